This design comes from an exercise in tuning for small area, a short achievable clock period and few clock cycles per item on the open sky130 flow, not from production work.
At most, simulation tests tie the RTL to the original design; equivalence was not proved.
Runs are listed by start time; runs that overlapped did not see each other's results, and the first one shown may already differ from the original design.
The series may have gaps, and a smaller design here may also do less where the tests do not look.
No functional check of the RTL was part of runs 5 to 7.
Power is estimated from default activity; no workload was simulated.

===== flow/design.v =====
module pq_engine (
  input  wire         clk,
  input  wire         rst_n,
  input  wire         in_valid,
  output wire         in_ready,
  input  wire [63:0] in_data,
  input  wire [4:0]   in_lost_a,
  input  wire [4:0]   in_lost_b,
  output wire         out_valid,
  input  wire         out_ready,
  output reg  [63:0] out_a,
  output reg  [63:0] out_b
);
  localparam [1:0] S_ACC = 2'd0, S_SOLVE = 2'd1, S_OUT = 2'd2;
  function [7:0] gf_mul;
    input [7:0] a;
    input [7:0] b;
    integer i;
    reg [7:0] p, x;
    begin
      p = 8'h00;
      x = a;
      for (i = 0; i < 8; i = i + 1) begin
        if (b[i]) p = p ^ x;
        x = {x[6:0], 1'b0} ^ (x[7] ? 8'h1d : 8'h00);
      end
      gf_mul = p;
    end
  endfunction
  function [7:0] gf_exp;
    input [4:0] u;
    begin
      case (u)
      5'd0: gf_exp = 8'h01;
      5'd1: gf_exp = 8'h02;
      5'd2: gf_exp = 8'h04;
      5'd3: gf_exp = 8'h08;
      5'd4: gf_exp = 8'h10;
      5'd5: gf_exp = 8'h20;
      5'd6: gf_exp = 8'h40;
      5'd7: gf_exp = 8'h80;
      5'd8: gf_exp = 8'h1d;
      5'd9: gf_exp = 8'h3a;
      5'd10: gf_exp = 8'h74;
      5'd11: gf_exp = 8'he8;
      5'd12: gf_exp = 8'hcd;
      5'd13: gf_exp = 8'h87;
      5'd14: gf_exp = 8'h13;
      5'd15: gf_exp = 8'h26;
      5'd16: gf_exp = 8'h4c;
      5'd17: gf_exp = 8'h98;
      5'd18: gf_exp = 8'h2d;
      5'd19: gf_exp = 8'h5a;
      5'd20: gf_exp = 8'hb4;
      5'd21: gf_exp = 8'h75;
      5'd22: gf_exp = 8'hea;
      5'd23: gf_exp = 8'hc9;
      5'd24: gf_exp = 8'h8f;
      5'd25: gf_exp = 8'h03;
      5'd26: gf_exp = 8'h06;
      5'd27: gf_exp = 8'h0c;
      5'd28: gf_exp = 8'h18;
      5'd29: gf_exp = 8'h30;
      5'd30: gf_exp = 8'h60;
      5'd31: gf_exp = 8'hc0;
      default: gf_exp = 8'h01;
      endcase
    end
  endfunction
  function [7:0] gf_inv;
    input [7:0] a;
    begin
      case (a)
      8'h00: gf_inv = 8'h00;
      8'h01: gf_inv = 8'h01;
      8'h02: gf_inv = 8'h8e;
      8'h03: gf_inv = 8'hf4;
      8'h04: gf_inv = 8'h47;
      8'h05: gf_inv = 8'ha7;
      8'h06: gf_inv = 8'h7a;
      8'h07: gf_inv = 8'hba;
      8'h08: gf_inv = 8'had;
      8'h09: gf_inv = 8'h9d;
      8'h0a: gf_inv = 8'hdd;
      8'h0b: gf_inv = 8'h98;
      8'h0c: gf_inv = 8'h3d;
      8'h0d: gf_inv = 8'haa;
      8'h0e: gf_inv = 8'h5d;
      8'h0f: gf_inv = 8'h96;
      8'h10: gf_inv = 8'hd8;
      8'h11: gf_inv = 8'h72;
      8'h12: gf_inv = 8'hc0;
      8'h13: gf_inv = 8'h58;
      8'h14: gf_inv = 8'he0;
      8'h15: gf_inv = 8'h3e;
      8'h16: gf_inv = 8'h4c;
      8'h17: gf_inv = 8'h66;
      8'h18: gf_inv = 8'h90;
      8'h19: gf_inv = 8'hde;
      8'h1a: gf_inv = 8'h55;
      8'h1b: gf_inv = 8'h80;
      8'h1c: gf_inv = 8'ha0;
      8'h1d: gf_inv = 8'h83;
      8'h1e: gf_inv = 8'h4b;
      8'h1f: gf_inv = 8'h2a;
      8'h20: gf_inv = 8'h6c;
      8'h21: gf_inv = 8'hed;
      8'h22: gf_inv = 8'h39;
      8'h23: gf_inv = 8'h51;
      8'h24: gf_inv = 8'h60;
      8'h25: gf_inv = 8'h56;
      8'h26: gf_inv = 8'h2c;
      8'h27: gf_inv = 8'h8a;
      8'h28: gf_inv = 8'h70;
      8'h29: gf_inv = 8'hd0;
      8'h2a: gf_inv = 8'h1f;
      8'h2b: gf_inv = 8'h4a;
      8'h2c: gf_inv = 8'h26;
      8'h2d: gf_inv = 8'h8b;
      8'h2e: gf_inv = 8'h33;
      8'h2f: gf_inv = 8'h6e;
      8'h30: gf_inv = 8'h48;
      8'h31: gf_inv = 8'h89;
      8'h32: gf_inv = 8'h6f;
      8'h33: gf_inv = 8'h2e;
      8'h34: gf_inv = 8'ha4;
      8'h35: gf_inv = 8'hc3;
      8'h36: gf_inv = 8'h40;
      8'h37: gf_inv = 8'h5e;
      8'h38: gf_inv = 8'h50;
      8'h39: gf_inv = 8'h22;
      8'h3a: gf_inv = 8'hcf;
      8'h3b: gf_inv = 8'ha9;
      8'h3c: gf_inv = 8'hab;
      8'h3d: gf_inv = 8'h0c;
      8'h3e: gf_inv = 8'h15;
      8'h3f: gf_inv = 8'he1;
      8'h40: gf_inv = 8'h36;
      8'h41: gf_inv = 8'h5f;
      8'h42: gf_inv = 8'hf8;
      8'h43: gf_inv = 8'hd5;
      8'h44: gf_inv = 8'h92;
      8'h45: gf_inv = 8'h4e;
      8'h46: gf_inv = 8'ha6;
      8'h47: gf_inv = 8'h04;
      8'h48: gf_inv = 8'h30;
      8'h49: gf_inv = 8'h88;
      8'h4a: gf_inv = 8'h2b;
      8'h4b: gf_inv = 8'h1e;
      8'h4c: gf_inv = 8'h16;
      8'h4d: gf_inv = 8'h67;
      8'h4e: gf_inv = 8'h45;
      8'h4f: gf_inv = 8'h93;
      8'h50: gf_inv = 8'h38;
      8'h51: gf_inv = 8'h23;
      8'h52: gf_inv = 8'h68;
      8'h53: gf_inv = 8'h8c;
      8'h54: gf_inv = 8'h81;
      8'h55: gf_inv = 8'h1a;
      8'h56: gf_inv = 8'h25;
      8'h57: gf_inv = 8'h61;
      8'h58: gf_inv = 8'h13;
      8'h59: gf_inv = 8'hc1;
      8'h5a: gf_inv = 8'hcb;
      8'h5b: gf_inv = 8'h63;
      8'h5c: gf_inv = 8'h97;
      8'h5d: gf_inv = 8'h0e;
      8'h5e: gf_inv = 8'h37;
      8'h5f: gf_inv = 8'h41;
      8'h60: gf_inv = 8'h24;
      8'h61: gf_inv = 8'h57;
      8'h62: gf_inv = 8'hca;
      8'h63: gf_inv = 8'h5b;
      8'h64: gf_inv = 8'hb9;
      8'h65: gf_inv = 8'hc4;
      8'h66: gf_inv = 8'h17;
      8'h67: gf_inv = 8'h4d;
      8'h68: gf_inv = 8'h52;
      8'h69: gf_inv = 8'h8d;
      8'h6a: gf_inv = 8'hef;
      8'h6b: gf_inv = 8'hb3;
      8'h6c: gf_inv = 8'h20;
      8'h6d: gf_inv = 8'hec;
      8'h6e: gf_inv = 8'h2f;
      8'h6f: gf_inv = 8'h32;
      8'h70: gf_inv = 8'h28;
      8'h71: gf_inv = 8'hd1;
      8'h72: gf_inv = 8'h11;
      8'h73: gf_inv = 8'hd9;
      8'h74: gf_inv = 8'he9;
      8'h75: gf_inv = 8'hfb;
      8'h76: gf_inv = 8'hda;
      8'h77: gf_inv = 8'h79;
      8'h78: gf_inv = 8'hdb;
      8'h79: gf_inv = 8'h77;
      8'h7a: gf_inv = 8'h06;
      8'h7b: gf_inv = 8'hbb;
      8'h7c: gf_inv = 8'h84;
      8'h7d: gf_inv = 8'hcd;
      8'h7e: gf_inv = 8'hfe;
      8'h7f: gf_inv = 8'hfc;
      8'h80: gf_inv = 8'h1b;
      8'h81: gf_inv = 8'h54;
      8'h82: gf_inv = 8'ha1;
      8'h83: gf_inv = 8'h1d;
      8'h84: gf_inv = 8'h7c;
      8'h85: gf_inv = 8'hcc;
      8'h86: gf_inv = 8'he4;
      8'h87: gf_inv = 8'hb0;
      8'h88: gf_inv = 8'h49;
      8'h89: gf_inv = 8'h31;
      8'h8a: gf_inv = 8'h27;
      8'h8b: gf_inv = 8'h2d;
      8'h8c: gf_inv = 8'h53;
      8'h8d: gf_inv = 8'h69;
      8'h8e: gf_inv = 8'h02;
      8'h8f: gf_inv = 8'hf5;
      8'h90: gf_inv = 8'h18;
      8'h91: gf_inv = 8'hdf;
      8'h92: gf_inv = 8'h44;
      8'h93: gf_inv = 8'h4f;
      8'h94: gf_inv = 8'h9b;
      8'h95: gf_inv = 8'hbc;
      8'h96: gf_inv = 8'h0f;
      8'h97: gf_inv = 8'h5c;
      8'h98: gf_inv = 8'h0b;
      8'h99: gf_inv = 8'hdc;
      8'h9a: gf_inv = 8'hbd;
      8'h9b: gf_inv = 8'h94;
      8'h9c: gf_inv = 8'hac;
      8'h9d: gf_inv = 8'h09;
      8'h9e: gf_inv = 8'hc7;
      8'h9f: gf_inv = 8'ha2;
      8'ha0: gf_inv = 8'h1c;
      8'ha1: gf_inv = 8'h82;
      8'ha2: gf_inv = 8'h9f;
      8'ha3: gf_inv = 8'hc6;
      8'ha4: gf_inv = 8'h34;
      8'ha5: gf_inv = 8'hc2;
      8'ha6: gf_inv = 8'h46;
      8'ha7: gf_inv = 8'h05;
      8'ha8: gf_inv = 8'hce;
      8'ha9: gf_inv = 8'h3b;
      8'haa: gf_inv = 8'h0d;
      8'hab: gf_inv = 8'h3c;
      8'hac: gf_inv = 8'h9c;
      8'had: gf_inv = 8'h08;
      8'hae: gf_inv = 8'hbe;
      8'haf: gf_inv = 8'hb7;
      8'hb0: gf_inv = 8'h87;
      8'hb1: gf_inv = 8'he5;
      8'hb2: gf_inv = 8'hee;
      8'hb3: gf_inv = 8'h6b;
      8'hb4: gf_inv = 8'heb;
      8'hb5: gf_inv = 8'hf2;
      8'hb6: gf_inv = 8'hbf;
      8'hb7: gf_inv = 8'haf;
      8'hb8: gf_inv = 8'hc5;
      8'hb9: gf_inv = 8'h64;
      8'hba: gf_inv = 8'h07;
      8'hbb: gf_inv = 8'h7b;
      8'hbc: gf_inv = 8'h95;
      8'hbd: gf_inv = 8'h9a;
      8'hbe: gf_inv = 8'hae;
      8'hbf: gf_inv = 8'hb6;
      8'hc0: gf_inv = 8'h12;
      8'hc1: gf_inv = 8'h59;
      8'hc2: gf_inv = 8'ha5;
      8'hc3: gf_inv = 8'h35;
      8'hc4: gf_inv = 8'h65;
      8'hc5: gf_inv = 8'hb8;
      8'hc6: gf_inv = 8'ha3;
      8'hc7: gf_inv = 8'h9e;
      8'hc8: gf_inv = 8'hd2;
      8'hc9: gf_inv = 8'hf7;
      8'hca: gf_inv = 8'h62;
      8'hcb: gf_inv = 8'h5a;
      8'hcc: gf_inv = 8'h85;
      8'hcd: gf_inv = 8'h7d;
      8'hce: gf_inv = 8'ha8;
      8'hcf: gf_inv = 8'h3a;
      8'hd0: gf_inv = 8'h29;
      8'hd1: gf_inv = 8'h71;
      8'hd2: gf_inv = 8'hc8;
      8'hd3: gf_inv = 8'hf6;
      8'hd4: gf_inv = 8'hf9;
      8'hd5: gf_inv = 8'h43;
      8'hd6: gf_inv = 8'hd7;
      8'hd7: gf_inv = 8'hd6;
      8'hd8: gf_inv = 8'h10;
      8'hd9: gf_inv = 8'h73;
      8'hda: gf_inv = 8'h76;
      8'hdb: gf_inv = 8'h78;
      8'hdc: gf_inv = 8'h99;
      8'hdd: gf_inv = 8'h0a;
      8'hde: gf_inv = 8'h19;
      8'hdf: gf_inv = 8'h91;
      8'he0: gf_inv = 8'h14;
      8'he1: gf_inv = 8'h3f;
      8'he2: gf_inv = 8'he6;
      8'he3: gf_inv = 8'hf0;
      8'he4: gf_inv = 8'h86;
      8'he5: gf_inv = 8'hb1;
      8'he6: gf_inv = 8'he2;
      8'he7: gf_inv = 8'hf1;
      8'he8: gf_inv = 8'hfa;
      8'he9: gf_inv = 8'h74;
      8'hea: gf_inv = 8'hf3;
      8'heb: gf_inv = 8'hb4;
      8'hec: gf_inv = 8'h6d;
      8'hed: gf_inv = 8'h21;
      8'hee: gf_inv = 8'hb2;
      8'hef: gf_inv = 8'h6a;
      8'hf0: gf_inv = 8'he3;
      8'hf1: gf_inv = 8'he7;
      8'hf2: gf_inv = 8'hb5;
      8'hf3: gf_inv = 8'hea;
      8'hf4: gf_inv = 8'h03;
      8'hf5: gf_inv = 8'h8f;
      8'hf6: gf_inv = 8'hd3;
      8'hf7: gf_inv = 8'hc9;
      8'hf8: gf_inv = 8'h42;
      8'hf9: gf_inv = 8'hd4;
      8'hfa: gf_inv = 8'he8;
      8'hfb: gf_inv = 8'h75;
      8'hfc: gf_inv = 8'h7f;
      8'hfd: gf_inv = 8'hff;
      8'hfe: gf_inv = 8'h7e;
      8'hff: gf_inv = 8'hfd;
      default: gf_inv = 8'h00;
      endcase
    end
  endfunction
  reg [1:0]   state;
  reg [4:0]   unit;       
  reg [4:0]   lost_a, lost_b;
  reg [63:0] sp;         
  reg [63:0] sq;         
  assign in_ready  = (state == S_ACC);
  assign out_valid = (state == S_OUT);
  wire       accept = in_valid && in_ready;
  wire [4:0] la     = (unit == 5'd0) ? in_lost_a : lost_a;
  wire [4:0] lb     = (unit == 5'd0) ? in_lost_b : lost_b;
  wire       skip   = (unit == la) || (unit == lb);
  wire [7:0]  coef = gf_exp(unit);
  reg  [63:0] q_term;
  integer k;
  always @(*) begin
    for (k = 0; k < 8; k = k + 1)
      q_term[8*k +: 8] = gf_mul(coef, in_data[8*k +: 8]);
  end
  wire [4:0] lo = (lost_a <= lost_b) ? lost_a : lost_b;
  wire [4:0] hi = (lost_a <= lost_b) ? lost_b : lost_a;
  wire [7:0] g_lo   = gf_exp(lo);
  wire [7:0] g_hi   = gf_exp(hi);
  wire [7:0] inv_lo = gf_inv(g_lo);
  wire [7:0] inv_dd = gf_inv(g_lo ^ g_hi);
  reg [63:0] r_lo, r_hi;
  reg [7:0]   t;
  integer j;
  always @(*) begin
    for (j = 0; j < 8; j = j + 1) begin
      t = 8'h00;
      if (lo == hi) begin
        r_lo[8*j +: 8] = (lo == 5'd31) ? sq[8*j +: 8] : sp[8*j +: 8];
        r_hi[8*j +: 8] = r_lo[8*j +: 8];
      end else if (lo == 5'd30) begin
        r_lo[8*j +: 8] = sp[8*j +: 8];
        r_hi[8*j +: 8] = sq[8*j +: 8];
      end else if (hi == 5'd31) begin
        r_lo[8*j +: 8] = sp[8*j +: 8];
        r_hi[8*j +: 8] = sq[8*j +: 8] ^ gf_mul(g_lo, sp[8*j +: 8]);
      end else if (hi == 5'd30) begin
        r_lo[8*j +: 8] = gf_mul(inv_lo, sq[8*j +: 8]);
        r_hi[8*j +: 8] = sp[8*j +: 8] ^ r_lo[8*j +: 8];
      end else begin
        t = gf_mul(g_hi, sp[8*j +: 8]) ^ sq[8*j +: 8];
        r_lo[8*j +: 8] = gf_mul(inv_dd, t);
        r_hi[8*j +: 8] = sp[8*j +: 8] ^ r_lo[8*j +: 8];
      end
    end
  end
  always @(posedge clk) begin
    if (!rst_n) begin
      state <= S_ACC;
      unit  <= 5'd0;
    end else begin
      case (state)
        S_ACC: if (accept) begin
          unit <= unit + 5'd1;
          if (unit == 5'd31) state <= S_SOLVE;
        end
        S_SOLVE: state <= S_OUT;
        S_OUT: if (out_ready) state <= S_ACC;
        default: state <= S_ACC;
      endcase
    end
  end
  always @(posedge clk) begin
    if (state == S_ACC && accept) begin
      if (unit == 5'd0) begin
        lost_a <= in_lost_a;
        lost_b <= in_lost_b;
      end
      if (unit == 5'd0) begin
        sp <= (!skip && unit != 5'd31) ? in_data : 64'd0;
        sq <= skip ? 64'd0 : q_term;
      end else begin
        if (!skip && unit != 5'd31) sp <= sp ^ in_data;
        if (!skip && unit == 5'd31) sq <= sq ^ in_data;
        else if (!skip && unit != 5'd30) sq <= sq ^ q_term;
      end
    end
    if (state == S_SOLVE) begin
      if (lost_a <= lost_b) begin
        out_a <= r_lo;
        out_b <= r_hi;
      end else begin
        out_a <= r_hi;
        out_b <= r_lo;
      end
    end
  end
endmodule

===== flow/run.sh =====
#!/bin/bash
# synth_recipe.tcl (not shown) runs the flow's synth.tcl, then flattens the netlist and writes it again
# the make line also repeats each setting of config.mk as NAME=value (left out here)
make -C /OpenROAD-flow-scripts/flow DESIGN_CONFIG=/design/flow/config.mk WORK_HOME=/design/flow/orfs CLKGATE_MAP_FILE= SYNTH_SCRIPT=/design/flow/synth_recipe.tcl finish

===== flow/config.mk =====
export PLATFORM = sky130hd
export DESIGN_NAME = pq_engine
export DESIGN_NICKNAME = pq_engine
export VERILOG_FILES = /design/flow/design.v
export SDC_FILE = /design/flow/constraint.sdc
export NUM_CORES = 4
export LEC_CHECK = 0
export CAP_MARGIN = 20
export CORE_MARGIN = 2
export CORE_UTILIZATION = 30
export SLEW_MARGIN = 20

===== flow/constraint.sdc =====
create_clock -name core_clock -period 12.0 [get_ports {clk}]
set_input_delay 2.4000 -clock core_clock [delete_from_list [all_inputs] [get_ports {clk}]]
set_output_delay 2.4000 -clock core_clock [all_outputs]
set_load 0.01 [all_outputs]

==> run_results.csv, run 1 <==
group,metric,value,unit
synth,postSynthAreaPerCell,6.86,um^2
cells_and_area,finalInstanceArea,72300,um^2
route,wl,389,mm
synth,synth_area,65100,um^2
clock_network,clock_path_buffers,3,
min_path,hold_depth,2,
placed_design,routabilityCongestion,1.06,
route,vias,74955,
clock_network,cts.sinks,281,
clock_network,cts_inserted_buffers,37,
clock_network,cts_tree,"built",
critical_path,critPathKind,"flop to flop",
sta,finalHoldViolations,0,
synth,yosys_most_used_dff,"edfxtp_1",
clock_network,hold_buffers,0,
synth,yosysSeqAreaShare,12.7,%
synth,synth_top_area_share,24.6,%
synth,async_flop_share,0,%
placed_design,place_area,71000,um^2
cells_and_area,multi_input_area,53300,um^2
sta,min_period,11.61,ns
critical_path,arrival,11.99,ns
sta,max-slew-margin-rel,15.0,%
critical_path,cpMostUsedCell,"inv_1",
synth,synth.distinct_cells,125,
grt,grt-ovfl-total,0,
sta,fin_crit_sh,96.8,%
cells_and_area,fin_nets,9391,
grt,first_global_vias,68137,
clock_network,clock-root-buffer,"clkbuf_16",
grt,antenna_found_initial,24,
synth,syn_nets,9620,
critical_path,path_max_fanout,48,
cells_and_area,drive_gt1_share,8.67,%
synth,yosysTopAreaCell,"xnor2_1",
die,floorplan.initialDensity,30.3,%
sta,fmax,86.1,MHz
sta,setup_slack,0.387,ns
critical_path,r2r_slack,0.39,ns
die,die_w,470,um
die,ios,208,
placed_design,port_buffers,207,
placed_design,pre_cts_ws,0.531,ns
route,drtAntennaViolNets,0,
sta,tightest_slew,1.28,ns
grt,grt_max_degree,105,
placed_design,place_inst,12052,
critical_path,cpPeakStageDelay,0.89,ns
cells_and_area,layout.cells.non_filler,12128,
clock_network,postCtsSetupBuffers,0,
synth,ys_top_cells_by_area,"xnor2_1 (25%), nand2_1 (13%), edfxtp_1 (12%), o21ai_0 (5.3%), nor2_1 (4.4%)",
synth,synth-edff-count,266,
min_path,hp-class,"flop to flop",
placed_design,place_hpwl,270,mm
grt,grt_use_total,33.5,%
die,core,215000,um^2
run,drv_cap,0,
die,die_area,221000,um^2
route,first_iter_violations,12311,
cells_and_area,seq_area,8290,um^2
synth,syn_inst,9483,
sta,whs,0.658,ns
route,dr.pass1.iters,7,
die,core.rowCount,170,
critical_path,ff2ff_path_depth,33,
sta,drv_slew,0,
sta,setup_viol,0,
critical_path,startpoint_type,"flop",
critical_path,slowest_stage,"a211oi_4",
critical_path,cp.required,12.38,ns
grt,grt_pass1_wl,539,mm
sta,clock_skew,0.0382,ns
clock_network,cts_resized,0,
run_status,status,"finished clean",
clock_network,cts.clk_slew.worst_paths,0.07,ns
clock_network,worstSkewPairLatency,0.62,ns
clock_network,cts_max_level,2,
synth,synth.ff_latch_count,281,
cells_and_area,syn2layout_area_growth,11.2,%
critical_path,worstSetupEndpointType,"flop",
route,wire_per_inst,32.1,um
die,die_h,470,um
route,drc,0,
cells_and_area,num-fill-cells,22855,
synth,synth-warning-count,1,
route,avgViaCountPerCell,6.18,
[cells by family after synthesis]
family / synth area share [%]
adders and majority gates: 1.13
AOI/OAI and AO/OA: 21.8
and+or+nand+nor: 21.9
DFF: 12.7
xor gates and xnor gates: 33.4
muxes: 2.72
buffers and inverters: 6.42
[per-layer routing]
| layer | track usage (%) | part of all wire [%] | up-vias |
|---|---|---|---|
| met5 | 0 | 0.029 | - |
| met2 | 47.5 | 40 | 6001 |
| met1 | 43.6 | 38 | 35998 |
| met3 | 10.6 | 14 | 1326 |
| li1 | - | - | 31614 |
| met4 | 20.8 | 7.6 | 16 |
[path summary, 6_finish.rpt]
check             startpoint        end
setup / recovery   lost_b[4]  out_b[13]
hold / removal        sp[56]     sp[56]
setup reg to reg   lost_b[4]  out_b[13]
hold reg to reg       sp[56]     sp[56]
[synth_stat cells, types with 21 or more instances]
cell type and instances:
xnor2_2 22, and2_1 22, nor3_1 138, nand3_1 88
o221ai_1 56, o2111ai_1 21, buf_1 135, nor2b_1 29
a21o_1 27, nand2_1 2240, nor2_1 764, o31ai_1 55
o211ai_1 82, a31oi_1 56, a21oi_1 379, o22ai_1 119
buf_2 135, mux2_2 58, mux2i_1 90, o21ai_0 692
ha_1 59, xnor2_1 1831, o21ai_1 29, a311oi_1 28
xnor3_1 93, o21a_1 21, or3_1 28, nand2b_1 65
a221oi_1 34, inv_1 66, edfxtp_1 266, a211oi_1 83
clkbuf_1 653, xor2_1 327, a22oi_1 167, a211o_1 28
[worst max-delay path, delay by kind of cell, from the launching register on]
family                     cells  cell delay (ns)
xor gates and xnor gates       5             1.87
buffers and inverters          7             2.33
adders and majority gates      3             1.42
DFF                            1             0.73
and+or+nand+nor                5             0.66
AOI/OAI and AO/OA             13             4.27
[layout by cell type, fill, tap and decap left out, types with 27 or more instances in the layout]
cell type        count
a211oi_1            80
nand2b_1            65
or3_1               28
o221ai_1            56
xnor3_1             93
xnor2_2             46
o31ai_1             55
a311oi_1            28
o22ai_1            118
o211ai_1            82
buf_4              471
clkbuf_16           37
o21ai_1             29
nor2_1             756
a31oi_1             54
clkdlybuf4s50_1    207
nor2b_1             28
o21ai_0            690
a21oi_1            373
a21o_1              27
inv_1               66
nor3_1             137
nand2_1           2236
mux2_2              58
mux2i_1             89
edfxtp_1           266
xor2_1             320
nand3_1             86
xnor2_1           1803
a221oi_1            34
a22oi_1            167
a211o_1             28
ha_1                59
[registers in the layout, summed over array words and instances (netlist names)]
name,flops
sp,64
lost_a,5
coef,8
state,2
unit,5
out_a,64
out_b,64
sq,64
lost_b,5
[metrics by stage]
stage / util, % / TNS (ns)
2_1_floorplan: - / 0
3_3_place_gp: 33.0 / 0
3_5_place_dp: 33.0 / 0
4_1_cts: 33.6 / 0
5_1_grt: 33.6 / -0.0198
6_report: 33.6 / 0
[area by class of cell]
type                    count  area share [%]
multi-input cells        8175            73.6
flip-flops and latches    281            11.5
repair buffers            684            7.89
well taps                2838            4.91
clock buffers              42            1.31
clock inverters            25           0.394
inverters                  75           0.389
diodes                      8          0.0277
Testbench counts, summed over its fixed seeds: cycles 54,400, items 1,600.
Power of run 1 is not shown: default switching activity piles up to over one toggle a cycle in this logic, so the estimate is an artifact.
==> run 2: changes to the inputs <==
==> flow/design.v (replaced) <==
module pq_engine (
  input  wire         clk,
  input  wire         rst_n,
  input  wire         in_valid,
  output wire         in_ready,
  input  wire [63:0] in_data,
  input  wire [4:0]   in_lost_a,
  input  wire [4:0]   in_lost_b,
  output wire         out_valid,
  input  wire         out_ready,
  output reg  [63:0] out_a,
  output reg  [63:0] out_b
);
  function [7:0] gf_mul;
    input [7:0] a;
    input [7:0] b;
    integer i;
    reg [7:0] p, x;
    begin
      p = 8'h00;
      x = a;
      for (i = 0; i < 8; i = i + 1) begin
        if (b[i]) p = p ^ x;
        x = {x[6:0], 1'b0} ^ (x[7] ? 8'h1d : 8'h00);
      end
      gf_mul = p;
    end
  endfunction
  function [7:0] mul_g;
    input [7:0] x;
    mul_g = {x[6:0], 1'b0} ^ (x[7] ? 8'h1d : 8'h00);
  endfunction
  function [7:0] mul_ginv;
    input [7:0] x;
    mul_ginv = {1'b0, x[7:1]} ^ (x[0] ? 8'h8e : 8'h00);
  endfunction
  function [7:0] h;
    input [5:0] d;
    begin
      case (d)
        6'd35: h = 8'h88;
        6'd36: h = 8'hdf;
        6'd37: h = 8'hab;
        6'd38: h = 8'hbb;
        6'd39: h = 8'h8f;
        6'd40: h = 8'h03;
        6'd41: h = 8'hd3;
        6'd42: h = 8'hb5;
        6'd43: h = 8'he8;
        6'd44: h = 8'hf3;
        6'd45: h = 8'h62;
        6'd46: h = 8'h27;
        6'd47: h = 8'hdd;
        6'd48: h = 8'h66;
        6'd49: h = 8'h8b;
        6'd50: h = 8'hc1;
        6'd51: h = 8'he5;
        6'd52: h = 8'h84;
        6'd53: h = 8'h75;
        6'd54: h = 8'hfa;
        6'd55: h = 8'ha8;
        6'd56: h = 8'ha1;
        6'd57: h = 8'h55;
        6'd58: h = 8'h5e;
        6'd59: h = 8'hec;
        6'd60: h = 8'h73;
        6'd61: h = 8'h9c;
        6'd62: h = 8'ha6;
        6'd63: h = 8'hf5;
        6'd1: h = 8'hf4;
        6'd2: h = 8'ha7;
        6'd3: h = 8'h9d;
        6'd4: h = 8'h72;
        6'd5: h = 8'hed;
        6'd6: h = 8'h5f;
        6'd7: h = 8'h54;
        6'd8: h = 8'ha0;
        6'd9: h = 8'ha9;
        6'd10: h = 8'hfb;
        6'd11: h = 8'h74;
        6'd12: h = 8'h85;
        6'd13: h = 8'he4;
        6'd14: h = 8'hc0;
        6'd15: h = 8'h8a;
        6'd16: h = 8'h67;
        6'd17: h = 8'hdc;
        6'd18: h = 8'h26;
        6'd19: h = 8'h63;
        6'd20: h = 8'hf2;
        6'd21: h = 8'he9;
        6'd22: h = 8'hb4;
        6'd23: h = 8'hd2;
        6'd24: h = 8'h02;
        6'd25: h = 8'h8e;
        6'd26: h = 8'hba;
        6'd27: h = 8'haa;
        6'd28: h = 8'hde;
        6'd29: h = 8'h89;
        default: h = 8'h00;
      endcase
    end
  endfunction
  reg        acc_st;     
  reg        solve_st;   
  reg        out_st;     
  reg [4:0]  unit;       
  reg [2:0]  scnt;
  reg [4:0]  la, lb;
  reg        skip_r;     
  reg [7:0]  k1, k2;     
  assign in_ready  = acc_st;
  assign out_valid = out_st;
  wire       accept = in_valid & acc_st;
  wire       first  = (unit == 5'd0);
  wire       skip   = first ? (in_lost_a == 5'd0 || in_lost_b == 5'd0) : skip_r;
  wire       take   = accept & ~skip;
  wire [63:0] d     = in_data & {64{take}};
  always @(posedge clk) begin
    if (!rst_n) begin
      acc_st   <= 1'b1;
      solve_st <= 1'b0;
      out_st   <= 1'b0;
      unit     <= 5'd0;
    end else begin
      if (accept) begin
        unit <= unit + 5'd1;
        if (unit == 5'd31) begin
          acc_st   <= 1'b0;
          solve_st <= 1'b1;
        end
      end
      if (solve_st && scnt == 3'd7) begin
        solve_st <= 1'b0;
        out_st   <= 1'b1;
      end
      if (out_st && out_ready) begin
        out_st <= 1'b0;
        acc_st <= 1'b1;
      end
    end
  end
  always @(posedge clk) begin
    if (solve_st) scnt <= scnt + 3'd1;
    else          scnt <= 3'd0;
  end
  wire [4:0] la_e = first ? in_lost_a : la;
  wire [4:0] lb_e = first ? in_lost_b : lb;
  always @(posedge clk) begin
    if (accept) begin
      if (first) begin
        la <= in_lost_a;
        lb <= in_lost_b;
      end
      skip_r <= (unit + 5'd1 == la_e) || (unit + 5'd1 == lb_e);
    end
  end
  wire a_data = (la < 5'd30);
  wire b_data = (lb < 5'd30);
  wire case_c = (la == 5'd31 && b_data) || (lb == 5'd31 && a_data);   
  wire case_d = (la == 5'd30 && b_data) || (lb == 5'd30 && a_data);   
  wire case_e = a_data && b_data && (la != lb);                       
  wire [4:0] n = a_data ? la : lb;           
  wire [7:0] hv = h({1'b0, lb} - {1'b0, la});
  wire [4:0] um1 = unit - 5'd1;
  always @(posedge clk) begin
    if (accept) begin
      if (unit == 5'd1) begin
        k1 <= case_e ? (hv ^ 8'h01) : case_c ? 8'h01 : 8'h00;
        k2 <= case_e ? hv : 8'h01;
      end else if (unit >= 5'd2 && um1 <= n) begin
        if (case_c) k1 <= mul_g(k1);
        if (case_d || case_e) k2 <= mul_ginv(k2);
      end
    end
  end
  wire [7:0] e1 = out_a[7:0];
  wire [7:0] e2 = out_b[7:0];
  wire [7:0] x  = gf_mul(k1, e1) ^ gf_mul(k2, e2);
  reg a_e1, a_x, b_e1, b_x;
  always @(*) begin
    if (la == 5'd31)                 begin a_e1 = 1'b0; a_x = 1'b1; end
    else if (la == lb || lb == 5'd31) begin a_e1 = 1'b1; a_x = 1'b0; end
    else if (la == 5'd30)            begin a_e1 = 1'b1; a_x = 1'b1; end
    else                             begin a_e1 = 1'b0; a_x = 1'b1; end
    if (lb == 5'd31)                 begin b_e1 = 1'b0; b_x = 1'b1; end
    else if (la == lb || la == 5'd31) begin b_e1 = 1'b1; b_x = 1'b0; end
    else if (lb == 5'd30)            begin b_e1 = 1'b1; b_x = 1'b1; end
    else if (la == 5'd30)            begin b_e1 = 1'b0; b_x = 1'b1; end
    else                             begin b_e1 = 1'b1; b_x = 1'b1; end
  end
  wire [7:0] na = (e1 & {8{a_e1}}) ^ (x & {8{a_x}});
  wire [7:0] nb = (e1 & {8{b_e1}}) ^ (x & {8{b_x}});
  integer j;
  reg [63:0] b_ginv, b_g29;
  always @(*) begin
    for (j = 0; j < 8; j = j + 1) begin
      b_ginv[8*j +: 8] = mul_ginv(out_b[8*j +: 8]);
      b_g29[8*j +: 8]  = gf_mul(out_b[8*j +: 8], 8'h30);
    end
  end
  always @(posedge clk) begin
    if (solve_st) begin
      out_a <= {na, out_a[63:8]};
      out_b <= {nb, out_b[63:8]};
    end else if (accept) begin
      if (unit != 5'd31)
        out_a <= (first ? 64'd0 : out_a) ^ d;
      if (unit == 5'd31)
        out_b <= b_g29 ^ d;
      else if (unit != 5'd30)
        out_b <= (first ? 64'd0 : b_ginv) ^ d;
    end
  end
endmodule
==> run 2 against run 1 <==
  * Sequential cell count decreased by 115
  * Die area shrank 77%
  * Fmax up 150%
  * First-iteration DRC count down 90%
  * Routed wire length fell by 88%
  * Critical path type is now input port to flop
  * Highest routed layer unchanged
==> run_results.csv, run 2 <==
group,metric,value,unit
run_status,status,"finished clean",
synth,syn_nets,1892,
power_and_ir_drop,power.internal,1.73,mW
placed_design,place_area,17300,um^2
power_and_ir_drop,switchingPower,1.16,mW
synth,yosysTopAreaCell,"edfxtp_1",
cells_and_area,mostFrequentLayoutCells,"nand2_1 (472), xnor2_1 (306), clkdlybuf4s50_1 (207)",
synth,async_flop_share,0,%
power_and_ir_drop,power_density,162,nW/um^2
route,wire_per_inst,18.6,um
sta,clock_skew,0.0207,ns
route,avgViaCountPerCell,5.08,
synth,synth.ff_latch_count,166,
synth,synthMostInstantiatedCell,"nand2_1",
sta,fin_crit_sh,39.0,%
clock_network,clock-root-buffer,"clkbuf_16",
grt,grt_pass1_wl,73.3,mm
cells_and_area,post-route-util,36.5,%
critical_path,worstSetupEndpointType,"flop",
synth,synth_area,14800,um^2
sta,rsz0062_at_grt,"false",
synth,yosysSeqAreaShare,33.0,%
grt,grt-ovfl-total,0,
critical_path,arrival,4.84,ns
cells_and_area,num-fill-cells,5027,
route,drtAntennaViolNets,0,
clock_network,cts_max_level,4,
grt,grt_use_total,18.5,%
min_path,hp-class,"flop to flop",
clock_network,cts_tree,"built",
sta,setup_tns,0,ns
die,core,48800,um^2
synth,synth.distinct_cells,67,
sta,drv_slew,0,
synth,syn_inst,1788,
critical_path,critPathKind,"input port to flop",
die,die_w,226,um
placed_design,routabilityCongestion,0.860,
placed_design,port_buffers,207,
placed_design,place_hpwl,33.3,mm
clock_network,hold_buffers,0,
route,wl,47.8,mm
cells_and_area,finalInstanceArea,17800,um^2
clock_network,cts.clk_slew.worst_paths,0.07,ns
clock_network,worstSkewPairLatency,0.45,ns
cells_and_area,syn2layout_area_growth,20.7,%
die,die_area,51100,um^2
synth,synth_top_area_share,31.5,%
clock_network,cts_inserted_buffers,17,
die,core.rowCount,81,
route,first_iter_violations,1210,
power_and_ir_drop,switching_share,40.2,%
route,dr.pass1.iters,5,
critical_path,startpoint_type,"input port",
power_and_ir_drop,vdd_drop_max,0.137,mV
run,drv_cap,0,
clock_network,clock_path_buffers,2,
synth,ys_top_cells_by_area,"edfxtp_1 (31%), xnor2_1 (18%), nand2_1 (12%), xor2_1 (5.7%), o21ai_0 (5.6%)",
cells_and_area,layout.cells.non_filler,2565,
grt,grt_max_degree,109,
clock_network,postCtsSetupBuffers,0,
route,drc,0,
power_and_ir_drop,seqPwrFrac,31.1,%
power_and_ir_drop,power,2.90,mW
clock_network,cts_resized,0,
die,floorplan.initialDensity,30.3,%
route,vias,13028,
sta,max-slew-margin-rel,28.3,%
cells_and_area,final_common_cell,"nand2_1",
sta,fmax,214,MHz
synth,postSynthAreaPerCell,8.27,um^2
synth,synth-warning-count,1,
synth,synth-edff-count,155,
grt,first_global_vias,12446,
clock_network,cts.sinks,166,
sta,min_period,4.67,ns
die,die_h,226,um
sta,finalHoldViolations,0,
synth,ys_top_cells_by_count,"nand2_1 (473), xnor2_1 (307), o21ai_0 (164), edfxtp_1 (155), clkbuf_1 (106)",
placed_design,place_inst,2530,
cells_and_area,drive_gt1_share,3.37,%
sta,tightest_slew,1.07,ns
power_and_ir_drop,p_clk_share,18.7,%
sta,setup_viol,0,
grt,antenna_found_initial,4,
die,ios,208,
cells_and_area,largestRegisters,"out_a (64), out_b (64)",
power_and_ir_drop,p_leak,6.26,nW
synth,yosys_most_used_dff,"edfxtp_1",
cells_and_area,fin_nets,1990,
power_and_ir_drop,p_comb_share,50.2,%
critical_path,cp.required,12.17,ns
critical_path,path_max_fanout,64,
[run 2: cell count changes after synthesis, sizes merged, moves of 82 or more]
cell,before,now
nand2,2240,473
o22ai,121,2
nor3,141,34
xnor2,1856,309
a22oi,167,4
a211oi,89,7
xor2,335,97
a21oi,381,82
buf,299,34
nor2,771,85
edfxtp,266,155
clkbuf,654,106
o21ai,724,164
[run 2: per-layer routing]
| metal | routed length (um) | GRT usage, % | vias to the layer above | part of all wire [%] |
|---|---|---|---|---|
| li1 | - | - | 6221 | - |
| met1 | 22100 | 25.8 | 6305 | 46 |
| met2 | 22100 | 29.4 | 441 | 46 |
| met3 | 2580 | 2.68 | 59 | 5.4 |
| met4 | 1090 | 5.67 | 2 | 2.3 |
| met5 | 14 | 0 | - | 0.029 |
[run 2: path summary, 6_finish.rpt]
kind | startpoint | end | slack (ns) | cells past startpoint
max | in_lost_a[1] | out_b[10] | 7.33 | 9
min | scnt[0] | scnt[0] | 0.42 | 1
max reg2reg | lb[0] | k1[5] | 8.05 | 14
min reg2reg | scnt[0] | scnt[0] | 0.42 | 1
[run 2: logic make-up (layout without fill, tap and decap cells)]
| group | after synthesis | in the layout | synth area share [%] |
|---|---|---|---|
| mux | 21 | 21 | 1.71 |
| buf+inv | 158 | 268 | 4.31 |
| other cells | 0 | 3 | 0 |
| compound gates | 342 | 342 | 13.5 |
| flops | 166 | 166 | 33.0 |
| simple gates | 646 | 646 | 17.6 |
| xor+xnor | 429 | 429 | 27.7 |
| fa+ha+maj | 26 | 26 | 2.25 |
[run 2: cell type report]
cell class,count,area (um^2),share of cell area [%]
diodes,3,7.51,0.0421
clock buffers,18,429,2.40
clock inverters,13,121,0.680
inverters,18,67.6,0.379
multi-input cells,1464,9340,52.3
flip-flops and latches,166,4880,27.3
well taps,664,831,4.66
repair buffers,219,2170,12.2
[run 2: stage by stage]
stage               hold WS, ns  setup slack, ns
floorplan                 0.390             4.34
global placement          0.402             6.91
detailed placement        0.405             6.89
CTS                       0.420             7.35
global route              0.453             7.19
finish                    0.418             7.33
[run 2: power by group through the flow]
stage	combinational [mW]	sequential, mW	clock, mW
2_1_floorplan	1.07	0.840	0
3_3_place_gp	1.42	0.910	0
3_5_place_dp	1.43	0.910	0
4_1_cts	1.44	0.899	0.550
5_1_grt	1.58	0.912	0.567
6_report	1.46	0.900	0.541
[run 2: critical path: stages]
cell and delay, ns:
clkdlybuf4s50_1 0.48, or4_1 0.11, o22a_1 0.19, nor2_1 0.08, a211oi_4 0.21, buf_4 0.65
nand2_1 0.26, xnor2_1 0.26, o21ai_0 0.10
Testbench counts for the RTL of run 2, summed over its fixed seeds: cycles 65,600, items 1,600.
==> run 3: changes to the inputs <==
--- a/flow/design.v
+++ b/flow/design.v
@@ -101,4 +101,8 @@
     end
   endfunction
+  function [7:0] mul_g29;
+    input [7:0] x;
+    mul_g29 = gf_mul(x, 8'h30);
+  endfunction
   reg        acc_st;     
   reg        solve_st;   
@@ -109,4 +113,9 @@
   reg        skip_r;     
   reg [7:0]  k1, k2;     
+  reg [63:0] beat_r;
+  reg        first_r;    
+  reg        t1_r;       
+  reg        t2_r;       
+  reg        h2_r;       
   assign in_ready  = acc_st;
   assign out_valid = out_st;
@@ -114,6 +123,4 @@
   wire       first  = (unit == 5'd0);
   wire       skip   = first ? (in_lost_a == 5'd0 || in_lost_b == 5'd0) : skip_r;
-  wire       take   = accept & ~skip;
-  wire [63:0] d     = in_data & {64{take}};
   always @(posedge clk) begin
     if (!rst_n) begin
@@ -122,4 +129,8 @@
       out_st   <= 1'b0;
       unit     <= 5'd0;
+      first_r  <= 1'b0;
+      t1_r     <= 1'b0;
+      t2_r     <= 1'b0;
+      h2_r     <= 1'b0;
     end else begin
       if (accept) begin
@@ -138,4 +149,8 @@
         acc_st <= 1'b1;
       end
+      first_r <= accept & first;
+      t1_r    <= accept & ~skip & (unit != 5'd31);
+      t2_r    <= accept & ~skip & (unit < 5'd30);
+      h2_r    <= accept & (unit < 5'd30);
     end
   end
@@ -160,4 +175,5 @@
   wire case_d = (la == 5'd30 && b_data) || (lb == 5'd30 && a_data);   
   wire case_e = a_data && b_data && (la != lb);                       
+  wire q_in   = (la != 5'd31) && (lb != 5'd31);                       
   wire [4:0] n = a_data ? la : lb;           
   wire [7:0] hv = h({1'b0, lb} - {1'b0, la});
@@ -175,6 +191,6 @@
   end
   wire [7:0] e1 = out_a[7:0];
-  wire [7:0] e2 = out_b[7:0];
-  wire [7:0] x  = gf_mul(k1, e1) ^ gf_mul(k2, e2);
+  wire [7:0] s2 = mul_g29(out_b[7:0]) ^ (beat_r[7:0] & {8{q_in}});
+  wire [7:0] x  = gf_mul(k1, e1) ^ gf_mul(k2, s2);
   reg a_e1, a_x, b_e1, b_x;
   always @(*) begin
@@ -192,23 +208,20 @@
   wire [7:0] nb = (e1 & {8{b_e1}}) ^ (x & {8{b_x}});
   integer j;
-  reg [63:0] b_ginv, b_g29;
+  reg [63:0] b_ginv;
   always @(*) begin
-    for (j = 0; j < 8; j = j + 1) begin
+    for (j = 0; j < 8; j = j + 1)
       b_ginv[8*j +: 8] = mul_ginv(out_b[8*j +: 8]);
-      b_g29[8*j +: 8]  = gf_mul(out_b[8*j +: 8], 8'h30);
-    end
-  end
-  always @(posedge clk) begin
-    if (solve_st) begin
-      out_a <= {na, out_a[63:8]};
-      out_b <= {nb, out_b[63:8]};
-    end else if (accept) begin
-      if (unit != 5'd31)
-        out_a <= (first ? 64'd0 : out_a) ^ d;
-      if (unit == 5'd31)
-        out_b <= b_g29 ^ d;
-      else if (unit != 5'd30)
-        out_b <= (first ? 64'd0 : b_ginv) ^ d;
-    end
+  end
+  always @(posedge clk) begin
+    if (solve_st) beat_r <= {beat_r[7:0], beat_r[63:8]};
+    else          beat_r <= in_data;
+  end
+  always @(posedge clk) begin
+    if (solve_st) out_a <= {na, out_a[63:8]};
+    else          out_a <= (out_a & {64{~first_r}}) ^ (beat_r & {64{t1_r}});
+  end
+  always @(posedge clk) begin
+    if (solve_st)  out_b <= {nb, out_b[63:8]};
+    else if (h2_r) out_b <= (first_r ? 64'd0 : b_ginv) ^ (beat_r & {64{t2_r}});
   end
 endmodule
==> run 3 against run 2 <==
  * Clock power increased by 55%
  * First-iteration DRC count decreased by 20%
  * Cell count increased by 4.2%
  * Cell area increased by 9.3%
  * Sequential power increased by 34%
  * Core utilization increased by 0.37 points
  * Die area increased by 8.8%
  * Sequential cell count increased by 68
  * Critical path depth decreased by 8
  * Critical endpoint is now out_a[6]
  * Largest cell class unchanged
  * Highest routed layer unchanged
==> run_results.csv, run 3 <==
group,metric,value,unit
critical_path,arrival,2.24,ns
synth,yosysSeqAreaShare,34.7,%
clock_network,clock_path_buffers,3,
route,wl,52.2,mm
min_path,hp-start,"scnt[0]",
route,drc,0,
route,vias,13352,
grt,first_global_vias,12921,
cells_and_area,num-fill-cells,5309,
route,drtAntennaViolNets,0,
power_and_ir_drop,p_clk_share,20.8,%
synth,synth.ff_latch_count,234,
clock_network,cts_resized,0,
synth,syn_nets,1953,
power_and_ir_drop,p_leak,6.97,nW
die,die_h,236,um
power_and_ir_drop,seqPwrFrac,29.8,%
synth,ys_top_cells_by_count,"nand2_1 (333), xnor2_1 (271), o21ai_0 (144), dfxtp_1 (143), nor2_1 (128)",
synth,ys_top_cells_by_area,"dfxtp_1 (18%), edfxtp_1 (17%), xnor2_1 (15%), nand2_1 (7.8%), mux2_2 (6.6%)",
cells_and_area,mostFrequentLayoutCells,"nand2_1 (333), xnor2_1 (269), clkdlybuf4s50_1 (207)",
critical_path,cp.required,9.60,ns
synth,yosysTopAreaCell,"dfxtp_1",
critical_path,startpoint_type,"flop",
cells_and_area,num_antenna_cells,0,
route,dr.pass1.iters,5,
synth,synth.distinct_cells,76,
synth,synth_top_area_share,17.8,%
power_and_ir_drop,p_comb_share,49.5,%
grt,grt_max_degree,213,
critical_path,r2r_slack,7.93,ns
route,first_iter_violations,969,
power_and_ir_drop,switchingPower,1.63,mW
critical_path,slowest_stage,"dfxtp_1",
clock_network,cts_max_level,1,
placed_design,routabilityCongestion,0.869,
sta,drv_slew,0,
run_status,status,"finished clean",
die,core.rowCount,84,
cells_and_area,largestRegisters,"beat_r (64), out_a (64), out_b (64)",
cells_and_area,final_common_cell,"nand2_1",
grt,grt_pass1_wl,79.9,mm
clock_network,postCtsSetupBuffers,0,
clock_network,hold_buffers,0,
clock_network,cts.clk_slew.worst_paths,0.06,ns
synth,synth-edff-count,91,
placed_design,place_hpwl,37.4,mm
critical_path,reg2reg_from,"la[0]",
sta,min_period,4.64,ns
power_and_ir_drop,switching_share,40.2,%
sta,tightest_slew,1.16,ns
synth,syn_inst,1850,
grt,grt_use_total,18.3,%
clock_network,cts_tree,"built",
critical_path,ff2ff_path_depth,10,
grt,grt-ovfl-total,0,
sta,rsz0062_at_grt,"false",
synth,async_flop_share,0,%
synth,synthMostInstantiatedCell,"nand2_1",
die,ios,208,
power_and_ir_drop,vdd_drop_max,0.114,mV
cells_and_area,drive_gt1_share,8.61,%
min_path,whs_endpoint,"scnt[0]",
synth,yosys_most_used_dff,"dfxtp_1",
critical_path,critPathBufInv,1,
sta,max-slew-margin-rel,21.8,%
placed_design,port_buffers,207,
sta,setup_tns,0,ns
die,die_w,236,um
min_path,hold_depth,1,
clock_network,worstSkewPairLatency,0.57,ns
placed_design,place_area,18600,um^2
run,drv_cap,0,
die,die_area,55600,um^2
sta,fmax,216,MHz
cells_and_area,post-route-util,36.9,%
critical_path,crit_family,"flip-flops",
critical_path,cpPeakStageDelay,0.96,ns
sta,clock_skew,0.0128,ns
sta,setup_viol,0,
die,floorplan.initialDensity,30.5,%
critical_path,path_max_fanout,21,
cells_and_area,fin_nets,2067,
critical_path,cp_cell_sequence,"clkdlybuf4s50_1",
sta,finalHoldViolations,0,
grt,antenna_found_initial,1,
synth,synth-warning-count,1,
die,core,52900,um^2
critical_path,critPathKind,"flop to output pin",
cells_and_area,syn2layout_area_growth,21.1,%
route,avgViaCountPerCell,5.00,
clock_network,cts.sinks,234,
critical_path,worstSetupEndpointType,"output pin",
power_and_ir_drop,power_density,208,nW/um^2
cells_and_area,layout.cells.non_filler,2673,
cells_and_area,finalInstanceArea,19500,um^2
synth,synth_area,16100,um^2
route,wire_per_inst,19.5,um
power_and_ir_drop,power.internal,2.42,mW
clock_network,cts_inserted_buffers,27,
synth,postSynthAreaPerCell,8.71,um^2
clock_network,clock-root-buffer,"clkbuf_16",
sta,fin_crit_sh,38.7,%
critical_path,timing.rr.end,"k1[1]",
placed_design,place_inst,2622,
min_path,hp-class,"flop to flop",
==> run 3: changes by cell type after synthesis, moves of 50 or more <==
cell      delta
edfxtp_1    -64
nand2b_1    +99
dfxtp_1    +132
xor2_1      -50
mux2_2      +90
nand2_1    -140
==> run 3: logic make-up after synthesis <==
| kind of cell | Yosys count | synth area share [%] |
|---|---|---|
| multiplexers | 110 | 7.65 |
| XOR/XNOR | 342 | 20.6 |
| AO/OA/AOI/OAI | 304 | 12.0 |
| flip-flops | 234 | 34.7 |
| adder cells (fa/ha/maj) | 25 | 1.99 |
| buffers and inverters | 163 | 4.12 |
| AND/OR/NAND/NOR | 672 | 18.9 |
==> run 3: worst register-to-register path, delay by kind of cell, from the launching register on <==
family / cells / cell delay (ns)
compound gates: 5 / 1.05
flops: 1 / 0.84
xor+xnor: 1 / 0.83
fa+ha+maj: 2 / 0.73
simple gates: 1 / 0.44
buf+inv: 1 / 0.06
==> run 3: worst max-delay path by stage <==
stage / startpoint / to / cells after the start
2_1_floorplan: in_valid / k2[0] / 4
3_3_place_gp: in_valid / k2[4] / 5
3_5_place_dp: in_valid / k2[3] / 5
4_1_cts: out_a[6] / out_a[6] / 1
5_1_grt: out_a[6] / out_a[6] / 1
6_report: out_a[6] / out_a[6] / 1
==> run 3: per-layer routing <==
metal  track usage [%]  vias up  wire, um
met4              3.84        2       897
li1                  -     6464         -
met3              2.78       55      2780
met5                 0        -        13
met2              29.2      372     23900
met1              26.0     6459     24600
==> run 3: power groups by stage <==
stage | sequential, mW | clock, mW | combinational (mW)
detailed placement | 1.22 | 0 | 1.97
global route | 1.23 | 0.885 | 2.17
global placement | 1.22 | 0 | 1.96
finish | 1.21 | 0.840 | 2.00
CTS | 1.21 | 0.855 | 1.99
floorplan | 1.12 | 0 | 1.38
==> run 3: final cells by class <==
cell class,count,area [um^2],area share [%]
multi-input combinational,1453,9870,50.6
sequential,234,5610,28.7
timing repair buffer,218,2170,11.1
tap,688,861,4.41
clock buffer,40,797,4.08
inverter,30,113,0.577
clock inverter,10,95.1,0.487
==> run 3: per-stage QoR <==
stage          total power, mW  hold WS [ns]  setup WS, ns
2_1_floorplan             2.50         0.398          7.78
3_3_place_gp              3.18         0.407          7.50
3_5_place_dp              3.19         0.425          7.39
4_1_cts                   4.05         0.435          7.37
5_1_grt                   4.28         0.472          7.24
6_report                  4.05         0.426          7.36
Testbench counts for the RTL of run 3, summed over its fixed seeds: cycles 65,600, items 1,600.
==> run 4: changes to the inputs <==
--- a/flow/design.v
+++ b/flow/design.v
@@ -101,8 +101,4 @@
     end
   endfunction
-  function [7:0] mul_g29;
-    input [7:0] x;
-    mul_g29 = gf_mul(x, 8'h30);
-  endfunction
   reg        acc_st;     
   reg        solve_st;   
@@ -113,9 +109,4 @@
   reg        skip_r;     
   reg [7:0]  k1, k2;     
-  reg [63:0] beat_r;
-  reg        first_r;    
-  reg        t1_r;       
-  reg        t2_r;       
-  reg        h2_r;       
   assign in_ready  = acc_st;
   assign out_valid = out_st;
@@ -123,4 +114,6 @@
   wire       first  = (unit == 5'd0);
   wire       skip   = first ? (in_lost_a == 5'd0 || in_lost_b == 5'd0) : skip_r;
+  wire       take   = accept & ~skip;
+  wire [63:0] d     = in_data & {64{take}};
   always @(posedge clk) begin
     if (!rst_n) begin
@@ -129,8 +122,4 @@
       out_st   <= 1'b0;
       unit     <= 5'd0;
-      first_r  <= 1'b0;
-      t1_r     <= 1'b0;
-      t2_r     <= 1'b0;
-      h2_r     <= 1'b0;
     end else begin
       if (accept) begin
@@ -149,8 +138,4 @@
         acc_st <= 1'b1;
       end
-      first_r <= accept & first;
-      t1_r    <= accept & ~skip & (unit != 5'd31);
-      t2_r    <= accept & ~skip & (unit < 5'd30);
-      h2_r    <= accept & (unit < 5'd30);
     end
   end
@@ -175,5 +160,4 @@
   wire case_d = (la == 5'd30 && b_data) || (lb == 5'd30 && a_data);   
   wire case_e = a_data && b_data && (la != lb);                       
-  wire q_in   = (la != 5'd31) && (lb != 5'd31);                       
   wire [4:0] n = a_data ? la : lb;           
   wire [7:0] hv = h({1'b0, lb} - {1'b0, la});
@@ -191,6 +175,6 @@
   end
   wire [7:0] e1 = out_a[7:0];
-  wire [7:0] s2 = mul_g29(out_b[7:0]) ^ (beat_r[7:0] & {8{q_in}});
-  wire [7:0] x  = gf_mul(k1, e1) ^ gf_mul(k2, s2);
+  wire [7:0] e2 = out_b[7:0];
+  wire [7:0] x  = gf_mul(k1, e1) ^ gf_mul(k2, e2);
   reg a_e1, a_x, b_e1, b_x;
   always @(*) begin
@@ -208,20 +192,25 @@
   wire [7:0] nb = (e1 & {8{b_e1}}) ^ (x & {8{b_x}});
   integer j;
-  reg [63:0] b_ginv;
+  reg [63:0] b_ginv, b_g29;
   always @(*) begin
-    for (j = 0; j < 8; j = j + 1)
+    for (j = 0; j < 8; j = j + 1) begin
       b_ginv[8*j +: 8] = mul_ginv(out_b[8*j +: 8]);
-  end
-  always @(posedge clk) begin
-    if (solve_st) beat_r <= {beat_r[7:0], beat_r[63:8]};
-    else          beat_r <= in_data;
-  end
+      b_g29[8*j +: 8]  = gf_mul(out_b[8*j +: 8], 8'h30);
+    end
+  end
+  wire clr = accept & first;
   always @(posedge clk) begin
     if (solve_st) out_a <= {na, out_a[63:8]};
-    else          out_a <= (out_a & {64{~first_r}}) ^ (beat_r & {64{t1_r}});
-  end
-  always @(posedge clk) begin
-    if (solve_st)  out_b <= {nb, out_b[63:8]};
-    else if (h2_r) out_b <= (first_r ? 64'd0 : b_ginv) ^ (beat_r & {64{t2_r}});
+    else          out_a <= (out_a & {64{~clr}}) ^ ((unit == 5'd31) ? 64'd0 : d);
+  end
+  always @(posedge clk) begin
+    if (solve_st) begin
+      out_b <= {nb, out_b[63:8]};
+    end else if (accept) begin
+      if (unit == 5'd31)
+        out_b <= b_g29 ^ d;
+      else if (unit != 5'd30)
+        out_b <= (first ? 64'd0 : b_ginv) ^ d;
+    end
   end
 endmodule
==> run 4 against run 3 <==
  * Power is 17% lower
  * Sequential power is 19% lower
  * Largest cell class unchanged
  * Sequential share of layout area is 4.3 points lower
  * Non-clock buffer count is 8 higher
  * Combinational power is 11% lower
  * Area after synthesis is 12% lower
  * Sequential cell count is 68 lower
  * Clock skew is 0.0019 ns higher
  * Global-route usage is 1.2 points higher
  * Count of clock-buffer cells in the layout is 20 lower
  * Critical path depth is 10 higher
==> run_results.csv, run 4 <==
group,metric,value,unit
sta,setup_tns,0,ns
synth,synth.ff_latch_count,166,
grt,met3_usage,3.17,%
die,die_w,221,um
run,drv_cap,0,
synth,async_flop_share,0,%
critical_path,cpMostUsedCell,"buf_4",
critical_path,cpPeakStageDelay,0.64,ns
synth,ys_top_cells_by_count,"nand2_1 (519), xnor2_1 (305), o21ai_0 (152), clkbuf_1 (118), xor2_1 (102)",
grt,grt_max_degree,127,
synth,syn_nets,1938,
clock_network,cts_resized,0,
clock_network,clock-root-buffer,"clkbuf_16",
sta,fin_crit_sh,45.4,%
grt,first_global_vias,12943,
sta,min_period,5.45,ns
cells_and_area,drive_gt1_share,3.94,%
synth,synthMostInstantiatedCell,"nand2_1",
grt,busiest_layer,"met2",
run_status,status,"finished clean",
cells_and_area,layout.cells.non_filler,2564,
route,wire_per_inst,18.8,um
die,core,46700,um^2
power_and_ir_drop,vdd_drop_max,0.140,mV
die,die_h,221,um
sta,finalHoldViolations,0,
placed_design,pre_cts_ws,6.06,ns
clock_network,cts.sinks,166,
placed_design,place_area,16700,um^2
power_and_ir_drop,power_density,194,nW/um^2
critical_path,cp_cell_sequence,"clkdlybuf4s50_1, or4_1, o22ai_1, a211oi_4, buf_4, nor2b_4, buf_4, nand2_1, xor2_1, nor2_1, a21oi_1",
power_and_ir_drop,p_leak,6.21,nW
route,dr.pass1.iters,18,
cells_and_area,fin_nets,2044,
sta,fmax,184,MHz
critical_path,critPathBufInv,3,
cells_and_area,largestRegisters,"out_a (64), out_b (64)",
critical_path,slowest_stage,"nor2b_4",
power_and_ir_drop,power,3.37,mW
sta,rsz0062_at_grt,"false",
critical_path,crit_start,"in_lost_b[2]",
clock_network,clock_path_buffers,2,
placed_design,place_inst,2526,
synth,synth_area,14200,um^2
critical_path,reg2reg_from,"unit[0]",
clock_network,hold_buffers,0,
cells_and_area,multi_input_area,9380,um^2
sta,tightest_slew,0.947,ns
route,wl,48.3,mm
critical_path,arrival,5.76,ns
grt,grt_use_total,19.5,%
synth,syn_inst,1834,
clock_network,postCtsSetupBuffers,0,
clock_network,cts.clk_slew.worst_paths,0.07,ns
cells_and_area,post-route-util,37.2,%
clock_network,cts_tree,"built",
placed_design,routabilityCongestion,0.853,
sta,setup_viol,0,
cells_and_area,mostFrequentLayoutCells,"nand2_1 (518), xnor2_1 (304), clkdlybuf4s50_1 (207)",
synth,synth.distinct_cells,64,
grt,antenna_found_initial,3,
min_path,hp-class,"flop to flop",
cells_and_area,num-fill-cells,4757,
critical_path,critPathKind,"input port to flop",
placed_design,place_hpwl,34.2,mm
clock_network,worstSkewPairLatency,0.46,ns
critical_path,startpoint_type,"input port",
synth,yosys_most_used_dff,"edfxtp_1",
synth,postSynthAreaPerCell,7.74,um^2
placed_design,port_buffers,207,
critical_path,crit_family,"buffers and inverters",
route,avgViaCountPerCell,5.13,
grt,grt_use_met2,31.1,%
clock_network,cts_max_level,4,
grt,use_met1,26.8,%
sta,clock_skew,0.0147,ns
sta,drv_slew,0,
route,drc,0,
sta,setup_slack,6.55,ns
die,die_area,49100,um^2
die,floorplan.initialDensity,30.4,%
die,core.rowCount,79,
critical_path,worstSetupEndpointType,"flop",
sta,max-slew-margin-rel,36.6,%
clock_network,cts_inserted_buffers,17,
die,ios,208,
grt,grt_pass1_wl,75.7,mm
grt,grt-ovfl-total,0,
synth,ys_top_cells_by_area,"edfxtp_1 (19%), xnor2_1 (19%), nand2_1 (14%), dfxtp_1 (11%), xor2_1 (6.3%)",
route,drtAntennaViolNets,0,
cells_and_area,syn2layout_area_growth,22.2,%
synth,yosysTopAreaCell,"edfxtp_1",
sta,whs,0.438,ns
synth,synth_top_area_share,19.3,%
route,vias,13148,
min_path,hp-start,"scnt[0]",
route,first_iter_violations,1270,
synth,synth-edff-count,91,
critical_path,cp.required,12.32,ns
cells_and_area,seq_area,4240,um^2
synth,synth-warning-count,1,
cells_and_area,final_common_cell,"nand2_1",
synth,yosysSeqAreaShare,29.8,%
critical_path,path_max_fanout,65,
cells_and_area,finalInstanceArea,17300,um^2
==> run 4: cell count changes after synthesis, sizes merged, moves of 10 or more <==
cell,previous run,this run
xnor2,272,307
clkbuf,103,118
xor2,50,108
nand2,333,519
mux2i,14,3
nand2b,102,4
nor2b,25,10
nor2,128,73
mux2,95,4
dfxtp,143,75
a21oi,37,76
a22oi,9,19
nor3,18,31
==> run 4: final timing paths <==
check	to	slack, ns	cells after the start
worst max-delay path	out_a[57]	6.55	11
worst min-delay path	scnt[0]	0.44	1
worst max register to register	out_a[57]	7.35	12
worst min register to register	scnt[0]	0.44	1
==> run 4: logic make-up (layout without fill, tap and decap cells) <==
kind of cell             Yosys count  count (layout)  synth area share [%]
other                              0               4                     0
XOR/XNOR                         427             427                  28.0
adder cells (fa/ha/maj)           26              26                  2.35
flip-flops                       166             166                  29.8
multiplexers                       8               8                 0.688
AO/OA/AOI/OAI                    358             358                  15.2
AND/OR/NAND/NOR                  688             688                  19.5
buffers and inverters            161             280                  4.46
==> run 4: area by class of cell <==
class                           instances  area share (%)
Sequential cell                       166            24.4
Multi-Input combinational cell       1507            54.1
Antenna cell                            4          0.0577
Timing Repair Buffer                  226            13.0
Clock inverter                         12           0.714
Inverter                               22           0.476
Clock buffer                           20            2.89
Tap cell                              607            4.38
==> run 4: power breakdown <==
group	internal (mW)	leakage, nW	switching [mW]	total [mW]
clock network	0.329	0.308	0.265	0.594
logic	0.898	4.37	0.894	1.79
registers	0.739	1.53	0.240	0.979
==> run 4: routing by layer <==
metal	share of wire, %	vias to the layer above
met5	0	-
met1	45	6233
li1	-	6313
met4	2.5	0
met2	46	518
met3	6.9	84
==> run 4: worst reg2reg max path: cells and delay by family (launching register included) <==
| kind | cells | cell delay (ns) |
|---|---|---|
| AO/OA/AOI/OAI | 2 | 0.28 |
| XOR/XNOR | 1 | 0.18 |
| adder cells (fa/ha/maj) | 1 | 0.25 |
| buffers and inverters | 3 | 1.37 |
| flip-flops | 1 | 0.40 |
| AND/OR/NAND/NOR | 5 | 2.06 |
Testbench counts for the RTL of run 4, summed over its fixed seeds: cycles 65,600, items 1,600.
==> run 5: changes to the inputs <==
--- a/flow/design.v
+++ b/flow/design.v
@@ -34,4 +34,15 @@
     input [7:0] x;
     mul_ginv = {1'b0, x[7:1]} ^ (x[0] ? 8'h8e : 8'h00);
+  endfunction
+  function [7:0] mul_g29;
+    input [7:0] x;
+    reg t8, t9, t10;
+    begin
+      t8  = x[3] ^ x[6];
+      t9  = x[4] ^ x[7];
+      t10 = x[5] ^ t8;
+      mul_g29 = {t8 ^ x[2], x[1] ^ x[2] ^ x[5], x[0] ^ x[1] ^ t9, x[0] ^ t8,
+                 t10, t9 ^ t10, x[4] ^ x[5], x[3] ^ t9};
+    end
   endfunction
   function [7:0] h;
@@ -113,7 +124,9 @@
   wire       accept = in_valid & acc_st;
   wire       first  = (unit == 5'd0);
-  wire       skip   = first ? (in_lost_a == 5'd0 || in_lost_b == 5'd0) : skip_r;
-  wire       take   = accept & ~skip;
-  wire [63:0] d     = in_data & {64{take}};
+  reg        lost0_r;    
+  wire       clr    = accept & (first | (unit == 5'd1 & lost0_r));
+  wire       take   = accept & (first | ~skip_r);
+  wire [63:0] d1    = in_data & {64{take & (unit != 5'd31)}};
+  wire [63:0] d2    = in_data & {64{take & (unit != 5'd30)}};
   always @(posedge clk) begin
     if (!rst_n) begin
@@ -151,4 +164,5 @@
         la <= in_lost_a;
         lb <= in_lost_b;
+        lost0_r <= (in_lost_a == 5'd0) || (in_lost_b == 5'd0);
       end
       skip_r <= (unit + 5'd1 == la_e) || (unit + 5'd1 == lb_e);
@@ -196,21 +210,18 @@
     for (j = 0; j < 8; j = j + 1) begin
       b_ginv[8*j +: 8] = mul_ginv(out_b[8*j +: 8]);
-      b_g29[8*j +: 8]  = gf_mul(out_b[8*j +: 8], 8'h30);
-    end
-  end
-  wire clr = accept & first;
-  always @(posedge clk) begin
-    if (solve_st) out_a <= {na, out_a[63:8]};
-    else          out_a <= (out_a & {64{~clr}}) ^ ((unit == 5'd31) ? 64'd0 : d);
-  end
-  always @(posedge clk) begin
-    if (solve_st) begin
-      out_b <= {nb, out_b[63:8]};
-    end else if (accept) begin
-      if (unit == 5'd31)
-        out_b <= b_g29 ^ d;
-      else if (unit != 5'd30)
-        out_b <= (first ? 64'd0 : b_ginv) ^ d;
-    end
-  end
+      b_g29[8*j +: 8]  = mul_g29(out_b[8*j +: 8]);
+    end
+  end
+  wire        kill = clr | solve_st;
+  wire [63:0] rot_a = {na, out_a[63:8]};
+  wire [63:0] rot_b = {nb, out_b[63:8]};
+  wire [63:0] inj_a = (rot_a & {64{solve_st}}) | d1;
+  wire [63:0] inj_b = (rot_b & {64{solve_st}}) | d2;
+  always @(posedge clk)
+    out_a <= (out_a & {64{~kill}}) ^ inj_a;
+  wire        sel29  = accept & (unit == 5'd31);
+  wire        selinv = accept & ~clr & (unit != 5'd31);
+  always @(posedge clk)
+    if (solve_st || (accept && unit != 5'd30))
+      out_b <= (b_g29 & {64{sel29}}) ^ (b_ginv & {64{selinv}}) ^ inj_b;
 endmodule
==> flow/flow/run.sh (new file) <==
#!/bin/bash
# The standard layout, with repair_timing aimed at a setup slack of
# SETUP_SLACK_MARGIN (so paths are sped up well past the 12 ns clock) and
# faster port buffers. The SDC and every other step are the standard flow's own.
set -euo pipefail
bash standard.sh SETUP_SLACK_MARGIN=8.8 \
  "BUFFER_PORTS_ARGS=-buffer_cell sky130_fd_sc_hd__buf_2" finish > standard.log 2>&1
==> flow/standard.sh (new file) <==
#!/bin/bash
# synth_recipe.tcl (not shown) runs the flow's synth.tcl, then flattens the netlist and writes it again
# the make line also repeats each setting of config.mk as NAME=value (left out here)
make -C /OpenROAD-flow-scripts/flow DESIGN_CONFIG=/design/flow/config.mk WORK_HOME=/design/flow/orfs CLKGATE_MAP_FILE= SYNTH_SCRIPT=/design/flow/synth_recipe.tcl "${@:-finish}"
removed: flow/run.sh
==> run 5 against run 4 <==
  * Still clean on timing, DRC and antenna
  * Cell count increased by 1.4%
  * Register-to-register slack improved by 1.5 ns
  * Power increased by 11%
  * Sequential power decreased by 12%
==> run_results.csv, run 5 <==
group,metric,value,unit
sta,rsz0062_at_grt,"true",
synth,synth.distinct_cells,80,
grt,grt_pass1_wl,85.2,mm
sta,fmax,280,MHz
min_path,whs_endpoint,"scnt[0]",
clock_network,cts.clk_slew.worst_paths,0.08,ns
critical_path,ff2ff_path_depth,9,
synth,syn_inst,1561,
grt,grt_max_degree,77,
power_and_ir_drop,p_leak,8.26,nW
clock_network,clock-root-buffer,"clkbuf_16",
critical_path,arrival,1.17,ns
synth,yosys_most_used_dff,"edfxtp_1",
critical_path,critPathKind,"flop to output pin",
critical_path,path_depth,1,
clock_network,clock_path_buffers,2,
grt,antenna_found_initial,6,
critical_path,timing.rr.end,"out_b[63]",
die,die_h,220,um
sta,clock_skew,0.0153,ns
synth,synthMostInstantiatedCell,"nand2_1",
grt,grt-ovfl-total,0,
cells_and_area,fin_nets,2079,
cells_and_area,largestRegisters,"out_a (64), out_b (64)",
synth,postSynthAreaPerCell,8.94,um^2
route,wire_per_inst,23.6,um
synth,yosysTopAreaCell,"edfxtp_1",
sta,max-slew-margin-rel,31.4,%
sta,drv_slew,0,
critical_path,cpPeakStageDelay,0.51,ns
synth,ys_top_cells_by_count,"nand2_1 (242), xnor2_1 (225), xor2_1 (166), a22oi_1 (157), clkbuf_1 (93)",
cells_and_area,drive_gt1_share,43.3,%
synth,synth.ff_latch_count,167,
run_status,status,"finished clean",
grt,grt_use_total,23.1,%
power_and_ir_drop,power_density,176,nW/um^2
die,floorplan.initialDensity,30.2,%
die,core,46300,um^2
critical_path,reg2reg_from,"k2[4]",
clock_network,cts.sinks,167,
cells_and_area,final_common_cell,"buf_4",
route,avgViaCountPerCell,5.74,
grt,first_global_vias,13834,
critical_path,cp.required,9.60,ns
cells_and_area,syn2layout_area_growth,51.2,%
sta,setup_viol,0,
clock_network,cts_max_level,4,
clock_network,worstSkewPairLatency,0.47,ns
route,wl,61.4,mm
critical_path,critPathBufInv,1,
cells_and_area,mostFrequentLayoutCells,"buf_4 (232), nand2_1 (231), xnor2_1 (222)",
route,first_iter_violations,1972,
die,ios,208,
sta,fin_crit_sh,29.8,%
synth,async_flop_share,0,%
placed_design,port_buffers,207,
synth,ys_top_cells_by_area,"edfxtp_1 (20%), xnor2_1 (14%), dfxtp_1 (11%), xor2_1 (10%), a22oi_1 (8.4%)",
route,vias,14934,
synth,synth_area,14000,um^2
sta,tightest_slew,1.03,ns
critical_path,cp_cell_sequence,"buf_2",
power_and_ir_drop,power,3.72,mW
min_path,hp-start,"scnt[0]",
die,core.rowCount,79,
placed_design,routabilityCongestion,0.888,
route,dr.pass1.iters,5,
sta,min_period,3.57,ns
min_path,hp-class,"flop to flop",
critical_path,r2r_slack,8.81,ns
critical_path,startpoint_type,"flop",
critical_path,crit_family,"flip-flops",
placed_design,place_hpwl,33.3,mm
run,drv_cap,0,
die,die_w,220,um
min_path,hold_depth,1,
critical_path,worstSetupEndpointType,"output pin",
synth,synth_top_area_share,19.8,%
power_and_ir_drop,vdd_drop_max,0.140,mV
critical_path,path_max_fanout,2,
route,drtAntennaViolNets,0,
clock_network,cts_inserted_buffers,17,
sta,setup_tns,0,ns
sta,finalHoldViolations,0,
clock_network,cts_tree,"built",
synth,synth-warning-count,1,
synth,yosysSeqAreaShare,30.6,%
die,die_area,48300,um^2
synth,synth-edff-count,92,
synth,syn_nets,1665,
route,drc,0,
critical_path,slowest_stage,"edfxtp_1",
run 5: how the worst max path moves through the flow:
stage              start   endpoint  slack [ns]
6_report       out_b[29]  out_b[29]        8.43
5_1_grt         in_valid  out_a[28]        8.34
4_1_cts        out_b[29]  out_b[29]        8.48
3_5_place_dp    in_valid  out_b[59]        7.57
3_3_place_gp    in_valid  out_b[59]        7.61
2_1_floorplan   in_valid  out_b[47]        8.38
run 5: final cells by class:
class                           instances  area [um^2]
Fill cell                            4142        25200
Clock inverter                         12          109
Timing Repair Buffer                  523         5000
Clock buffer                           20          479
Multi-Input combinational cell       1239        10200
Sequential cell                       167         4420
Antenna cell                            6         15.0
Tap cell                              607          759
Inverter                               27          119
run 5: cell families (layout without fill, tap and decap cells):
| group | count (synthesis) | after routing | synth area share (%) |
|---|---|---|---|
| buffers and inverters | 155 | 582 | 4.57 |
| other | 0 | 6 | 0 |
| adder cells (fa/ha/maj) | 26 | 26 | 2.39 |
| XOR/XNOR | 419 | 419 | 28.8 |
| multiplexers | 18 | 18 | 1.52 |
| flip-flops | 167 | 167 | 30.6 |
| AO/OA/AOI/OAI | 387 | 387 | 20.0 |
| AND/OR/NAND/NOR | 389 | 389 | 12.2 |
run 5: report_power, final:
| part | switching [mW] | internal (mW) |
|---|---|---|
| logic | 1.18 | 1.09 |
| clock network | 0.274 | 0.314 |
| registers | 0.113 | 0.747 |
| total | 1.57 | 2.15 |
run 5: metal layers:
layer	vias up	part of all wire, %	GRT usage [%]
li1	6400	-	-
met1	7268	39	30.1
met2	1023	47	38.3
met4	0	4.6	9.11
met5	-	0	0
met3	243	9.6	3.64
run 5: timing repair:
item	CTS	global route
pin swaps	81	100
cloned	20	9
setup buffers	199	72
setup endpoints to repair	340	280
resized for setup	346	89
hold buffers	0	0
run 5: stage by stage:
| step | instance area (um^2) | instances | hold slack, ns | util, % | worst slack, ns |
|---|---|---|---|---|---|
| after detailed placement | 15800 | 2262 | 0.409 | 34.1 | 7.57 |
| after global routing | 21100 | 2601 | 0.462 | 45.6 | 8.34 |
| final | 21100 | 2601 | 0.430 | 45.6 | 8.43 |
| after CTS | 19900 | 2513 | 0.423 | 43.0 | 8.48 |
| after floorplan | 14600 | 1561 | 0.390 | - | 8.38 |
| after global placement | 15800 | 2262 | 0.402 | 34.1 | 7.61 |
==> run 6: changes to the inputs <==
==> flow/run.sh (new file) <==
#!/bin/bash
# synth_recipe.tcl (not shown) runs the flow's synth.tcl, then flattens the netlist and writes it again
# the make line also repeats each setting of config.mk as NAME=value (left out here)
make -C /OpenROAD-flow-scripts/flow DESIGN_CONFIG=/design/flow/config.mk WORK_HOME=/design/flow/orfs CLKGATE_MAP_FILE= SYNTH_SCRIPT=/design/flow/synth_recipe.tcl finish
removed: flow/flow/run.sh
removed: flow/standard.sh
==> run 6 against run 5 <==
  * Critical endpoint is now out_b[56]
  * Cell area fell by 20%
  * Via count fell by 17%
  * Power fell by 17%
  * Combinational power fell by about 30%
  * Area after synthesis did not move
  * Hold slack got worse by 0.0093 ns
  * Still clean
  * Highest routed layer unchanged
  * Largest cell class unchanged
  * Count of clock-buffer cells in the layout fell by 3
  * Routed wire length fell by 23%
==> run_results.csv, run 6 <==
group,metric,value,unit
run_status,status,"finished clean",
critical_path,critPathKind,"input port to flop",
clock_network,cts.sinks,167,
clock_network,postCtsSetupBuffers,0,
die,die_area,48300,um^2
cells_and_area,largestRegisters,"out_a (64), out_b (64)",
synth,yosys.area_share.xor_xnor,28.8,%
synth,synth-warning-count,1,
route,wire_per_inst,20.5,um
critical_path,crit_start,"in_valid",
route,drtAntennaViolNets,0,
die,core.rowCount,79,
synth,async_flop_share,0,%
clock_network,hold_buffers,0,
clock_network,cts_inserted_buffers,17,
placed_design,place_hpwl,33.3,mm
placed_design,pre_cts_ws,6.65,ns
placed_design,place_area,16400,um^2
power_and_ir_drop,power_density,181,nW/um^2
power_and_ir_drop,vdd_drop_max,0.135,mV
synth,synthMostInstantiatedCell,"nand2_1",
power_and_ir_drop,p_leak,5.96,nW
sta,clock_skew,0.0122,ns
clock_network,cts_resized,0,
critical_path,worstSetupEndpointType,"flop",
cells_and_area,final_common_cell,"nand2_1",
die,die_w,220,um
clock_network,clock_path_buffers,2,
critical_path,startpoint_type,"input port",
route,dr.pass1.iters,6,
route,first_iter_violations,1238,
route,drc,0,
synth,synthAdderAreaFrac,2.39,%
clock_network,cts_tree,"built",
critical_path,path_max_fanout,68,
grt,first_global_vias,11896,
synth,synth_mux_area_share,1.52,%
synth,postSynthAreaPerCell,8.94,um^2
synth,synth.ff_latch_count,167,
die,core,46300,um^2
critical_path,timing.rr.end,"k2[0]",
cells_and_area,fin_nets,1777,
synth,yosysSeqAreaShare,30.6,%
sta,setup_tns,0,ns
run,drv_cap,0,
grt,grt_max_degree,108,
synth,synth_comb_area_leader,"XOR/XNOR gates",
critical_path,reg2reg_from,"lb[0]",
grt,grt-ovfl-total,0,
synth,yosysTopAreaCell,"edfxtp_1",
die,floorplan.initialDensity,30.2,%
clock_network,worstSkewPairLatency,0.45,ns
route,wl,47.1,mm
placed_design,port_buffers,207,
synth,syn_inst,1561,
grt,antenna_found_initial,2,
synth,synth.distinct_cells,80,
sta,fin_crit_sh,40.0,%
cells_and_area,drive_gt1_share,5.58,%
cells_and_area,syn2layout_area_growth,21.7,%
sta,min_period,4.81,ns
synth,yosys_most_used_dff,"edfxtp_1",
cells_and_area,finalInstanceArea,17000,um^2
critical_path,ff2ff_path_depth,12,
cells_and_area,post-route-util,36.7,%
grt,grt_pass1_wl,71.3,mm
synth,synth_area,14000,um^2
clock_network,cts.clk_slew.worst_paths,0.08,ns
sta,setup_slack,7.19,ns
sta,tightest_slew,1.04,ns
clock_network,clock-root-buffer,"clkbuf_16",
synth,yosys.area_share.simple,12.2,%
critical_path,arrival,5.00,ns
synth,synth_top_area_share,19.8,%
grt,grt_use_total,19.0,%
sta,finalHoldViolations,0,
synth,ys_top_cells_by_count,"nand2_1 (242), xnor2_1 (225), xor2_1 (166), a22oi_1 (157), clkbuf_1 (93)",
cells_and_area,mostFrequentLayoutCells,"nand2_1 (240), xnor2_1 (224), clkdlybuf4s50_1 (207)",
synth,syn_nets,1665,
sta,setup_viol,0,
synth,synth-compound-area-share,20.0,%
placed_design,routabilityCongestion,0.858,
critical_path,cp.required,12.20,ns
die,ios,208,
sta,max-slew-margin-rel,30.8,%
critical_path,crit_end,"out_b[56]",
sta,fmax,208,MHz
synth,ys_top_cells_by_area,"edfxtp_1 (20%), xnor2_1 (14%), dfxtp_1 (11%), xor2_1 (10%), a22oi_1 (8.4%)",
sta,drv_slew,0,
clock_network,cts_max_level,4,
critical_path,r2r_slack,8.23,ns
min_path,hp-class,"flop to flop",
synth,synth-edff-count,92,
power_and_ir_drop,power,3.08,mW
route,avgViaCountPerCell,5.38,
sta,rsz0062_at_grt,"false",
min_path,hp-start,"scnt[0]",
route,vias,12342,
die,die_h,220,um
run 6: cell families (layout without fill, tap and decap cells):
logic type / Yosys count / after routing
other: 0 / 3
XOR/XNOR: 419 / 419
flip-flops: 167 / 167
adder cells (fa/ha/maj): 26 / 26
AND/OR/NAND/NOR: 389 / 389
multiplexers: 18 / 18
AO/OA/AOI/OAI: 387 / 387
buffers and inverters: 155 / 280
run 6: cell type report:
type | count | area [um^2]
Fill cell | 4703 | 29300
Multi-Input combinational cell | 1239 | 9100
Sequential cell | 167 | 4270
Timing Repair Buffer | 221 | 2180
Tap cell | 607 | 759
Clock buffer | 17 | 425
Clock inverter | 15 | 140
Inverter | 27 | 101
Antenna cell | 3 | 7.51
run 6: where the power goes:
part / switching [mW] / internal, mW
sequential: 0.199 / 0.725
clock: 0.265 / 0.291
combinational: 0.835 / 0.769
total: 1.30 / 1.78
run 6: stage by stage:
stage | std cells | hold slack, ns
detailed placement | 2261 | 0.405
floorplan | 1561 | 0.390
finish | 2296 | 0.420
global placement | 2261 | 0.403
CTS | 2293 | 0.421
global route | 2295 | 0.456
run 6: worst min path at each step:
stage,to,depth (start not counted)
2_1_floorplan,scnt[0],1
3_3_place_gp,scnt[0],1
3_5_place_dp,scnt[0],1
4_1_cts,scnt[0],1
5_1_grt,scnt[0],1
6_report,scnt[0],1
run 6: worst max-delay path, cell delays in order:
cell and delay, ns:
clkdlybuf4s50_1 0.41, nand2_1 0.22, clkinv_1 0.55, nand2_1 0.36
a21oi_4 0.04, buf_4 0.37, a2111oi_0 0.53, nor4b_1 0.10
run 6: layer usage:
layer,routed length (um),vias to the layer above,GRT usage (%)
met2,22600,427,31.1
met3,2640,58,3.00
met5,0,-,0
met1,20700,6098,25.8
li1,-,5759,-
met4,1100,0,5.23
==> run 7: changes to the inputs <==
--- a/flow/design.v
+++ b/flow/design.v
@@ -221,7 +221,7 @@
     out_a <= (out_a & {64{~kill}}) ^ inj_a;
   wire        sel29  = accept & (unit == 5'd31);
-  wire        selinv = accept & ~clr & (unit != 5'd31);
+  wire        selinv = accept & ~clr & (unit < 5'd30);
+  wire        selkp  = ~solve_st & ~(accept & (unit != 5'd30));
   always @(posedge clk)
-    if (solve_st || (accept && unit != 5'd30))
-      out_b <= (b_g29 & {64{sel29}}) ^ (b_ginv & {64{selinv}}) ^ inj_b;
+    out_b <= ((out_b & {64{selkp}}) | (b_g29 & {64{sel29}}) | (b_ginv & {64{selinv}})) ^ inj_b;
 endmodule
==> flow/flow/run.sh (new file) <==
#!/bin/bash
# The standard layout, with repair_timing aimed at a setup slack of
# SETUP_SLACK_MARGIN (so paths are sped up well past the 12 ns clock) and
# faster port buffers. The SDC and every other step are the standard flow's own.
set -euo pipefail
bash standard.sh SETUP_SLACK_MARGIN=8.6 \
  "BUFFER_PORTS_ARGS=-buffer_cell sky130_fd_sc_hd__buf_2" finish > standard.log 2>&1
==> flow/standard.sh (new file) <==
#!/bin/bash
# synth_recipe.tcl (not shown) runs the flow's synth.tcl, then flattens the netlist and writes it again
# the make line also repeats each setting of config.mk as NAME=value (left out here)
make -C /OpenROAD-flow-scripts/flow DESIGN_CONFIG=/design/flow/config.mk WORK_HOME=/design/flow/orfs CLKGATE_MAP_FILE= SYNTH_SCRIPT=/design/flow/synth_recipe.tcl "${@:-finish}"
removed: flow/run.sh
==> run 7 against run 6 <==
  * Still clean on timing, DRC and antenna
  * Cell area is 0.55% higher
  * Global-route usage increased by 1.5 points
  * Fmax increased by 41%
  * Critical path type is now flop to output pin
  * Highest routed layer unchanged
==> run_results.csv, run 7 <==
group,metric,value,unit
synth,postSynthAreaPerCell,8.45,um^2
grt,grt_use_total,20.5,%
sta,tightest_slew,0.908,ns
critical_path,path_max_fanout,2,
sta,min_period,3.42,ns
grt,first_global_vias,12367,
synth,synth_top_area_share,21.0,%
min_path,hp-start,"scnt[0]",
clock_network,cts_tree,"built",
critical_path,crit_family,"flip-flops",
sta,rsz0062_at_grt,"true",
sta,drv_slew,0,
cells_and_area,mostFrequentLayoutCells,"nand2_1 (280), xor2_1 (242), buf_2 (193)",
critical_path,cp.required,9.60,ns
die,core.rowCount,77,
cells_and_area,largestRegisters,"out_a (64), out_b (64)",
grt,antenna_found_initial,2,
sta,setup_tns,0,ns
synth,ys_top_cells_by_count,"nand2_1 (283), xor2_1 (243), xnor2_1 (157), dfxtp_1 (139), a22oi_1 (124)",
min_path,hp-class,"flop to flop",
synth,synthMostInstantiatedCell,"nand2_1",
synth,synth_area,13300,um^2
placed_design,pre_cts_ws,7.61,ns
clock_network,cts_max_level,4,
grt,grt-ovfl-total,0,
critical_path,critPathBufInv,2,
clock_network,clock_path_buffers,2,
cells_and_area,final_common_cell,"nand2_1",
clock_network,cts.clk_slew.worst_paths,0.07,ns
run,drv_cap,0,
clock_network,hold_buffers,0,
critical_path,startpoint_type,"flop",
cells_and_area,syn2layout_area_growth,28.8,%
route,first_iter_violations,1461,
min_path,hold_depth,1,
die,ios,208,
synth,synth.distinct_cells,71,
route,wire_per_inst,20.5,um
die,die_h,214,um
critical_path,critPathKind,"flop to output pin",
route,drtAntennaViolNets,0,
grt,grt_max_degree,83,
sta,fin_crit_sh,28.5,%
critical_path,timing.rr.end,"k2[0]",
sta,setup_viol,0,
route,dr.pass1.iters,10,
synth,yosysTopAreaCell,"dfxtp_1",
synth,yosysSeqAreaShare,27.3,%
route,drc,0,
sta,finalHoldViolations,0,
cells_and_area,layout.cells.non_filler,2403,
clock_network,worstSkewPairLatency,0.45,ns
cells_and_area,drive_gt1_share,30.9,%
placed_design,port_buffers,207,
route,avgViaCountPerCell,5.41,
critical_path,r2r_slack,8.73,ns
synth,async_flop_share,0,%
critical_path,slowest_stage,"dfxtp_4",
critical_path,ff2ff_path_depth,12,
power_and_ir_drop,power_density,239,nW/um^2
die,die_w,214,um
sta,fmax,293,MHz
die,die_area,45900,um^2
sta,max-slew-margin-rel,39.4,%
synth,synth-edff-count,28,
clock_network,cts_inserted_buffers,17,
power_and_ir_drop,vdd_drop_max,0.117,mV
clock_network,clock-root-buffer,"clkbuf_16",
die,core,43900,um^2
synth,yosys_most_used_dff,"dfxtp_1",
cells_and_area,fin_nets,1900,
route,wl,49.3,mm
route,vias,13005,
power_and_ir_drop,p_leak,7.00,nW
run_status,status,"finished clean",
placed_design,routabilityCongestion,0.896,
sta,setup_slack,8.58,ns
critical_path,cpPeakStageDelay,0.35,ns
critical_path,cp_cell_sequence,"buf_12, buf_6",
sta,clock_skew,0.0120,ns
critical_path,worstSetupEndpointType,"output pin",
synth,synth-warning-count,1,
min_path,whs_endpoint,"scnt[0]",
synth,synth.ff_latch_count,167,
synth,ys_top_cells_by_area,"dfxtp_1 (21%), xor2_1 (16%), xnor2_1 (10%), nand2_1 (8.0%), a22oi_1 (7.0%)",
synth,syn_nets,1672,
synth,syn_inst,1568,
critical_path,reg2reg_from,"lb[0]",
die,floorplan.initialDensity,30.2,%
placed_design,place_inst,2236,
placed_design,place_hpwl,31.3,mm
grt,grt_pass1_wl,74.7,mm
clock_network,cts.sinks,167,
critical_path,arrival,1.02,ns
==> run 7: cell types whose count changed after synthesis, sizes merged, moves of 17 or more <==
cell,previous run,this run
nand3,26,9
dfxtp,75,139
nand2,244,283
a221oi,5,27
a22oi,158,126
nor2,44,74
edfxtp,92,28
a222oi,0,39
xnor2,234,167
o22ai,29,6
xor2,170,250
==> run 7: kinds of logic (layout without fill, tap and decap cells) <==
group | Yosys count | after routing | share of synthesized area (%)
adder cells (fa/ha/maj) | 26 | 26 | 2.51
multiplexers | 16 | 16 | 1.43
other | 0 | 2 | 0
flip-flops | 167 | 167 | 27.3
XOR/XNOR | 431 | 433 | 31.1
AO/OA/AOI/OAI | 341 | 341 | 19.3
AND/OR/NAND/NOR | 422 | 424 | 13.1
buffers and inverters | 165 | 402 | 5.16
==> run 7: layout make-up <==
cell class / instances / area, um^2
Clock inverter: 10 / 93.8
Timing Repair inverter: 1 / 16.3
Timing Repair Buffer: 346 / 2380
Sequential cell: 167 / 3950
Inverter: 23 / 113
Tap cell: 592 / 741
Clock buffer: 22 / 485
Antenna cell: 2 / 5.00
Fill cell: 4400 / 26900
Multi-Input combinational cell: 1240 / 9300
==> run 7: worst max-delay path by stage <==
stage	start	endpoint	slack [ns]	cells past startpoint
floorplan	in_valid	out_b[55]	8.42	7
global placement	in_valid	out_b[51]	7.67	7
detailed placement	in_valid	out_b[19]	7.61	7
CTS	out_a[2]	out_a[2]	8.43	1
global route	out_b[4]	out_b[4]	8.55	2
finish	out_b[4]	out_b[4]	8.58	2
==> run 7: timing repair <==
action	4_1_cts	5_1_grt
cloned	10	2
setup buffers	72	49
pin swaps	6	6
setup endpoints to repair	252	174
gates resized for setup	225	30
==> run 7: power breakdown <==
part	switching [mW]	leakage [nW]	internal, mW
clock	0.248	0.278	0.310
combinational	1.41	5.25	1.17
sequential	0.165	1.47	0.783
total	1.82	7.00	2.26
==> run 7: layer usage <==
metal | vias up | GRT usage, % | wire, um
met2 | 653 | 33.0 | 23000
met5 | - | 0 | 0
met1 | 6342 | 28.3 | 21200
met3 | 78 | 3.30 | 4000
met4 | 0 | 5.42 | 1180
li1 | 5932 | - | -
==> run 7: through the flow <==
stage          hold slack [ns]  power (mW)  cell area, um^2  util, %
2_1_floorplan            0.398        2.57            13500        -
3_3_place_gp             0.414        3.14            14700     33.4
3_5_place_dp             0.421        3.16            14700     33.4
4_1_cts                  0.432        3.98            16600     37.7
5_1_grt                  0.451        4.32            17100     38.9
6_report                 0.431        4.09            17100     38.9
==> run 8: changes to the inputs <==
--- a/flow/design.v
+++ b/flow/design.v
@@ -46,77 +46,9 @@
     end
   endfunction
-  function [7:0] h;
-    input [5:0] d;
-    begin
-      case (d)
-        6'd35: h = 8'h88;
-        6'd36: h = 8'hdf;
-        6'd37: h = 8'hab;
-        6'd38: h = 8'hbb;
-        6'd39: h = 8'h8f;
-        6'd40: h = 8'h03;
-        6'd41: h = 8'hd3;
-        6'd42: h = 8'hb5;
-        6'd43: h = 8'he8;
-        6'd44: h = 8'hf3;
-        6'd45: h = 8'h62;
-        6'd46: h = 8'h27;
-        6'd47: h = 8'hdd;
-        6'd48: h = 8'h66;
-        6'd49: h = 8'h8b;
-        6'd50: h = 8'hc1;
-        6'd51: h = 8'he5;
-        6'd52: h = 8'h84;
-        6'd53: h = 8'h75;
-        6'd54: h = 8'hfa;
-        6'd55: h = 8'ha8;
-        6'd56: h = 8'ha1;
-        6'd57: h = 8'h55;
-        6'd58: h = 8'h5e;
-        6'd59: h = 8'hec;
-        6'd60: h = 8'h73;
-        6'd61: h = 8'h9c;
-        6'd62: h = 8'ha6;
-        6'd63: h = 8'hf5;
-        6'd1: h = 8'hf4;
-        6'd2: h = 8'ha7;
-        6'd3: h = 8'h9d;
-        6'd4: h = 8'h72;
-        6'd5: h = 8'hed;
-        6'd6: h = 8'h5f;
-        6'd7: h = 8'h54;
-        6'd8: h = 8'ha0;
-        6'd9: h = 8'ha9;
-        6'd10: h = 8'hfb;
-        6'd11: h = 8'h74;
-        6'd12: h = 8'h85;
-        6'd13: h = 8'he4;
-        6'd14: h = 8'hc0;
-        6'd15: h = 8'h8a;
-        6'd16: h = 8'h67;
-        6'd17: h = 8'hdc;
-        6'd18: h = 8'h26;
-        6'd19: h = 8'h63;
-        6'd20: h = 8'hf2;
-        6'd21: h = 8'he9;
-        6'd22: h = 8'hb4;
-        6'd23: h = 8'hd2;
-        6'd24: h = 8'h02;
-        6'd25: h = 8'h8e;
-        6'd26: h = 8'hba;
-        6'd27: h = 8'haa;
-        6'd28: h = 8'hde;
-        6'd29: h = 8'h89;
-        default: h = 8'h00;
-      endcase
-    end
-  endfunction
   reg        acc_st;     
   reg        solve_st;   
   reg        out_st;     
   reg [4:0]  unit;       
-  reg [2:0]  scnt;
   reg [4:0]  la, lb;
-  reg        skip_r;     
   reg [7:0]  k1, k2;     
   assign in_ready  = acc_st;
@@ -124,7 +56,6 @@
   wire       accept = in_valid & acc_st;
   wire       first  = (unit == 5'd0);
-  reg        lost0_r;    
-  wire       clr    = accept & (first | (unit == 5'd1 & lost0_r));
-  wire       take   = accept & (first | ~skip_r);
+  wire       clr    = accept & (first | (unit == 5'd1 & (la == 5'd0 | lb == 5'd0)));
+  wire       take   = accept & (first | ~((unit == la) | (unit == lb)));
   wire [63:0] d1    = in_data & {64{take & (unit != 5'd31)}};
   wire [63:0] d2    = in_data & {64{take & (unit != 5'd30)}};
@@ -136,12 +67,11 @@
       unit     <= 5'd0;
     end else begin
-      if (accept) begin
-        unit <= unit + 5'd1;
-        if (unit == 5'd31) begin
-          acc_st   <= 1'b0;
-          solve_st <= 1'b1;
-        end
+      if (accept || solve_st)
+        unit <= (accept && unit == 5'd31) ? 5'd24 : unit + 5'd1;
+      if (accept && unit == 5'd31) begin
+        acc_st   <= 1'b0;
+        solve_st <= 1'b1;
       end
-      if (solve_st && scnt == 3'd7) begin
+      if (solve_st && unit == 5'd31) begin
         solve_st <= 1'b0;
         out_st   <= 1'b1;
@@ -154,17 +84,7 @@
   end
   always @(posedge clk) begin
-    if (solve_st) scnt <= scnt + 3'd1;
-    else          scnt <= 3'd0;
-  end
-  wire [4:0] la_e = first ? in_lost_a : la;
-  wire [4:0] lb_e = first ? in_lost_b : lb;
-  always @(posedge clk) begin
-    if (accept) begin
-      if (first) begin
-        la <= in_lost_a;
-        lb <= in_lost_b;
-        lost0_r <= (in_lost_a == 5'd0) || (in_lost_b == 5'd0);
-      end
-      skip_r <= (unit + 5'd1 == la_e) || (unit + 5'd1 == lb_e);
+    if (accept && first) begin
+      la <= in_lost_a;
+      lb <= in_lost_b;
     end
   end
@@ -175,12 +95,51 @@
   wire case_e = a_data && b_data && (la != lb);                       
   wire [4:0] n = a_data ? la : lb;           
-  wire [7:0] hv = h({1'b0, lb} - {1'b0, la});
-  wire [4:0] um1 = unit - 5'd1;
+  wire [5:0] dd = {1'b0, lb} - {1'b0, la};
+  wire       dneg = dd[5];
+  wire [4:0] dmag = (dd[4:0] ^ {5{dneg}}) + {4'd0, dneg};
+  reg  [7:0] hm;
+  always @(*) begin
+    case (dmag)
+        5'd1: hm = 8'hf4;
+        5'd2: hm = 8'ha7;
+        5'd3: hm = 8'h9d;
+        5'd4: hm = 8'h72;
+        5'd5: hm = 8'hed;
+        5'd6: hm = 8'h5f;
+        5'd7: hm = 8'h54;
+        5'd8: hm = 8'ha0;
+        5'd9: hm = 8'ha9;
+        5'd10: hm = 8'hfb;
+        5'd11: hm = 8'h74;
+        5'd12: hm = 8'h85;
+        5'd13: hm = 8'he4;
+        5'd14: hm = 8'hc0;
+        5'd15: hm = 8'h8a;
+        5'd16: hm = 8'h67;
+        5'd17: hm = 8'hdc;
+        5'd18: hm = 8'h26;
+        5'd19: hm = 8'h63;
+        5'd20: hm = 8'hf2;
+        5'd21: hm = 8'he9;
+        5'd22: hm = 8'hb4;
+        5'd23: hm = 8'hd2;
+        5'd24: hm = 8'h02;
+        5'd25: hm = 8'h8e;
+        5'd26: hm = 8'hba;
+        5'd27: hm = 8'haa;
+        5'd28: hm = 8'hde;
+        5'd29: hm = 8'h89;
+        default: hm = 8'h00;
+    endcase
+  end
+  wire [7:0] hv = hm ^ {7'd0, dneg};
+  reg step_r;
   always @(posedge clk) begin
     if (accept) begin
+      step_r <= (unit != 5'd0) && (unit <= n);
       if (unit == 5'd1) begin
         k1 <= case_e ? (hv ^ 8'h01) : case_c ? 8'h01 : 8'h00;
         k2 <= case_e ? hv : 8'h01;
-      end else if (unit >= 5'd2 && um1 <= n) begin
+      end else if (step_r) begin
         if (case_c) k1 <= mul_g(k1);
         if (case_d || case_e) k2 <= mul_ginv(k2);
--- a/flow/flow/run.sh
+++ b/flow/flow/run.sh
@@ -4,4 +4,4 @@
 # faster port buffers. The SDC and every other step are the standard flow's own.
 set -euo pipefail
-bash standard.sh SETUP_SLACK_MARGIN=8.6 \
+bash standard.sh SETUP_SLACK_MARGIN=8.7 \
   "BUFFER_PORTS_ARGS=-buffer_cell sky130_fd_sc_hd__buf_2" finish > standard.log 2>&1
==> run 8 against run 7 <==
  * Non-clock buffer count is 121 higher
  * Fmax shrank 0.43%
  * Register-to-register slack got worse by 0.16 ns
  * Hold slack improved by 0.070 ns
  * Count of clock-buffer cells in the layout fell by 4
  * Power increased by 18%
  * Core utilization is 6.7 points higher
  * Synthesized cell count decreased by 4.8%
  * Die area shrank 3.9%
  * Sequential power increased by 3.6%
  * Worst setup slack got worse by 0.015 ns
  * Largest power group unchanged
  * Highest routed layer unchanged
==> run_results.csv, run 8 <==
group,metric,value,unit
grt,grt_max_degree,96,
die,die_w,210,um
synth,synth-warning-count,1,
run,drv_cap,0,
grt,antenna_found_initial,4,
die,core,41900,um^2
power_and_ir_drop,power_density,252,nW/um^2
route,first_iter_violations,1741,
synth,ys_top_cells_by_count,"nand2_1 (228), xor2_1 (219), xnor2_1 (191), dfxtp_1 (136), a22oi_1 (125)",
synth,synth_top_area_share,21.4,%
clock_network,clock-root-buffer,"clkbuf_16",
power_and_ir_drop,p_leak,7.89,nW
synth,syn_inst,1493,
route,drc,0,
route,wl,57.1,mm
sta,fin_crit_sh,28.6,%
route,avgViaCountPerCell,5.67,
grt,grt_pass1_wl,75.6,mm
sta,rsz0062_at_grt,"true",
critical_path,reg2reg_from,"lb[0]",
die,core.rowCount,75,
synth,synth.ff_latch_count,163,
critical_path,ff2ff_path_depth,15,
cells_and_area,syn2layout_area_growth,50.3,%
power_and_ir_drop,power,4.82,mW
power_and_ir_drop,vdd_drop_max,0.134,mV
sta,drv_slew,0,
clock_network,cts_max_level,4,
critical_path,arrival,3.63,ns
synth,synth-edff-count,27,
critical_path,timing.rr.end,"k2[0]",
route,dr.pass1.iters,9,
sta,clock_skew,0.0156,ns
power_and_ir_drop,p_clk_share,12.4,%
cells_and_area,final_common_cell,"xor2_1",
sta,finalHoldViolations,0,
die,die_area,44100,um^2
clock_network,cts.sinks,163,
sta,setup_viol,0,
placed_design,place_hpwl,29.6,mm
synth,yosys_most_used_dff,"dfxtp_1",
synth,postSynthAreaPerCell,8.53,um^2
power_and_ir_drop,switching_share,44.1,%
critical_path,worstSetupEndpointType,"flop",
synth,syn_nets,1596,
route,vias,13631,
cells_and_area,drive_gt1_share,41.7,%
cells_and_area,largestRegisters,"out_a (64), out_b (64)",
grt,grt-ovfl-total,0,
critical_path,startpoint_type,"flop",
clock_network,clock_path_buffers,2,
power_and_ir_drop,switchingPower,2.13,mW
critical_path,r2r_slack,8.57,ns
sta,setup_tns,0,ns
placed_design,routabilityCongestion,0.845,
die,floorplan.initialDensity,30.3,%
min_path,hp-class,"flop to flop",
critical_path,crit_end,"k2[0]",
critical_path,path_max_fanout,4,
synth,synth.distinct_cells,67,
clock_network,cts_tree,"built",
sta,min_period,3.43,ns
cells_and_area,fin_nets,1950,
grt,grt_use_total,22.1,%
synth,synth_area,12700,um^2
route,wire_per_inst,23.8,um
route,drtAntennaViolNets,0,
sta,max-slew-margin-rel,19.7,%
sta,tightest_slew,1.20,ns
clock_network,cts_inserted_buffers,17,
critical_path,crit_start,"lb[0]",
sta,fmax,291,MHz
synth,async_flop_share,0,%
grt,first_global_vias,12454,
power_and_ir_drop,power.internal,2.70,mW
synth,yosysSeqAreaShare,27.8,%
die,ios,208,
die,die_h,210,um
power_and_ir_drop,seqPwrFrac,20.4,%
clock_network,cts.clk_slew.worst_paths,0.08,ns
run_status,status,"finished clean",
critical_path,critPathKind,"flop to flop",
synth,ys_top_cells_by_area,"dfxtp_1 (21%), xor2_1 (15%), xnor2_1 (13%), a22oi_1 (7.4%), nand2_1 (6.7%)",
critical_path,cp.required,12.20,ns
clock_network,worstSkewPairLatency,0.45,ns
placed_design,port_buffers,207,
synth,synthMostInstantiatedCell,"nand2_1",
synth,yosysTopAreaCell,"dfxtp_1",
power_and_ir_drop,p_comb_share,67.3,%
cells_and_area,mostFrequentLayoutCells,"xor2_1 (218), buf_4 (204), nand2_1 (201)",
-- run 8: layout make-up --
type / instances / area (um^2)
Fill cell: 3765 / 22800
Multi-Input combinational cell: 1168 / 9280
Timing Repair Buffer: 467 / 4500
Sequential cell: 163 / 3910
Tap cell: 539 / 674
Clock buffer: 18 / 439
Clock inverter: 14 / 186
Inverter: 30 / 128
Antenna cell: 4 / 10.0
-- run 8: repair_timing --
| item | CTS | global route |
|---|---|---|
| pin swaps | 22 | 76 |
| gates resized for setup | 457 | 115 |
| setup endpoints to repair | 281 | 246 |
| setup buffers | 170 | 57 |
| hold buffers | 0 | 0 |
| gates cloned | 9 | 20 |
-- run 8: worst min-delay path by stage --
stage	endpoint	cells after the start	slack (ns)	start
detailed placement	out_a[28]	2	0.48	out_a[28]
CTS	out_a[17]	2	0.50	out_a[17]
floorplan	out_a[47]	2	0.51	out_a[47]
global route	out_a[17]	2	0.52	out_a[17]
global placement	out_a[28]	2	0.48	out_a[28]
finish	out_a[17]	2	0.50	out_a[17]
-- run 8: kinds of logic after synthesis --
kind of cell             share of synthesized area, %
AO/OA/AOI/OAI                                    19.9
flip-flops                                       27.8
adder cells (fa/ha/maj)                          2.52
AND/OR/NAND/NOR                                  11.5
buffers and inverters                            5.32
multiplexers                                     1.49
XOR/XNOR                                         31.5
-- run 8: critical path: stages, from the launching register on --
cell	delay, ns
edfxtp_1	0.44
inv_2	0.11
ha_4	0.13
inv_2	0.03
fa_2	0.52
inv_2	0.05
xnor2_2	0.13
ha_2	0.22
inv_4	0.05
xnor2_4	0.23
xor2_4	0.28
nand2_2	0.12
a311oi_2	0.32
or3_1	0.17
nand3_2	0.10
mux2_4	0.27
-- run 8: routing by layer --
metal,GRT usage (%),vias to the layer above,wire [um]
met3,3.95,220,6290
met5,0,-,0
met2,35.7,895,25500
met4,8.17,0,3010
li1,-,5946,-
met1,29.6,6570,22400
-- run 8: power by group through the flow --
stage	clock (mW)	combinational (mW)	sequential (mW)
2_1_floorplan	0	1.70	0.947
3_5_place_dp	0	2.17	1.11
4_1_cts	0.600	2.97	0.981
3_3_place_gp	0	2.15	1.11
6_report	0.597	3.24	0.982
5_1_grt	0.621	3.41	0.994
-- run 8: through the flow --
stage          cells  hold WS, ns  util, %  instance area (um^2)  setup WS [ns]
2_1_floorplan   1493        0.512        -                 13000           8.50
3_3_place_gp    2111        0.479     33.6                 14100           7.68
3_5_place_dp    2111        0.483     33.6                 14100           7.64
4_1_cts         2322        0.500     42.2                 17700           8.57
5_1_grt         2403        0.521     45.6                 19100           8.45
6_report        2403        0.501     45.6                 19100           8.57
Testbench counts for the RTL of run 8, summed over its fixed seeds: cycles 65,600, items 1,600.
==> run 9: changes to the inputs <==
==> flow/flow/run.sh (replaced) <==
#!/bin/bash
# The standard layout, with repair_timing aimed at a setup slack of
# SETUP_SLACK_MARGIN (so paths are sped up well past the 12 ns clock) and
# faster port buffers. The SDC and every other step are the standard flow's own.
set -euo pipefail
bash standard.sh SETUP_SLACK_MARGIN=8.6 \
  "BUFFER_PORTS_ARGS=-buffer_cell sky130_fd_sc_hd__buf_1" finish > standard.log 2>&1
--- a/flow/config.mk
+++ b/flow/config.mk
@@ -8,4 +8,4 @@
 export CAP_MARGIN = 20
 export CORE_MARGIN = 2
-export CORE_UTILIZATION = 30
+export CORE_UTILIZATION = 55
 export SLEW_MARGIN = 20
==> run 9 against run 8 <==
  * Still clean on timing, DRC and antenna
  * Global-route usage is 12 points higher
  * Sequential share of layout area is 2.9 points higher
  * Clock power about the same
  * Clock skew is 0.00091 ns lower
  * Largest power group unchanged
==> run_results.csv, run 9 <==
group,metric,value,unit
route,wl_met3,4.91,mm
cells_and_area,mostFrequentLayoutCells,"nand2_1 (221), xor2_1 (218), xnor2_1 (184)",
synth,synth_area,12700,um^2
synth,synth.ff_latch_count,163,
placed_design,routabilityCongestion,0.866,
die,core,22700,um^2
sta,finalHoldViolations,0,
min_path,whs_endpoint,"out_a[26]",
power_and_ir_drop,power,4.35,mW
grt,first_global_vias,11318,
cells_and_area,fin_nets,1874,
critical_path,ff2ff_path_depth,18,
route,vias,12792,
sta,max-slew-margin-rel,44.5,%
cells_and_area,drive_gt1_share,30.1,%
critical_path,slowest_stage,"fa_2",
synth,synthMostInstantiatedCell,"nand2_1",
clock_network,cts_inserted_buffers,17,
synth,synth.distinct_cells,67,
sta,drv_slew,0,
route,wire_per_inst,22.4,um
power_and_ir_drop,power_density,261,nW/um^2
clock_network,clock-root-buffer,"clkbuf_16",
power_and_ir_drop,p_leak,6.79,nW
critical_path,path_max_fanout,4,
synth,ys_top_cells_by_count,"nand2_1 (228), xor2_1 (219), xnor2_1 (191), dfxtp_1 (136), a22oi_1 (125)",
synth,postSynthAreaPerCell,8.53,um^2
grt,grt_max_degree,80,
die,die_h,156,um
route,drc,0,
route,dr.pass1.iters,8,
die,core.rowCount,55,
synth,ys_top_cells_by_area,"dfxtp_1 (21%), xor2_1 (15%), xnor2_1 (13%), a22oi_1 (7.4%), nand2_1 (6.7%)",
critical_path,cp.required,12.31,ns
critical_path,startpoint_type,"flop",
placed_design,port_buffers,207,
sta,fin_crit_sh,28.7,%
synth,async_flop_share,0,%
synth,synth-warning-count,1,
die,die_area,24400,um^2
critical_path,cpPeakStageDelay,0.52,ns
die,floorplan.initialDensity,56.1,%
clock_network,cts.sinks,163,
critical_path,cpMostUsedCell,"inv_2",
clock_network,worstSkewPairLatency,0.45,ns
cells_and_area,syn2layout_area_growth,30.7,%
die,ios,208,
clock_network,clock_path_buffers,2,
route,drtAntennaViolNets,0,
route,top_layer,"met4",
grt,antenna_found_initial,1,
sta,tightest_slew,0.833,ns
synth,synth-edff-count,27,
route,dr_wl_met2,20.5,mm
placed_design,place_hpwl,26.8,mm
synth,syn_inst,1493,
sta,rsz0062_at_grt,"true",
clock_network,cts.clk_slew.worst_paths,0.08,ns
die,die_w,156,um
sta,setup_tns,0,ns
critical_path,r2r_slack,8.55,ns
run,drv_cap,0,
critical_path,reg2reg_from,"lb[0]",
synth,synth_top_area_share,21.4,%
critical_path,worstSetupEndpointType,"flop",
clock_network,cts_tree,"built",
grt,grt_use_total,34.2,%
critical_path,timing.rr.end,"k1[4]",
cells_and_area,post-route-util,73.2,%
route,first_iter_violations,1607,
synth,yosysSeqAreaShare,27.8,%
min_path,hp-start,"out_a[26]",
route,wl,46.3,mm
critical_path,arrival,3.76,ns
synth,yosysTopAreaCell,"dfxtp_1",
cells_and_area,largestRegisters,"out_a (64), out_b (64)",
route,avgViaCountPerCell,6.18,
sta,fmax,290,MHz
cells_and_area,final_common_cell,"nand2_1",
power_and_ir_drop,vdd_drop_max,0.140,mV
run_status,status,"finished clean",
critical_path,critPathKind,"flop to flop",
grt,grt-ovfl-total,0,
sta,setup_viol,0,
sta,clock_skew,0.0147,ns
grt,grt_pass1_wl,65.3,mm
min_path,hp-class,"flop to flop",
sta,min_period,3.45,ns
synth,yosys_most_used_dff,"dfxtp_1",
route,wl_met1,19.4,mm
min_path,hold_depth,2,
critical_path,cp_cell_sequence,"inv_2, ha_4, inv_2, fa_2, inv_2, xnor2_2, ha_2, inv_4, xnor2_4, buf_12, xnor2_4, buf_4, nor2_2, a221oi_2, a21oi_2, a311oi_2, buf_4, a21o_1",
clock_network,cts_max_level,4,
synth,syn_nets,1596,
==> run 9: cell counts after synthesis <==
No cell type changed its count.
==> run 9: worst max-delay path by stage <==
stage                     cells past startpoint  startpoint   endpoint
after CTS                                     2    out_a[6]   out_a[6]
after global placement                        7    in_valid  out_b[59]
after floorplan                               7    in_valid  out_b[47]
final                                        18       lb[0]      k1[4]
after detailed placement                      7    in_valid  out_b[59]
after global routing                         18       lb[0]      k1[4]
==> run 9: critical path: cells and delay by family, from the launching register on <==
kind	cells	cell delay, ns
buffers and inverters	7	0.73
XOR/XNOR	3	0.49
adder cells (fa/ha/maj)	3	0.89
AO/OA/AOI/OAI	4	0.70
AND/OR/NAND/NOR	1	0.05
flip-flops	1	0.44
==> run 9: kinds of logic after synthesis <==
family	count (synthesis)	synth area share, %
AOI/OAI and AO/OA	341	19.9
buffers and inverters	168	5.32
and+or+nand+nor	350	11.5
muxes	17	1.49
DFF	163	27.8
adders and majority gates	25	2.52
xor gates and xnor gates	429	31.5
==> run 9: repair_timing <==
action / CTS / global route
pin swaps: 12 / 19
gates resized for setup: 313 / 101
setup endpoints to repair: 268 / 138
setup buffers: 59 / 107
cloned: 5 / 12
hold buffers: 0 / 0
==> run 9: metal layers <==
layer,up-vias,GRT usage (%)
met5,-,0
met4,0,10.5
met3,112,5.17
met2,774,52.9
met1,6120,49.2
li1,5786,-
==> run 9: metrics by stage <==
stage	hold slack [ns]	instance area, um^2	std cells	setup WS (ns)
6_report	0.488	16600	2070	8.55
5_1_grt	0.514	16600	2070	8.44
4_1_cts	0.492	15300	1950	8.58
3_5_place_dp	0.484	13500	1854	7.61
3_3_place_gp	0.480	13500	1854	7.65
2_1_floorplan	0.512	13000	1493	8.50
==> run 9: power by group <==
| group | internal [mW] | total, mW | switching (mW) | leakage [nW] |
|---|---|---|---|---|
| clock | 0.321 | 0.594 | 0.272 | 0.309 |
| sequential | 0.796 | 1.02 | 0.221 | 1.44 |
| combinational | 1.28 | 2.73 | 1.45 | 5.04 |
| total | 2.40 | 4.35 | 1.95 | 6.79 |
==> run 9: final cells by class <==
cell class                      count  area [um^2]
Multi-Input combinational cell   1167         9000
Fill cell                        1731         6080
Sequential cell                   163         3880
Timing Repair Buffer              392         2630
Clock buffer                       17          425
Tap cell                          285          357
Clock inverter                     15          206
Inverter                           30          128
Antenna cell                        1         2.50
==> run 10: changes to the inputs <==
--- a/flow/flow/run.sh
+++ b/flow/flow/run.sh
@@ -4,4 +4,4 @@
 # faster port buffers. The SDC and every other step are the standard flow's own.
 set -euo pipefail
-bash standard.sh SETUP_SLACK_MARGIN=8.6 \
+bash standard.sh SETUP_SLACK_MARGIN=8.45 \
   "BUFFER_PORTS_ARGS=-buffer_cell sky130_fd_sc_hd__buf_1" finish > standard.log 2>&1
--- a/flow/config.mk
+++ b/flow/config.mk
@@ -9,3 +9,5 @@
 export CORE_MARGIN = 2
 export CORE_UTILIZATION = 55
+export CTS_CLUSTER_DIAMETER = 200
+export CTS_CLUSTER_SIZE = 50
 export SLEW_MARGIN = 20
==> run 10 against run 9 <==
  * Count of clock-buffer cells in the layout is 2 higher
  * Cell area is 10% lower
  * Routed wire length is 12% lower
  * Non-clock buffer count is 117 lower
  * Synthesized cell count stayed put
  * Via count is 7.1% lower
  * Critical path depth is 2 lower
  * First-iteration DRC count is 20% lower
==> run_results.csv, run 10 <==
group,metric,value,unit
power_and_ir_drop,p_clk_share,13.7,%
synth,ys_top_cells_by_area,"dfxtp_1 (21%), xor2_1 (15%), xnor2_1 (13%), a22oi_1 (7.4%), nand2_1 (6.7%)",
synth,async_flop_share,0,%
sta,fin_crit_sh,30.1,%
cells_and_area,post-route-util,65.6,%
sta,whs,0.496,ns
clock_network,hold_buffers,0,
critical_path,startpoint_type,"flop",
placed_design,place_inst,1858,
synth,synth_top_area_share,21.4,%
synth,yosys_most_used_dff,"dfxtp_1",
route,first_iter_violations,1279,
synth,synth-edff-count,27,
route,dr_wl_met2,18.1,mm
critical_path,r2r_slack,8.39,ns
critical_path,critPathKind,"flop to flop",
die,core,22700,um^2
power_and_ir_drop,p_leak,5.70,nW
sta,setup_slack,8.39,ns
route,dr.pass1.iters,9,
clock_network,cts.sinks,163,
sta,setup_tns,0,ns
die,die_w,156,um
clock_network,cts_inserted_buffers,17,
critical_path,path_max_fanout,5,
power_and_ir_drop,switching_share,46.1,%
critical_path,ff2ff_path_depth,16,
cells_and_area,layout.cells.non_filler,1948,
cells_and_area,mostFrequentLayoutCells,"nand2_1 (226), xor2_1 (218), buf_1 (203)",
die,floorplan.initialDensity,56.1,%
sta,tightest_slew,1.04,ns
power_and_ir_drop,power_density,263,nW/um^2
die,die_area,24400,um^2
placed_design,place_area,13400,um^2
power_and_ir_drop,switchingPower,1.81,mW
die,die_h,156,um
route,wl_met3,3.76,mm
clock_network,cts_tree,"built",
power_and_ir_drop,vdd_drop_max,0.157,mV
synth,synthMostInstantiatedCell,"nand2_1",
power_and_ir_drop,power.internal,2.12,mW
power_and_ir_drop,seqPwrFrac,28.8,%
sta,rsz0062_at_grt,"true",
min_path,whs_endpoint,"out_a[46]",
power_and_ir_drop,p_comb_share,57.5,%
cells_and_area,fin_nets,1752,
clock_network,clock_path_buffers,2,
die,ios,208,
sta,min_period,3.61,ns
cells_and_area,syn2layout_area_growth,17.1,%
grt,grt-ovfl-total,0,
critical_path,reg2reg_from,"lb[0]",
sta,drv_slew,0,
route,drc,0,
cells_and_area,finalInstanceArea,14900,um^2
synth,ys_top_cells_by_count,"nand2_1 (228), xor2_1 (219), xnor2_1 (191), dfxtp_1 (136), a22oi_1 (125)",
cells_and_area,final_common_cell,"nand2_1",
grt,antenna_found_initial,1,
route,top_layer,"met4",
power_and_ir_drop,power,3.92,mW
placed_design,place_hpwl,26.7,mm
route,avgViaCountPerCell,6.10,
run,drv_cap,0,
route,drtAntennaViolNets,0,
grt,first_global_vias,10865,
cells_and_area,largestRegisters,"out_a (64), out_b (64)",
sta,finalHoldViolations,0,
synth,syn_inst,1493,
critical_path,worstSetupEndpointType,"flop",
cells_and_area,drive_gt1_share,13.4,%
synth,synth-warning-count,1,
placed_design,port_buffers,207,
synth,yosysSeqAreaShare,27.8,%
critical_path,timing.rr.end,"k2[0]",
grt,grt_pass1_wl,61.2,mm
clock_network,worstSkewPairLatency,0.44,ns
synth,synth_area,12700,um^2
synth,synth.distinct_cells,67,
route,wl,41.0,mm
sta,clock_skew,0.0128,ns
synth,yosysTopAreaCell,"dfxtp_1",
grt,grt_use_total,31.8,%
route,wire_per_inst,21.0,um
route,vias,11884,
placed_design,pre_cts_ws,7.62,ns
placed_design,routabilityCongestion,0.879,
clock_network,cts_max_level,4,
synth,postSynthAreaPerCell,8.53,um^2
sta,max-slew-margin-rel,30.9,%
critical_path,arrival,3.80,ns
route,wl_met1,18.4,mm
grt,grt_max_degree,97,
clock_network,cts.clk_slew.worst_paths,0.07,ns
min_path,hp-class,"flop to flop",
sta,fmax,277,MHz
synth,synth.ff_latch_count,163,
min_path,hold_depth,2,
die,core.rowCount,55,
synth,syn_nets,1596,
run_status,status,"finished clean",
critical_path,cp.required,12.19,ns
sta,setup_viol,0,
min_path,hp-start,"out_a[46]",
clock_network,clock-root-buffer,"clkbuf_16",
-- run 10: layout make-up --
type | instances | area (um^2)
Antenna cell | 1 | 2.50
Clock buffer | 19 | 454
Clock inverter | 13 | 114
Fill cell | 1992 | 7810
Inverter | 30 | 113
Multi-Input combinational cell | 1162 | 8720
Sequential cell | 163 | 3650
Tap cell | 285 | 357
Timing Repair Buffer | 275 | 1490
-- run 10: logic make-up after synthesis --
group           count (synthesis)  share of synthesized area [%]
xor+xnor                      429                           31.5
simple gates                  350                           11.5
compound gates                341                           19.9
buf+inv                       168                           5.32
flops                         163                           27.8
fa+ha+maj                      25                           2.52
mux                            17                           1.49
-- run 10: repair_timing --
action / 4_1_cts / 5_1_grt
gates cloned: 1 / 3
gates resized for setup: 89 / 49
setup buffers: 6 / 47
pin swaps: 4 / 12
setup endpoints to repair: 193 / 133
-- run 10: worst max path at each step --
stage,to,cells after the start,start,slack (ns)
floorplan,out_b[35],7,in_valid,8.46
global placement,out_a[25],8,in_valid,7.71
detailed placement,out_b[31],8,in_valid,7.62
CTS,k2[0],13,lb[0],8.36
global route,k2[0],17,la[1],8.24
finish,k2[0],16,lb[0],8.39
-- run 10: power groups by stage --
stage                     Clock (mW)  Sequential [mW]  Combinational, mW
final                          0.537             1.13               2.26
after global routing           0.564             1.15               2.44
after CTS                      0.543             1.14               2.11
after detailed placement           0             1.12               2.06
after global placement             0             1.13               2.04
after floorplan                    0            0.947               1.68
-- run 10: worst max-delay path: stages (launching register included) --
cell and delay [ns]:
edfxtp_1 0.43, inv_2 0.12, ha_2 0.20, inv_1 0.05, fa_2 0.51, inv_1 0.08
xnor2_2 0.19, ha_4 0.17, inv_2 0.06, xnor2_4 0.15, buf_12 0.15, xnor2_4 0.22
nand2_1 0.19, a311oi_2 0.34, or3_1 0.16, nand3_1 0.09, mux2_2 0.27
-- run 10: layer usage --
layer | vias to the layer above | global-route usage [%]
met4 | 0 | 8.34
met3 | 50 | 4.86
met1 | 5682 | 47.4
li1 | 5526 | -
met5 | - | 0
met2 | 626 | 47.7
==> run 11: changes to the inputs <==
==> flow/flow/run.sh (replaced) <==
#!/bin/bash
# The standard layout, with repair_timing aimed at a setup slack of
# SETUP_SLACK_MARGIN (so paths are sped up well past the 12 ns clock) and
# faster port buffers. The SDC and every other step are the standard flow's own.
set -euo pipefail
bash standard.sh SETUP_SLACK_MARGIN=8.3 \
  "BUFFER_PORTS_ARGS=-buffer_cell sky130_fd_sc_hd__buf_2" finish > standard.log 2>&1
--- a/flow/config.mk
+++ b/flow/config.mk
@@ -8,6 +8,4 @@
 export CAP_MARGIN = 20
 export CORE_MARGIN = 2
-export CORE_UTILIZATION = 55
-export CTS_CLUSTER_DIAMETER = 200
-export CTS_CLUSTER_SIZE = 50
+export CORE_UTILIZATION = 30
 export SLEW_MARGIN = 20
==> run 11 against run 10 <==
  * Worst setup slack worse by 0.056 ns
  * Die area increased by 81%
  * Sequential power about the same
  * Routed wire length is 4.3% higher
  * Hold slack worse by 0.0015 ns
  * Count of clock-buffer cells in the layout decreased by 2
==> run_results.csv, run 11 <==
group,metric,value,unit
clock_network,cts.sinks,163,
clock_network,cts_tree,"built",
grt,first_global_vias,11040,
route,first_iter_violations,1043,
route,drtAntennaViolNets,0,
synth,async_flop_share,0,%
die,die_area,44100,um^2
critical_path,crit_family,"flip-flops",
critical_path,startpoint_type,"flop",
synth,ys_top_cells_by_count,"nand2_1 (228), xor2_1 (219), xnor2_1 (191), dfxtp_1 (136), a22oi_1 (125)",
synth,syn_nets,1596,
grt,antenna_found_initial,2,
critical_path,worstSetupEndpointType,"output pin",
sta,fmax,273,MHz
critical_path,critPathBufInv,1,
power_and_ir_drop,power_density,262,nW/um^2
synth,ys_top_cells_by_area,"dfxtp_1 (21%), xor2_1 (15%), xnor2_1 (13%), a22oi_1 (7.4%), nand2_1 (6.7%)",
critical_path,cpPeakStageDelay,0.58,ns
cells_and_area,mostFrequentLayoutCells,"nand2_1 (225), xor2_1 (218), buf_2 (207)",
sta,drv_slew,0,
die,core.rowCount,75,
synth,yosysSeqAreaShare,27.8,%
cells_and_area,final_common_cell,"nand2_1",
die,die_w,210,um
cells_and_area,fin_nets,1716,
critical_path,cp.required,9.60,ns
die,floorplan.initialDensity,30.3,%
critical_path,slowest_stage,"dfxtp_2",
power_and_ir_drop,p_leak,6.12,nW
cells_and_area,largestRegisters,"out_a (64), out_b (64)",
clock_network,cts_max_level,4,
power_and_ir_drop,vdd_drop_max,0.126,mV
die,core,41900,um^2
placed_design,port_buffers,207,
cells_and_area,post-route-util,36.0,%
clock_network,clock-root-buffer,"clkbuf_16",
grt,grt_pass1_wl,64.8,mm
clock_network,worstSkewPairLatency,0.44,ns
sta,min_period,3.66,ns
grt,grt_max_degree,80,
sta,rsz0062_at_grt,"true",
synth,synthMostInstantiatedCell,"nand2_1",
critical_path,critPathKind,"flop to output pin",
placed_design,place_hpwl,29.9,mm
critical_path,path_max_fanout,14,
synth,synth.distinct_cells,67,
sta,setup_viol,0,
run,drv_cap,0,
grt,grt_use_total,18.6,%
route,avgViaCountPerCell,5.38,
critical_path,r2r_slack,8.45,ns
route,drc,0,
synth,synth.ff_latch_count,163,
synth,yosysTopAreaCell,"dfxtp_1",
sta,finalHoldViolations,0,
synth,synth_area,12700,um^2
synth,yosys_most_used_dff,"dfxtp_1",
die,die_h,210,um
route,wl,42.7,mm
clock_network,cts_inserted_buffers,17,
critical_path,cp_cell_sequence,"buf_2",
min_path,hp-class,"flop to flop",
cells_and_area,drive_gt1_share,21.3,%
placed_design,routabilityCongestion,0.853,
synth,syn_inst,1493,
sta,setup_tns,0,ns
synth,postSynthAreaPerCell,8.53,um^2
synth,synth_top_area_share,21.4,%
critical_path,arrival,1.26,ns
sta,max-slew-margin-rel,43.3,%
route,dr.pass1.iters,9,
synth,synth-warning-count,1,
clock_network,cts.clk_slew.worst_paths,0.07,ns
run_status,status,"finished clean",
sta,fin_crit_sh,30.5,%
clock_network,clock_path_buffers,2,
cells_and_area,syn2layout_area_growth,18.6,%
sta,clock_skew,0.0127,ns
route,vias,11657,
grt,grt-ovfl-total,0,
route,wire_per_inst,19.7,um
sta,tightest_slew,0.851,ns
synth,synth-edff-count,27,
die,ios,208,
## run 11: cell counts after synthesis
Identical to the previous run, type by type.
## run 11: power by group
| group | total (mW) | internal (mW) | switching (mW) |
|---|---|---|---|
| sequential | 1.13 | 0.738 | 0.388 |
| clock | 0.586 | 0.317 | 0.269 |
| combinational | 2.25 | 1.07 | 1.18 |
## run 11: cell families after synthesis
kind of cell	Yosys count	synth area share (%)
xor gates and xnor gates	429	31.5
and+or+nand+nor	350	11.5
AOI/OAI and AO/OA	341	19.9
buffers and inverters	168	5.32
DFF	163	27.8
adders and majority gates	25	2.52
muxes	17	1.49
## run 11: final cells by class
class	count	area [um^2]
Multi-Input combinational cell	1162	8770
Clock inverter	15	190
Sequential cell	163	3580
Fill cell	4245	26900
Timing Repair Buffer	239	1340
Tap cell	539	674
Antenna cell	2	5.00
Clock buffer	17	425
Inverter	30	113
## run 11: path summary, 6_finish.rpt
| kind | start | depth (start not counted) | to |
|---|---|---|---|
| setup / recovery | out_b[1] | 1 | out_b[1] |
| hold / removal | out_a[19] | 2 | out_a[19] |
| setup reg to reg | lb[0] | 15 | k2[0] |
| hold reg to reg | out_a[19] | 2 | out_a[19] |
## run 11: timing repair
action,CTS,global route
setup endpoints to repair,157,146
gates cloned,0,1
gates resized for setup,46,32
pin swaps,2,10
hold buffers,0,0
setup buffers,8,14
## run 11: per-stage QoR
stage / setup WS, ns / total power, mW / hold WS, ns / cells / area (um^2)
floorplan: 8.28 / 2.63 / 0.512 / 1493 / 12800
detailed placement: 7.42 / 3.26 / 0.480 / 2110 / 14000
global placement: 7.52 / 3.24 / 0.480 / 2110 / 14000
CTS: 8.22 / 3.90 / 0.494 / 2150 / 14800
global route: 8.29 / 4.20 / 0.506 / 2167 / 15100
finish: 8.34 / 3.96 / 0.495 / 2167 / 15100
## run 11: layer usage
| metal | track usage, % | share of wire [%] | up-vias |
|---|---|---|---|
| met2 | 29.6 | 46 | 454 |
| met1 | 25.9 | 45 | 5686 |
| met4 | 5.43 | 2.1 | 0 |
| met3 | 3.23 | 6.1 | 62 |
| li1 | - | - | 5455 |
| met5 | 0 | 0 | - |
==> run 12: changes to the inputs <==
--- a/flow/flow/run.sh
+++ b/flow/flow/run.sh
@@ -4,4 +4,4 @@
 # faster port buffers. The SDC and every other step are the standard flow's own.
 set -euo pipefail
-bash standard.sh SETUP_SLACK_MARGIN=8.3 \
+bash standard.sh SETUP_SLACK_MARGIN=8.45 \
   "BUFFER_PORTS_ARGS=-buffer_cell sky130_fd_sc_hd__buf_2" finish > standard.log 2>&1
==> run 12 against run 11 <==
  * Still clean on timing, DRC and antenna
  * Count of clock-buffer cells in the layout did not move
  * Core utilization rose by 0.94 points
  * Global-route usage rose by 0.55 points
  * Largest power group unchanged
==> run_results.csv, run 12 <==
group,metric,value,unit
run_status,status,"finished clean",
critical_path,path_depth,1,
cells_and_area,syn2layout_area_growth,21.6,%
cells_and_area,largestRegisters,"out_a (64), out_b (64)",
critical_path,critPathKind,"flop to output pin",
synth,ys_top_cells_by_area,"dfxtp_1 (21%), xor2_1 (15%), xnor2_1 (13%), a22oi_1 (7.4%), nand2_1 (6.7%)",
die,die_h,210,um
cells_and_area,drive_gt1_share,26.2,%
critical_path,startpoint_type,"flop",
synth,synth-edff-count,27,
clock_network,clock-root-buffer,"clkbuf_16",
critical_path,arrival,1.12,ns
placed_design,pre_cts_ws,7.66,ns
synth,synth.ff_latch_count,163,
critical_path,worstSetupEndpointType,"output pin",
synth,syn_nets,1596,
clock_network,cts.clk_slew.worst_paths,0.08,ns
critical_path,ff2ff_path_depth,16,
die,die_w,210,um
sta,fmax,284,MHz
power_and_ir_drop,seqPwrFrac,27.0,%
power_and_ir_drop,p_comb_share,58.4,%
critical_path,timing.rr.end,"k2[0]",
grt,grt_use_total,19.2,%
clock_network,hold_buffers,0,
min_path,hp-class,"flop to flop",
route,vias,11799,
die,core,41900,um^2
sta,setup_tns,0,ns
critical_path,crit_end,"out_b[24]",
critical_path,cp_cell_sequence,"buf_2",
placed_design,port_buffers,207,
grt,grt_pass1_wl,66.8,mm
power_and_ir_drop,switching_share,45.4,%
power_and_ir_drop,p_leak,6.31,nW
die,ios,208,
sta,setup_viol,0,
synth,postSynthAreaPerCell,8.53,um^2
sta,setup_slack,8.48,ns
power_and_ir_drop,power,4.06,mW
route,avgViaCountPerCell,5.37,
critical_path,crit_start,"out_b[24]",
min_path,hold_depth,2,
clock_network,cts_inserted_buffers,17,
route,drc,0,
sta,min_period,3.52,ns
cells_and_area,num-fill-cells,4252,
synth,synth-warning-count,1,
synth,synth_top_area_share,21.4,%
placed_design,routabilityCongestion,0.870,
cells_and_area,fin_nets,1745,
clock_network,cts_tree,"built",
route,dr.pass1.iters,8,
sta,tightest_slew,0.953,ns
critical_path,crit_family,"flip-flops",
route,drtAntennaViolNets,0,
synth,yosysSeqAreaShare,27.8,%
synth,synth.distinct_cells,67,
synth,syn_inst,1493,
sta,max-slew-margin-rel,36.5,%
clock_network,cts_max_level,4,
synth,ys_top_cells_by_count,"nand2_1 (228), xor2_1 (219), xnor2_1 (191), dfxtp_1 (136), a22oi_1 (125)",
power_and_ir_drop,p_clk_share,14.5,%
synth,synth_area,12700,um^2
cells_and_area,mostFrequentLayoutCells,"nand2_1 (224), xor2_1 (218), buf_2 (206)",
run,drv_cap,0,
clock_network,cts.sinks,163,
sta,clock_skew,0.0101,ns
critical_path,r2r_slack,8.48,ns
route,first_iter_violations,1173,
sta,rsz0062_at_grt,"true",
clock_network,worstSkewPairLatency,0.44,ns
route,wire_per_inst,19.8,um
cells_and_area,final_common_cell,"nand2_1",
grt,first_global_vias,11283,
critical_path,cp.required,9.60,ns
die,core.rowCount,75,
power_and_ir_drop,power.internal,2.21,mW
sta,drv_slew,0,
grt,grt_max_degree,89,
power_and_ir_drop,switchingPower,1.84,mW
synth,yosys_most_used_dff,"dfxtp_1",
critical_path,cpPeakStageDelay,0.48,ns
critical_path,reg2reg_from,"la[1]",
critical_path,critPathBufInv,1,
synth,yosysTopAreaCell,"dfxtp_1",
critical_path,slowest_stage,"dfxtp_2",
die,die_area,44100,um^2
power_and_ir_drop,vdd_drop_max,0.140,mV
synth,synthMostInstantiatedCell,"nand2_1",
clock_network,clock_path_buffers,2,
critical_path,path_max_fanout,8,
placed_design,place_hpwl,30.0,mm
sta,fin_crit_sh,29.3,%
synth,async_flop_share,0,%
route,wl,43.5,mm
grt,antenna_found_initial,3,
sta,finalHoldViolations,0,
power_and_ir_drop,power_density,262,nW/um^2
grt,grt-ovfl-total,0,
die,floorplan.initialDensity,30.3,%
## run 12: cell counts after synthesis
No cell type changed its count.
## run 12: timing repair
action,in CTS,in global routing
pin swaps,6,11
endpoints found under the setup margin,201,158
resized for setup,100,49
setup buffers,21,29
gates cloned,2,0
## run 12: worst min-delay path by stage
stage | startpoint | end | slack, ns
final | out_a[21] | out_a[21] | 0.50
after global routing | out_a[17] | out_a[17] | 0.51
after CTS | out_a[28] | out_a[28] | 0.49
after detailed placement | out_a[28] | out_a[28] | 0.48
after global placement | out_a[17] | out_a[17] | 0.48
after floorplan | out_a[17] | out_a[17] | 0.51
## run 12: tightest hold or removal path, cell delays in order, from the launching register on
cell     delay [ns]
dfxtp_1        0.33
nand2_1        0.07
xor2_1         0.06
## run 12: per-stage QoR
| step | hold WS, ns | instance area, um^2 | cells | util (%) |
|---|---|---|---|---|
| 6_report | 0.497 | 15500 | 2196 | 36.9 |
| 5_1_grt | 0.514 | 15500 | 2196 | 36.9 |
| 4_1_cts | 0.494 | 15100 | 2164 | 36.0 |
| 3_5_place_dp | 0.483 | 14000 | 2110 | 33.4 |
| 3_3_place_gp | 0.477 | 14000 | 2110 | 33.4 |
| 2_1_floorplan | 0.512 | 12800 | 1493 | - |
## run 12: cell families after synthesis
kind of cell,count (synthesis),synth area share [%]
muxes,17,1.49
xor gates and xnor gates,429,31.5
AOI/OAI and AO/OA,341,19.9
buffers and inverters,168,5.32
adders and majority gates,25,2.52
DFF,163,27.8
and+or+nand+nor,350,11.5
## run 12: layout make-up
| type | count | area [um^2] | area share (%) |
|---|---|---|---|
| Timing Repair Buffer | 268 | 1630 | 10.5 |
| Clock buffer | 17 | 425 | 2.75 |
| Clock inverter | 14 | 204 | 1.32 |
| Tap cell | 539 | 674 | 4.36 |
| Sequential cell | 163 | 3660 | 23.6 |
| Inverter | 30 | 113 | 0.727 |
| Antenna cell | 3 | 7.51 | 0.0485 |
| Multi-Input combinational cell | 1162 | 8770 | 56.6 |
## run 12: power by group through the flow
stage,logic (mW),registers (mW),clock network [mW]
6_report,2.37,1.10,0.590
5_1_grt,2.55,1.12,0.619
4_1_cts,2.26,1.11,0.599
3_5_place_dp,2.13,1.12,0
3_3_place_gp,2.10,1.12,0
2_1_floorplan,1.68,0.947,0
## run 12: routing by layer
| layer | track usage [%] | vias up | wire [um] |
|---|---|---|---|
| met4 | 5.60 | 0 | 939 |
| met1 | 26.9 | 5744 | 19700 |
| met5 | 0 | - | 0 |
| met2 | 30.9 | 492 | 20300 |
| li1 | - | 5505 | - |
| met3 | 2.46 | 58 | 2610 |
==> run 13: changes to the inputs <==
--- a/flow/design.v
+++ b/flow/design.v
@@ -51,4 +51,5 @@
   reg [4:0]  unit;       
   reg [4:0]  la, lb;
+  reg [5:0]  dd;         
   reg [7:0]  k1, k2;     
   assign in_ready  = acc_st;
@@ -87,4 +88,5 @@
       la <= in_lost_a;
       lb <= in_lost_b;
+      dd <= {1'b0, in_lost_b} - {1'b0, in_lost_a};
     end
   end
@@ -95,5 +97,4 @@
   wire case_e = a_data && b_data && (la != lb);                       
   wire [4:0] n = a_data ? la : lb;           
-  wire [5:0] dd = {1'b0, lb} - {1'b0, la};
   wire       dneg = dd[5];
   wire [4:0] dmag = (dd[4:0] ^ {5{dneg}}) + {4'd0, dneg};
==> flow/flow/run.sh (replaced) <==
#!/bin/bash
# The standard layout, with repair_timing aimed at a setup slack of
# SETUP_SLACK_MARGIN (so paths are sped up well past the 12 ns clock) and
# faster port buffers. The SDC and every other step are the standard flow's own.
set -euo pipefail
bash standard.sh SETUP_SLACK_MARGIN=8.6 \
  "BUFFER_PORTS_ARGS=-buffer_cell sky130_fd_sc_hd__buf_1" finish > standard.log 2>&1
--- a/flow/config.mk
+++ b/flow/config.mk
@@ -8,4 +8,4 @@
 export CAP_MARGIN = 20
 export CORE_MARGIN = 2
-export CORE_UTILIZATION = 30
+export CORE_UTILIZATION = 55
 export SLEW_MARGIN = 20
==> run 13 against run 12 <==
  * Critical path depth rose by 7
  * Worst setup slack better by 0.074 ns
  * Cell count fell by 8.2%
  * Still clean
  * Routed wire length is 0.99% lower
  * First-iteration DRC count rose by 6.1%
  * Fmax grew 2.1%
  * Clock skew rose by 0.0043 ns
  * Core utilization is 33 points higher
  * Sequential share of layout area is 1.7 points higher
  * Die area decreased by 44%
  * Area after synthesis grew 0.97%
  * Synthesized cell count is 0.67% lower
  * Critical endpoint is now out_b[33]
==> run_results.csv, run 13 <==
group,metric,value,unit
synth,yosysSeqAreaShare,28.9,%
sta,setup_viol,0,
die,die_h,157,um
clock_network,worstSkewPairLatency,0.44,ns
synth,postSynthAreaPerCell,8.67,um^2
die,floorplan.initialDensity,56.4,%
synth,synthAdderAreaFrac,2.59,%
sta,clock_skew,0.0143,ns
synth,synth_mux_area_share,0.672,%
critical_path,ff2ff_path_depth,10,
sta,finalHoldViolations,0,
power_and_ir_drop,power_density,253,nW/um^2
synth,ys_top_cells_by_count,"nand2_1 (258), xor2_1 (224), xnor2_1 (202), dfxtp_1 (136), a22oi_1 (119)",
route,dr.pass1.iters,8,
sta,fin_crit_sh,28.7,%
cells_and_area,fin_nets,1794,
cells_and_area,seq_area,4040,um^2
run,drv_cap,0,
synth,ys_top_cells_by_area,"dfxtp_1 (21%), xor2_1 (15%), xnor2_1 (14%), edfxtp_1 (7.7%), nand2_1 (7.5%)",
grt,grt_max_degree,87,
critical_path,worstSetupEndpointType,"flop",
cells_and_area,syn2layout_area_growth,23.8,%
sta,drv_slew,0,
grt,first_global_vias,10918,
power_and_ir_drop,vdd_drop_max,0.132,mV
placed_design,place_hpwl,25.9,mm
placed_design,routabilityCongestion,0.910,
route,vias,12021,
cells_and_area,post-route-util,69.9,%
sta,tightest_slew,0.937,ns
synth,yosys.area_share.simple,11.9,%
sta,setup_tns,0,ns
clock_network,cts_max_level,4,
power_and_ir_drop,seqPwrFrac,26.4,%
synth,synth-edff-count,33,
power_and_ir_drop,p_leak,6.36,nW
clock_network,cts_tree,"built",
synth,syn_inst,1483,
synth,yosysTopAreaCell,"dfxtp_1",
synth,synth-compound-area-share,17.5,%
min_path,whs_endpoint,"acc_st",
die,die_area,24600,um^2
clock_network,cts.sinks,169,
power_and_ir_drop,power.internal,2.28,mW
die,die_w,157,um
critical_path,reg2reg_from,"k2[6]",
synth,synth_comb_area_leader,"XOR/XNOR gates",
power_and_ir_drop,p_comb_share,58.8,%
critical_path,arrival,3.81,ns
synth,async_flop_share,0,%
cells_and_area,mostFrequentLayoutCells,"nand2_1 (256), xor2_1 (222), xnor2_1 (199)",
critical_path,startpoint_type,"input port",
critical_path,r2r_slack,8.81,ns
grt,grt_pass1_wl,61.9,mm
synth,yosys_most_used_dff,"dfxtp_1",
synth,synth_area,12900,um^2
clock_network,cts.clk_slew.worst_paths,0.08,ns
power_and_ir_drop,switchingPower,1.75,mW
sta,fmax,291,MHz
min_path,hp-start,"out_st",
route,avgViaCountPerCell,5.97,
min_path,hp-class,"flop to flop",
route,wl,43.1,mm
synth,syn_nets,1587,
cells_and_area,largestRegisters,"out_a (64), out_b (64)",
critical_path,timing.rr.end,"out_b[59]",
cells_and_area,num_antenna_cells,0,
clock_network,clock_path_buffers,2,
route,wire_per_inst,21.4,um
synth,synth.ff_latch_count,169,
run_status,status,"finished clean",
synth,synthMostInstantiatedCell,"nand2_1",
power_and_ir_drop,switching_share,43.5,%
cells_and_area,final_common_cell,"nand2_1",
power_and_ir_drop,p_clk_share,14.7,%
synth,synth-warning-count,1,
sta,max-slew-margin-rel,37.5,%
die,core.rowCount,55,
critical_path,critPathKind,"input port to flop",
grt,antenna_found_initial,0,
power_and_ir_drop,power,4.03,mW
clock_network,clock-root-buffer,"clkbuf_16",
cells_and_area,multi_input_area,8600,um^2
synth,yosys.area_share.xor_xnor,33.0,%
route,drc,0,
grt,grt-ovfl-total,0,
sta,min_period,3.44,ns
grt,grt_use_total,32.4,%
sta,rsz0062_at_grt,"true",
route,first_iter_violations,1245,
die,core,22800,um^2
synth,synth_top_area_share,21.2,%
die,ios,208,
cells_and_area,num-fill-cells,1835,
critical_path,path_max_fanout,16,
critical_path,cp.required,12.37,ns
clock_network,cts_inserted_buffers,17,
route,drtAntennaViolNets,0,
cells_and_area,drive_gt1_share,24.1,%
placed_design,port_buffers,207,
min_path,hold_depth,2,
synth,synth.distinct_cells,63,
-- run 13: cell types whose count changed after synthesis, sizes merged, moves of 9 or more --
cell and change:
a221oi -13, inv -9, mux2i -10, nand2 +31, nor2 -16, xnor2 +15
-- run 13: kinds of logic (layout without fill, tap and decap cells) --
kind of cell    after synthesis  after routing
fa+ha+maj                    26             26
xor+xnor                    449            449
simple gates                367            369
flops                       169            169
mux                           6              6
buf+inv                     163            380
compound gates              303            303
-- run 13: final cells by class --
type	instances	share of cell area (%)
Timing Repair inverter	1	0.0550
Tap cell	313	2.46
Sequential cell	169	25.4
Inverter	21	0.653
Timing Repair Buffer	327	13.5
Clock buffer	18	2.76
Multi-Input combinational cell	1153	54.0
Clock inverter	13	1.13
-- run 13: timing repair --
item	in CTS	in global routing
setup buffers	29	71
resized for setup	247	77
setup endpoints to repair	234	176
hold buffers	0	0
gates cloned	5	10
pin swaps	1	9
-- run 13: through the flow --
step | setup WS, ns | cells | area [um^2] | hold slack (ns)
finish | 8.56 | 2015 | 15900 | 0.496
global placement | 7.54 | 1869 | 13600 | 0.487
CTS | 8.56 | 1934 | 15000 | 0.498
global route | 8.54 | 2015 | 15900 | 0.513
detailed placement | 7.50 | 1869 | 13600 | 0.488
floorplan | 8.47 | 1483 | 13100 | 0.512
-- run 13: how the worst max path moves through the flow --
stage                  start        end  slack, ns
floorplan           in_valid  out_b[28]       8.47
global placement    in_valid  out_a[62]       7.54
detailed placement  in_valid  out_a[62]       7.50
CTS                 in_valid  out_a[62]       8.56
global route        in_valid  out_b[33]       8.54
finish              in_valid  out_b[33]       8.56
-- run 13: critical path: stages --
cell and delay, ns:
clkbuf_4 0.14, nand2_8 0.09, clkinv_8 0.08, a21oi_4 0.07, buf_12 0.17, clkbuf_16 0.18
a222oi_1 0.49, xor2_1 0.17
-- run 13: routing by layer --
metal	track usage, %	wire length [um]	part of all wire (%)
met4	11.1	1430	3.3
met5	0	0	0
met3	5.57	4120	9.6
met2	50.2	19200	45
met1	45.5	18300	42
-- run 13: power groups by stage --
| stage | logic, mW | registers, mW | clock network, mW |
|---|---|---|---|
| global route | 2.55 | 1.08 | 0.620 |
| finish | 2.37 | 1.07 | 0.594 |
| global placement | 1.91 | 1.15 | 0 |
| detailed placement | 1.94 | 1.15 | 0 |
| CTS | 2.14 | 1.10 | 0.596 |
| floorplan | 1.62 | 0.970 | 0 |
Testbench counts for the RTL of run 13, summed over its fixed seeds: cycles 65,600, items 1,600.
==> run 14: changes to the inputs <==
--- a/flow/flow/run.sh
+++ b/flow/flow/run.sh
@@ -4,4 +4,4 @@
 # faster port buffers. The SDC and every other step are the standard flow's own.
 set -euo pipefail
-bash standard.sh SETUP_SLACK_MARGIN=8.6 \
+bash standard.sh SETUP_SLACK_MARGIN=8.45 \
   "BUFFER_PORTS_ARGS=-buffer_cell sky130_fd_sc_hd__buf_1" finish > standard.log 2>&1
==> run 14 against run 13 <==
  * Highest routed layer unchanged
  * Fmax down 2.8%
  * Core utilization down 6.3 points
  * Critical endpoint is now out_a[62]
  * Non-clock buffer count down 97
  * Critical path type is now flop to output pin
  * Synthesized cell count unchanged
  * Still clean
  * Sequential power up 8%
==> run_results.csv, run 14 <==
group,metric,value,unit
placed_design,pre_cts_ws,7.53,ns
min_path,hold_depth,2,
route,dr.pass1.iters,8,
sta,clock_skew,0.0200,ns
critical_path,arrival,1.14,ns
critical_path,cp_cell_sequence,"buf_1",
cells_and_area,num_antenna_cells,0,
cells_and_area,syn2layout_area_growth,12.6,%
critical_path,critPathKind,"flop to output pin",
power_and_ir_drop,power_density,256,nW/um^2
route,avgViaCountPerCell,5.87,
synth,ys_top_cells_by_count,"nand2_1 (258), xor2_1 (224), xnor2_1 (202), dfxtp_1 (136), a22oi_1 (119)",
run,drv_cap,0,
clock_network,clock-root-buffer,"clkbuf_16",
critical_path,critPathBufInv,1,
synth,yosysSeqAreaShare,28.9,%
sta,rsz0062_at_grt,"true",
critical_path,cp.required,9.60,ns
clock_network,worstSkewPairLatency,0.45,ns
route,drtAntennaViolNets,0,
sta,tightest_slew,0.850,ns
route,drc,0,
sta,min_period,3.54,ns
critical_path,crit_family,"flip-flops",
critical_path,cpPeakStageDelay,0.51,ns
critical_path,ff2ff_path_depth,10,
route,first_iter_violations,1156,
sta,fin_crit_sh,29.5,%
critical_path,timing.rr.end,"out_b[59]",
clock_network,clock_path_buffers,2,
critical_path,path_max_fanout,3,
synth,synth_top_area_share,21.2,%
route,vias,11246,
route,wl,38.1,mm
placed_design,routabilityCongestion,0.882,
clock_network,cts_inserted_buffers,17,
sta,drv_slew,0,
cells_and_area,final_common_cell,"nand2_1",
cells_and_area,mostFrequentLayoutCells,"nand2_1 (256), xor2_1 (222), buf_1 (203)",
cells_and_area,multi_input_area,8510,um^2
die,core.rowCount,55,
min_path,hp-class,"flop to flop",
grt,grt_pass1_wl,58.7,mm
die,die_h,157,um
sta,setup_slack,8.46,ns
synth,synth_area,12900,um^2
die,floorplan.initialDensity,56.4,%
die,ios,208,
critical_path,reg2reg_from,"k2[5]",
min_path,hp-start,"out_a[22]",
synth,ys_top_cells_by_area,"dfxtp_1 (21%), xor2_1 (15%), xnor2_1 (14%), edfxtp_1 (7.7%), nand2_1 (7.5%)",
synth,yosysTopAreaCell,"dfxtp_1",
synth,yosys_most_used_dff,"dfxtp_1",
clock_network,cts.clk_slew.worst_paths,0.07,ns
synth,synth-warning-count,1,
sta,setup_viol,0,
grt,first_global_vias,10467,
cells_and_area,largestRegisters,"out_a (64), out_b (64)",
die,core,22800,um^2
clock_network,cts.sinks,169,
clock_network,cts_max_level,4,
critical_path,slowest_stage,"dfxtp_1",
sta,max-slew-margin-rel,43.1,%
sta,finalHoldViolations,0,
sta,setup_tns,0,ns
synth,synth-edff-count,33,
critical_path,startpoint_type,"flop",
clock_network,cts_tree,"built",
power_and_ir_drop,p_leak,5.41,nW
cells_and_area,fin_nets,1694,
grt,grt_max_degree,68,
synth,postSynthAreaPerCell,8.67,um^2
grt,grt_use_total,30.4,%
synth,synth.distinct_cells,63,
synth,synthMostInstantiatedCell,"nand2_1",
synth,async_flop_share,0,%
cells_and_area,num-fill-cells,2027,
cells_and_area,seq_area,3840,um^2
placed_design,port_buffers,207,
grt,antenna_found_initial,0,
route,wire_per_inst,19.9,um
min_path,whs_endpoint,"out_a[22]",
cells_and_area,drive_gt1_share,10.2,%
power_and_ir_drop,power,3.70,mW
synth,syn_nets,1587,
grt,grt-ovfl-total,0,
clock_network,hold_buffers,0,
synth,syn_inst,1483,
synth,synth.ff_latch_count,169,
placed_design,place_hpwl,25.9,mm
power_and_ir_drop,vdd_drop_max,0.110,mV
die,die_w,157,um
run_status,status,"finished clean",
critical_path,r2r_slack,8.68,ns
sta,fmax,282,MHz
critical_path,worstSetupEndpointType,"output pin",
die,die_area,24600,um^2
-- run 14: cell counts after synthesis --
Identical to the previous run, type by type.
-- run 14: worst max path at each step --
stage / startpoint / end / cells after the start
after floorplan: in_valid / out_a[10] / 8
after global placement: in_valid / out_a[62] / 10
after detailed placement: in_valid / out_a[62] / 10
after CTS: in_valid / out_a[62] / 10
after global routing: in_valid / out_a[62] / 9
final: out_a[62] / out_a[62] / 1
-- run 14: routing by layer --
| layer | global-route usage [%] | wire length, um | part of all wire, % |
|---|---|---|---|
| met1 | 43.9 | 17200 | 45 |
| met4 | 9.61 | 864 | 2.3 |
| met3 | 4.24 | 2700 | 7.1 |
| met2 | 46.9 | 17400 | 46 |
| met5 | 0 | 0 | 0 |
-- run 14: logic make-up (layout without fill, tap and decap cells) --
logic type / Yosys count / after routing / share of synthesized area, %
AO/OA/AOI/OAI: 303 / 303 / 17.5
flip-flops: 169 / 169 / 28.9
AND/OR/NAND/NOR: 367 / 367 / 11.9
adder cells (fa/ha/maj): 26 / 26 / 2.59
XOR/XNOR: 449 / 449 / 33.0
buffers and inverters: 163 / 282 / 5.43
multiplexers: 6 / 6 / 0.672
-- run 14: through the flow --
stage | hold WS [ns] | std cells | instance area [um^2] | utilization (%)
floorplan | 0.512 | 1483 | 12900 | -
global placement | 0.479 | 1869 | 13500 | 59.3
detailed placement | 0.489 | 1869 | 13500 | 59.3
CTS | 0.499 | 1902 | 14300 | 62.7
global route | 0.517 | 1915 | 14500 | 63.5
finish | 0.498 | 1915 | 14500 | 63.5
-- run 14: final cells by class --
class | instances | share of cell area [%]
multi-input cells | 1151 | 58.8
flip-flops and latches | 169 | 26.5
repair buffers | 230 | 7.34
clock buffers | 17 | 2.94
well taps | 313 | 2.71
clock inverters | 14 | 1.08
inverters | 21 | 0.579
-- run 14: tightest hold or removal path: cells and delay by family (launching register included) --
kind,cells,cell delay [ns]
xor gates and xnor gates,1,0.06
and+or+nand+nor,1,0.07
DFF,1,0.33
-- run 14: repair_timing --
action,CTS,global route
setup endpoints to repair,179,141
setup buffers,1,11
gates cloned,1,1
pin swaps,0,3
gates resized for setup,78,31
-- run 14: power by group --
group          internal, mW  switching [mW]  leakage, nW  total [mW]
sequential            0.783           0.374         1.47        1.16
combinational         0.963            1.04         3.67        2.00
clock                 0.278           0.269        0.282       0.547
==> run 15: changes to the inputs <==
--- a/flow/config.mk
+++ b/flow/config.mk
@@ -8,4 +8,4 @@
 export CAP_MARGIN = 20
 export CORE_MARGIN = 2
-export CORE_UTILIZATION = 55
+export CORE_UTILIZATION = 70
 export SLEW_MARGIN = 20
==> run 15 against run 14 <==
  * Still clean on timing, DRC and antenna
  * Die area fell by 21%
  * Critical path depth is the same
  * Combinational power about the same
  * Sequential cell count is the same
  * Worst setup slack worse by 0.014 ns
  * Via count is 3.9% higher
  * Routed wire length fell by 2.6%
  * Clock skew shrank 0.0068 ns
  * Register-to-register slack better by 0.04 ns
  * Sequential share of layout area grew 0.36 points
  * Sequential power hardly changed
  * Critical path type unchanged
  * Global-route usage is 7.3 points higher
==> run_results.csv, run 15 <==
group,metric,value,unit
grt,grt-ovfl-total,0,
critical_path,critPathBufInv,1,
grt,grt_use_met2,59.0,%
synth,postSynthAreaPerCell,8.67,um^2
synth,syn_nets,1587,
synth,synth_top_area_share,21.2,%
clock_network,clock_path_buffers,2,
clock_network,cts_inserted_buffers,17,
power_and_ir_drop,power.internal,2.01,mW
sta,rsz0062_at_grt,"true",
synth,ys_top_cells_by_count,"nand2_1 (258), xor2_1 (224), xnor2_1 (202), dfxtp_1 (136), a22oi_1 (119)",
power_and_ir_drop,power,3.69,mW
sta,clock_skew,0.0132,ns
die,die_area,19500,um^2
clock_network,worstSkewPairLatency,0.44,ns
synth,ys_top_cells_by_area,"dfxtp_1 (21%), xor2_1 (15%), xnor2_1 (14%), edfxtp_1 (7.7%), nand2_1 (7.5%)",
placed_design,port_buffers,207,
synth,synth-warning-count,1,
cells_and_area,fin_nets,1681,
cells_and_area,layout.cells.non_filler,1821,
route,first_iter_violations,1496,
critical_path,slowest_stage,"dfxtp_2",
route,vias,11680,
sta,min_period,3.55,ns
die,floorplan.initialDensity,71.6,%
critical_path,cp.required,9.60,ns
synth,yosysSeqAreaShare,28.9,%
synth,async_flop_share,0,%
route,wire_per_inst,20.4,um
route,wl,37.1,mm
die,core,18000,um^2
critical_path,cpPeakStageDelay,0.52,ns
grt,antenna_found_initial,2,
cells_and_area,largestRegisters,"out_a (64), out_b (64)",
power_and_ir_drop,power_density,258,nW/um^2
power_and_ir_drop,p_clk_share,14.8,%
die,die_h,140,um
power_and_ir_drop,p_leak,5.35,nW
synth,yosys_most_used_dff,"dfxtp_1",
run,drv_cap,0,
grt,busiest_layer,"met2",
cells_and_area,syn2layout_area_growth,11.1,%
clock_network,cts.sinks,169,
critical_path,startpoint_type,"flop",
grt,grt_max_degree,91,
clock_network,cts.clk_slew.worst_paths,0.07,ns
route,avgViaCountPerCell,6.41,
power_and_ir_drop,switchingPower,1.68,mW
cells_and_area,post-route-util,79.5,%
min_path,hp-class,"flop to flop",
power_and_ir_drop,switching_share,45.5,%
power_and_ir_drop,seqPwrFrac,31.9,%
synth,synth-edff-count,33,
critical_path,worstSetupEndpointType,"output pin",
critical_path,critPathKind,"flop to output pin",
synth,synth.distinct_cells,63,
placed_design,routabilityCongestion,0.974,
critical_path,path_max_fanout,12,
cells_and_area,mostFrequentLayoutCells,"nand2_1 (256), xor2_1 (222), buf_1 (206)",
grt,met3_usage,7.60,%
clock_network,clock-root-buffer,"clkbuf_16",
synth,synth_area,12900,um^2
sta,fin_crit_sh,29.6,%
sta,setup_viol,0,
sta,fmax,281,MHz
synth,yosysTopAreaCell,"dfxtp_1",
critical_path,cp_cell_sequence,"buf_1",
die,die_w,140,um
sta,finalHoldViolations,0,
synth,syn_inst,1483,
critical_path,arrival,1.15,ns
critical_path,crit_family,"flip-flops",
clock_network,cts_max_level,4,
placed_design,place_inst,1783,
cells_and_area,drive_gt1_share,9.37,%
cells_and_area,num-fill-cells,1290,
sta,setup_tns,0,ns
route,drc,0,
grt,first_global_vias,11146,
cells_and_area,final_common_cell,"nand2_1",
route,drtAntennaViolNets,0,
sta,tightest_slew,0.933,ns
grt,grt_use_total,37.7,%
synth,synth.ff_latch_count,169,
run_status,status,"finished clean",
placed_design,place_hpwl,24.8,mm
grt,use_met1,51.5,%
power_and_ir_drop,vdd_drop_max,0.191,mV
sta,setup_slack,8.45,ns
die,core.rowCount,49,
die,ios,208,
grt,grt_pass1_wl,59.2,mm
route,dr.pass1.iters,13,
synth,synthMostInstantiatedCell,"nand2_1",
sta,max-slew-margin-rel,37.8,%
power_and_ir_drop,p_comb_share,53.4,%
sta,drv_slew,0,
placed_design,pre_cts_ws,7.63,ns
clock_network,cts_tree,"built",
run 15: power by group through the flow:
stage | sequential (mW) | combinational, mW | clock, mW
global route | 1.20 | 2.14 | 0.569
floorplan | 0.970 | 1.61 | 0
detailed placement | 1.14 | 1.91 | 0
global placement | 1.14 | 1.86 | 0
CTS | 1.14 | 1.94 | 0.545
finish | 1.18 | 1.97 | 0.545
run 15: cell type report:
type | count | area [um^2] | area share, %
Clock inverter | 14 | 151 | 1.06
Timing Repair Buffer | 216 | 941 | 6.59
Tap cell | 229 | 287 | 2.01
Antenna cell | 2 | 5.00 | 0.0350
Clock buffer | 18 | 429 | 3.00
Inverter | 21 | 83.8 | 0.587
Multi-Input combinational cell | 1152 | 8550 | 59.8
Sequential cell | 169 | 3840 | 26.9
run 15: path summary, 6_finish.rpt:
path | start | to | slack [ns] | cells after the start
worst min register to register | out_a[28] | out_a[28] | 0.50 | 2
worst max-delay path | out_b[6] | out_b[6] | 8.45 | 1
worst max register to register | k2[7] | out_b[58] | 8.72 | 10
worst min-delay path | out_a[28] | out_a[28] | 0.50 | 2
run 15: kinds of logic (layout without fill, tap and decap cells):
kind of cell | Yosys count | after routing | synth area share (%)
and+or+nand+nor | 367 | 368 | 11.9
buffers and inverters | 163 | 269 | 5.43
other | 0 | 2 | 0
muxes | 6 | 6 | 0.672
xor gates and xnor gates | 449 | 449 | 33.0
adders and majority gates | 26 | 26 | 2.59
AOI/OAI and AO/OA | 303 | 303 | 17.5
DFF | 169 | 169 | 28.9
run 15: stage by stage:
stage,hold WS [ns],instance area [um^2]
after floorplan,0.512,12900
after global placement,0.478,13400
after detailed placement,0.490,13400
after CTS,0.501,14200
after global routing,0.514,14300
final,0.502,14300
run 15: metal layers:
| metal | share of wire (%) | wire [um] |
|---|---|---|
| met4 | 3.3 | 1230 |
| met3 | 11 | 3920 |
| met5 | 0 | 0 |
| met2 | 46 | 17100 |
| met1 | 40 | 14900 |
run 15: timing repair:
action | in CTS | in global routing
hold buffers | 0 | 0
gates cloned | 3 | 0
pin swaps | 0 | 0
resized for setup | 60 | 44
setup endpoints to repair | 166 | 126
setup buffers | 0 | 1
==> run 16: changes to the inputs <==
--- a/flow/design.v
+++ b/flow/design.v
@@ -150,5 +150,5 @@
   wire [7:0] e1 = out_a[7:0];
   wire [7:0] e2 = out_b[7:0];
-  wire [7:0] x  = gf_mul(k1, e1) ^ gf_mul(k2, e2);
+  wire [7:0] x  = gf_mul(e1, k1) ^ gf_mul(e2, k2);
   reg a_e1, a_x, b_e1, b_x;
   always @(*) begin
==> run 16 against run 15 <==
  * Die area rose by 0.42%
  * Core utilization rose by 0.60 points
  * Cell count rose by 0.27%
  * Sequential share of layout area fell by 0.42 points
  * Clock power rose by 1%
  * Sequential power fell by 5%
  * Highest routed layer unchanged
==> run_results.csv, run 16 <==
group,metric,value,unit
run_status,status,"finished clean",
min_path,hp-start,"out_a[46]",
clock_network,cts_tree,"built",
sta,max-slew-margin-rel,32.4,%
synth,synth.ff_latch_count,169,
synth,yosys.area_share.simple,11.3,%
sta,rsz0062_at_grt,"true",
die,die_area,19500,um^2
synth,yosysSeqAreaShare,28.8,%
critical_path,ff2ff_path_depth,10,
route,drtAntennaViolNets,0,
power_and_ir_drop,vdd_drop_max,0.269,mV
route,avgViaCountPerCell,6.36,
synth,ys_top_cells_by_count,"nand2_1 (255), xor2_1 (223), xnor2_1 (197), dfxtp_1 (136), a22oi_1 (119)",
critical_path,cpPeakStageDelay,0.50,ns
cells_and_area,mostFrequentLayoutCells,"nand2_1 (253), xor2_1 (222), buf_1 (204)",
power_and_ir_drop,p_leak,5.52,nW
die,core.rowCount,49,
clock_network,cts.clk_slew.worst_paths,0.08,ns
synth,yosys.area_share.xor_xnor,33.0,%
sta,setup_viol,0,
grt,grt_pass1_wl,58.9,mm
route,wire_per_inst,20.5,um
clock_network,cts.sinks,169,
sta,setup_tns,0,ns
die,core,18000,um^2
cells_and_area,final_common_cell,"nand2_1",
synth,async_flop_share,0,%
sta,min_period,3.54,ns
clock_network,cts_inserted_buffers,17,
die,die_h,140,um
critical_path,arrival,1.14,ns
grt,antenna_found_initial,0,
sta,finalHoldViolations,0,
cells_and_area,largestRegisters,"out_a (64), out_b (64)",
synth,syn_nets,1581,
clock_network,clock-root-buffer,"clkbuf_16",
run,drv_cap,0,
critical_path,crit_start,"out_b[63]",
sta,drv_slew,0,
critical_path,critPathBufInv,1,
synth,synth-edff-count,33,
critical_path,reg2reg_from,"dd[5]",
route,drc,0,
synth,synth-compound-area-share,17.2,%
die,ios,208,
die,die_w,140,um
sta,tightest_slew,1.01,ns
critical_path,slowest_stage,"dfxtp_1",
min_path,hp-class,"flop to flop",
critical_path,cp.required,9.60,ns
min_path,hold_depth,2,
clock_network,worstSkewPairLatency,0.44,ns
synth,yosys_most_used_dff,"dfxtp_1",
grt,grt-ovfl-total,0,
die,floorplan.initialDensity,71.6,%
synth,synth_top_area_share,21.1,%
placed_design,place_hpwl,24.8,mm
critical_path,crit_family,"flip-flops",
critical_path,path_max_fanout,5,
synth,yosysTopAreaCell,"dfxtp_1",
power_and_ir_drop,power,4.55,mW
synth,ys_top_cells_by_area,"dfxtp_1 (21%), xor2_1 (15%), xnor2_1 (13%), edfxtp_1 (7.7%), nand2_1 (7.4%)",
clock_network,cts_max_level,4,
clock_network,hold_buffers,0,
route,wl,37.5,mm
cells_and_area,syn2layout_area_growth,11.9,%
clock_network,clock_path_buffers,2,
synth,synth.distinct_cells,60,
placed_design,pre_cts_ws,7.68,ns
sta,fmax,282,MHz
synth,synthAdderAreaFrac,2.58,%
placed_design,routabilityCongestion,0.916,
cells_and_area,finalInstanceArea,14400,um^2
placed_design,place_area,13500,um^2
synth,postSynthAreaPerCell,8.74,um^2
critical_path,worstSetupEndpointType,"output pin",
placed_design,port_buffers,207,
route,first_iter_violations,1541,
grt,grt_max_degree,92,
route,vias,11605,
cells_and_area,fin_nets,1687,
critical_path,startpoint_type,"flop",
route,dr.pass1.iters,13,
cells_and_area,num-fill-cells,1272,
critical_path,path_depth,1,
sta,setup_slack,8.46,ns
power_and_ir_drop,power_density,315,nW/um^2
synth,synth-warning-count,1,
sta,clock_skew,0.0130,ns
sta,fin_crit_sh,29.5,%
cells_and_area,drive_gt1_share,10.3,%
critical_path,critPathKind,"flop to output pin",
critical_path,cp_cell_sequence,"buf_1",
grt,grt_use_total,37.2,%
synth,synth_area,12900,um^2
sta,whs,0.497,ns
synth,synth_comb_area_leader,"XOR/XNOR gates",
grt,first_global_vias,10870,
synth,syn_inst,1477,
synth,synth_mux_area_share,1.72,%
synth,synthMostInstantiatedCell,"nand2_1",
==> run 16: changes by cell type after synthesis, moves of 4 or more <==
| cell | previous run | this run |
|---|---|---|
| mux2i_1 | 3 | 12 |
| xnor2_1 | 202 | 197 |
| a21boi_0 | 2 | 7 |
| buf_1 | 4 | 10 |
| a21oi_1 | 39 | 32 |
| nor2_1 | 44 | 40 |
| clkbuf_1 | 110 | 106 |
| o21ai_1 | 1 | 5 |
==> run 16: path summary, 6_finish.rpt <==
check	endpoint	slack, ns
min reg2reg	out_a[46]	0.50
max	out_b[63]	8.46
max reg2reg	k1[0]	8.74
min	out_a[46]	0.50
==> run 16: worst register-to-register path, stage by stage (launching register included) <==
cell	delay, ns
edfxtp_1	0.60
ha_1	0.32
ha_1	0.25
xnor2_1	0.38
xor2_2	0.43
xnor2_1	0.24
o221ai_1	0.17
a21oi_1	0.20
xnor2_1	0.13
a21oi_1	0.19
a21oi_1	0.08
==> run 16: cells by family (layout without fill, tap and decap cells) <==
kind of cell | Yosys count | count (layout)
XOR/XNOR | 448 | 448
AND/OR/NAND/NOR | 351 | 352
AO/OA/AOI/OAI | 300 | 300
flip-flops | 169 | 169
buffers and inverters | 165 | 283
adder cells (fa/ha/maj) | 26 | 26
multiplexers | 18 | 18
other | 0 | 1
==> run 16: area by class of cell <==
cell class | count | area [um^2] | area share, %
repair buffers | 231 | 1060 | 7.31
inverters | 20 | 80.1 | 0.554
diodes | 1 | 2.50 | 0.0173
multi-input cells | 1144 | 8600 | 59.5
well taps | 229 | 287 | 1.98
flip-flops and latches | 169 | 3820 | 26.5
clock inverters | 14 | 159 | 1.10
clock buffers | 18 | 439 | 3.04
==> run 16: what timing repair did <==
action	4_1_cts	5_1_grt
gates cloned	2	0
gates resized for setup	71	28
setup buffers	3	12
endpoints found under the setup margin	172	80
==> run 16: stage by stage <==
stage / instances / utilization, %
floorplan: 1477 / -
global placement: 1776 / 74.7
detailed placement: 1776 / 74.7
CTS: 1813 / 79.2
global route: 1825 / 80.1
finish: 1826 / 80.1
==> run 16: where the power goes <==
group	internal, mW	switching (mW)	leakage [nW]
clock	0.284	0.268	0.288
combinational	1.38	1.50	3.77
sequential	0.780	0.343	1.46
total	2.44	2.11	5.52
==> run 16: layer usage <==
metal  track usage (%)  part of all wire [%]
met1              52.6                    41
met2              58.6                    46
met3              6.68                    11
met4              11.1                   2.2
met5                 0                     0
Testbench counts for the RTL of run 16, summed over its fixed seeds: cycles 65,600, items 1,600.
==> run 17: changes to the inputs <==
--- a/flow/config.mk
+++ b/flow/config.mk
@@ -8,4 +8,4 @@
 export CAP_MARGIN = 20
 export CORE_MARGIN = 2
-export CORE_UTILIZATION = 70
+export CORE_UTILIZATION = 55
 export SLEW_MARGIN = 20
==> run 17 against run 16 <==
  * Still clean
  * Worst setup slack better by 0.011 ns
  * Count of clock-buffer cells in the layout down 1
  * Fmax up 0.31%
  * Cell area up 0.48%
==> run_results.csv, run 17 <==
group,metric,value,unit
clock_network,clock-root-buffer,"clkbuf_16",
route,drtAntennaViolNets,0,
synth,postSynthAreaPerCell,8.74,um^2
route,avgViaCountPerCell,5.84,
power_and_ir_drop,power_density,312,nW/um^2
critical_path,critPathKind,"flop to output pin",
grt,grt_pass1_wl,58.7,mm
power_and_ir_drop,p_leak,5.48,nW
die,core,23300,um^2
sta,setup_tns,0,ns
sta,clock_skew,0.0202,ns
critical_path,arrival,1.13,ns
clock_network,worstSkewPairLatency,0.45,ns
grt,antenna_found_initial,0,
cells_and_area,final_common_cell,"nand2_1",
sta,finalHoldViolations,0,
critical_path,startpoint_type,"flop",
synth,yosys.area_share.simple,11.3,%
placed_design,routabilityCongestion,0.899,
synth,ys_top_cells_by_count,"nand2_1 (255), xor2_1 (223), xnor2_1 (197), dfxtp_1 (136), a22oi_1 (119)",
synth,synth_mux_area_share,1.72,%
die,die_w,157,um
cells_and_area,syn2layout_area_growth,12.4,%
die,floorplan.initialDensity,55.5,%
critical_path,critPathBufInv,1,
power_and_ir_drop,power,4.52,mW
sta,drv_slew,0,
cells_and_area,multi_input_area,8590,um^2
placed_design,place_area,13600,um^2
synth,ys_top_cells_by_area,"dfxtp_1 (21%), xor2_1 (15%), xnor2_1 (13%), edfxtp_1 (7.7%), nand2_1 (7.4%)",
die,ios,208,
route,wire_per_inst,19.9,um
cells_and_area,largestRegisters,"out_a (64), out_b (64)",
clock_network,cts.clk_slew.worst_paths,0.08,ns
synth,synth-edff-count,33,
cells_and_area,drive_gt1_share,10.5,%
synth,yosysTopAreaCell,"dfxtp_1",
synth,syn_inst,1477,
min_path,hp-start,"out_a[48]",
synth,synth-compound-area-share,17.2,%
critical_path,cp_cell_sequence,"buf_1",
synth,synthAdderAreaFrac,2.58,%
run,drv_cap,0,
synth,syn_nets,1581,
sta,setup_viol,0,
synth,synth_top_area_share,21.1,%
die,core.rowCount,56,
synth,synth.ff_latch_count,169,
critical_path,crit_family,"flip-flops",
cells_and_area,mostFrequentLayoutCells,"nand2_1 (253), xor2_1 (222), buf_1 (206)",
min_path,whs_endpoint,"out_a[48]",
placed_design,port_buffers,207,
sta,max-slew-margin-rel,34.8,%
sta,rsz0062_at_grt,"true",
synth,yosys_most_used_dff,"dfxtp_1",
power_and_ir_drop,vdd_drop_max,0.194,mV
min_path,hold_depth,2,
sta,fin_crit_sh,29.4,%
grt,grt_max_degree,86,
clock_network,cts.sinks,169,
critical_path,slowest_stage,"dfxtp_2",
critical_path,reg2reg_from,"dd[5]",
synth,synth.distinct_cells,60,
grt,grt-ovfl-total,0,
cells_and_area,fin_nets,1685,
synth,yosys.area_share.xor_xnor,33.0,%
cells_and_area,post-route-util,62.4,%
critical_path,cpPeakStageDelay,0.44,ns
route,drc,0,
route,vias,11180,
route,wl,38.2,mm
grt,first_global_vias,10221,
critical_path,ff2ff_path_depth,11,
grt,grt_use_total,30.3,%
synth,synth-warning-count,1,
sta,tightest_slew,0.971,ns
critical_path,worstSetupEndpointType,"output pin",
critical_path,timing.rr.end,"k1[0]",
sta,min_period,3.53,ns
cells_and_area,finalInstanceArea,14500,um^2
synth,async_flop_share,0,%
synth,yosysSeqAreaShare,28.8,%
route,first_iter_violations,1088,
clock_network,cts_inserted_buffers,17,
cells_and_area,seq_area,3850,um^2
clock_network,clock_path_buffers,2,
clock_network,hold_buffers,0,
sta,whs,0.499,ns
synth,synthMostInstantiatedCell,"nand2_1",
sta,fmax,283,MHz
critical_path,path_max_fanout,7,
cells_and_area,num-fill-cells,2140,
synth,synth_area,12900,um^2
die,die_area,24700,um^2
min_path,hp-class,"flop to flop",
run_status,status,"finished clean",
die,die_h,157,um
placed_design,place_hpwl,26.0,mm
synth,synth_comb_area_leader,"XOR/XNOR gates",
clock_network,cts_tree,"built",
clock_network,cts_max_level,4,
critical_path,r2r_slack,8.63,ns
critical_path,cp.required,9.60,ns
route,dr.pass1.iters,7,
==> run 17: cell counts after synthesis <==
Identical to the previous run, type by type.
==> run 17: how the worst max path moves through the flow <==
| stage | end | depth (start not counted) | startpoint | slack [ns] |
|---|---|---|---|---|
| 2_1_floorplan | out_a[47] | 7 | in_valid | 8.44 |
| 3_3_place_gp | out_a[60] | 9 | in_valid | 7.42 |
| 3_5_place_dp | out_a[56] | 9 | in_valid | 7.36 |
| 4_1_cts | out_b[28] | 1 | out_b[28] | 8.45 |
| 5_1_grt | k1[0] | 11 | dd[5] | 8.39 |
| 6_report | out_b[61] | 1 | out_b[61] | 8.47 |
==> run 17: per-layer routing <==
| layer | wire length [um] | vias to the layer above | track usage [%] |
|---|---|---|---|
| li1 | - | 5297 | - |
| met1 | 17500 | 5435 | 43.9 |
| met2 | 17500 | 413 | 47.3 |
| met3 | 2540 | 35 | 4.82 |
| met4 | 588 | 0 | 7.36 |
| met5 | 0 | - | 0 |
==> run 17: report_power, final <==
part           total, mW  switching [mW]  internal, mW
logic               2.86            1.49          1.37
registers           1.11           0.330         0.784
clock network      0.548           0.270         0.277
total               4.52            2.09          2.43
==> run 17: what timing repair did <==
action | 4_1_cts | 5_1_grt
gates resized for setup | 71 | 38
endpoints found under the setup margin | 174 | 78
setup buffers | 7 | 7
pin swaps | 1 | 2
gates cloned | 2 | 0
==> run 17: final cells by class <==
class | count | share of cell area, %
Antenna cell | 1 | 0.0172
Clock buffer | 17 | 2.93
Clock inverter | 14 | 1.07
Inverter | 20 | 0.552
Multi-Input combinational cell | 1144 | 59.2
Sequential cell | 169 | 26.5
Tap cell | 319 | 2.75
Timing Repair Buffer | 229 | 7.00
==> run 17: cell families (layout without fill, tap and decap cells) <==
group / count (synthesis) / in the layout
flops: 169 / 169
xor+xnor: 448 / 448
simple gates: 351 / 352
fa+ha+maj: 26 / 26
other cells: 0 / 1
compound gates: 300 / 300
mux: 18 / 18
buf+inv: 165 / 280
==> run 17: through the flow <==
stage | cells | worst slack [ns]
after floorplan | 1477 | 8.44
after global placement | 1865 | 7.42
after detailed placement | 1865 | 7.36
after CTS | 1905 | 8.45
after global routing | 1912 | 8.39
final | 1913 | 8.47
==> run 18: changes to the inputs <==
--- a/flow/flow/run.sh
+++ b/flow/flow/run.sh
@@ -5,3 +5,3 @@
 set -euo pipefail
 bash standard.sh SETUP_SLACK_MARGIN=8.45 \
-  "BUFFER_PORTS_ARGS=-buffer_cell sky130_fd_sc_hd__buf_1" finish > standard.log 2>&1
+  "BUFFER_PORTS_ARGS=-buffer_cell sky130_fd_sc_hd__buf_2" finish > standard.log 2>&1
==> run 18 against run 17 <==
  * Combinational power increased by 2%
  * Sequential share of layout area decreased by 0.63 points
  * Global-route usage is 0.082 points higher
  * Critical path depth unchanged
  * Critical endpoint is now out_b[62]
==> run_results.csv, run 18 <==
group,metric,value,unit
min_path,hp-start,"out_a[36]",
die,core,23300,um^2
synth,synth.distinct_cells,60,
critical_path,ff2ff_path_depth,10,
min_path,hp-class,"flop to flop",
route,wl,38.3,mm
cells_and_area,fin_nets,1686,
power_and_ir_drop,p_leak,6.11,nW
cells_and_area,drive_gt1_share,23.1,%
clock_network,cts.sinks,169,
synth,synth-warning-count,1,
critical_path,crit_start,"out_b[62]",
critical_path,cp_cell_sequence,"buf_2",
run_status,status,"finished clean",
synth,syn_nets,1581,
critical_path,r2r_slack,8.76,ns
critical_path,reg2reg_from,"dd[5]",
cells_and_area,post-route-util,63.6,%
synth,syn_inst,1477,
critical_path,path_max_fanout,5,
synth,synth_top_area_share,21.1,%
route,top_layer,"met5",
synth,synthMostInstantiatedCell,"nand2_1",
clock_network,cts.clk_slew.worst_paths,0.07,ns
clock_network,cts_max_level,4,
grt,grt_use_total,30.4,%
clock_network,worstSkewPairLatency,0.44,ns
clock_network,cts_inserted_buffers,17,
route,drtAntennaViolNets,0,
critical_path,worstSetupEndpointType,"output pin",
run,drv_cap,0,
placed_design,place_inst,1868,
synth,ys_top_cells_by_area,"dfxtp_1 (21%), xor2_1 (15%), xnor2_1 (13%), edfxtp_1 (7.7%), nand2_1 (7.4%)",
placed_design,place_area,13800,um^2
synth,yosysSeqAreaShare,28.8,%
synth,synth_area,12900,um^2
route,avgViaCountPerCell,5.87,
die,core.rowCount,56,
critical_path,critPathBufInv,1,
power_and_ir_drop,switching_share,45.7,%
sta,clock_skew,0.0161,ns
min_path,whs_endpoint,"out_a[36]",
cells_and_area,layout.cells.non_filler,1916,
synth,yosysTopAreaCell,"dfxtp_1",
grt,antenna_found_initial,2,
power_and_ir_drop,seqPwrFrac,24.2,%
route,wire_per_inst,20.0,um
power_and_ir_drop,p_clk_share,12.7,%
die,ios,208,
synth,async_flop_share,0,%
critical_path,critPathKind,"flop to output pin",
critical_path,arrival,1.13,ns
sta,drv_slew,0,
route,dr.pass1.iters,6,
synth,postSynthAreaPerCell,8.74,um^2
cells_and_area,finalInstanceArea,14800,um^2
critical_path,timing.rr.end,"k1[0]",
sta,rsz0062_at_grt,"false",
grt,grt_max_degree,68,
cells_and_area,largestRegisters,"out_a (64), out_b (64)",
clock_network,cts_tree,"built",
route,wl_met3,2.97,mm
sta,max-slew-margin-rel,41.1,%
placed_design,routabilityCongestion,0.920,
cells_and_area,syn2layout_area_growth,14.6,%
route,first_iter_violations,1186,
grt,grt-ovfl-total,0,
cells_and_area,num-fill-cells,2096,
sta,tightest_slew,0.876,ns
die,floorplan.initialDensity,55.5,%
power_and_ir_drop,power,4.60,mW
synth,synth-edff-count,33,
power_and_ir_drop,p_comb_share,63.2,%
power_and_ir_drop,vdd_drop_max,0.199,mV
sta,fmax,284,MHz
route,vias,11252,
synth,ys_top_cells_by_count,"nand2_1 (255), xor2_1 (223), xnor2_1 (197), dfxtp_1 (136), a22oi_1 (119)",
synth,yosys_most_used_dff,"dfxtp_1",
power_and_ir_drop,power_density,311,nW/um^2
clock_network,clock-root-buffer,"clkbuf_16",
sta,setup_tns,0,ns
critical_path,cpPeakStageDelay,0.50,ns
clock_network,clock_path_buffers,2,
power_and_ir_drop,power.internal,2.50,mW
placed_design,place_hpwl,26.2,mm
critical_path,cp.required,9.60,ns
synth,synth.ff_latch_count,169,
die,die_area,24700,um^2
critical_path,crit_family,"flip-flops",
cells_and_area,mostFrequentLayoutCells,"nand2_1 (253), xor2_1 (222), buf_2 (207)",
die,die_h,157,um
cells_and_area,final_common_cell,"nand2_1",
route,wl_met1,17.2,mm
sta,setup_viol,0,
sta,finalHoldViolations,0,
die,die_w,157,um
clock_network,hold_buffers,0,
power_and_ir_drop,switchingPower,2.10,mW
route,drc,0,
sta,min_period,3.53,ns
placed_design,port_buffers,207,
sta,fin_crit_sh,29.4,%
route,dr_wl_met2,17.5,mm
critical_path,slowest_stage,"dfxtp_1",
min_path,hold_depth,2,
grt,first_global_vias,10452,
critical_path,startpoint_type,"flop",
grt,grt_pass1_wl,58.9,mm
[run 18: cell counts after synthesis]
No cell type changed its count.
[run 18: metal layers]
layer  track usage [%]  up-vias
met2              47.3      481
met5                 0        -
met3              4.79       49
li1                  -     5300
met4              7.23        2
met1              44.3     5420
[run 18: logic make-up after synthesis]
| family | count (synthesis) | share of synthesized area (%) |
|---|---|---|
| compound gates | 300 | 17.2 |
| mux | 18 | 1.72 |
| flops | 169 | 28.8 |
| fa+ha+maj | 26 | 2.58 |
| xor+xnor | 448 | 33.0 |
| simple gates | 351 | 11.3 |
| buf+inv | 165 | 5.42 |
[run 18: worst max path at each step]
stage,endpoint,slack (ns),depth (start not counted)
floorplan,out_a[47],8.44,7
global placement,out_a[60],7.40,9
detailed placement,out_a[56],7.34,9
CTS,out_a[5],8.39,1
global route,out_b[22],8.45,1
finish,out_b[62],8.47,1
[run 18: metrics by stage]
| step | hold slack (ns) | setup slack [ns] |
|---|---|---|
| final | 0.495 | 8.47 |
| after global routing | 0.517 | 8.45 |
| after CTS | 0.495 | 8.39 |
| after detailed placement | 0.484 | 7.34 |
| after global placement | 0.479 | 7.40 |
| after floorplan | 0.512 | 8.44 |
[run 18: final cells by class]
cell class | count | area (um^2) | area share (%)
well taps | 319 | 399 | 2.70
clock inverters | 15 | 199 | 1.34
flip-flops and latches | 169 | 3830 | 25.9
repair buffers | 230 | 1260 | 8.55
clock buffers | 17 | 425 | 2.88
diodes | 2 | 5.00 | 0.0338
multi-input cells | 1144 | 8590 | 58.1
inverters | 20 | 80.1 | 0.541
[run 18: what timing repair did]
item,CTS,global route
gates resized for setup,66,32
gates cloned,1,0
setup buffers,5,8
setup endpoints to repair,170,47
pin swaps,1,1
[run 18: power by group through the flow]
stage	sequential (mW)	combinational, mW	clock, mW
floorplan	0.965	2.29	0
global placement	1.16	2.77	0
detailed placement	1.15	2.77	0
CTS	1.13	2.85	0.590
global route	1.14	3.16	0.611
finish	1.11	2.91	0.582
==> run 19: changes to the inputs <==
==> flow/flow/run.sh (replaced) <==
#!/bin/bash
# The standard layout, with repair_timing aimed at a setup slack of
# SETUP_SLACK_MARGIN (so paths are sped up well past the 12 ns clock) and
# faster port buffers. The SDC and every other step are the standard flow's own.
set -euo pipefail
bash standard.sh SETUP_SLACK_MARGIN=8.52 \
  "BUFFER_PORTS_ARGS=-buffer_cell sky130_fd_sc_hd__buf_1" finish > standard.log 2>&1
==> run 19 against run 18 <==
  * Critical endpoint is now out_b[57]
  * Core utilization is 0.79 points higher
  * Highest routed layer is now met4
  * Sequential cell count stayed put
  * Clock skew is 0.0028 ns lower
  * Area after synthesis stayed put
  * Cell count is 0.94% higher
==> run_results.csv, run 19 <==
group,metric,value,unit
critical_path,startpoint_type,"flop",
route,dr.pass1.iters,9,
run_status,status,"finished clean",
synth,synth_area,12900,um^2
die,die_h,157,um
synth,synth.distinct_cells,60,
synth,synth-edff-count,33,
die,ios,208,
synth,synth_top_area_share,21.1,%
power_and_ir_drop,vdd_drop_max,0.207,mV
critical_path,r2r_slack,8.82,ns
critical_path,cpPeakStageDelay,0.43,ns
clock_network,hold_buffers,0,
cells_and_area,mostFrequentLayoutCells,"nand2_1 (253), xor2_1 (222), xnor2_1 (195)",
cells_and_area,final_common_cell,"nand2_1",
critical_path,timing.rr.end,"k1[0]",
synth,ys_top_cells_by_area,"dfxtp_1 (21%), xor2_1 (15%), xnor2_1 (13%), edfxtp_1 (7.7%), nand2_1 (7.4%)",
sta,setup_tns,0,ns
grt,grt_use_total,31.5,%
min_path,hp-class,"flop to flop",
critical_path,cp_cell_sequence,"buf_1",
sta,fin_crit_sh,28.8,%
cells_and_area,drive_gt1_share,14.1,%
critical_path,path_max_fanout,6,
clock_network,cts_tree,"built",
critical_path,reg2reg_from,"dd[5]",
clock_network,clock_path_buffers,2,
sta,max-slew-margin-rel,24.8,%
route,drtAntennaViolNets,0,
min_path,hp-start,"out_a[23]",
grt,grt-ovfl-total,0,
route,avgViaCountPerCell,5.95,
die,die_w,157,um
clock_network,worstSkewPairLatency,0.44,ns
clock_network,cts.clk_slew.worst_paths,0.07,ns
critical_path,critPathKind,"flop to output pin",
critical_path,crit_family,"flip-flops",
sta,finalHoldViolations,0,
route,drc,0,
synth,syn_nets,1581,
sta,tightest_slew,1.13,ns
critical_path,slowest_stage,"dfxtp_2",
synth,synth.ff_latch_count,169,
placed_design,place_hpwl,26.1,mm
route,vias,11509,
run,drv_cap,0,
sta,clock_skew,0.0133,ns
grt,grt_pass1_wl,60.5,mm
cells_and_area,fin_nets,1706,
grt,first_global_vias,10635,
sta,min_period,3.46,ns
clock_network,clock-root-buffer,"clkbuf_16",
route,first_iter_violations,1355,
sta,rsz0062_at_grt,"true",
cells_and_area,num_antenna_cells,0,
die,core.rowCount,56,
cells_and_area,syn2layout_area_growth,16.0,%
synth,yosysTopAreaCell,"dfxtp_1",
synth,async_flop_share,0,%
clock_network,cts_inserted_buffers,17,
synth,ys_top_cells_by_count,"nand2_1 (255), xor2_1 (223), xnor2_1 (197), dfxtp_1 (136), a22oi_1 (119)",
critical_path,ff2ff_path_depth,11,
clock_network,cts.sinks,169,
critical_path,arrival,1.06,ns
sta,fmax,289,MHz
clock_network,cts_max_level,4,
power_and_ir_drop,p_leak,5.71,nW
min_path,whs_endpoint,"out_a[23]",
grt,grt_max_degree,102,
route,wl,40.2,mm
die,core,23300,um^2
placed_design,port_buffers,207,
placed_design,pre_cts_ws,7.62,ns
grt,antenna_found_initial,0,
placed_design,routabilityCongestion,0.872,
sta,whs,0.498,ns
synth,syn_inst,1477,
min_path,hold_depth,2,
sta,setup_slack,8.54,ns
power_and_ir_drop,power_density,308,nW/um^2
critical_path,cp.required,9.60,ns
critical_path,critPathBufInv,1,
route,wire_per_inst,20.8,um
sta,setup_viol,0,
die,die_area,24700,um^2
cells_and_area,largestRegisters,"out_a (64), out_b (64)",
critical_path,worstSetupEndpointType,"output pin",
sta,drv_slew,0,
synth,yosysSeqAreaShare,28.8,%
synth,synth-warning-count,1,
synth,yosys_most_used_dff,"dfxtp_1",
die,floorplan.initialDensity,55.5,%
synth,postSynthAreaPerCell,8.74,um^2
synth,synthMostInstantiatedCell,"nand2_1",
-- run 19: logic make-up after synthesis --
logic type      synth area share [%]
buf+inv                         5.42
xor+xnor                        33.0
compound gates                  17.2
fa+ha+maj                       2.58
flops                           28.8
simple gates                    11.3
mux                             1.72
-- run 19: layout make-up --
class	count	area, um^2
inverters	20	92.6
flip-flops and latches	169	3890
well taps	319	399
fillers	2033	8290
clock buffers	18	439
repair buffers	249	1320
clock inverters	14	151
multi-input cells	1145	8690
-- run 19: repair_timing --
action	in CTS	in global routing
resized for setup	126	29
pin swaps	1	3
setup buffers	14	13
cloned	4	3
endpoints found under the setup margin	200	59
-- run 19: where the power goes --
part	leakage, nW	switching, mW	internal (mW)	total, mW
combinational	3.95	1.56	1.41	2.97
clock	0.288	0.273	0.284	0.557
sequential	1.47	0.301	0.791	1.09
-- run 19: routing by layer --
layer	vias to the layer above	track usage, %	routed length (um)
met1	5589	44.7	18200
li1	5344	-	-
met2	512	49.3	18100
met4	0	9.00	855
met3	64	5.20	3060
met5	-	0	0
-- run 19: worst max-delay path by stage --
stage	start	to	cells past startpoint
6_report	out_b[57]	out_b[57]	1
3_3_place_gp	in_valid	out_a[2]	8
2_1_floorplan	in_valid	out_b[43]	8
5_1_grt	dd[5]	k1[0]	11
4_1_cts	out_a[4]	out_a[4]	1
3_5_place_dp	in_valid	out_b[61]	8
-- run 19: metrics by stage --
| stage | power, mW | utilization [%] | instance area [um^2] | instances |
|---|---|---|---|---|
| final | 4.62 | 64.4 | 15000 | 1934 |
| after global routing | 4.91 | 64.4 | 15000 | 1934 |
| after CTS | 4.56 | 63.4 | 14700 | 1918 |
| after detailed placement | 3.91 | 58.8 | 13700 | 1868 |
| after global placement | 3.89 | 58.8 | 13700 | 1868 |
| after floorplan | 3.27 | - | 13100 | 1477 |
==> run 20: changes to the inputs <==
--- a/flow/flow/run.sh
+++ b/flow/flow/run.sh
@@ -4,4 +4,4 @@
 # faster port buffers. The SDC and every other step are the standard flow's own.
 set -euo pipefail
-bash standard.sh SETUP_SLACK_MARGIN=8.52 \
+bash standard.sh SETUP_SLACK_MARGIN=8.35 \
   "BUFFER_PORTS_ARGS=-buffer_cell sky130_fd_sc_hd__buf_1" finish > standard.log 2>&1
==> run 20 against run 19 <==
  * Still clean
  * Via count decreased by 3.5%
  * Combinational power shrank 6%
  * Core utilization is 2.8 points lower
  * Area after synthesis stayed put
  * Critical endpoint is now out_b[4]
==> run_results.csv, run 20 <==
group,metric,value,unit
run_status,status,"finished clean",
cells_and_area,multi_input_area,8560,um^2
route,wl,37.9,mm
synth,ys_top_cells_by_count,"nand2_1 (255), xor2_1 (223), xnor2_1 (197), dfxtp_1 (136), a22oi_1 (119)",
die,die_h,157,um
critical_path,cpPeakStageDelay,0.59,ns
clock_network,worstSkewPairLatency,0.44,ns
placed_design,port_buffers,207,
sta,setup_viol,0,
clock_network,cts.sinks,169,
sta,rsz0062_at_grt,"true",
clock_network,cts_inserted_buffers,17,
clock_network,cts_tree,"built",
critical_path,worstSetupEndpointType,"output pin",
die,die_w,157,um
critical_path,path_max_fanout,15,
critical_path,startpoint_type,"flop",
synth,syn_inst,1477,
cells_and_area,post-route-util,61.6,%
critical_path,crit_family,"flip-flops",
cells_and_area,syn2layout_area_growth,10.9,%
clock_network,clock-root-buffer,"clkbuf_16",
synth,ys_top_cells_by_area,"dfxtp_1 (21%), xor2_1 (15%), xnor2_1 (13%), edfxtp_1 (7.7%), nand2_1 (7.4%)",
cells_and_area,num-fill-cells,2188,
route,wire_per_inst,19.9,um
run,drv_cap,0,
cells_and_area,drive_gt1_share,7.02,%
synth,yosysTopAreaCell,"dfxtp_1",
critical_path,r2r_slack,8.70,ns
placed_design,routabilityCongestion,0.888,
sta,drv_slew,0,
sta,min_period,3.63,ns
critical_path,reg2reg_from,"dd[5]",
grt,grt-ovfl-total,0,
cells_and_area,fin_nets,1673,
critical_path,path_depth,1,
die,core.rowCount,56,
synth,async_flop_share,0,%
critical_path,cp_cell_sequence,"buf_1",
synth,yosysSeqAreaShare,28.8,%
critical_path,critPathKind,"flop to output pin",
power_and_ir_drop,power_density,314,nW/um^2
synth,postSynthAreaPerCell,8.74,um^2
route,drtAntennaViolNets,0,
sta,fmax,276,MHz
cells_and_area,largestRegisters,"out_a (64), out_b (64)",
clock_network,clock_path_buffers,2,
critical_path,cp.required,9.60,ns
min_path,hp-class,"flop to flop",
synth,synth_area,12900,um^2
die,die_area,24700,um^2
grt,first_global_vias,10153,
sta,clock_skew,0.0157,ns
route,drc,0,
critical_path,slowest_stage,"dfxtp_2",
critical_path,timing.rr.end,"k1[0]",
clock_network,cts_max_level,4,
critical_path,arrival,1.23,ns
sta,max-slew-margin-rel,29.0,%
synth,synth-warning-count,1,
sta,tightest_slew,1.07,ns
synth,synth-edff-count,33,
die,ios,208,
synth,synthMostInstantiatedCell,"nand2_1",
critical_path,crit_end,"out_b[4]",
route,avgViaCountPerCell,5.83,
cells_and_area,finalInstanceArea,14300,um^2
placed_design,place_area,13600,um^2
route,vias,11104,
route,first_iter_violations,1082,
synth,synth.distinct_cells,60,
critical_path,crit_start,"out_b[4]",
grt,antenna_found_initial,2,
sta,fin_crit_sh,30.2,%
cells_and_area,seq_area,3760,um^2
power_and_ir_drop,p_leak,5.40,nW
cells_and_area,mostFrequentLayoutCells,"nand2_1 (253), xor2_1 (222), buf_1 (207)",
route,dr.pass1.iters,8,
critical_path,ff2ff_path_depth,10,
grt,grt_max_degree,97,
die,core,23300,um^2
die,floorplan.initialDensity,55.5,%
placed_design,place_hpwl,25.9,mm
grt,grt_use_total,29.9,%
clock_network,cts.clk_slew.worst_paths,0.08,ns
min_path,hp-start,"out_a[19]",
sta,finalHoldViolations,0,
power_and_ir_drop,vdd_drop_max,0.197,mV
critical_path,critPathBufInv,1,
synth,yosys_most_used_dff,"dfxtp_1",
grt,grt_pass1_wl,58.1,mm
cells_and_area,final_common_cell,"nand2_1",
synth,synth_top_area_share,21.1,%
synth,syn_nets,1581,
sta,setup_tns,0,ns
synth,synth.ff_latch_count,169,
clock_network,hold_buffers,0,
## run 20: cell counts after synthesis
Identical to the previous run, type by type.
## run 20: worst min-delay path by stage
stage,slack (ns),cells after the start,to
6_report,0.49,2,out_a[19]
5_1_grt,0.52,2,out_a[24]
4_1_cts,0.49,2,out_a[23]
3_5_place_dp,0.48,2,out_a[23]
3_3_place_gp,0.48,2,out_a[21]
2_1_floorplan,0.51,2,out_a[10]
## run 20: power by group
group          switching [mW]  leakage, nW  internal [mW]
registers               0.394         1.46          0.766
clock network           0.269        0.285          0.279
logic                    1.43         3.66           1.35
## run 20: per-layer routing
metal	up-vias	share of wire (%)	track usage [%]
met2	468	44	45.3
met4	0	1.5	6.58
met1	5325	46	44.7
li1	5273	-	-
met5	-	0	0
met3	38	8.2	4.65
## run 20: final cells by class
cell class	instances	share of cell area (%)
Inverter	20	0.542
Antenna cell	2	0.0349
Multi-Input combinational cell	1143	59.8
Clock buffer	18	3.00
Timing Repair Buffer	218	6.53
Tap cell	319	2.79
Clock inverter	14	1.03
Sequential cell	169	26.3
## run 20: cells by family (layout without fill, tap and decap cells)
kind of cell / count (synthesis) / in the layout / share of synthesized area (%)
fa+ha+maj: 26 / 26 / 2.58
other cells: 0 / 2 / 0
simple gates: 351 / 351 / 11.3
mux: 18 / 18 / 1.72
xor+xnor: 448 / 448 / 33.0
buf+inv: 165 / 270 / 5.42
compound gates: 300 / 300 / 17.2
flops: 169 / 169 / 28.8
## run 20: stage by stage
| stage | setup WS (ns) | total power, mW | instances | hold slack, ns |
|---|---|---|---|---|
| 6_report | 8.37 | 4.49 | 1903 | 0.493 |
| 5_1_grt | 8.32 | 4.81 | 1901 | 0.517 |
| 4_1_cts | 8.24 | 4.49 | 1899 | 0.493 |
| 3_5_place_dp | 7.67 | 3.91 | 1867 | 0.481 |
| 3_3_place_gp | 7.73 | 3.90 | 1867 | 0.479 |
| 2_1_floorplan | 8.37 | 3.26 | 1477 | 0.512 |
## run 20: timing repair
| item | in CTS | in global routing |
|---|---|---|
| pin swaps | 0 | 1 |
| gates cloned | 0 | 2 |
| setup buffers | 0 | 0 |
| endpoints found under the setup margin | 146 | 138 |
| gates resized for setup | 31 | 17 |

-- static timing again, ports no longer ideal --
How much do the figures lean on ideal ports? The routed layouts below were timed once more, with nothing changed but the port constraints.
Step 1 (the two cells are an assumption about what drives the block):
set clk [get_ports {clk}]
set_driving_cell -lib_cell sky130_fd_sc_hd__clkbuf_16 $clk
set_driving_cell -lib_cell sky130_fd_sc_hd__buf_2 [delete_from_list [all_inputs] $clk]
Step 2 moves the port delays by t, midway between the first and last clock arrival at a register: inputs arrive t later, outputs are due t later. That takes back most of the time a late clock gives input paths.
a / b / c = ideal ports / drivers / drivers and shift; a / b = the first two.
| run | t, ns | setup WS [ns] | worst register clock-pin slew, ns |
|---|---|---|---|
| run 1 | 0.676 | 0.387 / 0.387 / 0.387 | 0.07 / 0.07 |
| run 2 | 0.499 | 7.325 / 7.351 / 6.852 | 0.08 / 0.08 |
| run 3 | 0.615 | 7.362 / 7.308 / 7.439 | 0.06 / 0.06 |
| run 4 | 0.504 | 6.554 / 6.575 / 6.071 | 0.08 / 0.08 |
| run 5 | 0.512 | 8.428 / 8.379 / 8.001 | 0.08 / 0.08 |
| run 6 | 0.499 | 7.195 / 7.210 / 6.711 | 0.08 / 0.08 |
| run 7 | 0.490 | 8.581 / 8.532 / 8.171 | 0.07 / 0.07 |
| run 8 | 0.502 | 8.567 / 8.535 / 8.096 | 0.08 / 0.08 |
| run 9 | 0.489 | 8.550 / 8.537 / 8.097 | 0.08 / 0.08 |
| run 10 | 0.481 | 8.392 / 8.392 / 8.044 | 0.08 / 0.08 |
| run 11 | 0.489 | 8.336 / 8.283 / 7.963 | 0.08 / 0.08 |
| run 12 | 0.491 | 8.484 / 8.429 / 8.093 | 0.08 / 0.08 |
| run 13 | 0.481 | 8.558 / 8.548 / 8.102 | 0.08 / 0.08 |
| run 14 | 0.486 | 8.460 / 8.411 / 8.014 | 0.08 / 0.08 |
| run 15 | 0.484 | 8.446 / 8.398 / 8.009 | 0.08 / 0.08 |
| run 16 | 0.485 | 8.459 / 8.410 / 8.063 | 0.08 / 0.08 |
| run 17 | 0.489 | 8.470 / 8.420 / 8.059 | 0.08 / 0.08 |
| run 18 | 0.486 | 8.474 / 8.423 / 8.073 | 0.08 / 0.08 |
| run 19 | 0.483 | 8.538 / 8.486 / 8.125 | 0.08 / 0.08 |
| run 20 | 0.477 | 8.375 / 8.327 / 8.014 | 0.08 / 0.08 |
After both steps every run listed still meets setup and hold. For run 6, which loses most, drivers alone change the setup slack by +0.015 ns; drivers and shift together by -0.484 ns.
